Background: an optimization exercise with open tools, aiming at small area. Do not read the settings as production practice.
In this exercise RTL edits were held to simulation tests only and were not proved equivalent to the original.
The runs stand in the order in which they began. Some may have run side by side, so a run need not build on the results above it, and the first need not be the original design.
Not every run is shown, and edits may drop behaviour that the tests do not exercise.
Power figures rest on the tool's default switching activity, not on a simulated workload.

$ cat config.mk
export PLATFORM = sky130hd
export DESIGN_NAME = cle_eval
export DESIGN_NICKNAME = cle_eval
export VERILOG_FILES = /design/flow/design.v
export SDC_FILE = /design/flow/constraint.sdc
export NUM_CORES = 8
export LEC_CHECK = 0
export CAP_MARGIN = 20
export CORE_MARGIN = 2
export CORE_UTILIZATION = 40
export SLEW_MARGIN = 20
$ cat design.v
module cle_eval (
    input  wire               clk,
    input  wire               rst,         
    input  wire               start,
    output wire               ready,
    output reg                done,
    input  wire signed [31:0] y,
    input  wire signed [31:0] sp,
    input  wire signed [31:0] f,
    input  wire signed [31:0] kp,
    input  wire signed [31:0] ki,
    input  wire signed [31:0] kd,
    input  wire signed [31:0] kff,
    input  wire        [19:0] shift,       
    input  wire signed [31:0] umin,
    input  wire signed [31:0] umax,
    input  wire               first,       
    input  wire               held,        
    input  wire               blocked,     
    input  wire               bump,        
    input  wire signed [63:0] iacc,
    input  wire        [4:0]  shi_last,
    input  wire signed [31:0] yprev,
    input  wire signed [31:0] u_last,
    output reg  signed [31:0] e_o,
    output reg  signed [63:0] p_o,
    output reg  signed [63:0] i_o,
    output reg  signed [63:0] d_o,
    output reg  signed [63:0] ff_o,
    output reg  signed [63:0] raw_o,
    output reg  signed [31:0] u_o,
    output reg  signed [63:0] iacc_o,
    output reg         [4:0]  shi_o,
    output reg                sat_o
);
    localparam signed [63:0] MAX64 = 64'sh7FFF_FFFF_FFFF_FFFF;
    localparam signed [63:0] MIN64 = 64'sh8000_0000_0000_0000;
    function signed [63:0] sadd;
        input signed [63:0] a;
        input signed [63:0] b;
        reg   signed [64:0] s;
        begin
            s = {a[63], a} + {b[63], b};
            if (s[64] != s[63])
                sadd = s[64] ? MIN64 : MAX64;
            else
                sadd = s[63:0];
        end
    endfunction
    function signed [63:0] ssub;
        input signed [63:0] a;
        input signed [63:0] b;
        reg   signed [64:0] s;
        begin
            s = {a[63], a} - {b[63], b};
            if (s[64] != s[63])
                ssub = s[64] ? MIN64 : MAX64;
            else
                ssub = s[63:0];
        end
    endfunction
    function signed [63:0] rnd;
        input signed [63:0] x;
        input        [4:0]  s;
        reg   signed [63:0] h;
        begin
            if (s == 5'd0) begin
                rnd = x;
            end else begin
                h   = sadd(x, 64'sd1 <<< (s - 5'd1));
                rnd = h >>> s;
            end
        end
    endfunction
    function signed [63:0] sshl;
        input signed [63:0] x;
        input        [4:0]  s;
        reg   signed [94:0] w;
        begin
            w = {{31{x[63]}}, x} <<< s;
            if (w[94:63] != {32{w[94]}})
                sshl = x[63] ? MIN64 : MAX64;
            else
                sshl = w[63:0];
        end
    endfunction
    localparam [3:0] S_IDLE  = 4'd0,
                     S_ERR   = 4'd1,     
                     S_MUL   = 4'd2,     
                     S_TERMS = 4'd3,     
                     S_BUMP1 = 4'd4,     
                     S_BUMP2 = 4'd5,     
                     S_ISHL  = 4'd6,     
                     S_IRND  = 4'd7,     
                     S_SUM1  = 4'd8,     
                     S_SUM2  = 4'd9,     
                     S_SUM3  = 4'd10,    
                     S_OUT   = 4'd11;    
    reg [3:0] state;
    assign ready = (state == S_IDLE);
    reg signed [31:0] r_y, r_sp, r_f, r_kp, r_ki, r_kd, r_kff, r_umin, r_umax;
    reg signed [31:0] r_yprev, r_ulast;
    reg        [19:0] r_shift;
    reg               r_first, r_held, r_blocked, r_bump;
    reg signed [63:0] r_iacc;
    reg        [4:0]  r_shil;
    wire [4:0] shp = r_shift[4:0];
    wire [4:0] shi = r_shift[9:5];
    wire [4:0] shd = r_shift[14:10];
    wire [4:0] shf = r_shift[19:15];
    reg signed [31:0] e_q;
    reg signed [32:0] dy_q;
    reg signed [63:0] iacc_a;          
    reg signed [63:0] prod_p, prod_i, prod_d, prod_ff;
    reg signed [63:0] p_q, d_q, ff_q;
    reg signed [63:0] bump_q;          
    reg signed [63:0] iacc_b;          
    reg signed [63:0] i_q;
    reg signed [63:0] sum_q;
    wire signed [32:0] e_wide  = {r_sp[31], r_sp} - {r_y[31], r_y};
    wire signed [31:0] e_sat   = (e_wide[32] != e_wide[31]) ?
                                 (e_wide[32] ? 32'sh8000_0000 : 32'sh7FFF_FFFF) :
                                 e_wide[31:0];
    wire signed [32:0] dy_wide = {r_yprev[31], r_yprev} - {r_y[31], r_y};
    wire        [4:0]  up_by   = shi - r_shil;
    wire        [4:0]  down_by = r_shil - shi;
    wire signed [63:0] iacc_rs = (shi > r_shil) ? sshl(r_iacc, up_by) :
                                 (shi < r_shil) ? rnd(r_iacc, down_by) :
                                 r_iacc;
    wire signed [63:0] umin64 = {{32{r_umin[31]}}, r_umin};
    wire signed [63:0] umax64 = {{32{r_umax[31]}}, r_umax};
    wire               ge_min = (raw_o >= umin64);
    wire               le_max = (raw_o <= umax64);
    wire signed [63:0] u_lo   = ge_min ? raw_o : umin64;
    wire signed [63:0] u_v    = (u_lo > umax64) ? umax64 : u_lo;
    always @(posedge clk) begin
        if (rst) begin
            state <= S_IDLE;
            done  <= 1'b0;
        end else begin
            done <= 1'b0;
            case (state)
                S_IDLE: begin
                    if (start) begin
                        r_y       <= y;
                        r_sp      <= sp;
                        r_f       <= f;
                        r_kp      <= kp;
                        r_ki      <= ki;
                        r_kd      <= kd;
                        r_kff     <= kff;
                        r_shift   <= shift;
                        r_umin    <= umin;
                        r_umax    <= umax;
                        r_first   <= first;
                        r_held    <= held;
                        r_blocked <= blocked;
                        r_bump    <= bump;
                        r_iacc    <= iacc;
                        r_shil    <= shi_last;
                        r_yprev   <= yprev;
                        r_ulast   <= u_last;
                        state     <= S_ERR;
                    end
                end
                S_ERR: begin
                    e_q    <= e_sat;
                    dy_q   <= dy_wide;
                    iacc_a <= iacc_rs;
                    state  <= S_MUL;
                end
                S_MUL: begin
                    prod_p  <= r_kp  * e_q;
                    prod_i  <= r_ki  * e_q;
                    prod_d  <= r_kd  * dy_q;
                    prod_ff <= r_kff * r_f;
                    state   <= S_TERMS;
                end
                S_TERMS: begin
                    p_q   <= rnd(prod_p, shp);
                    d_q   <= r_first ? 64'sd0 : rnd(prod_d, shd);
                    ff_q  <= rnd(prod_ff, shf);
                    state <= S_BUMP1;
                end
                S_BUMP1: begin
                    bump_q <= ssub(ssub({{32{r_ulast[31]}}, r_ulast}, p_q), d_q);
                    state  <= S_BUMP2;
                end
                S_BUMP2: begin
                    bump_q <= ssub(bump_q, ff_q);
                    state  <= S_ISHL;
                end
                S_ISHL: begin
                    iacc_b <= r_bump ? sshl(bump_q, shi) : iacc_a;
                    state  <= S_IRND;
                end
                S_IRND: begin
                    i_q   <= rnd(iacc_b, shi);
                    state <= S_SUM1;
                end
                S_SUM1: begin
                    sum_q <= sadd(p_q, i_q);
                    state <= S_SUM2;
                end
                S_SUM2: begin
                    sum_q <= sadd(sum_q, d_q);
                    state <= S_SUM3;
                end
                S_SUM3: begin
                    e_o   <= e_q;
                    p_o   <= p_q;
                    i_o   <= i_q;
                    d_o   <= d_q;
                    ff_o  <= ff_q;
                    raw_o <= sadd(sum_q, ff_q);
                    state <= S_OUT;
                end
                S_OUT: begin
                    u_o   <= u_v[31:0];
                    sat_o <= !(ge_min && le_max);
                    if (r_held) begin
                        iacc_o <= r_iacc;
                        shi_o  <= r_shil;
                    end else begin
                        iacc_o <= (ge_min && le_max && !r_blocked) ? sadd(iacc_b, prod_i) : iacc_b;
                        shi_o  <= shi;
                    end
                    done  <= 1'b1;
                    state <= S_IDLE;
                end
                default: state <= S_IDLE;
            endcase
        end
    end
endmodule
$ cat run.sh
#!/bin/bash
# synth_recipe.tcl (not shown) runs the flow's synth.tcl, then flattens the netlist and writes it again
# the make line also repeats each setting of config.mk as NAME=value (left out here)
make -C /OpenROAD-flow-scripts/flow DESIGN_CONFIG=/design/flow/config.mk WORK_HOME=/design/flow/orfs CLKGATE_MAP_FILE= SYNTH_SCRIPT=/design/flow/synth_recipe.tcl finish
$ cat constraint.sdc
create_clock -name core_clock -period 12.5 [get_ports {clk}]
set_input_delay 2.5000 -clock core_clock [delete_from_list [all_inputs] [get_ports {clk}]]
set_output_delay 2.5000 -clock core_clock [all_outputs]
set_load 0.01 [all_outputs]
==> impl_metrics.env, run 1 <==
export IMPL_gp_congestion=1.02
export IMPL_num_rows=308
export IMPL_core_area_mm2=0.702
export IMPL_die_area_mm2=0.710
export IMPL_grt_pass1_wl_mm=1680
export IMPL_placed_cells=39382
export IMPL_gr_usage_all_layers_pct=32.4
export IMPL_grt_pass1_vias=235300
export IMPL_post_synth_top_count_cell="inv_1"
export IMPL_hold_slack_ns=0.411
export IMPL_setup_ws_ns=1.89
export IMPL_crit_arrival_ns=11.41
export IMPL_synth_seq_cells=1737
export IMPL_htreeDepth=4
export IMPL_die_h_um=843
export IMPL_fin_cells=39866
export IMPL_ys_types=140
export IMPL_gr_total_overflow=0
export IMPL_cts_buffers=224
export IMPL_die_width_um=843
export IMPL_final_layout_size_suffix_gt1_share_pct=5.23
export IMPL_max_stage_delay_ns=0.69
export IMPL_clk_path_buf_depth=4
export IMPL_dpl_hpwl_mm=935
export IMPL_cts_tree="done"
export IMPL_via_per_inst=5.86
export IMPL_tightest_slew_ns=1.38
export IMPL_area_growth_pct=9.53
export IMPL_port_buffer_count=903
export IMPL_synthCells=30264
export IMPL_io_pin_count=904
export IMPL_nets=36743
export IMPL_slew_headroom_pct=6.82
export IMPL_syn_nets=36696
export IMPL_yosysWarnings=1
export IMPL_cts_root_buf="clkbuf_16"
export IMPL_period_minus_slack_ns=10.61
export IMPL_status="no timing/DRC/antenna violations"
export IMPL_post_route_period_util_pct=84.9
export IMPL_first_iter_violations=26642
export IMPL_max_cap_violations=0
export IMPL_post_cts_buffers=0
export IMPL_cpMaxStageDelayCell="o311a_2"
export IMPL_cts_hold_buf=0
export IMPL_required_ns=13.30
export IMPL_synth_edff_count=1732
export IMPL_skew_ns=0.136
export IMPL_antenna_found_initial=136
export IMPL_cp_max_fo=32
export IMPL_hold_viol=0
export IMPL_synth_area_leaders="fa_1 (31%), edfxtp_1 (18%), ha_1 (7.2%), inv_1 (5.9%), and2_1 (4.8%)"
export IMPL_fin_tns_setup_ns=0
export IMPL_clk_latency_ns=1.07
export IMPL_drc=0
export IMPL_cts_resized=0
export IMPL_synth_common_cells="inv_1 (4412), fa_1 (4365), nand2_1 (3548), and2_1 (2174), edfxtp_1 (1732)"
export IMPL_critPathKind="flop to flop"
export IMPL_end_kind="flop"
export IMPL_synth_top_area_share_pct=31.1
export IMPL_clock_fmax_mhz=94.2
export IMPL_clkTransAtPathRegs_ns=0.06
export IMPL_drtAntennaViolNets=0
export IMPL_finalSetupViolations=0
export IMPL_synth_seq_area_share_pct=18.5
export IMPL_synthFlopType="edfxtp_1"
export IMPL_drv_slew=0
export IMPL_syn_area_mm2=0.281
export IMPL_routedWlPerCell_um=29.5
export IMPL_clock_sinks=1737
export IMPL_grt_max_degree=147
export IMPL_hold_path_class="flop to flop"
export IMPL_dp_slack_ns=2.27
export IMPL_yosys_area_top_type="fa_1"
export IMPL_syn_avg_cell_area_um2=9.30
export IMPL_fillers=68273
export IMPL_async_reset_ff_share_pct=0
export IMPL_start_kind="flop"
export IMPL_grt_setup_unrepaired="no"
export IMPL_drt_wl_total_mm=1170
export IMPL_drt_pre_antenna_iters=8
export IMPL_dr_total_vias=233535
export IMPL_initial_utilization_pct=40.1
area by class of cell:
cell class	instances	area, um^2	area share, %
diodes	67	168	0.0544
clock buffers	258	5730	1.86
clock inverters	156	1750	0.567
inverters	4426	16600	5.39
multi-input cells	22396	206000	67.0
flip-flops and latches	1737	52100	16.9
well taps	9300	11600	3.78
repair buffers	1526	13800	4.49
cells by family after synthesis:
| group | count (synthesis) | synth area share (%) |
|---|---|---|
| AOI/OAI and AO/OA | 5719 | 13.4 |
| xor gates and xnor gates | 1005 | 3.13 |
| adders and majority gates | 6009 | 38.3 |
| buffers and inverters | 6131 | 8.31 |
| DFF | 1737 | 18.5 |
| muxes | 625 | 2.86 |
| and+or+nand+nor | 9038 | 15.4 |
routing by layer:
metal / track usage, % / up-vias / routed length [um]
met1: 44.5 / 119043 / 485000
met3: 7.24 / 2329 / 116000
met4: 18.5 / 64 / 84600
met5: 0 / - / 440
li1: - / 99987 / -
met2: 47.1 / 12112 / 489000
critical path, delay by kind of cell, from the launching register on:
family / cells / cell delay (ns)
adders and majority gates: 3 / 0.93
AOI/OAI and AO/OA: 23 / 6.66
and+or+nand+nor: 6 / 1.38
DFF: 1 / 0.38
buffers and inverters: 4 / 0.96
placed cells by master (no fill, tap or decap), types with 141 or more instances in the layout:
cell             instances
edfxtp_1              1732
nand2_1               3548
and3_1                 172
clkbuf_16              224
nand4_1                180
o31ai_1                141
nand2b_1               213
o211ai_1               195
buf_4                  610
xnor2_1                655
ha_1                  1618
and2_1                2173
nor2_1                1491
fa_1                  4363
a21o_1                 660
o21bai_1               161
xor2_1                 335
a21oi_1               1606
inv_1                 4403
o21a_1                 166
nor3_1                 305
a31oi_1                223
nand3_1                384
nor2b_1                155
o22ai_1                144
o21ai_0                990
mux2i_1                347
a211oi_1               206
mux2_2                 147
clkdlybuf4s50_1        903
worst paths after layout:
check        cells past startpoint  slack (ns)       start         end
max                             36        1.89  r_ulast[0]  bump_q[32]
min                              0        0.41      p_q[2]      p_o[2]
max reg2reg                     36        1.89  r_ulast[0]  bump_q[32]
min reg2reg                      0        0.41      p_q[2]      p_o[2]
through the flow:
| step | util [%] | area (um^2) |
|---|---|---|
| final | 43.9 | 308000 |
| after global routing | 43.9 | 308000 |
| after CTS | 43.9 | 308000 |
| after detailed placement | 42.8 | 300000 |
| after global placement | 42.8 | 300000 |
| after floorplan | - | 281000 |
Power of run 1 is left out: the tool's default activity adds up to more than one toggle a clock period on the data nets, which glitch-free logic cannot reach.
==> run 2: changes to the inputs <==
==> design.v (replaced) <==
module cle_eval (
    input  wire               clk,
    input  wire               rst,
    input  wire               start,
    output wire               ready,
    output reg                done,
    input  wire signed [31:0] y,
    input  wire signed [31:0] sp,
    input  wire signed [31:0] f,
    input  wire signed [31:0] kp,
    input  wire signed [31:0] ki,
    input  wire signed [31:0] kd,
    input  wire signed [31:0] kff,
    input  wire        [19:0] shift,
    input  wire signed [31:0] umin,
    input  wire signed [31:0] umax,
    input  wire               first,
    input  wire               held,
    input  wire               blocked,
    input  wire               bump,
    input  wire signed [63:0] iacc,
    input  wire        [4:0]  shi_last,
    input  wire signed [31:0] yprev,
    input  wire signed [31:0] u_last,
    output reg  signed [31:0] e_o,
    output reg  signed [63:0] p_o,
    output reg  signed [63:0] i_o,
    output reg  signed [63:0] d_o,
    output reg  signed [63:0] ff_o,
    output reg  signed [63:0] raw_o,
    output wire signed [31:0] u_o,
    output reg  signed [63:0] iacc_o,
    output reg         [4:0]  shi_o,
    output wire               sat_o
);
    reg        busy;
    reg  [5:0] cyc;
    assign ready = ~busy;
    wire accept = start & ~busy;
    reg         dy32;
    reg  [31:0] umn, umx;
    reg  [4:0]  shi;
    reg         r_held, r_blocked, r_bump;
    reg  [63:0] t;
    reg         ge, le, mm;
    wire [4:0] shp     = p_o[4:0];
    wire [4:0] shd     = p_o[9:5];
    wire [4:0] shf     = p_o[14:10];
    wire       r_first = p_o[15];
    assign u_o   = ge ? (le ? raw_o[31:0] : umx) : (mm ? umx : umn);
    assign sat_o = ~(ge & le);
    wire op1  = busy & (cyc == 6'd1);
    wire op2  = busy & (cyc == 6'd2);
    wire m_ki = busy & (cyc[5:2] == 4'd1);      
    wire m_kf = busy & (cyc[5:2] == 4'd2);      
    wire m_kd = busy & (cyc[5:2] == 4'd3);      
    wire m_kp = busy & (cyc[5:2] == 4'd4);      
    wire op20 = busy & (cyc == 6'd20);
    wire op21 = busy & (cyc == 6'd21);
    wire op22 = busy & (cyc == 6'd22);
    wire op23 = busy & (cyc == 6'd23);
    wire op24 = busy & (cyc == 6'd24);
    wire op25 = busy & (cyc == 6'd25);
    wire op26 = busy & (cyc == 6'd26);
    wire op27 = busy & (cyc == 6'd27);
    wire op28 = busy & (cyc == 6'd28);
    wire op29 = busy & (cyc == 6'd29);
    wire op30 = busy & (cyc == 6'd30);
    wire op31 = busy & (cyc == 6'd31);
    wire op32 = busy & (cyc == 6'd32);
    wire op33 = busy & (cyc == 6'd33);
    wire mul  = m_ki | m_kp | m_kf | m_kd;
    wire [1:0] mc = cyc[1:0];
    wire m_first = mul & (mc == 2'd0);
    wire m_last  = mul & (mc == 2'd3);
    wire up = shi > shi_o;
    wire dn = shi < shi_o;
    wire [5:0] ncyc  = accept ? 6'd1 : (cyc + 6'd1);
    wire       nbusy = ~rst & (accept | (busy & (cyc != 6'd33)));
    wire n_ki = nbusy & (ncyc[5:2] == 4'd1);
    wire n_kf = nbusy & (ncyc[5:2] == 4'd2);
    wire n_kd = nbusy & (ncyc[5:2] == 4'd3);
    wire n_kp = nbusy & (ncyc[5:2] == 4'd4);
    wire n_mul   = n_ki | n_kf | n_kd | n_kp;
    wire n_mlast = n_mul & (ncyc[1:0] == 2'd3);
    wire n_op25  = nbusy & (ncyc == 6'd25);
    wire n_op26  = nbusy & (ncyc == 6'd26);
    wire [4:0] nmsh = n_kp ? shp : n_kf ? shf : n_kd ? shd : 5'd0;
    reg  [4:0] nsamt;
    reg        nsleft, nsright;
    always @* begin
        nsamt = 5'd0; nsleft = 1'b0; nsright = 1'b0;
        if (n_mlast) begin
            nsright = 1'b1; nsamt = nmsh;
        end else if (n_op25) begin
            if (r_bump)  begin nsleft  = 1'b1; nsamt = shi; end
            else if (up) begin nsleft  = 1'b1; nsamt = shi - shi_o; end
            else if (dn) begin nsright = 1'b1; nsamt = shi_o - shi; end
        end else if (n_op26) begin
            nsright = 1'b1; nsamt = shi;
        end
    end
    wire [4:0] nmm1  = nmsh - 5'd1;
    wire       nminj = n_mul & (nmsh != 5'd0) & (ncyc[1:0] == ~nmm1[4:3]);
    reg  [4:0] samt, sm1;
    reg        sleft, sright, rcen;
    reg  [7:0] xinj;
    always @(posedge clk) begin
        samt   <= nsamt;
        sm1    <= nsamt - 5'd1;
        sleft  <= nsleft;
        sright <= nsright;
        rcen   <= (n_op25 | n_op26) & nsright & (nsamt != 5'd0);
        xinj   <= nminj ? (8'd1 << nmm1[2:0]) : 8'd0;
    end
    wire [63:0] rc = rcen ? (64'd1 << sm1) : 64'd0;
    function [17:0] alu_ctl;
        input [5:0] c;
        input       b;
        input       bmp;
        reg o1, o2, o20, o21, o22, o23, o24, o25, o26, o27, o28, o29, o30, o31, o32, o33;
        reg ml, mf;
        begin
            o1  = b & (c == 6'd1);  o2  = b & (c == 6'd2);
            o20 = b & (c == 6'd20); o21 = b & (c == 6'd21); o22 = b & (c == 6'd22);
            o23 = b & (c == 6'd23); o24 = b & (c == 6'd24); o25 = b & (c == 6'd25);
            o26 = b & (c == 6'd26); o27 = b & (c == 6'd27); o28 = b & (c == 6'd28);
            o29 = b & (c == 6'd29); o30 = b & (c == 6'd30); o31 = b & (c == 6'd31);
            o32 = b & (c == 6'd32); o33 = b & (c == 6'd33);
            ml  = b & (c[5:2] != 4'd0) & (c[5:2] <= 4'd4);
            mf  = ml & (c[1:0] == 2'd0);
            alu_ctl = {
                o1,                                                
                o2,                                                
                o21 | o28 | o29 | o30 | o31 | o33,                 
                o22 | o23 | o24 | (o25 & bmp) | o26 | o27,         
                (o25 & ~bmp) | o32,                                
                ml & ~mf,                                          
                mf,                                                
                o1 | o2,                                           
                o20 | o30,                                         
                o21 | o31,                                         
                o22 | o27,                                         
                o23 | o28,                                         
                o24 | o29,                                         
                o32,                                               
                o1 | o2 | o21 | o22 | o23 | o24 | o30 | o31,       
                o1 | o2 | o22 | o23 | o24 | o30,                   
                o22 | o23 | o24 | o25 | o26 | o27 | o28 | o29 | o32,  
                o1                                                 
            };
        end
    endfunction
    reg xs_e, xs_dlo, xs_t, xs_i, xs_io, xs_t8, xs_x0;
    reg ys_rlo, ys_umn, ys_umx, ys_p, ys_d, ys_f, ys_raw, inv, cin0, sat64m, sat32m;
    always @(posedge clk)
        {xs_e, xs_dlo, xs_t, xs_i, xs_io, xs_t8, xs_x0,
         ys_rlo, ys_umn, ys_umx, ys_p, ys_d, ys_f, ys_raw, inv, cin0, sat64m, sat32m}
            <= alu_ctl(ncyc, nbusy, r_bump);
    localparam [63:0] X0 = 64'hFFFF_FF55_5555_5600;
    wire [63:0] x =
          ({64{xs_e}}   & {{32{e_o[31]}}, e_o})
        | ({64{xs_dlo}} & {{32{d_o[31]}}, d_o[31:0]})
        | ({64{xs_t}}   & t)
        | ({64{xs_io}}  & iacc_o)
        | ({64{xs_i}}   & i_o)
        | ({64{xs_t8}}  & {t[55:0], 8'd0})
        | ({64{xs_x0}}  & X0)
        | {56'd0, xinj};
    wire [63:0] yraw =
          ({64{ys_rlo}} & {{32{raw_o[31]}}, raw_o[31:0]})
        | ({64{ys_umn}} & {{32{umn[31]}}, umn})
        | ({64{ys_umx}} & {{32{umx[31]}}, umx})
        | ({64{ys_p}}   & p_o)
        | ({64{ys_d}}   & d_o)
        | ({64{ys_f}}   & ff_o)
        | ({64{ys_raw}} & raw_o)
        | rc;
    wire [63:0] yv = yraw ^ {64{inv}};
    wire [31:0] nbsrc = ({32{n_ki}} & raw_o[63:32]) | ({32{n_kp}} & p_o[63:32])
                      | ({32{n_kf}} & ff_o[63:32]) | ({32{n_kd}} & d_o[63:32]);
    reg  [8:0] nbdig;
    always @* begin
        case (ncyc[1:0])
            2'd0:    nbdig = {nbsrc[31:24], nbsrc[23]};
            2'd1:    nbdig = {nbsrc[23:16], nbsrc[15]};
            2'd2:    nbdig = {nbsrc[15:8],  nbsrc[7]};
            default: nbdig = {nbsrc[7:0],   1'b0};
        endcase
    end
    reg  [3:0] negb, one, two;
    reg        mulq, sa_e, sa_f, sa_d;
    integer bm;
    always @(posedge clk) begin
        for (bm = 0; bm < 4; bm = bm + 1) begin
            negb[bm] <= nbdig[2*bm+2];
            one[bm]  <= nbdig[2*bm+1] ^ nbdig[2*bm];
            two[bm]  <= (nbdig[2*bm+2] & ~nbdig[2*bm+1] & ~nbdig[2*bm]) | (~nbdig[2*bm+2] & nbdig[2*bm+1] & nbdig[2*bm]);
        end
        mulq <= n_mul;
        sa_e <= n_ki | n_kp;
        sa_f <= n_kf;
        sa_d <= n_kd & ~p_o[15];
    end
    wire [32:0] asrc = ({33{sa_e}} & {e_o[31], e_o})
                     | ({33{sa_f}} & {ff_o[31], ff_o[31:0]})
                     | ({33{sa_d}} & {dy32, d_o[31:0]});
    wire [33:0] a1 = {asrc[32], asrc};
    wire [33:0] a2 = {asrc, 1'b0};
    wire [33:0] urow0, urow1, urow2, urow3;
    genvar gm;
    generate
        for (gm = 0; gm < 4; gm = gm + 1) begin : bo
            wire [33:0] row = (({34{one[gm]}} & a1) | ({34{two[gm]}} & a2)) ^ {34{negb[gm]}};
            wire [33:0] ur  = {~row[33] & mulq, row[32:0]};
        end
    endgenerate
    assign urow0 = bo[0].ur;
    assign urow1 = bo[1].ur;
    assign urow2 = bo[2].ur;
    assign urow3 = bo[3].ur;
    wire hs1 = urow0[4] ^ urow1[2];
    wire hc2 = urow0[4] & urow1[2];
    wire hs3 = urow0[5] ^ urow1[3];
    wire hc4 = urow0[5] & urow1[3];
    wire fs5 = urow0[6] ^ urow1[4] ^ urow2[2];
    wire fc6 = (urow0[6] & urow1[4]) | (urow0[6] & urow2[2]) | (urow1[4] & urow2[2]);
    wire hs7 = urow3[0] ^ negb[3];
    wire hc8 = urow3[0] & negb[3];
    wire fs9 = urow0[7] ^ urow1[5] ^ urow2[3];
    wire fc10 = (urow0[7] & urow1[5]) | (urow0[7] & urow2[3]) | (urow1[5] & urow2[3]);
    wire hs11 = urow3[1] ^ x[7];
    wire hc12 = urow3[1] & x[7];
    wire fs13 = urow0[8] ^ urow1[6] ^ urow2[4];
    wire fc14 = (urow0[8] & urow1[6]) | (urow0[8] & urow2[4]) | (urow1[6] & urow2[4]);
    wire hs15 = urow3[2] ^ x[8];
    wire hc16 = urow3[2] & x[8];
    wire fs17 = urow0[9] ^ urow1[7] ^ urow2[5];
    wire fc18 = (urow0[9] & urow1[7]) | (urow0[9] & urow2[5]) | (urow1[7] & urow2[5]);
    wire hs19 = urow3[3] ^ x[9];
    wire hc20 = urow3[3] & x[9];
    wire fs21 = urow0[10] ^ urow1[8] ^ urow2[6];
    wire fc22 = (urow0[10] & urow1[8]) | (urow0[10] & urow2[6]) | (urow1[8] & urow2[6]);
    wire hs23 = urow3[4] ^ x[10];
    wire hc24 = urow3[4] & x[10];
    wire fs25 = urow0[11] ^ urow1[9] ^ urow2[7];
    wire fc26 = (urow0[11] & urow1[9]) | (urow0[11] & urow2[7]) | (urow1[9] & urow2[7]);
    wire hs27 = urow3[5] ^ x[11];
    wire hc28 = urow3[5] & x[11];
    wire fs29 = urow0[12] ^ urow1[10] ^ urow2[8];
    wire fc30 = (urow0[12] & urow1[10]) | (urow0[12] & urow2[8]) | (urow1[10] & urow2[8]);
    wire hs31 = urow3[6] ^ x[12];
    wire hc32 = urow3[6] & x[12];
    wire fs33 = urow0[13] ^ urow1[11] ^ urow2[9];
    wire fc34 = (urow0[13] & urow1[11]) | (urow0[13] & urow2[9]) | (urow1[11] & urow2[9]);
    wire hs35 = urow3[7] ^ x[13];
    wire hc36 = urow3[7] & x[13];
    wire fs37 = urow0[14] ^ urow1[12] ^ urow2[10];
    wire fc38 = (urow0[14] & urow1[12]) | (urow0[14] & urow2[10]) | (urow1[12] & urow2[10]);
    wire hs39 = urow3[8] ^ x[14];
    wire hc40 = urow3[8] & x[14];
    wire fs41 = urow0[15] ^ urow1[13] ^ urow2[11];
    wire fc42 = (urow0[15] & urow1[13]) | (urow0[15] & urow2[11]) | (urow1[13] & urow2[11]);
    wire hs43 = urow3[9] ^ x[15];
    wire hc44 = urow3[9] & x[15];
    wire fs45 = urow0[16] ^ urow1[14] ^ urow2[12];
    wire fc46 = (urow0[16] & urow1[14]) | (urow0[16] & urow2[12]) | (urow1[14] & urow2[12]);
    wire hs47 = urow3[10] ^ x[16];
    wire hc48 = urow3[10] & x[16];
    wire fs49 = urow0[17] ^ urow1[15] ^ urow2[13];
    wire fc50 = (urow0[17] & urow1[15]) | (urow0[17] & urow2[13]) | (urow1[15] & urow2[13]);
    wire hs51 = urow3[11] ^ x[17];
    wire hc52 = urow3[11] & x[17];
    wire fs53 = urow0[18] ^ urow1[16] ^ urow2[14];
    wire fc54 = (urow0[18] & urow1[16]) | (urow0[18] & urow2[14]) | (urow1[16] & urow2[14]);
    wire hs55 = urow3[12] ^ x[18];
    wire hc56 = urow3[12] & x[18];
    wire fs57 = urow0[19] ^ urow1[17] ^ urow2[15];
    wire fc58 = (urow0[19] & urow1[17]) | (urow0[19] & urow2[15]) | (urow1[17] & urow2[15]);
    wire hs59 = urow3[13] ^ x[19];
    wire hc60 = urow3[13] & x[19];
    wire fs61 = urow0[20] ^ urow1[18] ^ urow2[16];
    wire fc62 = (urow0[20] & urow1[18]) | (urow0[20] & urow2[16]) | (urow1[18] & urow2[16]);
    wire hs63 = urow3[14] ^ x[20];
    wire hc64 = urow3[14] & x[20];
    wire fs65 = urow0[21] ^ urow1[19] ^ urow2[17];
    wire fc66 = (urow0[21] & urow1[19]) | (urow0[21] & urow2[17]) | (urow1[19] & urow2[17]);
    wire hs67 = urow3[15] ^ x[21];
    wire hc68 = urow3[15] & x[21];
    wire fs69 = urow0[22] ^ urow1[20] ^ urow2[18];
    wire fc70 = (urow0[22] & urow1[20]) | (urow0[22] & urow2[18]) | (urow1[20] & urow2[18]);
    wire hs71 = urow3[16] ^ x[22];
    wire hc72 = urow3[16] & x[22];
    wire fs73 = urow0[23] ^ urow1[21] ^ urow2[19];
    wire fc74 = (urow0[23] & urow1[21]) | (urow0[23] & urow2[19]) | (urow1[21] & urow2[19]);
    wire hs75 = urow3[17] ^ x[23];
    wire hc76 = urow3[17] & x[23];
    wire fs77 = urow0[24] ^ urow1[22] ^ urow2[20];
    wire fc78 = (urow0[24] & urow1[22]) | (urow0[24] & urow2[20]) | (urow1[22] & urow2[20]);
    wire hs79 = urow3[18] ^ x[24];
    wire hc80 = urow3[18] & x[24];
    wire fs81 = urow0[25] ^ urow1[23] ^ urow2[21];
    wire fc82 = (urow0[25] & urow1[23]) | (urow0[25] & urow2[21]) | (urow1[23] & urow2[21]);
    wire hs83 = urow3[19] ^ x[25];
    wire hc84 = urow3[19] & x[25];
    wire fs85 = urow0[26] ^ urow1[24] ^ urow2[22];
    wire fc86 = (urow0[26] & urow1[24]) | (urow0[26] & urow2[22]) | (urow1[24] & urow2[22]);
    wire hs87 = urow3[20] ^ x[26];
    wire hc88 = urow3[20] & x[26];
    wire fs89 = urow0[27] ^ urow1[25] ^ urow2[23];
    wire fc90 = (urow0[27] & urow1[25]) | (urow0[27] & urow2[23]) | (urow1[25] & urow2[23]);
    wire hs91 = urow3[21] ^ x[27];
    wire hc92 = urow3[21] & x[27];
    wire fs93 = urow0[28] ^ urow1[26] ^ urow2[24];
    wire fc94 = (urow0[28] & urow1[26]) | (urow0[28] & urow2[24]) | (urow1[26] & urow2[24]);
    wire hs95 = urow3[22] ^ x[28];
    wire hc96 = urow3[22] & x[28];
    wire fs97 = urow0[29] ^ urow1[27] ^ urow2[25];
    wire fc98 = (urow0[29] & urow1[27]) | (urow0[29] & urow2[25]) | (urow1[27] & urow2[25]);
    wire hs99 = urow3[23] ^ x[29];
    wire hc100 = urow3[23] & x[29];
    wire fs101 = urow0[30] ^ urow1[28] ^ urow2[26];
    wire fc102 = (urow0[30] & urow1[28]) | (urow0[30] & urow2[26]) | (urow1[28] & urow2[26]);
    wire hs103 = urow3[24] ^ x[30];
    wire hc104 = urow3[24] & x[30];
    wire fs105 = urow0[31] ^ urow1[29] ^ urow2[27];
    wire fc106 = (urow0[31] & urow1[29]) | (urow0[31] & urow2[27]) | (urow1[29] & urow2[27]);
    wire hs107 = urow3[25] ^ x[31];
    wire hc108 = urow3[25] & x[31];
    wire fs109 = urow0[32] ^ urow1[30] ^ urow2[28];
    wire fc110 = (urow0[32] & urow1[30]) | (urow0[32] & urow2[28]) | (urow1[30] & urow2[28]);
    wire hs111 = urow3[26] ^ x[32];
    wire hc112 = urow3[26] & x[32];
    wire fs113 = urow0[33] ^ urow1[31] ^ urow2[29];
    wire fc114 = (urow0[33] & urow1[31]) | (urow0[33] & urow2[29]) | (urow1[31] & urow2[29]);
    wire hs115 = urow3[27] ^ x[33];
    wire hc116 = urow3[27] & x[33];
    wire fs117 = urow1[32] ^ urow2[30] ^ urow3[28];
    wire fc118 = (urow1[32] & urow2[30]) | (urow1[32] & urow3[28]) | (urow2[30] & urow3[28]);
    wire hs119 = urow1[33] ^ urow2[31];
    wire hc120 = urow1[33] & urow2[31];
    wire hs121 = urow0[2] ^ urow1[0];
    wire hc122 = urow0[2] & urow1[0];
    wire hs123 = urow0[3] ^ urow1[1];
    wire hc124 = urow0[3] & urow1[1];
    wire fs125 = urow2[0] ^ negb[2] ^ x[4];
    wire fc126 = (urow2[0] & negb[2]) | (urow2[0] & x[4]) | (negb[2] & x[4]);
    wire fs127 = urow2[1] ^ x[5] ^ hs3;
    wire fc128 = (urow2[1] & x[5]) | (urow2[1] & hs3) | (x[5] & hs3);
    wire fs129 = x[6] ^ fs5 ^ hs7;
    wire fc130 = (x[6] & fs5) | (x[6] & hs7) | (fs5 & hs7);
    wire fs131 = fs9 ^ hs11 ^ fc6;
    wire fc132 = (fs9 & hs11) | (fs9 & fc6) | (hs11 & fc6);
    wire fs133 = fs13 ^ hs15 ^ fc10;
    wire fc134 = (fs13 & hs15) | (fs13 & fc10) | (hs15 & fc10);
    wire fs135 = fs17 ^ hs19 ^ fc14;
    wire fc136 = (fs17 & hs19) | (fs17 & fc14) | (hs19 & fc14);
    wire fs137 = fs21 ^ hs23 ^ fc18;
    wire fc138 = (fs21 & hs23) | (fs21 & fc18) | (hs23 & fc18);
    wire fs139 = fs25 ^ hs27 ^ fc22;
    wire fc140 = (fs25 & hs27) | (fs25 & fc22) | (hs27 & fc22);
    wire fs141 = fs29 ^ hs31 ^ fc26;
    wire fc142 = (fs29 & hs31) | (fs29 & fc26) | (hs31 & fc26);
    wire fs143 = fs33 ^ hs35 ^ fc30;
    wire fc144 = (fs33 & hs35) | (fs33 & fc30) | (hs35 & fc30);
    wire fs145 = fs37 ^ hs39 ^ fc34;
    wire fc146 = (fs37 & hs39) | (fs37 & fc34) | (hs39 & fc34);
    wire fs147 = fs41 ^ hs43 ^ fc38;
    wire fc148 = (fs41 & hs43) | (fs41 & fc38) | (hs43 & fc38);
    wire fs149 = fs45 ^ hs47 ^ fc42;
    wire fc150 = (fs45 & hs47) | (fs45 & fc42) | (hs47 & fc42);
    wire fs151 = fs49 ^ hs51 ^ fc46;
    wire fc152 = (fs49 & hs51) | (fs49 & fc46) | (hs51 & fc46);
    wire fs153 = fs53 ^ hs55 ^ fc50;
    wire fc154 = (fs53 & hs55) | (fs53 & fc50) | (hs55 & fc50);
    wire fs155 = fs57 ^ hs59 ^ fc54;
    wire fc156 = (fs57 & hs59) | (fs57 & fc54) | (hs59 & fc54);
    wire fs157 = fs61 ^ hs63 ^ fc58;
    wire fc158 = (fs61 & hs63) | (fs61 & fc58) | (hs63 & fc58);
    wire fs159 = fs65 ^ hs67 ^ fc62;
    wire fc160 = (fs65 & hs67) | (fs65 & fc62) | (hs67 & fc62);
    wire fs161 = fs69 ^ hs71 ^ fc66;
    wire fc162 = (fs69 & hs71) | (fs69 & fc66) | (hs71 & fc66);
    wire fs163 = fs73 ^ hs75 ^ fc70;
    wire fc164 = (fs73 & hs75) | (fs73 & fc70) | (hs75 & fc70);
    wire fs165 = fs77 ^ hs79 ^ fc74;
    wire fc166 = (fs77 & hs79) | (fs77 & fc74) | (hs79 & fc74);
    wire fs167 = fs81 ^ hs83 ^ fc78;
    wire fc168 = (fs81 & hs83) | (fs81 & fc78) | (hs83 & fc78);
    wire fs169 = fs85 ^ hs87 ^ fc82;
    wire fc170 = (fs85 & hs87) | (fs85 & fc82) | (hs87 & fc82);
    wire fs171 = fs89 ^ hs91 ^ fc86;
    wire fc172 = (fs89 & hs91) | (fs89 & fc86) | (hs91 & fc86);
    wire fs173 = fs93 ^ hs95 ^ fc90;
    wire fc174 = (fs93 & hs95) | (fs93 & fc90) | (hs95 & fc90);
    wire fs175 = fs97 ^ hs99 ^ fc94;
    wire fc176 = (fs97 & hs99) | (fs97 & fc94) | (hs99 & fc94);
    wire fs177 = fs101 ^ hs103 ^ fc98;
    wire fc178 = (fs101 & hs103) | (fs101 & fc98) | (hs103 & fc98);
    wire fs179 = fs105 ^ hs107 ^ fc102;
    wire fc180 = (fs105 & hs107) | (fs105 & fc102) | (hs107 & fc102);
    wire fs181 = fs109 ^ hs111 ^ fc106;
    wire fc182 = (fs109 & hs111) | (fs109 & fc106) | (hs111 & fc106);
    wire fs183 = fs113 ^ hs115 ^ fc110;
    wire fc184 = (fs113 & hs115) | (fs113 & fc110) | (hs115 & fc110);
    wire fs185 = x[34] ^ fs117 ^ fc114;
    wire fc186 = (x[34] & fs117) | (x[34] & fc114) | (fs117 & fc114);
    wire fs187 = urow3[29] ^ x[35] ^ hs119;
    wire fc188 = (urow3[29] & x[35]) | (urow3[29] & hs119) | (x[35] & hs119);
    wire fs189 = urow2[32] ^ urow3[30] ^ x[36];
    wire fc190 = (urow2[32] & urow3[30]) | (urow2[32] & x[36]) | (urow3[30] & x[36]);
    wire hs191 = urow2[33] ^ urow3[31];
    wire hc192 = urow2[33] & urow3[31];
    wire hs193 = negb[1] ^ x[2];
    wire hc194 = negb[1] & x[2];
    wire fs195 = x[3] ^ hs123 ^ hc122;
    wire fc196 = (x[3] & hs123) | (x[3] & hc122) | (hs123 & hc122);
    wire fs197 = hs1 ^ fs125 ^ hc124;
    wire fc198 = (hs1 & fs125) | (hs1 & hc124) | (fs125 & hc124);
    wire fs199 = hc2 ^ fs127 ^ fc126;
    wire fc200 = (hc2 & fs127) | (hc2 & fc126) | (fs127 & fc126);
    wire fs201 = hc4 ^ fs129 ^ fc128;
    wire fc202 = (hc4 & fs129) | (hc4 & fc128) | (fs129 & fc128);
    wire fs203 = hc8 ^ fs131 ^ fc130;
    wire fc204 = (hc8 & fs131) | (hc8 & fc130) | (fs131 & fc130);
    wire fs205 = hc12 ^ fs133 ^ fc132;
    wire fc206 = (hc12 & fs133) | (hc12 & fc132) | (fs133 & fc132);
    wire fs207 = hc16 ^ fs135 ^ fc134;
    wire fc208 = (hc16 & fs135) | (hc16 & fc134) | (fs135 & fc134);
    wire fs209 = hc20 ^ fs137 ^ fc136;
    wire fc210 = (hc20 & fs137) | (hc20 & fc136) | (fs137 & fc136);
    wire fs211 = hc24 ^ fs139 ^ fc138;
    wire fc212 = (hc24 & fs139) | (hc24 & fc138) | (fs139 & fc138);
    wire fs213 = hc28 ^ fs141 ^ fc140;
    wire fc214 = (hc28 & fs141) | (hc28 & fc140) | (fs141 & fc140);
    wire fs215 = hc32 ^ fs143 ^ fc142;
    wire fc216 = (hc32 & fs143) | (hc32 & fc142) | (fs143 & fc142);
    wire fs217 = hc36 ^ fs145 ^ fc144;
    wire fc218 = (hc36 & fs145) | (hc36 & fc144) | (fs145 & fc144);
    wire fs219 = hc40 ^ fs147 ^ fc146;
    wire fc220 = (hc40 & fs147) | (hc40 & fc146) | (fs147 & fc146);
    wire fs221 = hc44 ^ fs149 ^ fc148;
    wire fc222 = (hc44 & fs149) | (hc44 & fc148) | (fs149 & fc148);
    wire fs223 = hc48 ^ fs151 ^ fc150;
    wire fc224 = (hc48 & fs151) | (hc48 & fc150) | (fs151 & fc150);
    wire fs225 = hc52 ^ fs153 ^ fc152;
    wire fc226 = (hc52 & fs153) | (hc52 & fc152) | (fs153 & fc152);
    wire fs227 = hc56 ^ fs155 ^ fc154;
    wire fc228 = (hc56 & fs155) | (hc56 & fc154) | (fs155 & fc154);
    wire fs229 = hc60 ^ fs157 ^ fc156;
    wire fc230 = (hc60 & fs157) | (hc60 & fc156) | (fs157 & fc156);
    wire fs231 = hc64 ^ fs159 ^ fc158;
    wire fc232 = (hc64 & fs159) | (hc64 & fc158) | (fs159 & fc158);
    wire fs233 = hc68 ^ fs161 ^ fc160;
    wire fc234 = (hc68 & fs161) | (hc68 & fc160) | (fs161 & fc160);
    wire fs235 = hc72 ^ fs163 ^ fc162;
    wire fc236 = (hc72 & fs163) | (hc72 & fc162) | (fs163 & fc162);
    wire fs237 = hc76 ^ fs165 ^ fc164;
    wire fc238 = (hc76 & fs165) | (hc76 & fc164) | (fs165 & fc164);
    wire fs239 = hc80 ^ fs167 ^ fc166;
    wire fc240 = (hc80 & fs167) | (hc80 & fc166) | (fs167 & fc166);
    wire fs241 = hc84 ^ fs169 ^ fc168;
    wire fc242 = (hc84 & fs169) | (hc84 & fc168) | (fs169 & fc168);
    wire fs243 = hc88 ^ fs171 ^ fc170;
    wire fc244 = (hc88 & fs171) | (hc88 & fc170) | (fs171 & fc170);
    wire fs245 = hc92 ^ fs173 ^ fc172;
    wire fc246 = (hc92 & fs173) | (hc92 & fc172) | (fs173 & fc172);
    wire fs247 = hc96 ^ fs175 ^ fc174;
    wire fc248 = (hc96 & fs175) | (hc96 & fc174) | (fs175 & fc174);
    wire fs249 = hc100 ^ fs177 ^ fc176;
    wire fc250 = (hc100 & fs177) | (hc100 & fc176) | (fs177 & fc176);
    wire fs251 = hc104 ^ fs179 ^ fc178;
    wire fc252 = (hc104 & fs179) | (hc104 & fc178) | (fs179 & fc178);
    wire fs253 = hc108 ^ fs181 ^ fc180;
    wire fc254 = (hc108 & fs181) | (hc108 & fc180) | (fs181 & fc180);
    wire fs255 = hc112 ^ fs183 ^ fc182;
    wire fc256 = (hc112 & fs183) | (hc112 & fc182) | (fs183 & fc182);
    wire fs257 = hc116 ^ fs185 ^ fc184;
    wire fc258 = (hc116 & fs185) | (hc116 & fc184) | (fs185 & fc184);
    wire fs259 = fc118 ^ fs187 ^ fc186;
    wire fc260 = (fc118 & fs187) | (fc118 & fc186) | (fs187 & fc186);
    wire fs261 = hc120 ^ fs189 ^ fc188;
    wire fc262 = (hc120 & fs189) | (hc120 & fc188) | (fs189 & fc188);
    wire fs263 = x[37] ^ hs191 ^ fc190;
    wire fc264 = (x[37] & hs191) | (x[37] & fc190) | (hs191 & fc190);
    wire fs265 = urow3[32] ^ x[38] ^ hc192;
    wire fc266 = (urow3[32] & x[38]) | (urow3[32] & hc192) | (x[38] & hc192);
    wire hs267 = urow3[33] ^ x[39];
    wire hc268 = urow3[33] & x[39];
    wire [63:0] cs_s = {x[63], x[62], x[61], x[60], x[59], x[58], x[57], x[56], x[55], x[54], x[53], x[52], x[51], x[50], x[49], x[48], x[47], x[46], x[45], x[44], x[43], x[42], x[41], x[40], hs267, fs265, fs263, fs261, fs259, fs257, fs255, fs253, fs251, fs249, fs247, fs245, fs243, fs241, fs239, fs237, fs235, fs233, fs231, fs229, fs227, fs225, fs223, fs221, fs219, fs217, fs215, fs213, fs211, fs209, fs207, fs205, fs203, fs201, fs199, fs197, fs195, hs193, x[1], x[0]};
    wire [63:0] cs_c = {1'b0, 1'b0, 1'b0, 1'b0, 1'b0, 1'b0, 1'b0, 1'b0, 1'b0, 1'b0, 1'b0, 1'b0, 1'b0, 1'b0, 1'b0, 1'b0, 1'b0, 1'b0, 1'b0, 1'b0, 1'b0, 1'b0, 1'b0, hc268, fc266, fc264, fc262, fc260, fc258, fc256, fc254, fc252, fc250, fc248, fc246, fc244, fc242, fc240, fc238, fc236, fc234, fc232, fc230, fc228, fc226, fc224, fc222, fc220, fc218, fc216, fc214, fc212, fc210, fc208, fc206, fc204, fc202, fc200, fc198, fc196, hc194, hs121, urow0[1], urow0[0]};
    wire [63:0] ca = cs_s;
    wire [63:0] cb = cs_c | yv;
    wire        cin = cin0 | negb[0];
    wire [63:0] ag = ca & cb;
    wire [63:0] ap = ca ^ cb;
    wire [64:0] ac;
    wire [15:0] grg, grp;        
    wire [3:0]  blg, blp;        
    wire [4:0]  bc;              
    assign bc[0] = cin;
    genvar gi, gj;
    generate
        for (gi = 0; gi < 16; gi = gi + 1) begin : grp4
            assign grg[gi] = ag[4*gi+3] | (ap[4*gi+3] & ag[4*gi+2]) | (ap[4*gi+3] & ap[4*gi+2] & ag[4*gi+1])
                           | (ap[4*gi+3] & ap[4*gi+2] & ap[4*gi+1] & ag[4*gi]);
            assign grp[gi] = &ap[4*gi+3:4*gi];
        end
        for (gi = 0; gi < 4; gi = gi + 1) begin : blk
            assign blg[gi] = grg[4*gi+3] | (grp[4*gi+3] & grg[4*gi+2]) | (grp[4*gi+3] & grp[4*gi+2] & grg[4*gi+1])
                           | (grp[4*gi+3] & grp[4*gi+2] & grp[4*gi+1] & grg[4*gi]);
            assign blp[gi] = &grp[4*gi+3:4*gi];
            assign bc[gi+1] = blg[gi] | (blp[gi] & bc[gi]);
            assign ac[16*gi] = bc[gi];
            for (gj = 1; gj < 4; gj = gj + 1) begin : gc
                assign ac[16*gi+4*gj] = grg[4*gi+gj-1] | (grp[4*gi+gj-1] & ac[16*gi+4*gj-4]);
            end
        end
        for (gi = 0; gi < 16; gi = gi + 1) begin : bits
            for (gj = 1; gj < 4; gj = gj + 1) begin : bc3
                assign ac[4*gi+gj] = ag[4*gi+gj-1] | (ap[4*gi+gj-1] & ac[4*gi+gj-1]);
            end
        end
    endgenerate
    assign ac[64] = bc[4];
    wire [63:0] sum = ap ^ ac[63:0];
    wire        sum64 = ca[63] ^ cb[63] ^ ac[64];    
    reg lovf;
    integer k;
    always @* begin
        lovf = 1'b0;
        for (k = 1; k < 32; k = k + 1)
            if (samt >= k) lovf = lovf | (x[63-k] ^ x[63]);
        lovf = lovf & sleft;
    end
    wire ovf64 = ac[64] ^ ac[63];
    wire ovf32 = sum[32] ^ sum[31];
    wire force64 = (sat64m & ovf64) | lovf;
    wire fneg    = lovf ? x[63] : sum64;
    reg  [63:0] sv;
    always @* begin
        if (force64)            sv = fneg ? 64'h8000_0000_0000_0000 : 64'h7FFF_FFFF_FFFF_FFFF;
        else if (sat32m & ovf32)   sv = sum[32] ? 64'hFFFF_FFFF_8000_0000 : 64'h0000_0000_7FFF_FFFF;
        else                    sv = sum[63:0];
    end
    wire        lmode = sleft & (samt != 5'd0) & ~lovf;
    wire [4:0]  amt   = lmode ? (5'd0 - samt) : ((sright & ~lovf) ? samt : 5'd0);
    wire [94:0] w0    = lmode ? {sv[62:0], 32'd0} : {{31{sv[63]}}, sv};
    wire [78:0] w4    = amt[4] ? w0[94:16] : w0[78:0];
    wire [70:0] w3    = amt[3] ? w4[78:8]  : w4[70:0];
    wire [66:0] w2    = amt[2] ? w3[70:4]  : w3[66:0];
    wire [64:0] w1    = amt[1] ? w2[66:2]  : w2[64:0];
    wire [63:0] r     = amt[0] ? w1[64:1]  : w1[63:0];
    wire sgn = sum64;
    always @(posedge clk) begin
        if (rst) begin
            busy <= 1'b0;
            done <= 1'b0;
        end else begin
            done <= 1'b0;
            if (accept) begin
                busy <= 1'b1;
                cyc  <= 6'd1;
            end else if (busy) begin
                cyc <= cyc + 6'd1;
                if (cyc == 6'd33) begin
                    busy <= 1'b0;
                    done <= 1'b1;
                end
            end
        end
    end
    wire we_p   = m_last & m_kp;
    wire we_d   = m_last & m_kd;
    wire we_dlo = we_d | op2;
    wire we_f   = m_last & m_kf;
    wire we_raw = (m_last & m_ki) | op33;
    wire we_i   = op22 | op23 | op24 | op25 | op26;
    wire we_io  = (op25 & ~r_held) | (op32 & ~r_held & ge & le & ~r_blocked);
    wire we_t   = (mul & ~m_last) | op20 | op27 | op28 | op29;
    wire we_sho = op32 & ~r_held;
    always @(posedge clk) begin
        e_o        <= ({32{accept}} & sp)       | ({32{op1}}    & r[31:0])  | ({32{~accept & ~op1}}    & e_o);
        p_o        <= ({64{accept}} & {kp, 16'd0, first, shift[19:15], shift[14:10], shift[4:0]})
                                                | ({64{we_p}}   & r)        | ({64{~accept & ~we_p}}   & p_o);
        d_o[63:32] <= ({32{accept}} & kd)       | ({32{we_d}}   & r[63:32]) | ({32{~accept & ~we_d}}   & d_o[63:32]);
        d_o[31:0]  <= ({32{accept}} & yprev)    | ({32{we_dlo}} & r[31:0])  | ({32{~accept & ~we_dlo}} & d_o[31:0]);
        ff_o       <= ({64{accept}} & {kff, f}) | ({64{we_f}}   & r)        | ({64{~accept & ~we_f}}   & ff_o);
        raw_o      <= ({64{accept}} & {ki, y})  | ({64{we_raw}} & r)        | ({64{~accept & ~we_raw}} & raw_o);
        i_o        <= ({64{accept}} & {{32{u_last[31]}}, u_last})
                                                | ({64{we_i}}   & r)        | ({64{~accept & ~we_i}}   & i_o);
        iacc_o     <= ({64{accept}} & iacc)     | ({64{we_io}}  & r)        | ({64{~accept & ~we_io}}  & iacc_o);
        shi_o      <= ({5{accept}}  & shi_last) | ({5{we_sho}}  & shi)      | ({5{~accept & ~we_sho}}  & shi_o);
    end
    always @(posedge clk) begin
        if (accept) begin
            umn <= umin;
            umx <= umax;
            shi <= shift[9:5];
            r_held <= held; r_blocked <= blocked; r_bump <= bump;
        end
        if (op2)   dy32 <= r[32];
        if (we_t)  t  <= r;
        if (op21)  mm <= ~sgn;
        if (op30)  ge <= ~sgn;
        if (op31)  le <= sgn;
    end
endmodule
==> flow/run.sh (new file) <==
#!/bin/bash
set -euo pipefail
W=$(pwd)
# ORFS's synth.tcl, with ABC's script replaced
sed 's#^source \$::env(SCRIPTS_DIR)/synth_preamble.tcl$#&\nset abc_args [list -script '"$W"'/flow/abc_area.script {*}$lib_args {*}$lib_dont_use_args -constr $::env(OBJECTS_DIR)/abc.constr]#' \
    "$FLOW_HOME/scripts/synth.tcl" > "$W/flow_synth_main.tcl"
grep -q 'flow/abc_area.script' "$W/flow_synth_main.tcl"
# The standard flow's synthesis script, sourcing the modified synth.tcl
sed 's#^source \$::env(SCRIPTS_DIR)/synth.tcl$#source '"$W"'/flow_synth_main.tcl#' "$W/synth_recipe.tcl" > "$W/flow_synth.tcl"
grep -q 'flow_synth_main.tcl' "$W/flow_synth.tcl"
bash "$W/standard.sh" "SYNTH_SCRIPT=$W/flow_synth.tcl" \
    "BUFFER_PORTS_ARGS=-buffer_cell sky130_fd_sc_hd__buf_1" finish > "$W/flow_make.log" 2>&1
==> flow/abc_area.script (new file) <==
strash
dch
map -D 9000
buffer -c
topo
upsize -c -D 9000
dnsize -c -D 9000
stime -c
==> standard.sh (new file) <==
#!/bin/bash
# synth_recipe.tcl (not shown) runs the flow's synth.tcl, then flattens the netlist and writes it again
# the make line also repeats each setting of config.mk as NAME=value (left out here)
make -C /OpenROAD-flow-scripts/flow DESIGN_CONFIG=/design/flow/config.mk WORK_HOME=/design/flow/orfs CLKGATE_MAP_FILE= SYNTH_SCRIPT=/design/flow/synth_recipe.tcl "${@:-finish}"
==> config.mk (replaced) <==
export PLATFORM = sky130hd
export DESIGN_NAME = cle_eval
export DESIGN_NICKNAME = cle_eval
export VERILOG_FILES = /design/flow/design.v
export SDC_FILE = /design/flow/constraint.sdc
export NUM_CORES = 8
export LEC_CHECK = 0
export CAP_MARGIN = 0
export CORE_AREA = 2.5 2.5 467.5 157.5
export DIE_AREA = 0 0 470 160
export SETUP_SLACK_MARGIN = 0.2
export SLEW_MARGIN = 0
removed: run.sh
==> run 2 against run 1 <==
The flow now stops in global routing (5_1_grt); synthesized area shrank 85%; synthesized cell count shrank 81%.
==> impl_metrics.env, run 2 <==
export IMPL_async_reset_ff_share_pct=0
export IMPL_clk_path_buf_depth=3
export IMPL_synthCells=5748
export IMPL_yosys_area_top_type="dfxtp_1"
export IMPL_syn_area_mm2=0.0432
export IMPL_synth_common_cells="nand2_1 (1001), a22oi_1 (663), o21ai_0 (658), inv_1 (636), dfxtp_1 (477)"
export IMPL_stop_error="[ERROR GRT-0116] Global routing finished with congestion. Check the congestion regions in the DRC Viewer."
export IMPL_ys_types=50
export IMPL_synthFlopType="dfxtp_1"
export IMPL_syn_nets=6462
export IMPL_yosysWarnings=1
export IMPL_gr_total_overflow=13
export IMPL_grt_pass1_vias=54765
export IMPL_dpl_hpwl_mm=216
export IMPL_status="stopped before the end"
export IMPL_synth_edff_count=146
export IMPL_gr_usage_all_layers_pct=71.2
export IMPL_io_pin_count=904
export IMPL_initial_utilization_pct=61.0
export IMPL_synth_seq_cells=623
export IMPL_grt_max_degree=128
export IMPL_die_h_um=160
export IMPL_gp_congestion=1.47
export IMPL_die_width_um=470
export IMPL_post_cts_buffers=0
export IMPL_post_synth_top_count_cell="nand2_1"
export IMPL_stop_stage="global routing (5_1_grt)"
export IMPL_synth_top_area_share_pct=22.1
export IMPL_num_rows=56
export IMPL_cts_hold_buf=0
export IMPL_port_buffer_count=903
export IMPL_cts_root_buf="clkbuf_16"
export IMPL_grt_pass1_wl_mm=385
export IMPL_clock_sinks=623
export IMPL_htreeDepth=2
export IMPL_synth_seq_area_share_pct=32.3
export IMPL_synth_area_leaders="dfxtp_1 (22%), a22oi_1 (12%), edfxtp_1 (10%), nand2_1 (8.7%), o21ai_0 (7.6%)"
export IMPL_cts_resized=0
export IMPL_syn_avg_cell_area_um2=7.51
export IMPL_cts_buffers=51
## run 2: changes by cell type after synthesis, moves of 335 or more
cell,previous run,this run
nand2_1,3548,1001
inv_1,4412,636
dfxtp_1,5,477
nor2_1,1508,381
o21ai_0,993,658
a21o_1,660,3
and2_1,2174,2
xnor2_1,662,17
a22oi_1,125,663
fa_1,4365,147
edfxtp_1,1732,146
ha_1,1619,119
clkbuf_1,1444,363
a21oi_1,1609,180
## run 2: kinds of logic after synthesis
group | after synthesis | share of synthesized area [%]
xor gates and xnor gates | 203 | 4.12
DFF | 623 | 32.3
adders and majority gates | 266 | 10.3
and+or+nand+nor | 1644 | 15.3
muxes | 27 | 0.626
buffers and inverters | 1070 | 9.32
AOI/OAI and AO/OA | 1915 | 28.1
## run 2: worst max path at each step
stage | startpoint | endpoint | slack (ns)
after detailed placement | sa_f | raw_o[31] | 0.93
after global placement | sa_f | ff_o[33] | 1.17
after CTS | sa_d | raw_o[31] | 0.89
after floorplan | sa_d | raw_o[29] | 3.12
## run 2: per-stage QoR
step	setup WS (ns)	area, um^2	cells	utilization, %	hold slack, ns
4_1_cts	0.888	50800	7592	71.8	0.501
3_5_place_dp	0.927	49000	7496	69.3	0.486
3_3_place_gp	1.17	49000	7496	69.3	0.467
2_1_floorplan	3.12	43200	5748	-	0.414
## run 2: metal layers
layer  global-route usage (%)  overflow
met1                     79.9         6
met4                     45.9         0
met2                     79.4         1
met5                     47.4         1
met3                     65.2         5
==> run 3: changes to the inputs <==
==> design.v (replaced) <==
module cle_eval (
    input  wire               clk,
    input  wire               rst,
    input  wire               start,
    output wire               ready,
    output reg                done,
    input  wire signed [31:0] y,
    input  wire signed [31:0] sp,
    input  wire signed [31:0] f,
    input  wire signed [31:0] kp,
    input  wire signed [31:0] ki,
    input  wire signed [31:0] kd,
    input  wire signed [31:0] kff,
    input  wire        [19:0] shift,
    input  wire signed [31:0] umin,
    input  wire signed [31:0] umax,
    input  wire               first,
    input  wire               held,
    input  wire               blocked,
    input  wire               bump,
    input  wire signed [63:0] iacc,
    input  wire        [4:0]  shi_last,
    input  wire signed [31:0] yprev,
    input  wire signed [31:0] u_last,
    output reg  signed [31:0] e_o,
    output reg  signed [63:0] p_o,
    output reg  signed [63:0] i_o,
    output reg  signed [63:0] d_o,
    output reg  signed [63:0] ff_o,
    output reg  signed [63:0] raw_o,
    output wire signed [31:0] u_o,
    output reg  signed [63:0] iacc_o,
    output reg         [4:0]  shi_o,
    output wire               sat_o
);
    localparam [5:0] LAST = 6'd38;
    reg        busy;
    reg  [5:0] cyc;
    assign ready = ~busy;
    wire accept = start & ~busy;
    reg         dy32;
    reg  [31:0] umn, umx;
    reg  [4:0]  shi;
    reg         r_held, r_blocked, r_bump;
    reg  [63:0] t;
    reg         ge, le, mm;
    wire [4:0] shp     = p_o[4:0];
    wire [4:0] shd     = p_o[9:5];
    wire [4:0] shf     = p_o[14:10];
    wire       r_first = p_o[15];
    assign u_o   = ge ? (le ? raw_o[31:0] : umx) : (mm ? umx : umn);
    assign sat_o = ~(ge & le);
    function [6:0] pinfo;           
        input [5:0] c;
        input       b;
        reg   [5:0] cm;
        begin
            cm = c - 6'd3;
            pinfo = 7'd0;
            if (b && c >= 6'd3 && c <= 6'd26) begin
                pinfo[6] = 1'b1;
                if (cm < 6'd6)       begin pinfo[2:0] = cm[2:0];          pinfo[3] = 1'b1; end
                else if (cm < 6'd12) begin pinfo[2:0] = cm[2:0] - 3'd6;   pinfo[4] = 1'b1; end
                else if (cm < 6'd18) begin pinfo[2:0] = cm[2:0] - 3'd4;   pinfo[5] = 1'b1; end
                else                 begin pinfo[2:0] = cm[2:0] - 3'd2;   pinfo[3] = 1'b0; end
                if (cm >= 6'd18) pinfo[5:3] = 3'b000;
            end
        end
    endfunction
    wire [6:0] pi_c = pinfo(cyc, busy);
    wire mul  = pi_c[6];
    wire m_ki = pi_c[3];
    wire m_kf = pi_c[4];
    wire m_kd = pi_c[5];
    wire m_kp = mul & ~m_ki & ~m_kf & ~m_kd;
    wire m_last = mul & (pi_c[2:0] == 3'd5);
    wire op1  = busy & (cyc == 6'd1);
    wire op2  = busy & (cyc == 6'd2);
    wire op27 = busy & (cyc == 6'd27);
    wire op28 = busy & (cyc == 6'd28);
    wire op29 = busy & (cyc == 6'd29);
    wire op30 = busy & (cyc == 6'd30);
    wire op31 = busy & (cyc == 6'd31);
    wire op32 = busy & (cyc == 6'd32);
    wire op33 = busy & (cyc == 6'd33);
    wire op34 = busy & (cyc == 6'd34);
    wire op35 = busy & (cyc == 6'd35);
    wire op36 = busy & (cyc == 6'd36);
    wire op37 = busy & (cyc == 6'd37);
    wire op38 = busy & (cyc == 6'd38);
    wire up = shi > shi_o;
    wire dn = shi < shi_o;
    wire [5:0] ncyc  = accept ? 6'd1 : (cyc + 6'd1);
    wire       nbusy = ~rst & (accept | (busy & (cyc != LAST)));
    wire [6:0] pi_n  = pinfo(ncyc, nbusy);
    wire n_mul   = pi_n[6];
    wire n_ki    = pi_n[3];
    wire n_kf    = pi_n[4];
    wire n_kd    = pi_n[5];
    wire n_kp    = n_mul & ~n_ki & ~n_kf & ~n_kd;
    wire [2:0] n_step = pi_n[2:0];
    wire n_mlast = n_mul & (n_step == 3'd5);
    wire n_op30  = nbusy & (ncyc == 6'd30);
    wire n_op31  = nbusy & (ncyc == 6'd31);
    wire [4:0] nmsh = n_kp ? shp : n_kf ? shf : n_kd ? shd : 5'd0;
    reg  [4:0] nsamt;
    reg        nsleft, nsright;
    always @* begin
        nsamt = 5'd0; nsleft = 1'b0; nsright = 1'b0;
        if (n_mlast) begin
            nsright = 1'b1; nsamt = nmsh;
        end else if (n_op30) begin
            if (r_bump)  begin nsleft  = 1'b1; nsamt = shi; end
            else if (up) begin nsleft  = 1'b1; nsamt = shi - shi_o; end
            else if (dn) begin nsright = 1'b1; nsamt = shi_o - shi; end
        end else if (n_op31) begin
            nsright = 1'b1; nsamt = shi;
        end
    end
    wire [4:0] nmm1  = nmsh - 5'd1;
    wire [2:0] nq    = nmm1 / 5'd6;
    wire [2:0] nr    = nmm1 - nq * 3'd6;
    wire       nminj = n_mul & (nmsh != 5'd0) & (n_step == 3'd5 - nq);
    reg  [4:0] samt, sm1;
    reg        sleft, sright, rcen;
    reg  [5:0] xinj;
    always @(posedge clk) begin
        samt   <= nsamt;
        sm1    <= nsamt - 5'd1;
        sleft  <= nsleft;
        sright <= nsright;
        rcen   <= (n_op30 | n_op31) & nsright & (nsamt != 5'd0);
        xinj   <= nminj ? (6'd1 << nr) : 6'd0;
    end
    wire [63:0] rc = rcen ? (64'd1 << sm1) : 64'd0;
    function [18:0] alu_ctl;
        input [5:0] c;
        input       b;
        input       bmp;
        input       ml;
        input       mf;
        reg o1, o2, o27, o28, o29, o30, o31, o32, o33, o34, o35, o36, o37, o38;
        begin
            o1  = b & (c == 6'd1);  o2  = b & (c == 6'd2);
            o27 = b & (c == 6'd27); o28 = b & (c == 6'd28); o29 = b & (c == 6'd29);
            o30 = b & (c == 6'd30); o31 = b & (c == 6'd31); o32 = b & (c == 6'd32);
            o33 = b & (c == 6'd33); o34 = b & (c == 6'd34); o35 = b & (c == 6'd35);
            o36 = b & (c == 6'd36); o37 = b & (c == 6'd37); o38 = b & (c == 6'd38);
            alu_ctl = {
                o1,                                                
                o2,                                                
                o33 | o34 | o35 | o36 | o38,                       
                o27 | o28 | o29 | (o30 & bmp) | o31 | o32,         
                (o30 & ~bmp) | o37,                                
                ml & ~mf,                                          
                mf,                                                
                o1,                                                
                o2 | o35,                                          
                o36,                                               
                o27 | o32,                                         
                o28 | o33,                                         
                o29 | o34,                                         
                o37,                                               
                o1 | o2 | o27 | o28 | o29 | o35 | o36,             
                o1 | o2 | o27 | o28 | o29 | o35,                   
                o1 | o27 | o28 | o29 | o30 | o31 | o32 | o33 | o34 | o37,  
                o1,                                                
                ml                                                 
            };
        end
    endfunction
    reg xs_lane, xs_umx, xs_t, xs_i, xs_io, xs_t6, xs_x0;
    reg ys_rlo, ys_umn, ys_umx, ys_p, ys_d, ys_f, ys_raw, inv, cin0, sat64m, simd, mulq;
    always @(posedge clk)
        {xs_lane, xs_umx, xs_t, xs_i, xs_io, xs_t6, xs_x0,
         ys_rlo, ys_umn, ys_umx, ys_p, ys_d, ys_f, ys_raw, inv, cin0, sat64m, simd, mulq}
            <= alu_ctl(ncyc, nbusy, r_bump, n_mul, n_mul & (n_step == 3'd0));
    localparam [63:0] X0 = 64'hFFFF_FFD5_5555_5558;
    wire [63:0] x =
          ({64{xs_lane}} & {e_o, d_o[31:0]})
        | ({64{xs_umx}}  & {{32{umx[31]}}, umx})
        | ({64{xs_t}}    & t)
        | ({64{xs_io}}   & iacc_o)
        | ({64{xs_i}}    & i_o)
        | ({64{xs_t6}}   & {t[57:0], 6'd0})
        | ({64{xs_x0}}   & X0)
        | {58'd0, xinj};
    wire [63:0] yraw =
          ({64{ys_rlo}} & {raw_o[31:0], raw_o[31:0]})
        | ({64{ys_umn}} & {{32{umn[31]}}, umn})
        | ({64{ys_umx}} & {{32{umx[31]}}, umx})
        | ({64{ys_p}}   & p_o)
        | ({64{ys_d}}   & d_o)
        | ({64{ys_f}}   & ff_o)
        | ({64{ys_raw}} & raw_o)
        | rc;
    wire [63:0] yv = yraw ^ {64{inv}};
    wire [31:0] nbsrc = ({32{n_ki}} & raw_o[63:32]) | ({32{n_kp}} & p_o[63:32])
                      | ({32{n_kf}} & ff_o[63:32]) | ({32{n_kd}} & d_o[63:32]);
    wire [35:0] nb36  = {{4{nbsrc[31]}}, nbsrc};
    reg  [6:0] nbdig;
    always @* begin
        case (n_step)
            3'd0:    nbdig = {nb36[35:30], nb36[29]};
            3'd1:    nbdig = {nb36[29:24], nb36[23]};
            3'd2:    nbdig = {nb36[23:18], nb36[17]};
            3'd3:    nbdig = {nb36[17:12], nb36[11]};
            3'd4:    nbdig = {nb36[11:6],  nb36[5]};
            default: nbdig = {nb36[5:0],   1'b0};
        endcase
    end
    reg  [2:0] negb, one, two;
    reg        sa_e, sa_f, sa_d;
    integer bm;
    always @(posedge clk) begin
        for (bm = 0; bm < 3; bm = bm + 1) begin
            negb[bm] <= nbdig[2*bm+2];
            one[bm]  <= nbdig[2*bm+1] ^ nbdig[2*bm];
            two[bm]  <= (nbdig[2*bm+2] & ~nbdig[2*bm+1] & ~nbdig[2*bm]) | (~nbdig[2*bm+2] & nbdig[2*bm+1] & nbdig[2*bm]);
        end
        sa_e <= n_ki | n_kp;
        sa_f <= n_kf;
        sa_d <= n_kd & ~p_o[15];
    end
    wire [32:0] asrc = ({33{sa_e}} & {e_o[31], e_o})
                     | ({33{sa_f}} & {ff_o[31], ff_o[31:0]})
                     | ({33{sa_d}} & {dy32, d_o[31:0]});
    wire [33:0] a1 = {asrc[32], asrc};
    wire [33:0] a2 = {asrc, 1'b0};
    wire [33:0] urow0, urow1, urow2;
    genvar gm;
    generate
        for (gm = 0; gm < 3; gm = gm + 1) begin : bo
            wire [33:0] row = (({34{one[gm]}} & a1) | ({34{two[gm]}} & a2)) ^ {34{negb[gm]}};
            wire [33:0] ur  = {~row[33] & mulq, row[32:0]};
        end
    endgenerate
    assign urow0 = bo[0].ur;
    assign urow1 = bo[1].ur;
    assign urow2 = bo[2].ur;
    wire hs1 = urow0[4] ^ urow1[2];
    wire hc2 = urow0[4] & urow1[2];
    wire hs3 = urow0[5] ^ urow1[3];
    wire hc4 = urow0[5] & urow1[3];
    wire hs5 = urow0[6] ^ urow1[4];
    wire hc6 = urow0[6] & urow1[4];
    wire hs7 = urow0[7] ^ urow1[5];
    wire hc8 = urow0[7] & urow1[5];
    wire hs9 = urow0[8] ^ urow1[6];
    wire hc10 = urow0[8] & urow1[6];
    wire hs11 = urow0[9] ^ urow1[7];
    wire hc12 = urow0[9] & urow1[7];
    wire hs13 = urow0[10] ^ urow1[8];
    wire hc14 = urow0[10] & urow1[8];
    wire hs15 = urow0[11] ^ urow1[9];
    wire hc16 = urow0[11] & urow1[9];
    wire hs17 = urow0[12] ^ urow1[10];
    wire hc18 = urow0[12] & urow1[10];
    wire hs19 = urow0[13] ^ urow1[11];
    wire hc20 = urow0[13] & urow1[11];
    wire hs21 = urow0[14] ^ urow1[12];
    wire hc22 = urow0[14] & urow1[12];
    wire hs23 = urow0[15] ^ urow1[13];
    wire hc24 = urow0[15] & urow1[13];
    wire hs25 = urow0[16] ^ urow1[14];
    wire hc26 = urow0[16] & urow1[14];
    wire hs27 = urow0[17] ^ urow1[15];
    wire hc28 = urow0[17] & urow1[15];
    wire hs29 = urow0[18] ^ urow1[16];
    wire hc30 = urow0[18] & urow1[16];
    wire hs31 = urow0[19] ^ urow1[17];
    wire hc32 = urow0[19] & urow1[17];
    wire hs33 = urow0[20] ^ urow1[18];
    wire hc34 = urow0[20] & urow1[18];
    wire hs35 = urow0[21] ^ urow1[19];
    wire hc36 = urow0[21] & urow1[19];
    wire hs37 = urow0[22] ^ urow1[20];
    wire hc38 = urow0[22] & urow1[20];
    wire hs39 = urow0[23] ^ urow1[21];
    wire hc40 = urow0[23] & urow1[21];
    wire hs41 = urow0[24] ^ urow1[22];
    wire hc42 = urow0[24] & urow1[22];
    wire hs43 = urow0[25] ^ urow1[23];
    wire hc44 = urow0[25] & urow1[23];
    wire hs45 = urow0[26] ^ urow1[24];
    wire hc46 = urow0[26] & urow1[24];
    wire hs47 = urow0[27] ^ urow1[25];
    wire hc48 = urow0[27] & urow1[25];
    wire hs49 = urow0[28] ^ urow1[26];
    wire hc50 = urow0[28] & urow1[26];
    wire hs51 = urow0[29] ^ urow1[27];
    wire hc52 = urow0[29] & urow1[27];
    wire hs53 = urow0[30] ^ urow1[28];
    wire hc54 = urow0[30] & urow1[28];
    wire hs55 = urow0[31] ^ urow1[29];
    wire hc56 = urow0[31] & urow1[29];
    wire hs57 = urow0[32] ^ urow1[30];
    wire hc58 = urow0[32] & urow1[30];
    wire hs59 = urow0[33] ^ urow1[31];
    wire hc60 = urow0[33] & urow1[31];
    wire hs61 = urow0[2] ^ urow1[0];
    wire hc62 = urow0[2] & urow1[0];
    wire hs63 = urow0[3] ^ urow1[1];
    wire hc64 = urow0[3] & urow1[1];
    wire fs65 = urow2[0] ^ negb[2] ^ x[4];
    wire fc66 = (urow2[0] & negb[2]) | (urow2[0] & x[4]) | (negb[2] & x[4]);
    wire fs67 = urow2[1] ^ x[5] ^ hs3;
    wire fc68 = (urow2[1] & x[5]) | (urow2[1] & hs3) | (x[5] & hs3);
    wire fs69 = urow2[2] ^ x[6] ^ hs5;
    wire fc70 = (urow2[2] & x[6]) | (urow2[2] & hs5) | (x[6] & hs5);
    wire fs71 = urow2[3] ^ x[7] ^ hs7;
    wire fc72 = (urow2[3] & x[7]) | (urow2[3] & hs7) | (x[7] & hs7);
    wire fs73 = urow2[4] ^ x[8] ^ hs9;
    wire fc74 = (urow2[4] & x[8]) | (urow2[4] & hs9) | (x[8] & hs9);
    wire fs75 = urow2[5] ^ x[9] ^ hs11;
    wire fc76 = (urow2[5] & x[9]) | (urow2[5] & hs11) | (x[9] & hs11);
    wire fs77 = urow2[6] ^ x[10] ^ hs13;
    wire fc78 = (urow2[6] & x[10]) | (urow2[6] & hs13) | (x[10] & hs13);
    wire fs79 = urow2[7] ^ x[11] ^ hs15;
    wire fc80 = (urow2[7] & x[11]) | (urow2[7] & hs15) | (x[11] & hs15);
    wire fs81 = urow2[8] ^ x[12] ^ hs17;
    wire fc82 = (urow2[8] & x[12]) | (urow2[8] & hs17) | (x[12] & hs17);
    wire fs83 = urow2[9] ^ x[13] ^ hs19;
    wire fc84 = (urow2[9] & x[13]) | (urow2[9] & hs19) | (x[13] & hs19);
    wire fs85 = urow2[10] ^ x[14] ^ hs21;
    wire fc86 = (urow2[10] & x[14]) | (urow2[10] & hs21) | (x[14] & hs21);
    wire fs87 = urow2[11] ^ x[15] ^ hs23;
    wire fc88 = (urow2[11] & x[15]) | (urow2[11] & hs23) | (x[15] & hs23);
    wire fs89 = urow2[12] ^ x[16] ^ hs25;
    wire fc90 = (urow2[12] & x[16]) | (urow2[12] & hs25) | (x[16] & hs25);
    wire fs91 = urow2[13] ^ x[17] ^ hs27;
    wire fc92 = (urow2[13] & x[17]) | (urow2[13] & hs27) | (x[17] & hs27);
    wire fs93 = urow2[14] ^ x[18] ^ hs29;
    wire fc94 = (urow2[14] & x[18]) | (urow2[14] & hs29) | (x[18] & hs29);
    wire fs95 = urow2[15] ^ x[19] ^ hs31;
    wire fc96 = (urow2[15] & x[19]) | (urow2[15] & hs31) | (x[19] & hs31);
    wire fs97 = urow2[16] ^ x[20] ^ hs33;
    wire fc98 = (urow2[16] & x[20]) | (urow2[16] & hs33) | (x[20] & hs33);
    wire fs99 = urow2[17] ^ x[21] ^ hs35;
    wire fc100 = (urow2[17] & x[21]) | (urow2[17] & hs35) | (x[21] & hs35);
    wire fs101 = urow2[18] ^ x[22] ^ hs37;
    wire fc102 = (urow2[18] & x[22]) | (urow2[18] & hs37) | (x[22] & hs37);
    wire fs103 = urow2[19] ^ x[23] ^ hs39;
    wire fc104 = (urow2[19] & x[23]) | (urow2[19] & hs39) | (x[23] & hs39);
    wire fs105 = urow2[20] ^ x[24] ^ hs41;
    wire fc106 = (urow2[20] & x[24]) | (urow2[20] & hs41) | (x[24] & hs41);
    wire fs107 = urow2[21] ^ x[25] ^ hs43;
    wire fc108 = (urow2[21] & x[25]) | (urow2[21] & hs43) | (x[25] & hs43);
    wire fs109 = urow2[22] ^ x[26] ^ hs45;
    wire fc110 = (urow2[22] & x[26]) | (urow2[22] & hs45) | (x[26] & hs45);
    wire fs111 = urow2[23] ^ x[27] ^ hs47;
    wire fc112 = (urow2[23] & x[27]) | (urow2[23] & hs47) | (x[27] & hs47);
    wire fs113 = urow2[24] ^ x[28] ^ hs49;
    wire fc114 = (urow2[24] & x[28]) | (urow2[24] & hs49) | (x[28] & hs49);
    wire fs115 = urow2[25] ^ x[29] ^ hs51;
    wire fc116 = (urow2[25] & x[29]) | (urow2[25] & hs51) | (x[29] & hs51);
    wire fs117 = urow2[26] ^ x[30] ^ hs53;
    wire fc118 = (urow2[26] & x[30]) | (urow2[26] & hs53) | (x[30] & hs53);
    wire fs119 = urow2[27] ^ x[31] ^ hs55;
    wire fc120 = (urow2[27] & x[31]) | (urow2[27] & hs55) | (x[31] & hs55);
    wire fs121 = urow2[28] ^ x[32] ^ hs57;
    wire fc122 = (urow2[28] & x[32]) | (urow2[28] & hs57) | (x[32] & hs57);
    wire fs123 = urow2[29] ^ x[33] ^ hs59;
    wire fc124 = (urow2[29] & x[33]) | (urow2[29] & hs59) | (x[33] & hs59);
    wire fs125 = urow1[32] ^ urow2[30] ^ x[34];
    wire fc126 = (urow1[32] & urow2[30]) | (urow1[32] & x[34]) | (urow2[30] & x[34]);
    wire hs127 = urow1[33] ^ urow2[31];
    wire hc128 = urow1[33] & urow2[31];
    wire hs129 = negb[1] ^ x[2];
    wire hc130 = negb[1] & x[2];
    wire fs131 = x[3] ^ hs63 ^ hc62;
    wire fc132 = (x[3] & hs63) | (x[3] & hc62) | (hs63 & hc62);
    wire fs133 = hs1 ^ fs65 ^ hc64;
    wire fc134 = (hs1 & fs65) | (hs1 & hc64) | (fs65 & hc64);
    wire fs135 = hc2 ^ fs67 ^ fc66;
    wire fc136 = (hc2 & fs67) | (hc2 & fc66) | (fs67 & fc66);
    wire fs137 = hc4 ^ fs69 ^ fc68;
    wire fc138 = (hc4 & fs69) | (hc4 & fc68) | (fs69 & fc68);
    wire fs139 = hc6 ^ fs71 ^ fc70;
    wire fc140 = (hc6 & fs71) | (hc6 & fc70) | (fs71 & fc70);
    wire fs141 = hc8 ^ fs73 ^ fc72;
    wire fc142 = (hc8 & fs73) | (hc8 & fc72) | (fs73 & fc72);
    wire fs143 = hc10 ^ fs75 ^ fc74;
    wire fc144 = (hc10 & fs75) | (hc10 & fc74) | (fs75 & fc74);
    wire fs145 = hc12 ^ fs77 ^ fc76;
    wire fc146 = (hc12 & fs77) | (hc12 & fc76) | (fs77 & fc76);
    wire fs147 = hc14 ^ fs79 ^ fc78;
    wire fc148 = (hc14 & fs79) | (hc14 & fc78) | (fs79 & fc78);
    wire fs149 = hc16 ^ fs81 ^ fc80;
    wire fc150 = (hc16 & fs81) | (hc16 & fc80) | (fs81 & fc80);
    wire fs151 = hc18 ^ fs83 ^ fc82;
    wire fc152 = (hc18 & fs83) | (hc18 & fc82) | (fs83 & fc82);
    wire fs153 = hc20 ^ fs85 ^ fc84;
    wire fc154 = (hc20 & fs85) | (hc20 & fc84) | (fs85 & fc84);
    wire fs155 = hc22 ^ fs87 ^ fc86;
    wire fc156 = (hc22 & fs87) | (hc22 & fc86) | (fs87 & fc86);
    wire fs157 = hc24 ^ fs89 ^ fc88;
    wire fc158 = (hc24 & fs89) | (hc24 & fc88) | (fs89 & fc88);
    wire fs159 = hc26 ^ fs91 ^ fc90;
    wire fc160 = (hc26 & fs91) | (hc26 & fc90) | (fs91 & fc90);
    wire fs161 = hc28 ^ fs93 ^ fc92;
    wire fc162 = (hc28 & fs93) | (hc28 & fc92) | (fs93 & fc92);
    wire fs163 = hc30 ^ fs95 ^ fc94;
    wire fc164 = (hc30 & fs95) | (hc30 & fc94) | (fs95 & fc94);
    wire fs165 = hc32 ^ fs97 ^ fc96;
    wire fc166 = (hc32 & fs97) | (hc32 & fc96) | (fs97 & fc96);
    wire fs167 = hc34 ^ fs99 ^ fc98;
    wire fc168 = (hc34 & fs99) | (hc34 & fc98) | (fs99 & fc98);
    wire fs169 = hc36 ^ fs101 ^ fc100;
    wire fc170 = (hc36 & fs101) | (hc36 & fc100) | (fs101 & fc100);
    wire fs171 = hc38 ^ fs103 ^ fc102;
    wire fc172 = (hc38 & fs103) | (hc38 & fc102) | (fs103 & fc102);
    wire fs173 = hc40 ^ fs105 ^ fc104;
    wire fc174 = (hc40 & fs105) | (hc40 & fc104) | (fs105 & fc104);
    wire fs175 = hc42 ^ fs107 ^ fc106;
    wire fc176 = (hc42 & fs107) | (hc42 & fc106) | (fs107 & fc106);
    wire fs177 = hc44 ^ fs109 ^ fc108;
    wire fc178 = (hc44 & fs109) | (hc44 & fc108) | (fs109 & fc108);
    wire fs179 = hc46 ^ fs111 ^ fc110;
    wire fc180 = (hc46 & fs111) | (hc46 & fc110) | (fs111 & fc110);
    wire fs181 = hc48 ^ fs113 ^ fc112;
    wire fc182 = (hc48 & fs113) | (hc48 & fc112) | (fs113 & fc112);
    wire fs183 = hc50 ^ fs115 ^ fc114;
    wire fc184 = (hc50 & fs115) | (hc50 & fc114) | (fs115 & fc114);
    wire fs185 = hc52 ^ fs117 ^ fc116;
    wire fc186 = (hc52 & fs117) | (hc52 & fc116) | (fs117 & fc116);
    wire fs187 = hc54 ^ fs119 ^ fc118;
    wire fc188 = (hc54 & fs119) | (hc54 & fc118) | (fs119 & fc118);
    wire fs189 = hc56 ^ fs121 ^ fc120;
    wire fc190 = (hc56 & fs121) | (hc56 & fc120) | (fs121 & fc120);
    wire fs191 = hc58 ^ fs123 ^ fc122;
    wire fc192 = (hc58 & fs123) | (hc58 & fc122) | (fs123 & fc122);
    wire fs193 = hc60 ^ fs125 ^ fc124;
    wire fc194 = (hc60 & fs125) | (hc60 & fc124) | (fs125 & fc124);
    wire fs195 = x[35] ^ hs127 ^ fc126;
    wire fc196 = (x[35] & hs127) | (x[35] & fc126) | (hs127 & fc126);
    wire fs197 = urow2[32] ^ x[36] ^ hc128;
    wire fc198 = (urow2[32] & x[36]) | (urow2[32] & hc128) | (x[36] & hc128);
    wire hs199 = urow2[33] ^ x[37];
    wire hc200 = urow2[33] & x[37];
    wire [63:0] cs_s = {x[63], x[62], x[61], x[60], x[59], x[58], x[57], x[56], x[55], x[54], x[53], x[52], x[51], x[50], x[49], x[48], x[47], x[46], x[45], x[44], x[43], x[42], x[41], x[40], x[39], x[38], hs199, fs197, fs195, fs193, fs191, fs189, fs187, fs185, fs183, fs181, fs179, fs177, fs175, fs173, fs171, fs169, fs167, fs165, fs163, fs161, fs159, fs157, fs155, fs153, fs151, fs149, fs147, fs145, fs143, fs141, fs139, fs137, fs135, fs133, fs131, hs129, x[1], x[0]};
    wire [63:0] cs_c = {1'b0, 1'b0, 1'b0, 1'b0, 1'b0, 1'b0, 1'b0, 1'b0, 1'b0, 1'b0, 1'b0, 1'b0, 1'b0, 1'b0, 1'b0, 1'b0, 1'b0, 1'b0, 1'b0, 1'b0, 1'b0, 1'b0, 1'b0, 1'b0, 1'b0, hc200, fc198, fc196, fc194, fc192, fc190, fc188, fc186, fc184, fc182, fc180, fc178, fc176, fc174, fc172, fc170, fc168, fc166, fc164, fc162, fc160, fc158, fc156, fc154, fc152, fc150, fc148, fc146, fc144, fc142, fc140, fc138, fc136, fc134, fc132, hc130, hs61, urow0[1], urow0[0]};
    wire [63:0] ca = cs_s;
    wire [63:0] cb = cs_c | yv;
    wire        cin = cin0 | negb[0];
    wire [63:0] ag = ca & cb;
    wire [63:0] ap = ca ^ cb;
    wire [64:0] ac;
    wire [15:0] grg, grp;        
    wire [3:0]  blg, blp;        
    wire [4:0]  bc;              
    wire [3:0]  bcin;            
    assign bc[0] = cin;
    assign bcin = {bc[3], simd | bc[2], bc[1], bc[0]};
    genvar gi, gj;
    generate
        for (gi = 0; gi < 16; gi = gi + 1) begin : grp4
            assign grg[gi] = ag[4*gi+3] | (ap[4*gi+3] & ag[4*gi+2]) | (ap[4*gi+3] & ap[4*gi+2] & ag[4*gi+1])
                           | (ap[4*gi+3] & ap[4*gi+2] & ap[4*gi+1] & ag[4*gi]);
            assign grp[gi] = &ap[4*gi+3:4*gi];
        end
        for (gi = 0; gi < 4; gi = gi + 1) begin : blk
            assign blg[gi] = grg[4*gi+3] | (grp[4*gi+3] & grg[4*gi+2]) | (grp[4*gi+3] & grp[4*gi+2] & grg[4*gi+1])
                           | (grp[4*gi+3] & grp[4*gi+2] & grp[4*gi+1] & grg[4*gi]);
            assign blp[gi] = &grp[4*gi+3:4*gi];
            assign bc[gi+1] = blg[gi] | (blp[gi] & bcin[gi]);
            assign ac[16*gi] = bcin[gi];
            for (gj = 1; gj < 4; gj = gj + 1) begin : gc
                assign ac[16*gi+4*gj] = grg[4*gi+gj-1] | (grp[4*gi+gj-1] & ac[16*gi+4*gj-4]);
            end
        end
        for (gi = 0; gi < 16; gi = gi + 1) begin : bits
            for (gj = 1; gj < 4; gj = gj + 1) begin : bc3
                assign ac[4*gi+gj] = ag[4*gi+gj-1] | (ap[4*gi+gj-1] & ac[4*gi+gj-1]);
            end
        end
    endgenerate
    assign ac[64] = bc[4];
    wire [63:0] sum = ap ^ ac[63:0];
    wire        sum64 = ca[63] ^ cb[63] ^ ac[64];    
    reg lovf;
    integer k;
    always @* begin
        lovf = 1'b0;
        for (k = 1; k < 32; k = k + 1)
            if (samt >= k) lovf = lovf | (x[63-k] ^ x[63]);
        lovf = lovf & sleft;
    end
    wire ovf64   = ac[64] ^ ac[63];
    wire force64 = (sat64m & ovf64) | lovf;
    wire fneg    = lovf ? x[63] : sum64;
    wire [63:0] sv;
    assign sv[63:32] = force64 ? (fneg ? 32'h8000_0000 : 32'h7FFF_FFFF) : sum[63:32];
    assign sv[31:0]  = (force64 & ~simd) ? {32{~fneg}} : sum[31:0];
    wire dyhi = ca[31] ^ cb[31] ^ bc[2];    
    wire        lmode = sleft & (samt != 5'd0) & ~lovf;
    wire [4:0]  amt   = lmode ? (5'd0 - samt) : ((sright & ~lovf) ? samt : 5'd0);
    wire [94:0] w0    = lmode ? {sv[62:0], 32'd0} : {{31{sv[63]}}, sv};
    wire [78:0] w4    = amt[4] ? w0[94:16] : w0[78:0];
    wire [70:0] w3    = amt[3] ? w4[78:8]  : w4[70:0];
    wire [66:0] w2    = amt[2] ? w3[70:4]  : w3[66:0];
    wire [64:0] w1    = amt[1] ? w2[66:2]  : w2[64:0];
    wire [63:0] r     = amt[0] ? w1[64:1]  : w1[63:0];
    wire sgn = sum64;
    always @(posedge clk) begin
        if (rst) begin
            busy <= 1'b0;
            done <= 1'b0;
        end else begin
            done <= 1'b0;
            if (accept) begin
                busy <= 1'b1;
                cyc  <= 6'd1;
            end else if (busy) begin
                cyc <= cyc + 6'd1;
                if (cyc == LAST) begin
                    busy <= 1'b0;
                    done <= 1'b1;
                end
            end
        end
    end
    wire we_p   = m_last & m_kp;
    wire we_d   = m_last & m_kd;
    wire we_dlo = we_d | op1;
    wire we_f   = m_last & m_kf;
    wire we_raw = (m_last & m_ki) | op38;
    wire we_i   = op27 | op28 | op29 | op30 | op31;
    wire we_io  = (op30 & ~r_held) | (op37 & ~r_held & ge & le & ~r_blocked);
    wire we_t   = (mul & ~m_last) | op32 | op33 | op34;
    wire we_sho = op37 & ~r_held;
    always @(posedge clk) begin
        e_o        <= ({32{accept}} & sp)       | ({32{op1}}    & r[63:32]) | ({32{~accept & ~op1}}    & e_o);
        p_o        <= ({64{accept}} & {kp, 16'd0, first, shift[19:15], shift[14:10], shift[4:0]})
                                                | ({64{we_p}}   & r)        | ({64{~accept & ~we_p}}   & p_o);
        d_o[63:32] <= ({32{accept}} & kd)       | ({32{we_d}}   & r[63:32]) | ({32{~accept & ~we_d}}   & d_o[63:32]);
        d_o[31:0]  <= ({32{accept}} & yprev)    | ({32{we_dlo}} & r[31:0])  | ({32{~accept & ~we_dlo}} & d_o[31:0]);
        ff_o       <= ({64{accept}} & {kff, f}) | ({64{we_f}}   & r)        | ({64{~accept & ~we_f}}   & ff_o);
        raw_o      <= ({64{accept}} & {ki, y})  | ({64{we_raw}} & r)        | ({64{~accept & ~we_raw}} & raw_o);
        i_o        <= ({64{accept}} & {{32{u_last[31]}}, u_last})
                                                | ({64{we_i}}   & r)        | ({64{~accept & ~we_i}}   & i_o);
        iacc_o     <= ({64{accept}} & iacc)     | ({64{we_io}}  & r)        | ({64{~accept & ~we_io}}  & iacc_o);
        shi_o      <= ({5{accept}}  & shi_last) | ({5{we_sho}}  & shi)      | ({5{~accept & ~we_sho}}  & shi_o);
    end
    always @(posedge clk) begin
        if (accept) begin
            umn <= umin;
            umx <= umax;
            shi <= shift[9:5];
            r_held <= held; r_blocked <= blocked; r_bump <= bump;
        end
        if (op1)   dy32 <= dyhi;
        if (we_t)  t  <= r;
        if (op2)   mm <= sgn;
        if (op35)  ge <= ~sgn;
        if (op36)  le <= sgn;
    end
endmodule
--- a/config.mk
+++ b/config.mk
@@ -6,7 +6,8 @@
 export NUM_CORES = 8
 export LEC_CHECK = 0
 export CAP_MARGIN = 0
-export CORE_AREA = 2.5 2.5 467.5 157.5
-export DIE_AREA = 0 0 470 160
+export CORE_AREA = 2.5 2.5 457.5 247.5
+export DIE_AREA = 0 0 460 250
+export PLACE_DENSITY = 0.5
 export SETUP_SLACK_MARGIN = 0.2
 export SLEW_MARGIN = 0
==> run 3 against run 2 <==
Synthesized area is 2.5% lower; synthesized cell count is 2.4% lower; the run now finishes clean.
==> impl_metrics.env, run 3 <==
export IMPL_grt_pass1_wl_mm=397
export IMPL_area_growth_pct=23.6
export IMPL_drv_slew=0
export IMPL_antenna_found_initial=37
export IMPL_clk_path_buf_depth=3
export IMPL_die_area_mm2=0.115
export IMPL_clk_latency_ns=0.73
export IMPL_setup_ws_ns=0.844
export IMPL_grt_setup_unrepaired="no"
export IMPL_final_common_cell="nand2_1"
export IMPL_hold_path_class="flop to flop"
export IMPL_grt_max_degree=196
export IMPL_post_route_period_util_pct=93.2
export IMPL_yosysWarnings=1
export IMPL_ir_worst_vdd_mv=0.483
export IMPL_final_layout_size_suffix_gt1_share_pct=8.84
export IMPL_ff2ff_path_depth=56
export IMPL_port_buffer_count=903
export IMPL_cpMaxStageDelayCell="dfxtp_1"
export IMPL_dr_total_vias=52556
export IMPL_status="no timing/DRC/antenna violations"
export IMPL_via_per_inst=6.45
export IMPL_drtAntennaViolNets=0
export IMPL_async_reset_ff_share_pct=0
export IMPL_yosys_area_top_type="dfxtp_1"
export IMPL_synthCells=5611
export IMPL_slew_headroom_pct=7.98
export IMPL_critPathMostFrequentCell="nor2_1"
export IMPL_initial_utilization_pct=38.2
export IMPL_use_met1_pct=69.1
export IMPL_die_h_um=250
export IMPL_grt_pass1_vias=47117
export IMPL_max_cap_violations=0
export IMPL_cp_max_fo=23
export IMPL_gr_total_overflow=0
export IMPL_hold_viol=0
export IMPL_dpl_hpwl_mm=239
export IMPL_crit_arrival_ns=12.27
export IMPL_start_kind="flop"
export IMPL_synth_common_cells="nand2_1 (1076), a22oi_1 (673), o21ai_0 (619), inv_1 (560), dfxtp_1 (471)"
export IMPL_finalSetupViolations=0
export IMPL_cts_tree="done"
export IMPL_max_stage_delay_ns=0.56
export IMPL_synth_area_leaders="dfxtp_1 (22%), a22oi_1 (12%), edfxtp_1 (10%), nand2_1 (9.6%), o21ai_0 (7.4%)"
export IMPL_syn_avg_cell_area_um2=7.50
export IMPL_required_ns=13.12
export IMPL_nets=7312
export IMPL_io_pin_count=904
export IMPL_fin_tns_setup_ns=0
export IMPL_synth_edff_count=146
export IMPL_cts_root_buf="clkbuf_16"
export IMPL_syn_nets=6304
export IMPL_grt_use_met2_pct=65.0
export IMPL_drc=0
export IMPL_fin_area_mm2=0.0520
export IMPL_first_iter_violations=9216
export IMPL_fin_util_pct=47.2
export IMPL_fin_cells=8149
export IMPL_end_kind="flop"
export IMPL_ys_types=51
export IMPL_p_leak_nw=21.9
export IMPL_dp_slack_ns=0.984
export IMPL_clock_fmax_mhz=85.8
export IMPL_htreeDepth=2
export IMPL_skew_ns=0.0513
export IMPL_period_minus_slack_ns=11.66
export IMPL_clkTransAtPathRegs_ns=0.07
export IMPL_synth_seq_area_share_pct=32.8
export IMPL_gr_usage_all_layers_pct=49.5
export IMPL_placed_cells=8012
export IMPL_tightest_slew_ns=1.38
export IMPL_syn_area_mm2=0.0421
export IMPL_clock_sinks=617
export IMPL_drt_pre_antenna_iters=10
export IMPL_post_synth_top_count_cell="nand2_1"
export IMPL_hold_depth=2
export IMPL_core_area_mm2=0.110
export IMPL_die_width_um=460
export IMPL_critPathKind="flop to flop"
export IMPL_placed_area_mm2=0.0498
export IMPL_gp_congestion=1.11
export IMPL_drt_wl_total_mm=298
export IMPL_routedWlPerCell_um=36.6
export IMPL_num_rows=89
export IMPL_synth_top_area_share_pct=22.4
export IMPL_synth_seq_cells=617
export IMPL_final_cell_mix="nand2_1 (1076), buf_1 (903), a22oi_1 (673), o21ai_0 (615), inv_1 (556)"
export IMPL_grtUsageMet3_pct=19.6
export IMPL_busiest_layer="met1"
export IMPL_powerDensity_mw_per_mm2=298
export IMPL_cts_buffers=61
export IMPL_synthFlopType="dfxtp_1"
run 3: cell count changes after synthesis, moves of 13 or more:
cell	change
mux2i_1	+28
inv_1	-76
o21ai_1	-19
nor3_1	-14
clkbuf_1	-24
fa_1	-33
a21oi_1	+33
a211oi_1	+13
a221oi_1	+19
nand2_1	+75
xor2_1	-28
o22ai_1	-85
o21ai_0	-39
run 3: report_power, final:
group	total [mW]	switching, mW	internal, mW
Clock	2.04	0.970	1.07
Combinational	10.4	6.88	3.57
Sequential	3.00	0.533	2.47
run 3: worst paths after layout:
kind,start,end,slack [ns]
min reg2reg,p_o[27],p_o[27],0.50
max reg2reg,negb[0],p_o[26],0.84
min,p_o[27],p_o[27],0.50
max,negb[0],p_o[26],0.84
run 3: layer usage:
| layer | part of all wire [%] | routed length (um) |
|---|---|---|
| met1 | 41 | 122000 |
| met2 | 37 | 112000 |
| met5 | 0.020 | 61 |
| met4 | 6.2 | 18400 |
| met3 | 15 | 46100 |
run 3: kinds of logic (layout without fill, tap and decap cells):
| group | count (synthesis) | in the layout | synth area share (%) |
|---|---|---|---|
| multiplexers | 55 | 55 | 1.31 |
| AND/OR/NAND/NOR | 1718 | 1718 | 16.4 |
| other | 0 | 21 | 0 |
| buffers and inverters | 961 | 2022 | 8.59 |
| flip-flops | 617 | 617 | 32.8 |
| XOR/XNOR | 173 | 173 | 3.60 |
| AO/OA/AOI/OAI | 1842 | 1842 | 28.0 |
| adder cells (fa/ha/maj) | 245 | 245 | 9.32 |
run 3: metrics by stage:
| step | power [mW] | hold WS, ns |
|---|---|---|
| finish | 15.5 | 0.496 |
| global route | 15.8 | 0.524 |
| CTS | 14.9 | 0.492 |
| detailed placement | 12.9 | 0.478 |
| global placement | 12.9 | 0.470 |
| floorplan | 6.61 | 0.426 |
run 3: critical path, delay by kind of cell (launching register included):
kind | cells | cell delay (ns)
AOI/OAI and AO/OA | 10 | 1.91
and+or+nand+nor | 20 | 3.00
muxes | 2 | 0.52
adders and majority gates | 7 | 2.46
buffers and inverters | 15 | 2.65
DFF | 1 | 0.56
xor gates and xnor gates | 2 | 0.37
run 3: what timing repair did:
item | in CTS | in global routing
endpoints found under the setup margin | 0 | 247
hold buffers | 0 | 0
setup buffers | 0 | 0
resized for setup | 0 | 10
run 3: area by class of cell:
cell class | count | area, um^2
Fill cell | 11517 | 58000
Multi-Input combinational cell | 4033 | 24800
Sequential cell | 617 | 13800
Timing Repair Buffer | 1322 | 7200
Inverter | 584 | 2200
Tap cell | 1456 | 1820
Clock buffer | 80 | 1740
Clock inverter | 36 | 349
Antenna cell | 21 | 52.6
==> run 4: changes to the inputs <==
--- a/design.v
+++ b/design.v
@@ -121,17 +121,17 @@
     wire [2:0] nq    = nmm1 / 5'd6;
     wire [2:0] nr    = nmm1 - nq * 3'd6;
     wire       nminj = n_mul & (nmsh != 5'd0) & (n_step == 3'd5 - nq);
-    reg  [4:0] samt, sm1;
+    reg  [4:0] samt;
     reg        sleft, sright, rcen;
     reg  [5:0] xinj;
     always @(posedge clk) begin
         samt   <= nsamt;
-        sm1    <= nsamt - 5'd1;
         sleft  <= nsleft;
         sright <= nsright;
         rcen   <= (n_op30 | n_op31) & nsright & (nsamt != 5'd0);
         xinj   <= nminj ? (6'd1 << nr) : 6'd0;
     end
+    wire [4:0]  sm1 = samt - 5'd1;
     wire [63:0] rc = rcen ? (64'd1 << sm1) : 64'd0;
     function [18:0] alu_ctl;
         input [5:0] c;
==> config.mk (replaced) <==
export PLATFORM = sky130hd
export DESIGN_NAME = cle_eval
export DESIGN_NICKNAME = cle_eval
export VERILOG_FILES = /design/flow/design.v
export SDC_FILE = /design/flow/constraint.sdc
export NUM_CORES = 8
export LEC_CHECK = 0
export CAP_MARGIN = 10
export CORE_AREA = 2.5 2.5 457.5 247.5
export DIE_AREA = 0 0 460 250
export PLACE_DENSITY = 0.5
export SETUP_SLACK_MARGIN = 0.3
export SLEW_MARGIN = 10
==> run 4 against run 3 <==
Now fails the layout checks on max-capacitance violations, max-slew violations; sequential share of layout area increased by 0.20 points; synthesized area decreased by 1.5%; non-clock buffer count decreased by 44; clock power increased by 6%; register-to-register slack got worse by 0.32 ns; first-iteration DRC count increased by 9.8%; core utilization decreased by 0.69 points; die area unchanged; worst hold slack got worse by 0.047 ns; wire length increased by 1.3%; worst setup slack got worse by 0.32 ns; critical endpoint is now p_o[13].
==> impl_metrics.env, run 4 <==
export IMPL_status="finished with violations"
export IMPL_so_faults="max-capacitance violations, max-slew violations"
export IMPL_async_reset_ff_share_pct=0
export IMPL_fin_util_pct=46.6
export IMPL_p_leak_nw=21.1
export IMPL_cts_buffers=66
export IMPL_io_pin_count=904
export IMPL_syn_nets=6142
export IMPL_skew_ns=0.0552
export IMPL_drc=0
export IMPL_fin_tns_setup_ns=0
export IMPL_antenna_found_initial=50
export IMPL_p_int_mw=6.57
export IMPL_final_common_cell="buf_1"
export IMPL_synth_simple_area_share_pct=13.9
export IMPL_initial_utilization_pct=37.6
export IMPL_grt_setup_unrepaired="no"
export IMPL_tightest_slew_ns=1.52
export IMPL_multi_input_area_mm2=0.0245
export IMPL_rr_startpoint="sa_d"
export IMPL_regArea_mm2=0.0137
export IMPL_power_total_mw=14.4
export IMPL_dr_total_vias=52510
export IMPL_synth_xor_xnor_area_share_pct=3.64
export IMPL_syn_avg_cell_area_um2=7.60
export IMPL_switching_share_pct=54.2
export IMPL_gp_congestion=1.14
export IMPL_first_iter_violations=10115
export IMPL_crit_arrival_ns=12.50
export IMPL_port_buffer_count=903
export IMPL_powerDensity_mw_per_mm2=280
export IMPL_crit_path_end="p_o[13]"
export IMPL_die_area_mm2=0.115
export IMPL_drt_pre_antenna_iters=10
export IMPL_slew_headroom_pct=-1.98
export IMPL_drtAntennaViolNets=0
export IMPL_ir_worst_vdd_mv=0.187
export IMPL_cp_max_fo=21
export IMPL_synthAdderAreaFrac_pct=9.47
export IMPL_gr_usage_all_layers_pct=50.2
export IMPL_synth_top_area_share_pct=22.5
export IMPL_via_per_inst=6.59
export IMPL_cpMaxStageDelayCell="o21ai_0"
export IMPL_synth_edff_count=146
export IMPL_synth_compound_area_share_pct=30.6
export IMPL_nets=7105
export IMPL_placed_area_mm2=0.0487
export IMPL_reg2reg_slack_ns=0.53
export IMPL_ys_types=47
export IMPL_die_h_um=250
export IMPL_grt_pass1_vias=46760
export IMPL_hold_path_class="flop to flop"
export IMPL_drt_wl_total_mm=302
export IMPL_syn_area_mm2=0.0414
export IMPL_start_kind="flop"
export IMPL_post_route_period_util_pct=95.8
export IMPL_clkTransAtPathRegs_ns=0.06
export IMPL_synthCells=5449
export IMPL_synth_seq_cells=612
export IMPL_dpl_hpwl_mm=242
export IMPL_fillers=11463
export IMPL_cp_startpoint="sa_d"
export IMPL_min_from="p_o[15]"
export IMPL_die_width_um=460
export IMPL_period_minus_slack_ns=11.97
export IMPL_drv_slew=2
export IMPL_core_area_mm2=0.110
export IMPL_ff2ff_path_depth=54
export IMPL_cts_root_buf="clkbuf_16"
export IMPL_synth_common_cells="nand2_1 (879), o21ai_0 (793), a22oi_1 (698), inv_1 (552), dfxtp_1 (466)"
export IMPL_max_cap_violations=1
export IMPL_max_stage_delay_ns=0.62
export IMPL_finalSetupViolations=0
export IMPL_p_sw_mw=7.78
export IMPL_synth_seq_area_share_pct=33.1
export IMPL_end_kind="flop"
export IMPL_synth_area_leaders="dfxtp_1 (23%), a22oi_1 (13%), edfxtp_1 (11%), o21ai_0 (9.6%), nand2_1 (8.0%)"
export IMPL_yosysWarnings=1
export IMPL_setup_ws_ns=0.528
export IMPL_p_seq_share_pct=21.0
export IMPL_clock_fmax_mhz=83.5
export IMPL_required_ns=13.03
export IMPL_synthMuxAreaShare_pct=0.677
export IMPL_dp_slack_ns=0.670
export IMPL_hold_viol=0
export IMPL_routedWlPerCell_um=37.9
export IMPL_final_cell_mix="buf_1 (903), nand2_1 (865), o21ai_0 (778), a22oi_1 (684), inv_1 (550)"
export IMPL_worst_r2r_endpoint="p_o[13]"
export IMPL_htreeDepth=3
export IMPL_cts_tree="done"
export IMPL_post_cts_buffers=0
export IMPL_critPathKind="flop to flop"
export IMPL_yosys_area_top_type="dfxtp_1"
export IMPL_grt_pass1_wl_mm=399
export IMPL_critPathMostFrequentCell="nor2_1"
export IMPL_power_frac_comb_pct=63.8
export IMPL_fin_area_mm2=0.0512
export IMPL_gr_total_overflow=0
export IMPL_synth_comb_area_leader="compound AO/OA/AOI/OAI gates"
export IMPL_power_frac_clock_pct=15.1
export IMPL_area_growth_pct=23.7
export IMPL_clk_path_buf_depth=3
export IMPL_clock_sinks=612
export IMPL_grt_max_degree=174
export IMPL_num_rows=89
export IMPL_final_layout_size_suffix_gt1_share_pct=8.88
export IMPL_clk_latency_ns=0.70
export IMPL_post_synth_top_count_cell="nand2_1"
export IMPL_synthFlopType="dfxtp_1"
run 4: cell count changes after synthesis, moves of 13 or more:
cell / previous run / this run
nand2_1: 1076 / 879
o21ai_0: 619 / 793
a21oi_1: 213 / 157
o211ai_1: 43 / 78
nor2_1: 386 / 354
mux2i_1: 55 / 28
a22oi_1: 673 / 698
nand3_1: 126 / 105
o22ai_1: 89 / 69
nor3_1: 39 / 23
o21ai_1: 6 / 19
run 4: worst max-delay path, delay by kind of cell, from the launching register on:
kind	cells	cell delay, ns
adders and majority gates	7	2.98
AOI/OAI and AO/OA	15	3.89
buffers and inverters	13	2.02
and+or+nand+nor	16	1.83
muxes	1	0.20
DFF	1	0.42
xor gates and xnor gates	2	0.40
run 4: worst min path at each step:
| stage | slack, ns | cells past startpoint | endpoint |
|---|---|---|---|
| floorplan | 0.41 | 1 | sa_d |
| global placement | 0.44 | 1 | sa_d |
| detailed placement | 0.44 | 1 | sa_d |
| CTS | 0.45 | 1 | sa_d |
| global route | 0.47 | 1 | sa_d |
| finish | 0.45 | 1 | sa_d |
run 4: power by group through the flow:
stage / Combinational (mW) / Sequential (mW) / Clock [mW]
floorplan: 3.43 / 2.75 / 0
global placement: 8.47 / 2.99 / 0
detailed placement: 8.43 / 2.98 / 0
CTS: 8.48 / 2.94 / 2.15
global route: 9.37 / 2.98 / 2.23
finish: 9.16 / 3.02 / 2.17
run 4: cell families after synthesis:
| family | count (synthesis) |
|---|---|
| DFF | 612 |
| and+or+nand+nor | 1439 |
| buffers and inverters | 952 |
| muxes | 28 |
| xor gates and xnor gates | 172 |
| AOI/OAI and AO/OA | 2001 |
| adders and majority gates | 245 |
run 4: per-layer routing:
metal  GRT usage [%]  part of all wire [%]
met4            21.2                   5.1
met1            68.9                    41
met3            29.7                    19
met2            60.5                    35
met5            8.32                  0.42
run 4: what timing repair did:
action                                  4_1_cts  5_1_grt
endpoints found under the setup margin        0      480
gates resized for setup                       0       53
hold buffers                                  0        0
endpoints found under the hold margin         0        0
run 4: cell type report:
class	count	share of cell area [%]
diodes	47	0.230
clock buffers	92	3.74
clock inverters	28	0.664
inverters	569	4.18
multi-input cells	3885	47.7
flip-flops and latches	612	26.8
well taps	1456	3.56
repair buffers	1278	13.1
run 4: through the flow:
stage | cells | hold WS, ns
after global placement | 7798 | 0.441
after floorplan | 5449 | 0.414
after detailed placement | 7798 | 0.440
after CTS | 7918 | 0.451
final | 7967 | 0.449
after global routing | 7944 | 0.474
==> run 5: changes to the inputs <==
--- a/config.mk
+++ b/config.mk
@@ -5,9 +5,9 @@
 export SDC_FILE = /design/flow/constraint.sdc
 export NUM_CORES = 8
 export LEC_CHECK = 0
-export CAP_MARGIN = 10
+export CAP_MARGIN = 20
 export CORE_AREA = 2.5 2.5 457.5 247.5
 export DIE_AREA = 0 0 460 250
 export PLACE_DENSITY = 0.5
 export SETUP_SLACK_MARGIN = 0.3
-export SLEW_MARGIN = 10
+export SLEW_MARGIN = 20
==> run 5 against run 4 <==
The run now finishes clean; first-iteration DRC count down 3.3%; cell area down 0.11%; cell count up 0.11%; clock power down 6%; power down 1.3%; highest routed layer unchanged; synthesized area unchanged; combinational power about the same; die area unchanged; maximum frequency down 0.45%; via count about the same; sequential cell count unchanged.
==> impl_metrics.env, run 5 <==
export IMPL_tightest_slew_ns=1.45
export IMPL_final_common_cell="buf_1"
export IMPL_cts_hold_buf=0
export IMPL_hold_path_class="flop to flop"
export IMPL_clock_sinks=612
export IMPL_synthCells=5449
export IMPL_cts_resized=0
export IMPL_fin_util_pct=46.5
export IMPL_clk_path_buf_depth=3
export IMPL_synth_top_area_share_pct=22.5
export IMPL_power_total_mw=14.2
export IMPL_powerDensity_mw_per_mm2=277
export IMPL_gr_usage_all_layers_pct=50.0
export IMPL_start_kind="flop"
export IMPL_fin_area_mm2=0.0512
export IMPL_syn_avg_cell_area_um2=7.60
export IMPL_p_leak_nw=21.1
export IMPL_die_h_um=250
export IMPL_status="no timing/DRC/antenna violations"
export IMPL_dpl_hpwl_mm=242
export IMPL_skew_ns=0.0876
export IMPL_dp_slack_ns=0.647
export IMPL_required_ns=13.09
export IMPL_fillers=11441
export IMPL_antenna_found_initial=60
export IMPL_p_int_mw=6.46
export IMPL_switching_share_pct=54.4
export IMPL_drt_pre_antenna_iters=10
export IMPL_synth_common_cells="nand2_1 (879), o21ai_0 (793), a22oi_1 (698), inv_1 (552), dfxtp_1 (466)"
export IMPL_final_layout_size_suffix_gt1_share_pct=9.04
export IMPL_grt_max_degree=174
export IMPL_synth_comb_area_leader="compound AO/OA/AOI/OAI gates"
export IMPL_crit_arrival_ns=12.61
export IMPL_drc=0
export IMPL_clk_latency_ns=0.75
export IMPL_via_per_inst=6.59
export IMPL_max_stage_delay_ns=0.59
export IMPL_placed_cells=7799
export IMPL_fin_tns_setup_ns=0
export IMPL_cts_root_buf="clkbuf_16"
export IMPL_final_cell_mix="buf_1 (903), nand2_1 (867), o21ai_0 (779), a22oi_1 (684), inv_1 (549)"
export IMPL_clkTransAtPathRegs_ns=0.07
export IMPL_fin_cells=7976
export IMPL_async_reset_ff_share_pct=0
export IMPL_critPathMostFrequentCell="nor2_1"
export IMPL_core_area_mm2=0.110
export IMPL_synth_seq_cells=612
export IMPL_area_growth_pct=23.5
export IMPL_p_sw_mw=7.71
export IMPL_dr_total_vias=52555
export IMPL_cts_buffers=60
export IMPL_cts_tree="done"
export IMPL_yosys_area_top_type="dfxtp_1"
export IMPL_grt_pass1_wl_mm=399
export IMPL_power_frac_clock_pct=14.3
export IMPL_cpMaxStageDelayCell="o211ai_1"
export IMPL_drtAntennaViolNets=0
export IMPL_hold_slack_ns=0.470
export IMPL_setup_ws_ns=0.474
export IMPL_port_buffer_count=903
export IMPL_synthMuxAreaShare_pct=0.677
export IMPL_cp_max_fo=21
export IMPL_nets=7101
export IMPL_synth_seq_area_share_pct=33.1
export IMPL_hold_viol=0
export IMPL_syn_nets=6142
export IMPL_synthFlopType="dfxtp_1"
export IMPL_period_minus_slack_ns=12.03
export IMPL_die_width_um=460
export IMPL_post_synth_top_count_cell="nand2_1"
export IMPL_p_seq_share_pct=21.3
export IMPL_routedWlPerCell_um=37.7
export IMPL_power_frac_comb_pct=64.4
export IMPL_die_area_mm2=0.115
export IMPL_ys_types=47
export IMPL_critPathKind="flop to flop"
export IMPL_num_rows=89
export IMPL_synthAdderAreaFrac_pct=9.47
export IMPL_synth_compound_area_share_pct=30.6
export IMPL_htreeDepth=2
export IMPL_finalSetupViolations=0
export IMPL_post_cts_buffers=0
export IMPL_post_route_period_util_pct=96.2
export IMPL_ir_worst_vdd_mv=0.206
export IMPL_syn_area_mm2=0.0414
export IMPL_placed_area_mm2=0.0487
export IMPL_initial_utilization_pct=37.6
export IMPL_grt_pass1_vias=46851
export IMPL_drv_slew=0
export IMPL_gr_total_overflow=0
export IMPL_drt_wl_total_mm=301
export IMPL_io_pin_count=904
export IMPL_grt_setup_unrepaired="no"
export IMPL_slew_headroom_pct=3.29
export IMPL_yosysWarnings=1
export IMPL_gp_congestion=1.14
export IMPL_clock_fmax_mhz=83.2
export IMPL_synth_area_leaders="dfxtp_1 (23%), a22oi_1 (13%), edfxtp_1 (11%), o21ai_0 (9.6%), nand2_1 (8.0%)"
export IMPL_synth_simple_area_share_pct=13.9
export IMPL_synth_xor_xnor_area_share_pct=3.64
export IMPL_first_iter_violations=9786
export IMPL_max_cap_violations=0
export IMPL_end_kind="flop"
export IMPL_synth_edff_count=146
run 5: worst max-delay path: cells and delay by family (launching register included):
family | cells | cell delay, ns
AO/OA/AOI/OAI | 15 | 3.98
XOR/XNOR | 2 | 0.37
adder cells (fa/ha/maj) | 7 | 2.98
buffers and inverters | 13 | 1.98
flip-flops | 1 | 0.42
multiplexers | 1 | 0.20
AND/OR/NAND/NOR | 16 | 1.90
run 5: area by class of cell:
class	instances	area, um^2	area share (%)
Antenna cell	60	150	0.293
Clock buffer	74	1690	3.30
Clock inverter	40	419	0.819
Inverter	569	2140	4.18
Multi-Input combinational cell	3885	24500	47.9
Sequential cell	612	13700	26.8
Tap cell	1456	1820	3.56
Timing Repair Buffer	1280	6740	13.2
run 5: power groups by stage:
stage / combinational [mW] / clock, mW / sequential [mW]
floorplan: 3.43 / 0 / 2.75
global placement: 8.47 / 0 / 2.99
detailed placement: 8.42 / 0 / 2.98
CTS: 8.47 / 2.01 / 2.94
global route: 9.39 / 2.09 / 2.97
finish: 9.13 / 2.03 / 3.01
run 5: layer usage:
| layer | part of all wire [%] | up-vias | track usage (%) | wire, um |
|---|---|---|---|---|
| li1 | - | 21258 | - | - |
| met1 | 40 | 25738 | 68.4 | 121000 |
| met2 | 36 | 4735 | 61.0 | 107000 |
| met3 | 19 | 770 | 30.3 | 56600 |
| met4 | 4.7 | 54 | 19.3 | 14200 |
| met5 | 0.54 | - | 8.48 | 1620 |
run 5: kinds of logic after synthesis:
kind of cell	count (synthesis)
multiplexers	28
AO/OA/AOI/OAI	2001
AND/OR/NAND/NOR	1439
buffers and inverters	952
flip-flops	612
adder cells (fa/ha/maj)	245
XOR/XNOR	172
run 5: path summary, 6_finish.rpt:
kind | to | cells past startpoint | from | slack, ns
setup reg to reg | p_o[13] | 54 | sa_d | 0.47
hold / removal | sa_d | 1 | p_o[15] | 0.47
setup / recovery | p_o[13] | 54 | sa_d | 0.47
hold reg to reg | sa_d | 1 | p_o[15] | 0.47
==> run 6: changes to the inputs <==
--- a/design.v
+++ b/design.v
@@ -520,17 +520,24 @@
             end
         end
     end
-    wire we_p   = m_last & m_kp;
-    wire we_d   = m_last & m_kd;
-    wire we_dlo = we_d | op1;
-    wire we_f   = m_last & m_kf;
-    wire we_raw = (m_last & m_ki) | op38;
-    wire we_i   = op27 | op28 | op29 | op30 | op31;
-    wire we_io  = (op30 & ~r_held) | (op37 & ~r_held & ge & le & ~r_blocked);
-    wire we_t   = (mul & ~m_last) | op32 | op33 | op34;
-    wire we_sho = op37 & ~r_held;
+    wire n_ml = n_mul & (n_step == 3'd5);
+    reg we_p, we_d, we_dlo, we_f, we_raw, we_i, we_io30, we_t, we_e, op37q;
     always @(posedge clk) begin
-        e_o        <= ({32{accept}} & sp)       | ({32{op1}}    & r[63:32]) | ({32{~accept & ~op1}}    & e_o);
+        we_e    <= nbusy & (ncyc == 6'd1);
+        we_p    <= n_ml & n_kp;
+        we_d    <= n_ml & n_kd;
+        we_dlo  <= (n_ml & n_kd) | (nbusy & (ncyc == 6'd1));
+        we_f    <= n_ml & n_kf;
+        we_raw  <= (n_ml & n_ki) | (nbusy & (ncyc == 6'd38));
+        we_i    <= nbusy & (ncyc >= 6'd27) & (ncyc <= 6'd31);
+        we_io30 <= nbusy & (ncyc == 6'd30) & ~r_held;
+        we_t    <= (n_mul & ~n_ml) | (nbusy & (ncyc >= 6'd32) & (ncyc <= 6'd34));
+        op37q   <= nbusy & (ncyc == 6'd37);
+    end
+    wire we_io  = we_io30 | (op37q & ~r_held & ge & le & ~r_blocked);
+    wire we_sho = op37q & ~r_held;
+    always @(posedge clk) begin
+        e_o        <= ({32{accept}} & sp)       | ({32{we_e}}   & r[63:32]) | ({32{~accept & ~we_e}}   & e_o);
         p_o        <= ({64{accept}} & {kp, 16'd0, first, shift[19:15], shift[14:10], shift[4:0]})
                                                 | ({64{we_p}}   & r)        | ({64{~accept & ~we_p}}   & p_o);
         d_o[63:32] <= ({32{accept}} & kd)       | ({32{we_d}}   & r[63:32]) | ({32{~accept & ~we_d}}   & d_o[63:32]);
==> run 6 against run 5 <==
Via count fell by 0.77%; critical path type unchanged; non-clock buffer count rose by 18; sequential cell count rose by 8; register-to-register slack gained 0.36 ns; highest routed layer unchanged; sequential share of layout area grew 0.21 points; synthesized area increased by 0.77%; synthesized cell count grew 1.6%.
==> impl_metrics.env, run 6 <==
export IMPL_post_synth_top_count_cell="nand2_1"
export IMPL_clk_path_buf_depth=3
export IMPL_skew_ns=0.0798
export IMPL_gr_total_overflow=0
export IMPL_io_pin_count=904
export IMPL_fin_tns_setup_ns=0
export IMPL_dpl_hpwl_mm=242
export IMPL_initial_utilization_pct=37.9
export IMPL_slew_headroom_pct=12.6
export IMPL_hold_viol=0
export IMPL_grtUsageMet3_pct=27.3
export IMPL_clock_sinks=620
export IMPL_max_cap_violations=0
export IMPL_dp_slack_ns=0.780
export IMPL_drc=0
export IMPL_antenna_found_initial=38
export IMPL_num_rows=89
export IMPL_cts_tree="done"
export IMPL_drv_slew=0
export IMPL_synth_top_area_share_pct=22.7
export IMPL_busiest_layer="met1"
export IMPL_required_ns=13.16
export IMPL_core_area_mm2=0.110
export IMPL_critPathKind="flop to flop"
export IMPL_ys_types=46
export IMPL_syn_nets=6229
export IMPL_p_leak_nw=21.5
export IMPL_end_kind="flop"
export IMPL_start_kind="flop"
export IMPL_powerDensity_mw_per_mm2=324
export IMPL_post_route_period_util_pct=93.4
export IMPL_clk_latency_ns=0.74
export IMPL_synth_seq_cells=620
export IMPL_die_h_um=250
export IMPL_clock_fmax_mhz=85.7
export IMPL_crit_arrival_ns=12.33
export IMPL_cpMaxStageDelayCell="nor2_2"
export IMPL_fin_area_mm2=0.0514
export IMPL_yosys_area_top_type="dfxtp_1"
export IMPL_first_iter_violations=9433
export IMPL_synth_common_cells="nand2_1 (1070), a22oi_1 (688), o21ai_0 (623), inv_1 (560), dfxtp_1 (474)"
export IMPL_die_area_mm2=0.115
export IMPL_final_layout_size_suffix_gt1_share_pct=8.44
export IMPL_status="no timing/DRC/antenna violations"
export IMPL_critPathMostFrequentCell="nor2_1"
export IMPL_grt_setup_unrepaired="no"
export IMPL_drtAntennaViolNets=0
export IMPL_max_stage_delay_ns=0.97
export IMPL_clkTransAtPathRegs_ns=0.07
export IMPL_syn_avg_cell_area_um2=7.54
export IMPL_synth_area_leaders="dfxtp_1 (23%), a22oi_1 (12%), edfxtp_1 (11%), nand2_1 (9.6%), o21ai_0 (7.5%)"
export IMPL_gr_usage_all_layers_pct=50.0
export IMPL_hold_path_class="flop to flop"
export IMPL_nets=7205
export IMPL_final_common_cell="nand2_1"
export IMPL_syn_area_mm2=0.0417
export IMPL_grt_use_met2_pct=64.2
export IMPL_drt_wl_total_mm=301
export IMPL_ir_worst_vdd_mv=0.586
export IMPL_via_per_inst=6.49
export IMPL_routedWlPerCell_um=37.5
export IMPL_async_reset_ff_share_pct=0
export IMPL_cts_hold_buf=0
export IMPL_finalSetupViolations=0
export IMPL_fillers=11383
export IMPL_tightest_slew_ns=1.31
export IMPL_htreeDepth=2
export IMPL_final_cell_mix="nand2_1 (1069), buf_1 (903), a22oi_1 (688), o21ai_0 (619), inv_1 (557)"
export IMPL_grt_pass1_wl_mm=398
export IMPL_period_minus_slack_ns=11.67
export IMPL_gp_congestion=1.11
export IMPL_cts_root_buf="clkbuf_16"
export IMPL_dr_total_vias=52151
export IMPL_die_width_um=460
export IMPL_drt_pre_antenna_iters=9
export IMPL_synthFlopType="dfxtp_1"
export IMPL_yosysWarnings=1
export IMPL_synthCells=5537
export IMPL_grt_max_degree=132
export IMPL_port_buffer_count=903
export IMPL_reg2reg_slack_ns=0.83
export IMPL_cp_max_fo=17
export IMPL_setup_ws_ns=0.831
export IMPL_grt_pass1_vias=46653
export IMPL_synth_seq_area_share_pct=33.2
export IMPL_placed_area_mm2=0.0492
export IMPL_cts_buffers=61
export IMPL_hold_slack_ns=0.479
export IMPL_use_met1_pct=67.5
export IMPL_area_growth_pct=23.2
export IMPL_synth_edff_count=146
## run 6: cell count changes in the layout (fill, tap and decap cells not counted), moves of 28 or more
cell      change
o221ai_1     +28
a21oi_1      +80
o21ai_0     -160
diode_2      -41
nand2_1     +202
o211ai_1     -36
## run 6: stage by stage
step,util (%),power [mW],cells
after floorplan,-,6.84,5537
after global placement,44.7,13.8,7905
after detailed placement,44.7,13.7,7905
after CTS,46.7,15.8,8020
after global routing,46.7,16.9,8021
final,46.7,16.6,8040
## run 6: worst max-delay path, delay by kind of cell (launching register included)
family                   cells  cell delay, ns
XOR/XNOR                     2            0.37
buffers and inverters       15            2.07
AND/OR/NAND/NOR             23            3.15
AO/OA/AOI/OAI               14            3.30
flip-flops                   1            0.43
adder cells (fa/ha/maj)      6            2.28
## run 6: final cells by class
type	count	area, um^2	share of cell area (%)
clock buffers	89	1780	3.47
multi-input cells	3949	24400	47.5
diodes	19	47.5	0.0925
repair buffers	1298	6930	13.5
clock inverters	26	338	0.657
well taps	1456	1820	3.54
flip-flops and latches	620	13900	27.0
inverters	583	2190	4.26
## run 6: cell families after synthesis
family / Yosys count / share of synthesized area [%]
AND/OR/NAND/NOR: 1622 / 15.4
flip-flops: 620 / 33.2
AO/OA/AOI/OAI: 1864 / 28.5
XOR/XNOR: 168 / 3.53
multiplexers: 51 / 1.22
buffers and inverters: 968 / 8.72
adder cells (fa/ha/maj): 244 / 9.37
## run 6: final timing paths
path / start / end / cells past startpoint
max: sa_f / p_o[0] / 60
min: shi_o[4] / shi_o[4] / 2
max reg2reg: sa_f / p_o[0] / 60
min reg2reg: shi_o[4] / shi_o[4] / 2
## run 6: routing by layer
layer	vias up	share of wire [%]
met5	-	0.17
met1	25331	40
met4	40	5.4
met2	4624	37
met3	773	18
li1	21383	-
## run 6: timing repair
action / in CTS / in global routing
endpoints found under the setup margin: 0 / 404
gates resized for setup: 0 / 12
setup buffers: 0 / 0
## run 6: power by group
| part | switching [mW] | total [mW] | internal, mW |
|---|---|---|---|
| logic | 7.69 | 11.5 | 3.79 |
| clock network | 0.947 | 2.08 | 1.13 |
| registers | 0.586 | 3.08 | 2.50 |
==> run 7: changes to the inputs <==
--- a/flow/run.sh
+++ b/flow/run.sh
@@ -9,4 +9,5 @@
 sed 's#^source \$::env(SCRIPTS_DIR)/synth.tcl$#source '"$W"'/flow_synth_main.tcl#' "$W/synth_recipe.tcl" > "$W/flow_synth.tcl"
 grep -q 'flow_synth_main.tcl' "$W/flow_synth.tcl"
 bash "$W/standard.sh" "SYNTH_SCRIPT=$W/flow_synth.tcl" \
-    "BUFFER_PORTS_ARGS=-buffer_cell sky130_fd_sc_hd__buf_1" finish > "$W/flow_make.log" 2>&1
+    "BUFFER_PORTS_ARGS=-buffer_cell sky130_fd_sc_hd__buf_1" \
+    "CTS_ARGS=-sink_clustering_enable -repair_clock_nets -dont_use_dummy_load" finish > "$W/flow_make.log" 2>&1
==> run 7 against run 6 <==
Worst setup slack better by 0.084 ns; critical path depth up 3; combinational power about the same; die area unchanged; sequential power is essentially flat.
==> impl_metrics.env, run 7 <==
export IMPL_max_cap_violations=0
export IMPL_post_route_period_util_pct=92.7
export IMPL_nets=7205
export IMPL_busiest_layer="met1"
export IMPL_hold_path_class="flop to flop"
export IMPL_fin_tns_setup_ns=0
export IMPL_synth_top_area_share_pct=22.7
export IMPL_drv_slew=0
export IMPL_synth_area_leaders="dfxtp_1 (23%), a22oi_1 (12%), edfxtp_1 (11%), nand2_1 (9.6%), o21ai_0 (7.5%)"
export IMPL_drc=0
export IMPL_cts_hold_buf=0
export IMPL_io_pin_count=904
export IMPL_synth_seq_cells=620
export IMPL_yosys_area_top_type="dfxtp_1"
export IMPL_start_kind="flop"
export IMPL_clk_path_buf_depth=3
export IMPL_drtAntennaViolNets=0
export IMPL_syn_area_mm2=0.0417
export IMPL_gr_usage_all_layers_pct=50.0
export IMPL_clkTransAtPathRegs_ns=0.08
export IMPL_placed_area_mm2=0.0492
export IMPL_max_stage_delay_ns=0.61
export IMPL_antenna_found_initial=33
export IMPL_routedWlPerCell_um=37.7
export IMPL_grt_pass1_vias=46516
export IMPL_grt_use_met2_pct=63.9
export IMPL_fin_area_mm2=0.0508
export IMPL_first_iter_violations=9547
export IMPL_powerDensity_mw_per_mm2=319
export IMPL_finalSetupViolations=0
export IMPL_final_cell_mix="nand2_1 (1069), buf_1 (903), a22oi_1 (686), o21ai_0 (618), inv_1 (557)"
export IMPL_cts_tree="done"
export IMPL_gp_congestion=1.11
export IMPL_clk_latency_ns=0.74
export IMPL_cpMaxStageDelayCell="dfxtp_1"
export IMPL_crit_arrival_ns=12.07
export IMPL_ys_types=46
export IMPL_grtUsageMet3_pct=26.2
export IMPL_die_width_um=460
export IMPL_final_common_cell="nand2_1"
export IMPL_critPathMostFrequentCell="nor2_1"
export IMPL_synth_seq_area_share_pct=33.2
export IMPL_dr_total_vias=52161
export IMPL_grt_pass1_wl_mm=398
export IMPL_cts_buffers=61
export IMPL_required_ns=12.99
export IMPL_ir_worst_vdd_mv=0.575
export IMPL_port_buffer_count=903
export IMPL_period_minus_slack_ns=11.58
export IMPL_area_growth_pct=21.8
export IMPL_tightest_slew_ns=1.25
export IMPL_end_kind="flop"
export IMPL_clock_sinks=620
export IMPL_die_area_mm2=0.115
export IMPL_cp_max_fo=15
export IMPL_num_rows=89
export IMPL_initial_utilization_pct=37.9
export IMPL_fillers=11416
export IMPL_p_leak_nw=21.2
export IMPL_hold_viol=0
export IMPL_via_per_inst=6.53
export IMPL_drt_wl_total_mm=301
export IMPL_dp_slack_ns=0.780
export IMPL_fin_util_pct=46.2
export IMPL_synthFlopType="dfxtp_1"
export IMPL_yosysWarnings=1
export IMPL_syn_nets=6229
export IMPL_syn_avg_cell_area_um2=7.54
export IMPL_post_cts_buffers=0
export IMPL_slew_headroom_pct=16.4
export IMPL_die_h_um=250
export IMPL_final_layout_size_suffix_gt1_share_pct=7.99
export IMPL_use_met1_pct=68.3
export IMPL_grt_setup_unrepaired="no"
export IMPL_post_synth_top_count_cell="nand2_1"
export IMPL_gr_total_overflow=0
export IMPL_core_area_mm2=0.110
export IMPL_setup_ws_ns=0.915
export IMPL_status="no timing/DRC/antenna violations"
export IMPL_htreeDepth=2
export IMPL_cts_root_buf="clkbuf_16"
export IMPL_skew_ns=0.123
export IMPL_synthCells=5537
export IMPL_async_reset_ff_share_pct=0
export IMPL_synth_edff_count=146
export IMPL_critPathKind="flop to flop"
export IMPL_synth_common_cells="nand2_1 (1070), a22oi_1 (688), o21ai_0 (623), inv_1 (560), dfxtp_1 (474)"
export IMPL_dpl_hpwl_mm=242
export IMPL_hold_slack_ns=0.485
export IMPL_clock_fmax_mhz=86.3
export IMPL_drt_pre_antenna_iters=7
export IMPL_grt_max_degree=132
[run 7: power by group]
group          total, mW  switching [mW]  leakage, nW  internal, mW
Clock               1.71           0.861        0.752         0.847
Sequential          3.08           0.584         5.36          2.50
Combinational       11.4            7.64         15.1          3.79
Total               16.2            9.09         21.2          7.14
[run 7: path summary, 6_finish.rpt]
| check | slack [ns] | from | cells past startpoint | endpoint |
|---|---|---|---|---|
| hold / removal | 0.49 | shi_o[4] | 2 | shi_o[4] |
| setup / recovery | 0.92 | e_o[5] | 63 | iacc_o[35] |
| setup reg to reg | 0.92 | e_o[5] | 63 | iacc_o[35] |
| hold reg to reg | 0.49 | shi_o[4] | 2 | shi_o[4] |
[run 7: final cells by class]
cell class                 instances  area, um^2  share of cell area (%)
clock buffer                      61        1530                    3.00
sequential                       620       13900                    27.3
inverter                         583        2190                    4.31
tap                             1456        1820                    3.58
antenna                           20        50.0                  0.0985
multi-input combinational       3949       24400                    48.0
timing repair buffer            1298        6930                    13.6
[run 7: cells by family (layout without fill, tap and decap cells)]
group           after synthesis  after routing  share of synthesized area, %
compound gates             1864           1864                          28.5
xor+xnor                    168            168                          3.53
fa+ha+maj                   244            244                          9.37
buf+inv                     968           1942                          8.72
flops                       620            620                          33.2
mux                          51             51                          1.22
other cells                   0             20                             0
simple gates               1622           1622                          15.4
[run 7: repair_timing]
item	4_1_cts	5_1_grt
setup endpoints to repair	0	427
endpoints found under the hold margin	0	0
gates resized for setup	0	15
[run 7: per-layer routing]
| layer | vias up | share of wire [%] |
|---|---|---|
| met5 | - | 0.069 |
| met4 | 32 | 5.5 |
| met3 | 747 | 18 |
| met2 | 4610 | 37 |
| met1 | 25447 | 40 |
| li1 | 21325 | - |
[run 7: worst max-delay path, delay by kind of cell (launching register included)]
kind                       cells  cell delay [ns]
AOI/OAI and AO/OA             16             2.99
adders and majority gates      7             2.62
and+or+nand+nor               22             2.59
buffers and inverters         15             1.78
DFF                            1             0.61
xor gates and xnor gates       2             0.41
muxes                          1             0.34
[run 7: through the flow]
step,power (mW),instances
6_report,16.2,7987
2_1_floorplan,6.84,5537
3_3_place_gp,13.8,7905
5_1_grt,16.5,7967
3_5_place_dp,13.7,7905
4_1_cts,15.4,7966
==> run 8: changes to the inputs <==
--- a/config.mk
+++ b/config.mk
@@ -6,8 +6,8 @@
 export NUM_CORES = 8
 export LEC_CHECK = 0
 export CAP_MARGIN = 20
-export CORE_AREA = 2.5 2.5 457.5 247.5
-export DIE_AREA = 0 0 460 250
-export PLACE_DENSITY = 0.5
+export CORE_AREA = 2.5 2.5 417.5 217.5
+export DIE_AREA = 0 0 420 220
+export PLACE_DENSITY = 0.65
 export SETUP_SLACK_MARGIN = 0.3
 export SLEW_MARGIN = 20
==> run 8 against run 7 <==
Still clean on timing, DRC and antenna; worst setup slack gained 0.079 ns; sequential share of layout area is 1.1 points higher; non-clock buffer count shrank 178; clock skew down 0.044 ns; maximum frequency up 0.68%; wire length decreased by 3.9%; worst hold slack lost 0.0067 ns; global-route usage is 9.7 points higher; cell count down 5.1%; critical path type unchanged; critical endpoint is now raw_o[34]; largest cell class unchanged; largest power group unchanged.
==> impl_metrics.env, run 8 <==
export IMPL_grt_pass1_vias=46025
export IMPL_required_ns=13.12
export IMPL_gr_total_overflow=0
export IMPL_final_layout_size_suffix_gt1_share_pct=5.55
export IMPL_synthCells=5537
export IMPL_grt_setup_unrepaired="no"
export IMPL_end_kind="flop"
export IMPL_final_cell_mix="nand2_1 (1065), buf_1 (903), a22oi_1 (688), o21ai_0 (615), inv_1 (557)"
export IMPL_cts_tree="done"
export IMPL_drt_wl_total_mm=289
export IMPL_skew_ns=0.0796
export IMPL_synth_comb_area_leader="compound AO/OA/AOI/OAI gates"
export IMPL_max_stage_delay_ns=0.66
export IMPL_placed_area_mm2=0.0472
export IMPL_p_leak_nw=20.2
export IMPL_port_buffer_count=903
export IMPL_cts_buffers=58
export IMPL_power_frac_comb_pct=67.6
export IMPL_synth_area_leaders="dfxtp_1 (23%), a22oi_1 (12%), edfxtp_1 (11%), nand2_1 (9.6%), o21ai_0 (7.5%)"
export IMPL_cp_startpoint="e_o[6]"
export IMPL_drv_slew=0
export IMPL_cts_root_buf="clkbuf_16"
export IMPL_crit_arrival_ns=12.13
export IMPL_synth_common_cells="nand2_1 (1070), a22oi_1 (688), o21ai_0 (623), inv_1 (560), dfxtp_1 (474)"
export IMPL_finalSetupViolations=0
export IMPL_ys_types=46
export IMPL_clock_fmax_mhz=86.9
export IMPL_clk_latency_ns=0.72
export IMPL_max_cap_violations=0
export IMPL_synth_edff_count=146
export IMPL_die_area_mm2=0.0924
export IMPL_hold_slack_ns=0.478
export IMPL_p_sw_mw=8.78
export IMPL_drtAntennaViolNets=0
export IMPL_routedWlPerCell_um=38.1
export IMPL_die_h_um=220
export IMPL_hold_viol=0
export IMPL_syn_nets=6229
export IMPL_cpMaxStageDelayCell="dfxtp_1"
export IMPL_initial_utilization_pct=47.5
export IMPL_first_iter_violations=12116
export IMPL_hold_path_class="flop to flop"
export IMPL_synth_xor_xnor_area_share_pct=3.53
export IMPL_drc=0
export IMPL_synthMuxAreaShare_pct=1.22
export IMPL_final_common_cell="nand2_1"
export IMPL_p_seq_share_pct=21.3
export IMPL_synth_seq_cells=620
export IMPL_post_synth_top_count_cell="nand2_1"
export IMPL_fin_area_mm2=0.0489
export IMPL_reg2reg_slack_ns=0.99
export IMPL_core_area_mm2=0.0879
export IMPL_clkTransAtPathRegs_ns=0.07
export IMPL_worst_r2r_endpoint="raw_o[34]"
export IMPL_hold_depth=2
export IMPL_synth_seq_area_share_pct=33.2
export IMPL_dpl_hpwl_mm=229
export IMPL_post_route_period_util_pct=92.0
export IMPL_io_pin_count=904
export IMPL_synthFlopType="dfxtp_1"
export IMPL_rr_startpoint="e_o[6]"
export IMPL_synth_simple_area_share_pct=15.4
export IMPL_synth_top_area_share_pct=22.7
export IMPL_synthAdderAreaFrac_pct=9.37
export IMPL_die_width_um=420
export IMPL_switching_share_pct=60.1
export IMPL_dr_total_vias=53915
export IMPL_syn_avg_cell_area_um2=7.54
export IMPL_drt_pre_antenna_iters=15
export IMPL_period_minus_slack_ns=11.51
export IMPL_nets=7024
export IMPL_slew_headroom_pct=9.32
export IMPL_via_per_inst=7.11
export IMPL_gr_usage_all_layers_pct=59.6
export IMPL_htreeDepth=2
export IMPL_powerDensity_mw_per_mm2=299
export IMPL_ir_worst_vdd_mv=0.426
export IMPL_yosys_area_top_type="dfxtp_1"
export IMPL_critPathTopFamily="compound AO/OA/AOI/OAI gates"
export IMPL_yosysWarnings=1
export IMPL_crit_buf_inv=12
export IMPL_tightest_slew_ns=1.35
export IMPL_power_frac_clock_pct=11.2
export IMPL_start_kind="flop"
export IMPL_async_reset_ff_share_pct=0
export IMPL_fillers=8380
export IMPL_cp_depth=59
export IMPL_grt_max_degree=88
export IMPL_synth_compound_area_share_pct=28.5
export IMPL_status="no timing/DRC/antenna violations"
export IMPL_fin_tns_setup_ns=0
export IMPL_area_growth_pct=17.1
export IMPL_cp_max_fo=29
export IMPL_crit_path_end="raw_o[34]"
export IMPL_syn_area_mm2=0.0417
export IMPL_ff2ff_path_depth=59
export IMPL_grt_pass1_wl_mm=380
export IMPL_clock_sinks=620
export IMPL_clk_path_buf_depth=3
export IMPL_critPathKind="flop to flop"
export IMPL_antenna_found_initial=48
export IMPL_critPathMostFrequentCell="nor2_1"
export IMPL_gp_congestion=1.19
export IMPL_p_int_mw=5.84
export IMPL_num_rows=78
[run 8: cell counts after synthesis]
No cell type changed its count.
[run 8: cells by family (layout without fill, tap and decap cells)]
group	after synthesis	in the layout
adder cells (fa/ha/maj)	244	244
AO/OA/AOI/OAI	1864	1864
flip-flops	620	620
AND/OR/NAND/NOR	1622	1622
other	0	51
buffers and inverters	968	1761
XOR/XNOR	168	168
multiplexers	51	51
[run 8: worst min-delay path by stage]
| stage | from | slack, ns | endpoint |
|---|---|---|---|
| 6_report | shi_o[4] | 0.48 | shi_o[4] |
| 3_3_place_gp | r_held | 0.45 | we_io30 |
| 4_1_cts | shi_o[4] | 0.47 | shi_o[4] |
| 5_1_grt | shi_o[4] | 0.49 | shi_o[4] |
| 2_1_floorplan | r_held | 0.41 | we_io30 |
| 3_5_place_dp | shi_o[4] | 0.46 | shi_o[4] |
[run 8: layout make-up]
| cell class | instances | area, um^2 | area share [%] |
|---|---|---|---|
| Antenna cell | 51 | 128 | 0.261 |
| Clock buffer | 58 | 1450 | 2.97 |
| Inverter | 583 | 2190 | 4.49 |
| Multi-Input combinational cell | 3949 | 24500 | 50.1 |
| Sequential cell | 620 | 13900 | 28.4 |
| Tap cell | 1200 | 1500 | 3.07 |
| Timing Repair Buffer | 1120 | 5220 | 10.7 |
[run 8: power groups by stage]
stage,Combinational [mW],Clock [mW],Sequential [mW]
2_1_floorplan,4.01,0,2.83
5_1_grt,9.78,1.67,3.05
3_5_place_dp,8.65,0,3.05
4_1_cts,8.68,1.59,3.01
3_3_place_gp,8.63,0,3.05
6_report,9.88,1.63,3.11
[run 8: what timing repair did]
action / in CTS / in global routing
hold buffers: 0 / 0
setup buffers: 0 / 2
setup endpoints to repair: 0 / 472
hold endpoints to repair: 0 / 0
gates resized for setup: 0 / 30
[run 8: worst min-delay path, cell delays in order (launching register included)]
cell     delay (ns)
dfxtp_1        0.33
nand2_1        0.07
nand2_1        0.04
[run 8: metrics by stage]
step	std cells	setup slack, ns	total power, mW	utilization, %
after CTS	7526	0.889	13.3	55.3
after floorplan	5537	2.78	6.84	-
after detailed placement	7468	0.963	11.7	53.6
final	7581	0.994	14.6	55.6
after global routing	7535	0.323	14.5	55.4
after global placement	7468	0.961	11.7	53.6
[run 8: layer usage]
layer	routed length, um	track usage, %	vias up
met4	21600	29.8	68
met3	63000	43.4	1472
met5	1340	6.30	-
met2	100000	73.3	6062
li1	-	-	20993
met1	103000	74.4	25320
==> run 9: changes to the inputs <==
--- a/config.mk
+++ b/config.mk
@@ -6,8 +6,9 @@
 export NUM_CORES = 8
 export LEC_CHECK = 0
 export CAP_MARGIN = 20
-export CORE_AREA = 2.5 2.5 417.5 217.5
-export DIE_AREA = 0 0 420 220
-export PLACE_DENSITY = 0.65
+export CORE_AREA = 2.5 2.5 457.5 247.5
+export DIE_AREA = 0 0 460 250
+export GPL_ROUTABILITY_DRIVEN = 0
+export PLACE_DENSITY = 0.5
 export SETUP_SLACK_MARGIN = 0.3
 export SLEW_MARGIN = 20
==> run 9 against run 8 <==
First-iteration DRC count down 16%; power shrank 4.5%; sequential power about the same; wire length decreased by 1.1%.
==> impl_metrics.env, run 9 <==
export IMPL_status="no timing/DRC/antenna violations"
export IMPL_fin_tns_setup_ns=0
export IMPL_synthMuxAreaShare_pct=1.22
export IMPL_required_ns=13.09
export IMPL_ys_types=46
export IMPL_grt_pass1_wl_mm=378
export IMPL_cp_max_fo=34
export IMPL_top_layer="met5"
export IMPL_reg2reg_slack_ns=0.85
export IMPL_async_reset_ff_share_pct=0
export IMPL_end_kind="flop"
export IMPL_synth_area_leaders="dfxtp_1 (23%), a22oi_1 (12%), edfxtp_1 (11%), nand2_1 (9.6%), o21ai_0 (7.5%)"
export IMPL_gr_usage_all_layers_pct=47.1
export IMPL_routedWlPerCell_um=36.6
export IMPL_synth_xor_xnor_area_share_pct=3.53
export IMPL_post_route_period_util_pct=93.2
export IMPL_fin_cells=7815
export IMPL_final_cell_mix="nand2_1 (1067), buf_1 (903), a22oi_1 (688), o21ai_0 (618), inv_1 (557)"
export IMPL_num_rows=89
export IMPL_die_area_mm2=0.115
export IMPL_max_stage_delay_ns=1.04
export IMPL_syn_area_mm2=0.0417
export IMPL_slew_headroom_pct=13.2
export IMPL_htreeDepth=2
export IMPL_synth_simple_area_share_pct=15.4
export IMPL_clock_fmax_mhz=85.9
export IMPL_cts_root_buf="clkbuf_16"
export IMPL_drt_pre_antenna_iters=11
export IMPL_grt_pass1_vias=45325
export IMPL_met2WireLength_mm=105
export IMPL_post_synth_top_count_cell="nand2_1"
export IMPL_finalSetupViolations=0
export IMPL_synth_seq_area_share_pct=33.2
export IMPL_gr_total_overflow=0
export IMPL_synth_top_area_share_pct=22.7
export IMPL_die_h_um=250
export IMPL_drc=0
export IMPL_dr_total_vias=51312
export IMPL_grt_max_degree=96
export IMPL_skew_ns=0.0669
export IMPL_ir_worst_vdd_mv=0.340
export IMPL_die_width_um=460
export IMPL_p_leak_nw=20.2
export IMPL_grt_setup_unrepaired="no"
export IMPL_antenna_found_initial=44
export IMPL_hold_viol=0
export IMPL_powerDensity_mw_per_mm2=285
export IMPL_period_minus_slack_ns=11.65
export IMPL_synthAdderAreaFrac_pct=9.37
export IMPL_cts_tree="done"
export IMPL_drt_wl_total_mm=286
export IMPL_final_layout_size_suffix_gt1_share_pct=5.17
export IMPL_wl_met1_mm=111
export IMPL_synth_seq_cells=620
export IMPL_cts_buffers=61
export IMPL_clk_latency_ns=0.71
export IMPL_max_cap_violations=0
export IMPL_synth_edff_count=146
export IMPL_drtAntennaViolNets=0
export IMPL_synthCells=5537
export IMPL_start_kind="flop"
export IMPL_hold_path_class="flop to flop"
export IMPL_initial_utilization_pct=37.9
export IMPL_port_buffer_count=903
export IMPL_critPathMostFrequentCell="nor2_1"
export IMPL_wl_met3_mm=52.7
export IMPL_synth_compound_area_share_pct=28.5
export IMPL_clock_sinks=620
export IMPL_dp_slack_ns=1.02
export IMPL_clk_path_buf_depth=3
export IMPL_placed_cells=7719
export IMPL_setup_ws_ns=0.854
export IMPL_area_growth_pct=17.3
export IMPL_synthFlopType="dfxtp_1"
export IMPL_synth_common_cells="nand2_1 (1070), a22oi_1 (688), o21ai_0 (623), inv_1 (560), dfxtp_1 (474)"
export IMPL_nets=7018
export IMPL_final_common_cell="nand2_1"
export IMPL_core_area_mm2=0.110
export IMPL_io_pin_count=904
export IMPL_power_total_mw=14.0
export IMPL_yosysWarnings=1
export IMPL_via_per_inst=6.57
export IMPL_crit_arrival_ns=12.23
export IMPL_syn_avg_cell_area_um2=7.54
export IMPL_dpl_hpwl_mm=228
export IMPL_cpMaxStageDelayCell="a2111oi_0"
export IMPL_critPathKind="flop to flop"
export IMPL_first_iter_violations=10186
export IMPL_cts_hold_buf=0
export IMPL_syn_nets=6229
export IMPL_yosys_area_top_type="dfxtp_1"
export IMPL_synth_comb_area_leader="compound AO/OA/AOI/OAI gates"
export IMPL_tightest_slew_ns=1.29
export IMPL_drv_slew=0
export IMPL_clkTransAtPathRegs_ns=0.07
run 9: cell counts after synthesis:
No cell type changed its count.
run 9: worst paths after layout:
| path | startpoint | end | cells past startpoint |
|---|---|---|---|
| hold / removal | shi_o[4] | shi_o[4] | 2 |
| setup / recovery | ys_f | raw_o[30] | 56 |
| setup reg to reg | ys_f | raw_o[30] | 56 |
| hold reg to reg | shi_o[4] | shi_o[4] | 2 |
run 9: logic make-up (layout without fill, tap and decap cells):
logic type | after synthesis | count (layout)
xor+xnor | 168 | 168
fa+ha+maj | 244 | 244
flops | 620 | 620
compound gates | 1864 | 1864
mux | 51 | 51
simple gates | 1622 | 1622
other cells | 0 | 35
buf+inv | 968 | 1755
run 9: stage by stage:
step	cell area, um^2	hold WS (ns)	utilization (%)
floorplan	41700	0.412	-
global placement	47300	0.457	43.0
detailed placement	47300	0.459	43.0
CTS	48800	0.469	44.4
global route	48900	0.481	44.4
finish	48900	0.474	44.5
run 9: timing repair:
action                                  in CTS  in global routing
resized for setup                            0                 15
setup buffers                                0                  0
endpoints found under the setup margin       0                185
run 9: worst max-delay path: cells and delay by family, from the launching register on:
family                   cells  cell delay (ns)
XOR/XNOR                     1             0.13
AO/OA/AOI/OAI               18             5.30
adder cells (fa/ha/maj)      4             1.49
buffers and inverters       13             2.10
flip-flops                   1             0.32
AND/OR/NAND/NOR             20             2.17
run 9: layout make-up:
| type | count | area (um^2) |
|---|---|---|
| fill | 11627 | 61100 |
| multi-input combinational | 3949 | 24400 |
| sequential | 620 | 13900 |
| timing repair buffer | 1111 | 5020 |
| inverter | 583 | 2190 |
| tap | 1456 | 1820 |
| clock buffer | 61 | 1530 |
| antenna | 35 | 87.6 |
run 9: power breakdown:
part	leakage (nW)	internal [mW]	switching, mW	total [mW]
clock network	0.752	0.848	0.861	1.71
registers	5.36	2.50	0.584	3.08
logic	14.0	2.39	6.79	9.18
run 9: metal layers:
metal  up-vias  global-route usage, %
li1      20955                      -
met1     24817                   63.4
met2      4710                   59.9
met3       800                   25.6
met4        30                   22.6
met5         -                      0
==> run 10: changes to the inputs <==
--- a/config.mk
+++ b/config.mk
@@ -9,6 +9,6 @@
 export CORE_AREA = 2.5 2.5 457.5 247.5
 export DIE_AREA = 0 0 460 250
 export GPL_ROUTABILITY_DRIVEN = 0
-export PLACE_DENSITY = 0.5
+export PLACE_DENSITY = 0.55
 export SETUP_SLACK_MARGIN = 0.3
 export SLEW_MARGIN = 20
==> run 10 against run 9 <==
Still clean; die area unchanged; worst hold slack got worse by 0.0088 ns; clock power about the same; critical path type unchanged.
==> impl_metrics.env, run 10 <==
export IMPL_clkTransAtPathRegs_ns=0.07
export IMPL_hold_path_class="flop to flop"
export IMPL_yosys_area_top_type="dfxtp_1"
export IMPL_synthFlopType="dfxtp_1"
export IMPL_crit_buf_inv=9
export IMPL_final_layout_size_suffix_gt1_share_pct=5.01
export IMPL_syn_area_mm2=0.0417
export IMPL_die_width_um=460
export IMPL_drtAntennaViolNets=0
export IMPL_ys_types=46
export IMPL_core_area_mm2=0.110
export IMPL_port_buffer_count=903
export IMPL_p_leak_nw=20.1
export IMPL_slew_headroom_pct=16.0
export IMPL_synth_edff_count=146
export IMPL_synth_top_area_share_pct=22.7
export IMPL_die_area_mm2=0.115
export IMPL_cts_tree="done"
export IMPL_rr_startpoint="e_o[8]"
export IMPL_drt_wl_total_mm=279
export IMPL_htreeDepth=2
export IMPL_status="no timing/DRC/antenna violations"
export IMPL_critPathMostFrequentCell="nor2_1"
export IMPL_min_from="r_held"
export IMPL_period_minus_slack_ns=12.00
export IMPL_max_cap_violations=0
export IMPL_skew_ns=0.0736
export IMPL_syn_avg_cell_area_um2=7.54
export IMPL_p_seq_share_pct=22.5
export IMPL_fin_area_mm2=0.0488
export IMPL_io_pin_count=904
export IMPL_cts_hold_buf=0
export IMPL_routedWlPerCell_um=35.8
export IMPL_synthCells=5537
export IMPL_max_stage_delay_ns=0.93
export IMPL_dr_total_vias=51975
export IMPL_placed_area_mm2=0.0471
export IMPL_gr_usage_all_layers_pct=46.0
export IMPL_post_route_period_util_pct=96.0
export IMPL_fin_tns_setup_ns=0
export IMPL_cp_max_fo=29
export IMPL_required_ns=13.11
export IMPL_syn_nets=6229
export IMPL_switching_share_pct=59.2
export IMPL_power_frac_clock_pct=12.3
export IMPL_start_kind="flop"
export IMPL_hold_viol=0
export IMPL_via_per_inst=6.66
export IMPL_grt_setup_unrepaired="no"
export IMPL_ir_worst_vdd_mv=0.485
export IMPL_cpMaxStageDelayCell="dfxtp_1"
export IMPL_p_int_mw=5.65
export IMPL_final_cell_mix="nand2_1 (1068), buf_1 (903), a22oi_1 (687), o21ai_0 (619), inv_1 (557)"
export IMPL_tightest_slew_ns=1.26
export IMPL_fin_cells=7809
export IMPL_async_reset_ff_share_pct=0
export IMPL_worstHoldEndpoint="we_io30"
export IMPL_hold_slack_ns=0.465
export IMPL_clk_path_buf_depth=3
export IMPL_clock_fmax_mhz=83.4
export IMPL_dpl_hpwl_mm=222
export IMPL_finalSetupViolations=0
export IMPL_initial_utilization_pct=37.9
export IMPL_drt_pre_antenna_iters=10
export IMPL_power_frac_comb_pct=65.2
export IMPL_clock_sinks=620
export IMPL_grt_pass1_vias=45718
export IMPL_powerDensity_mw_per_mm2=284
export IMPL_ff2ff_path_depth=53
export IMPL_die_h_um=250
export IMPL_end_kind="flop"
export IMPL_synth_seq_cells=620
export IMPL_synth_seq_area_share_pct=33.2
export IMPL_synth_common_cells="nand2_1 (1070), a22oi_1 (688), o21ai_0 (623), inv_1 (560), dfxtp_1 (474)"
export IMPL_drv_slew=0
export IMPL_cts_root_buf="clkbuf_16"
export IMPL_synth_area_leaders="dfxtp_1 (23%), a22oi_1 (12%), edfxtp_1 (11%), nand2_1 (9.6%), o21ai_0 (7.5%)"
export IMPL_worst_r2r_endpoint="raw_o[30]"
export IMPL_hold_depth=1
export IMPL_grt_pass1_wl_mm=372
export IMPL_drc=0
export IMPL_num_rows=89
export IMPL_critPathKind="flop to flop"
export IMPL_crit_arrival_ns=12.60
export IMPL_reg2reg_slack_ns=0.50
export IMPL_cts_buffers=61
export IMPL_nets=7005
export IMPL_first_iter_violations=10485
export IMPL_gr_total_overflow=0
export IMPL_power_total_mw=13.9
export IMPL_area_growth_pct=17.0
export IMPL_placed_cells=7703
export IMPL_grt_max_degree=92
export IMPL_p_sw_mw=8.21
export IMPL_antenna_found_initial=33
export IMPL_yosysWarnings=1
export IMPL_post_synth_top_count_cell="nand2_1"
export IMPL_final_common_cell="nand2_1"
export IMPL_clk_latency_ns=0.72
export IMPL_critPathTopFamily="compound AO/OA/AOI/OAI gates"
run 10: changes by cell type in the layout (fill, tap and decap cells not counted), moves of 2 or more:
cell and change:
buf_4 -10, diode_2 +7, buf_12 -3, nor4_1 -3, nor4_2 +3, clkinv_1 -2
clkinvlp_4 +2, dfxtp_1 +2, dfxtp_2 -2
run 10: metrics by stage:
| step | util, % | setup WS, ns |
|---|---|---|
| after floorplan | - | 2.78 |
| after global placement | 42.8 | 0.475 |
| after detailed placement | 42.8 | 0.556 |
| after CTS | 44.2 | 0.500 |
| after global routing | 44.3 | 0.327 |
| final | 44.4 | 0.504 |
run 10: per-layer routing:
| layer | vias up | global-route usage (%) | routed length [um] | part of all wire [%] |
|---|---|---|---|---|
| met3 | 986 | 30.0 | 55500 | 20 |
| met2 | 5012 | 58.8 | 102000 | 36 |
| met5 | - | 0 | 278 | 0.10 |
| met4 | 24 | 22.5 | 18800 | 6.7 |
| li1 | 20957 | - | - | - |
| met1 | 24996 | 58.3 | 103000 | 37 |
run 10: how the worst max path moves through the flow:
stage / cells past startpoint / to / startpoint
floorplan: 59 / d_o[49] / we_e
global placement: 57 / raw_o[30] / xs_io
detailed placement: 61 / raw_o[30] / sa_e
CTS: 61 / raw_o[30] / sa_e
global route: 61 / raw_o[30] / d_o[6]
finish: 53 / raw_o[30] / e_o[8]
run 10: final cells by class:
class                           count  area [um^2]
Clock buffer                       61         1530
Inverter                          583         2200
Multi-Input combinational cell   3949        24400
Sequential cell                   620        13900
Antenna cell                       42          105
Timing Repair Buffer             1098         4870
Tap cell                         1456         1820
Fill cell                       11638        61200
run 10: kinds of logic after synthesis:
| group | count (synthesis) | share of synthesized area, % |
|---|---|---|
| AO/OA/AOI/OAI | 1864 | 28.5 |
| XOR/XNOR | 168 | 3.53 |
| adder cells (fa/ha/maj) | 244 | 9.37 |
| buffers and inverters | 968 | 8.72 |
| flip-flops | 620 | 33.2 |
| multiplexers | 51 | 1.22 |
| AND/OR/NAND/NOR | 1622 | 15.4 |
run 10: power by group through the flow:
stage	registers, mW	logic, mW	clock network, mW
2_1_floorplan	2.83	4.01	0
3_3_place_gp	3.08	8.17	0
3_5_place_dp	3.07	8.20	0
4_1_cts	3.03	8.23	1.68
5_1_grt	3.08	9.15	1.76
6_report	3.12	9.03	1.71
run 10: repair_timing:
item                                    in CTS  in global routing
gates resized for setup                      0                 19
endpoints found under the setup margin       0                238
setup buffers                                0                  1
==> run 11: changes to the inputs <==
--- a/flow/run.sh
+++ b/flow/run.sh
@@ -10,4 +10,4 @@
 grep -q 'flow_synth_main.tcl' "$W/flow_synth.tcl"
 bash "$W/standard.sh" "SYNTH_SCRIPT=$W/flow_synth.tcl" \
     "BUFFER_PORTS_ARGS=-buffer_cell sky130_fd_sc_hd__buf_1" \
-    "CTS_ARGS=-sink_clustering_enable -repair_clock_nets -dont_use_dummy_load" finish > "$W/flow_make.log" 2>&1
+    "CTS_ARGS=-sink_clustering_enable -repair_clock_nets -dont_use_dummy_load -sink_clustering_size 25 -sink_clustering_max_diameter 50" finish > "$W/flow_make.log" 2>&1
==> run 11 against run 10 <==
Still clean on timing, DRC and antenna; clock power is 9.9% lower; first-iteration DRC count is 2.7% lower; non-clock buffer count stayed put; global-route usage is 0.12 points lower; register-to-register slack worse by 0.02 ns; wire length is 0.27% lower.
==> impl_metrics.env, run 11 <==
export IMPL_drt_wl_total_mm=278
export IMPL_clkTransAtPathRegs_ns=0.10
export IMPL_tightest_slew_ns=1.29
export IMPL_synth_common_cells="nand2_1 (1070), a22oi_1 (688), o21ai_0 (623), inv_1 (560), dfxtp_1 (474)"
export IMPL_fin_tns_setup_ns=0
export IMPL_powerDensity_mw_per_mm2=282
export IMPL_clk_latency_ns=0.73
export IMPL_cts_tree="done"
export IMPL_synth_seq_cells=620
export IMPL_gr_usage_all_layers_pct=45.9
export IMPL_power_total_mw=13.7
export IMPL_die_h_um=250
export IMPL_dr_total_vias=51549
export IMPL_synthCells=5537
export IMPL_start_kind="flop"
export IMPL_die_area_mm2=0.115
export IMPL_hold_viol=0
export IMPL_synth_comb_area_leader="compound AO/OA/AOI/OAI gates"
export IMPL_yosysWarnings=1
export IMPL_finalSetupViolations=0
export IMPL_yosys_area_top_type="dfxtp_1"
export IMPL_synth_compound_area_share_pct=28.5
export IMPL_grt_max_degree=92
export IMPL_clock_sinks=620
export IMPL_clock_fmax_mhz=83.2
export IMPL_area_growth_pct=16.4
export IMPL_grt_pass1_vias=45602
export IMPL_syn_nets=6229
export IMPL_final_common_cell="nand2_1"
export IMPL_cpMaxStageDelayCell="a2111oi_1"
export IMPL_cp_startpoint="we_e"
export IMPL_max_stage_delay_ns=1.05
export IMPL_final_layout_size_suffix_gt1_share_pct=4.89
export IMPL_required_ns=13.02
export IMPL_p_leak_nw=20.0
export IMPL_grt_setup_unrepaired="no"
export IMPL_rr_startpoint="we_e"
export IMPL_port_buffer_count=903
export IMPL_synth_simple_area_share_pct=15.4
export IMPL_skew_ns=0.128
export IMPL_slew_headroom_pct=13.4
export IMPL_dpl_hpwl_mm=222
export IMPL_clk_path_buf_depth=3
export IMPL_synth_area_leaders="dfxtp_1 (23%), a22oi_1 (12%), edfxtp_1 (11%), nand2_1 (9.6%), o21ai_0 (7.5%)"
export IMPL_synth_seq_area_share_pct=33.2
export IMPL_num_rows=89
export IMPL_crit_arrival_ns=12.54
export IMPL_initial_utilization_pct=37.9
export IMPL_synthAdderAreaFrac_pct=9.37
export IMPL_placed_cells=7703
export IMPL_cts_buffers=51
export IMPL_dp_slack_ns=0.556
export IMPL_async_reset_ff_share_pct=0
export IMPL_status="no timing/DRC/antenna violations"
export IMPL_critPathMostFrequentCell="nor2_1"
export IMPL_ir_worst_vdd_mv=0.492
export IMPL_drt_pre_antenna_iters=10
export IMPL_cts_root_buf="clkbuf_16"
export IMPL_die_width_um=460
export IMPL_post_synth_top_count_cell="nand2_1"
export IMPL_via_per_inst=6.62
export IMPL_syn_area_mm2=0.0417
export IMPL_cp_max_fo=29
export IMPL_routedWlPerCell_um=35.7
export IMPL_grt_pass1_wl_mm=371
export IMPL_first_iter_violations=10207
export IMPL_io_pin_count=904
export IMPL_hold_slack_ns=0.476
export IMPL_synthFlopType="dfxtp_1"
export IMPL_fillers=11653
export IMPL_placed_area_mm2=0.0471
export IMPL_min_from="r_held"
export IMPL_max_cap_violations=0
export IMPL_fin_util_pct=44.1
export IMPL_fin_area_mm2=0.0486
export IMPL_htreeDepth=2
export IMPL_drc=0
export IMPL_drv_slew=0
export IMPL_nets=6995
export IMPL_core_area_mm2=0.110
export IMPL_end_kind="flop"
export IMPL_ys_types=46
export IMPL_post_route_period_util_pct=96.1
export IMPL_antenna_found_initial=30
export IMPL_period_minus_slack_ns=12.02
export IMPL_hold_path_class="flop to flop"
export IMPL_final_cell_mix="nand2_1 (1068), buf_1 (903), a22oi_1 (687), o21ai_0 (619), inv_1 (557)"
export IMPL_synth_edff_count=146
export IMPL_setup_ws_ns=0.483
export IMPL_drtAntennaViolNets=0
export IMPL_gr_total_overflow=0
export IMPL_synthMuxAreaShare_pct=1.22
export IMPL_critPathKind="flop to flop"
export IMPL_cts_hold_buf=0
export IMPL_synth_xor_xnor_area_share_pct=3.53
export IMPL_fin_cells=7792
export IMPL_syn_avg_cell_area_um2=7.54
export IMPL_synth_top_area_share_pct=22.7
run 11: final cells by class:
cell class / count / area [um^2] / area share [%]
multi-input combinational: 3949 / 24400 / 50.3
sequential: 620 / 13900 / 28.6
timing repair buffer: 1098 / 4870 / 10.0
inverter: 583 / 2200 / 4.52
tap: 1456 / 1820 / 3.75
clock buffer: 51 / 1280 / 2.63
antenna: 35 / 87.6 / 0.180
run 11: per-layer routing:
metal / wire length (um) / global-route usage [%] / part of all wire [%]
met1: 103000 / 58.5 / 37
met2: 101000 / 58.2 / 36
met3: 54800 / 29.2 / 20
met4: 18900 / 23.3 / 6.8
met5: 459 / 1.95 / 0.16
run 11: report_power, final:
group | internal, mW | switching (mW)
clock | 0.714 | 0.821
sequential | 2.50 | 0.619
combinational | 2.31 | 6.72
run 11: final timing paths:
path / end / slack (ns) / cells after the start
worst max register to register: raw_o[30] / 0.48 / 59
worst min register to register: we_io30 / 0.48 / 1
worst min-delay path: we_io30 / 0.48 / 1
worst max-delay path: raw_o[30] / 0.48 / 59
run 11: cells by family (layout without fill, tap and decap cells):
| kind of cell | after synthesis | after routing |
|---|---|---|
| and+or+nand+nor | 1622 | 1622 |
| DFF | 620 | 620 |
| muxes | 51 | 51 |
| other | 0 | 35 |
| adders and majority gates | 244 | 244 |
| AOI/OAI and AO/OA | 1864 | 1864 |
| buffers and inverters | 968 | 1732 |
| xor gates and xnor gates | 168 | 168 |
run 11: repair_timing:
action                                  CTS  global route
endpoints found under the hold margin     0             0
gates resized for setup                   0            20
endpoints found under the setup margin    0           202
setup buffers                             0             1
run 11: critical path, delay by kind of cell, from the launching register on:
family	cells	cell delay (ns)
mux	1	0.32
buf+inv	14	2.01
fa+ha+maj	4	1.25
xor+xnor	1	0.18
simple gates	23	2.93
compound gates	16	4.61
flops	1	0.52

## static timing again, ports no longer ideal
The flow's constraints put no driver on any port. The routed layouts listed below were extracted and timed again, unchanged, in two steps.
Step 1: set_driving_cell puts a clkbuf_16 on clk and a buf_2 on each other input, an assumption about the parent block.
Step 2 also shifts input and output timing later by t, the mid clock arrival at the registers, as if the neighbouring blocks saw the same clock.
a / b / c = no drivers / after step 1 / after step 2; a / b = the first two.
run | shift t [ns] | setup WS [ns] | worst setup path at the end
run 1 | 1.156 | 1.885 / 1.885 / 1.885 | register to register
run 3 | 0.793 | 0.844 / 0.844 / 0.844 | register to register
run 4 | 0.766 | 0.528 / 0.528 / 0.528 | register to register
run 5 | 0.802 | 0.474 / 0.474 / 0.474 | register to register
run 6 | 0.786 | 0.831 / 0.831 / 0.831 | register to register
run 7 | 0.757 | 0.915 / 0.915 / 0.915 | register to register
run 8 | 0.760 | 0.994 / 0.994 / 0.994 | register to register
run 9 | 0.760 | 0.854 / 0.854 / 0.854 | register to register
run 10 | 0.764 | 0.504 / 0.504 / 0.504 | register to register
run 11 | 0.743 | 0.483 / 0.483 / 0.483 | register to register
